From an optimization exercise on the open Yosys and OpenROAD flow, aimed at small area; shortcuts taken in it are not production practice.
In this exercise RTL edits were held to simulation tests only and were not proved equivalent to the original.
Order is by start time. A run may have started before the one above it ended, and the first run may already hold edits.
Some runs may be left out. An edit can pass the tests and still lose a function that they never use.
Power is estimated from default activity; no workload was simulated.

==> design.v <==
module cvt_lane (
    input  wire [31:0] src,
    input  wire [2:0]  dfmt,      
    input  wire [2:0]  rm,        
    output reg  [15:0] res,
    output reg         sat,       
    output reg         flz,       
    output wire        mag_ok,    
    output reg  [63:0] mag        
);
    localparam F_W16 = 3'd0, F_W8 = 3'd1, F_W8X = 3'd2, F_INT8 = 3'd3, F_UINT8 = 3'd4;
    localparam RNE = 3'd0, RNA = 3'd1, RUP = 3'd2, RDN = 3'd3, RTZ = 3'd4;
    wire        s = src[31];
    wire [7:0]  ex = src[30:23];
    wire [22:0] fr = src[22:0];
    wire        is_nan  = (ex == 8'hFF) && (fr != 0);
    wire        is_inf  = (ex == 8'hFF) && (fr == 0);
    wire        is_zero = (ex == 8'h00) && (fr == 0);
    wire [23:0] m = {ex != 8'h00, fr};
    wire [7:0]  eeff = (ex == 8'h00) ? 8'd1 : ex;
    wire signed [9:0] e = $signed({2'b00, eeff}) - 10'sd127;
    reg        [2:0] fbits;
    reg signed [9:0] emin;
    reg signed [9:0] emax;
    reg        [7:0] bias;
    reg        [15:0] largest;
    reg              is_int;
    always @(*) begin
        is_int = 1'b0;
        case (dfmt)
            F_W16:   begin fbits = 3'd7; emin = -10'sd126; emax = 10'sd127; bias = 8'd127; largest = 16'h7F7F; end
            F_W8:    begin fbits = 3'd3; emin = -10'sd6;   emax = 10'sd8;   bias = 8'd7;   largest = 16'h007F; end
            F_W8X:   begin fbits = 3'd2; emin = -10'sd14;  emax = 10'sd16;  bias = 8'd15;  largest = 16'h007F; end
            default: begin fbits = 3'd0; emin = 10'sd0;    emax = 10'sd7;   bias = 8'd0;   largest = 16'h0000; is_int = 1'b1; end
        endcase
    end
    wire signed [9:0] e_ulp = is_int ? 10'sd0
                             : ((e >= emin) ? e : emin) - $signed({7'd0, fbits});
    wire signed [10:0] sh_full = $signed({e_ulp[9], e_ulp}) - ($signed({3'b000, eeff}) - 11'sd150);
    wire [4:0] sh = (sh_full > 11'sd26) ? 5'd26 : sh_full[4:0];
    wire [49:0] wide  = {m, 26'd0} >> sh;
    wire [23:0] q     = wide[49:26];    
    wire        guard = wide[25];
    wire        stick = (wide[24:0] != 0);
    wire        inexact = guard | stick;
    reg up;
    always @(*) begin
        case (rm)
            RNE:     up = guard & (stick | q[0]);
            RNA:     up = guard;
            RUP:     up = inexact & ~s;
            RDN:     up = inexact & s;
            default: up = 1'b0;
        endcase
    end
    wire [8:0] r = {1'b0, q[7:0]} + {8'd0, up};
    wire        f_normal = (e >= emin);
    wire [15:0] f_code = f_normal ? (({8'd0, e[7:0] + bias - 8'd1} << fbits) + {7'd0, r})
                                  : {7'd0, r};
    wire        f_ovf = (e > emax) || (f_code > largest);
    wire        to_inf = (rm == RNE) || (rm == RNA) || (rm == RUP && !s) || (rm == RDN && s);
    always @(*) begin
        res = 16'd0;
        sat = 1'b0;
        flz = 1'b0;
        if (!is_int) begin
            if (is_nan) begin
                res = (dfmt == F_W16) ? 16'h7FC0 : 16'h0080;
            end else if (is_inf) begin
                if (dfmt == F_W16) res = {s, 15'h7F80};
                else begin res = {8'd0, s, 7'h7F}; sat = 1'b1; end
            end else if (is_zero) begin
                res = (dfmt == F_W16) ? {s, 15'd0} : 16'd0;
            end else if (f_ovf) begin
                sat = 1'b1;
                if (dfmt == F_W16) res = to_inf ? {s, 15'h7F80} : {s, 15'h7F7F};
                else               res = {8'd0, s, 7'h7F};
            end else if (r == 9'd0) begin
                flz = 1'b1;
                res = (dfmt == F_W16) ? {s, 15'd0} : 16'd0;
            end else begin
                if (dfmt == F_W16) res = {s, f_code[14:0]};
                else               res = {8'd0, s, f_code[6:0]};
            end
        end else begin
            if (is_nan) begin
                res = 16'd0; sat = 1'b1;
            end else if (is_inf || e > emax) begin
                sat = 1'b1;
                if (dfmt == F_INT8) res = s ? 16'h0080 : 16'h007F;
                else                res = s ? 16'h0000 : 16'h00FF;
            end else if (dfmt == F_INT8) begin
                if (!s && r > 9'd127)      begin res = 16'h007F; sat = 1'b1; end
                else if (s && r > 9'd128)  begin res = 16'h0080; sat = 1'b1; end
                else begin
                    res = {8'd0, s ? (8'd0 - r[7:0]) : r[7:0]};
                    flz = (r == 9'd0) && !is_zero;
                end
            end else begin
                if (s && r != 9'd0)   begin res = 16'h0000; sat = 1'b1; end
                else if (r > 9'd255)  begin res = 16'h00FF; sat = 1'b1; end
                else begin
                    res = {8'd0, r[7:0]};
                    flz = (r == 9'd0) && !is_zero;
                end
            end
        end
    end
    assign mag_ok = !is_nan;
    reg [4:0]  lz;
    reg [22:0] fn;
    integer i;
    always @(*) begin
        lz = 5'd0;
        for (i = 0; i < 23; i = i + 1)
            if (fr[i]) lz = 5'd22 - i[4:0];
        fn = fr << (lz + 5'd1);
        if (is_inf)
            mag = 64'h7FF0_0000_0000_0000;
        else if (is_zero)
            mag = 64'd0;
        else if (ex == 8'h00)
            mag = {1'b0, 11'd896 - {6'd0, lz}, fn, 29'd0};
        else
            mag = {1'b0, {3'd0, ex} + 11'd896, fr, 29'd0};
    end
endmodule
module cvt_unit (
    input  wire         clk,
    input  wire         rst_n,        
    input  wire         in_valid,
    input  wire [255:0] in_data,      
    input  wire [7:0]   in_mask,      
    input  wire [2:0]   in_dfmt,
    input  wire [2:0]   in_rm,
    input  wire         wr_rmax,
    input  wire         wr_nsat,
    input  wire         wr_nflz,
    input  wire [63:0]  wr_data,
    output reg          out_valid,
    output reg  [127:0] out_data,     
    output reg  [63:0]  rmax,
    output reg  [31:0]  nsat,
    output reg  [31:0]  nflz
);
    localparam LANES = 8;
    wire [15:0] l_res    [0:LANES-1];
    wire        l_sat    [0:LANES-1];
    wire        l_flz    [0:LANES-1];
    wire        l_magok  [0:LANES-1];
    wire [63:0] l_mag    [0:LANES-1];
    genvar g;
    generate
        for (g = 0; g < LANES; g = g + 1) begin : lane
            cvt_lane u_lane (
                .src    (in_data[32*g +: 32]),
                .dfmt   (in_dfmt),
                .rm     (in_rm),
                .res    (l_res[g]),
                .sat    (l_sat[g]),
                .flz    (l_flz[g]),
                .mag_ok (l_magok[g]),
                .mag    (l_mag[g])
            );
        end
    endgenerate
    reg [127:0] res_all;
    reg [3:0]   sat_cnt;
    reg [3:0]   flz_cnt;
    integer i;
    always @(*) begin
        res_all = 128'd0;
        sat_cnt = 4'd0;
        flz_cnt = 4'd0;
        for (i = 0; i < LANES; i = i + 1) begin
            if (in_mask[i]) begin
                res_all[16*i +: 16] = l_res[i];
                sat_cnt = sat_cnt + {3'd0, l_sat[i]};
                flz_cnt = flz_cnt + {3'd0, l_flz[i]};
            end
        end
    end
    wire        t1_ok  [0:3];
    wire [63:0] t1_mag [0:3];
    wire        t2_ok  [0:1];
    wire [63:0] t2_mag [0:1];
    generate
        for (g = 0; g < 4; g = g + 1) begin : max1
            wire a_ok = in_mask[2*g]   && l_magok[2*g];
            wire b_ok = in_mask[2*g+1] && l_magok[2*g+1];
            assign t1_ok[g]  = a_ok || b_ok;
            assign t1_mag[g] = (!a_ok || (b_ok && l_mag[2*g+1] > l_mag[2*g])) ? l_mag[2*g+1] : l_mag[2*g];
        end
        for (g = 0; g < 2; g = g + 1) begin : max2
            assign t2_ok[g]  = t1_ok[2*g] || t1_ok[2*g+1];
            assign t2_mag[g] = (!t1_ok[2*g] || (t1_ok[2*g+1] && t1_mag[2*g+1] > t1_mag[2*g]))
                               ? t1_mag[2*g+1] : t1_mag[2*g];
        end
    endgenerate
    wire        any_mag = t2_ok[0] || t2_ok[1];
    wire [63:0] max_mag = (!t2_ok[0] || (t2_ok[1] && t2_mag[1] > t2_mag[0])) ? t2_mag[1] : t2_mag[0];
    wire [63:0] rmax_w = wr_rmax ? wr_data : rmax;
    wire [31:0] nsat_w = wr_nsat ? wr_data[31:0] : nsat;
    wire [31:0] nflz_w = wr_nflz ? wr_data[31:0] : nflz;
    wire        h_nan   = (rmax_w[62:52] == 11'h7FF) && (rmax_w[51:0] != 0);
    wire        h_below = h_nan || rmax_w[63] || (max_mag > rmax_w);
    wire        take    = in_valid && any_mag && h_below;
    wire [32:0] nsat_sum = {1'b0, nsat_w} + {29'd0, in_valid ? sat_cnt : 4'd0};
    wire [32:0] nflz_sum = {1'b0, nflz_w} + {29'd0, in_valid ? flz_cnt : 4'd0};
    always @(posedge clk) begin
        if (!rst_n) begin
            out_valid <= 1'b0;
            rmax      <= 64'd0;
            nsat      <= 32'd0;
            nflz      <= 32'd0;
        end else begin
            out_valid <= in_valid;
            rmax      <= take ? max_mag : rmax_w;
            nsat      <= nsat_sum[32] ? 32'hFFFF_FFFF : nsat_sum[31:0];
            nflz      <= nflz_sum[32] ? 32'hFFFF_FFFF : nflz_sum[31:0];
        end
    end
    always @(posedge clk) begin
        if (in_valid)
            out_data <= res_all;
    end
endmodule
==> run.sh <==
#!/bin/bash
# synth_recipe.tcl (not shown) runs the flow's synth.tcl, then flattens the netlist and writes it again
# the make line also repeats each setting of config.mk as NAME=value (left out here)
make -C /OpenROAD-flow-scripts/flow DESIGN_CONFIG=/design/flow/config.mk WORK_HOME=/design/flow/orfs CLKGATE_MAP_FILE= SYNTH_SCRIPT=/design/flow/synth_recipe.tcl finish
==> config.mk <==
export PLATFORM = sky130hd
export DESIGN_NAME = cvt_unit
export DESIGN_NICKNAME = cvt_unit
export VERILOG_FILES = /design/flow/design.v
export SDC_FILE = /design/flow/constraint.sdc
export NUM_CORES = 4
export LEC_CHECK = 0
export CAP_MARGIN = 20
export CORE_MARGIN = 2
export CORE_UTILIZATION = 40
export SLEW_MARGIN = 20
==> constraint.sdc <==
create_clock -name core_clock -period 28.0 [get_ports {clk}]
set_input_delay 5.6000 -clock core_clock [delete_from_list [all_inputs] [get_ports {clk}]]
set_output_delay 5.6000 -clock core_clock [all_outputs]
set_load 0.01 [all_outputs]
==> results of run 1 <==
-- state kept, by name, indices dropped and copies added (netlist names) --
signal     flops
rmax          64
out_data     128
out_valid      1
nsat          32
nflz          32
-- path summary, 6_finish.rpt --
| kind | to | slack (ns) | from |
|---|---|---|---|
| setup / recovery | nsat[29] | 1.31 | in_data[30] |
| hold / removal | rmax[6] | 0.53 | rmax[6] |
| setup reg to reg | rmax[50] | 23.47 | rmax[34] |
| hold reg to reg | rmax[6] | 0.53 | rmax[6] |
-- stage by stage --
step / utilization, % / power (mW) / hold WS (ns)
2_1_floorplan: - / 3.86 / 0.539
3_5_place_dp: 44.8 / 5.55 / 0.510
6_report: 45.6 / 6.29 / 0.526
4_1_cts: 45.5 / 6.12 / 0.525
3_3_place_gp: 44.8 / 5.53 / 0.495
5_1_grt: 45.6 / 6.70 / 0.569
-- kinds of logic (layout without fill, tap and decap cells) --
group,count (synthesis),in the layout,synth area share [%]
fa+ha+maj,969,969,14.7
buf+inv,1472,1730,6.73
flops,257,257,7.61
xor+xnor,506,506,5.30
compound gates,3941,3941,31.4
mux,697,697,10.4
simple gates,4297,4297,24.0
other cells,0,24,0
-- per-layer routing --
layer	vias to the layer above	wire, um	global-route usage, %
li1	45600	-	-
met1	48900	183000	52.2
met2	6109	189000	59.3
met3	1038	44600	7.22
met4	24	27000	20.1
met5	-	162	0
-- power groups by stage --
stage / sequential (mW) / combinational, mW / clock [mW]
2_1_floorplan: 0.524 / 3.33 / 0
6_report: 0.525 / 5.23 / 0.540
5_1_grt: 0.528 / 5.61 / 0.560
3_5_place_dp: 0.529 / 5.02 / 0
4_1_cts: 0.523 / 5.05 / 0.548
3_3_place_gp: 0.529 / 5.00 / 0
-- final cells by class --
cell class / count / area (um2)
Inverter: 641 / 2410
Fill cell: 21700 / 114000
Tap cell: 2805 / 3510
Clock inverter: 24 / 359
Clock buffer: 42 / 986
Antenna cell: 24 / 60.1
Timing Repair Buffer: 1023 / 9200
Sequential cell: 257 / 6430
Multi-Input combinational cell: 10400 / 72800
-- synthesized netlist by cell type (140+ instances only) --
| cell | n | share of area (%) |
|---|---|---|
| sky130_fd_sc_hd__nor2b_1 | 199 | 1.5 |
| sky130_fd_sc_hd__inv_1 | 617 | 2.7 |
| sky130_fd_sc_hd__ha_1 | 932 | 14 |
| sky130_fd_sc_hd__nand2b_1 | 157 | 1.2 |
| sky130_fd_sc_hd__a31oi_1 | 141 | 1.0 |
| sky130_fd_sc_hd__nor2_1 | 1257 | 5.6 |
| sky130_fd_sc_hd__a211oi_1 | 181 | 1.6 |
| sky130_fd_sc_hd__nor4_1 | 140 | 1.0 |
| sky130_fd_sc_hd__mux2i_1 | 452 | 5.4 |
| sky130_fd_sc_hd__a21o_1 | 258 | 2.3 |
| sky130_fd_sc_hd__o21a_1 | 158 | 1.4 |
| sky130_fd_sc_hd__o21ai_0 | 722 | 4.3 |
| sky130_fd_sc_hd__nand4_1 | 148 | 1.1 |
| sky130_fd_sc_hd__clkbuf_1 | 677 | 3.0 |
| sky130_fd_sc_hd__xnor2_1 | 310 | 3.2 |
| sky130_fd_sc_hd__xor2_1 | 191 | 2.0 |
| sky130_fd_sc_hd__nand2_1 | 1221 | 5.4 |
| sky130_fd_sc_hd__a21oi_1 | 1021 | 6.1 |
| sky130_fd_sc_hd__nand3_1 | 331 | 2.0 |
| sky130_fd_sc_hd__nor3_1 | 350 | 2.1 |
-- critical path, delay by kind of cell --
family / cells / cell delay, ns
and+or+nand+nor: 42 / 6.93
muxes: 5 / 1.31
AOI/OAI and AO/OA: 33 / 6.33
xor gates and xnor gates: 5 / 0.87
adders and majority gates: 16 / 4.66
buffers and inverters: 9 / 1.45
-- repair_timing --
action | 4_1_cts | 5_1_grt
gates resized for setup | 0 | 59
setup buffers | 0 | 3
setup endpoints to repair | 0 | 64
==> parameters.txt, run 1 <==
Parameter                              Value

Timing
  Worst Skew    0.0383 ns
  Crit path time final    26.69 ns
  Setup slack of the critical path after layout    1.31 ns
  Least-Margin Pin Slew    1.31 ns
  Final setup violating endpoints    0
  Highest Clock Rate    0.0375 GHz
  Slew headroom    9.86%
  Count of pins over their slew limit    0
  Fin. Hold Viols    0
  Post-route setup TNS    0 ns
  Part of the cycle the worst path needs    95.3%

Setup path
  FF-to-FF path depth    18
  CP max-delay cell    sky130_fd_sc_hd__clkdlybuf4s50_1
  Critical path startpoint category    primary input
  Critical Path End Type    flip-flop
  Crit Path Class    primary input to flip-flop
  Data arrival, critical path    27.20 ns
  Crit Path Max Fanout    13
  Critical path's most frequent cell    sky130_fd_sc_hd__ha_1
  Slowest stage delay, CP    0.46 ns
  Worst Path Required    28.51 ns

Place
  Post-detailed-placement half-perimeter wirelength    350000 um
  Last weighted congestion value of the routability-driven placer    1.02
  Minimum setup slack after placement    0.270 ns
  Placed instance area    0.0940 mm2
  DP Cell Count    15100
  I/O Buffers    596

Worst hold path
  Cell depth of the worst hold path    2
  Path class of the lowest-slack min-delay path    flip-flop to flip-flop

Run
  MaxCap Viol Count    0

Synth
  Post-Synthesis Net Count    13400
  Distinct cells, synth    139
  Number of warnings reported in the yosys synthesis log    2
  Fraction of registers with async set or reset after synthesis    0%
  Count of flip-flops with a built-in enable after synthesis    128
  Part of the Yosys area used for sequential elements    7.61%
  Gate Count Post-Synth    12100
  Most used DFF post-synth    sky130_fd_sc_hd__dfxtp_1
  Number of storage elements in the synthesis netlist    257
  Synthesized area per cell    6.95 um2
  Post-synthesis instance area    0.0844 mm2

Cells and area
  Most common library cell in the layout ignoring fill and taps    sky130_fd_sc_hd__nor2_1
  Fraction of final layout cells with drive strength greater than 1    8.32%
  Leading cell types in the layout, fill and taps excluded    sky130_fd_sc_hd__nor2_1 (1248), sky130_fd_sc_hd__nand2_1 (1216), sky130_fd_sc_hd__a21oi_1 (1011), sky130_fd_sc_hd__ha_1 (932), sky130_fd_sc_hd__o21ai_0 (714)
  Non-Filler Cell Area, Final    0.0958 mm2
  Final-stage net count    13700
  Synth-to-Final Area Change    13.4%
  Final Non-Filler Cells    15200

Global route
  First-pass GRT wire length    642000 um
  Antenna violations before repair    37
  Vias in the first global route    94400
  Maximum number of pins on one net before global-route repair    87
  Sum of overflow across all layers after global routing    0
  GRT Total Usage    39.0%

Floorplanning
  Top-Level Pins    597
  Die Wd    463 um
  Y dimension of the die    463 um
  Number of cell rows    168
  Core ar.    0.210 mm2
  Full die area    0.215 mm2
  Initial cell density of the core    40.2%

Drt
  Drt first pass iters    10
  Post-detailed-route wirelength per cell    29.1 um
  DRT antenna net count    0
  Wire length after detailed routing    444000 um
  Iteration-0 DRC count of the detailed router    13000
  Residual DRC count    0
  Number of vias in the routed layout    102000
  Vias per std cell    6.68

Power
  Power per standard cell area    65.7 mW/mm2
  Internal Pwr Total    2.66 mW
  Maximum vdd drop    0.0495 mV
  Switching component of the power    3.64 mW
  Share of total power in sequential cells    8.3%
  Part of the power in the clock network    8.6%
  Switching share of power    57.8%
  Share of power burned in combinational logic    83.1%
  Leak    39.9 nW

Clock network
  Number of buffers created by CTS    37
  Clock root cell    sky130_fd_sc_hd__clkbuf_16
  Count of hold-fix buffers inserted at cts    0
  Number of clock sinks    257
  Buffers from clock root to sink, at most    3
  Max H-tree Level    2
  Clock tree from TritonCTS    built
  Clock Pin Slew Worst Setup and Hold Paths    0.06 ns
  Clock latency on the worst-skew pair    0.69 ns

Status
  Status  no timing/DRC/antenna violations
==> run 2, diff against run 1 <==
==> design.v (replaced) <==
module cvt_lane (
    input  wire [31:0] src,
    input  wire [2:0]  dfmt,      
    input  wire [2:0]  rm,        
    input  wire        en,        
    output wire [15:0] res,
    output wire        sat,       
    output wire        flz        
);
    wire        s  = src[31];
    wire [7:0]  ex = src[30:23];
    wire [22:0] fr = src[22:0];
    wire ex_ff   = &ex;
    wire ex_z    = ~|ex;
    wire lo_nz   = |fr[14:0];
    wire fr_nz   = lo_nz | (|fr[22:15]);
    wire is_nan  = ex_ff & fr_nz;
    wire is_zero = ex_z & ~fr_nz;
    wire f16  = ~dfmt[2] & ~dfmt[1] & ~dfmt[0];
    wire f8   = ~dfmt[1] & dfmt[0];
    wire f8x  = dfmt[1] & ~dfmt[0];
    wire fi8  = dfmt[1] & dfmt[0];
    wire fu8  = dfmt[2];
    wire fint = fi8 | fu8;
    wire w8_norm  = ex >= 8'd121;
    wire w8_tiny  = ex <  8'd117;
    wire w8_ovf   = ex >  8'd135;
    wire w8x_norm = ex >= 8'd113;
    wire w8x_tiny = ex <  8'd110;
    wire w8x_ovf  = ex >  8'd143;
    wire int_tiny = ex <  8'd126;
    wire int_ovf  = ex >  8'd134;
    wire fnorm = (f8 & w8_norm) | (f8x & w8x_norm);
    wire tiny  = (f8 & w8_tiny) | (f8x & w8x_tiny) | (fint & int_tiny);
    wire ovf_e = (f8 & w8_ovf) | (f8x & w8x_ovf) | (fint & int_ovf);
    wire [3:0] sh_sub = (f8 ? 4'd13 : 4'd6) - ex[3:0];
    wire [3:0] sh = f16   ? 4'd0 :
                    tiny  ? 4'd15 :
                    fnorm ? (f8 ? 4'd4 : 4'd5) : sh_sub;
    wire lead = ~ex_z & (f16 ? ex[0] : ~fnorm);
    wire [8:0] w0 = {lead, fr[22:15]};
    wire [8:0] w1 = sh[0] ? {1'b0, w0[8:1]} : w0;
    wire       s1 = sh[0] & w0[0];
    wire [8:0] w2 = sh[1] ? {2'b0, w1[8:2]} : w1;
    wire       s2 = sh[1] & (|w1[1:0]);
    wire [8:0] w3 = sh[2] ? {4'b0, w2[8:4]} : w2;
    wire       s3 = sh[2] & (|w2[3:0]);
    wire [8:0] w4 = sh[3] ? {8'd0, w3[8]} : w3;
    wire       s4 = sh[3] & (|w3[7:0]);
    wire [7:0] kept  = w4[8:1];
    wire       guard = w4[0];
    wire       stick = lo_nz | s1 | s2 | s3 | s4;
    reg up;
    always @(*) begin
        case (rm)
            3'd0:    up = guard & (stick | kept[0]);
            3'd1:    up = guard;
            3'd2:    up = (guard | stick) & ~s;
            3'd3:    up = (guard | stick) & s;
            default: up = 1'b0;
        endcase
    end
    wire inv = fi8 & s;
    wire [14:0] x = {f16 ? ex[7:1] : 7'd0, kept ^ {8{inv}}}
                  | {8'd0, f8 & fnorm ? {~ex[3], ex[2:0]} : 4'd0, 3'd0}
                  | {8'd0, f8x & fnorm ? {~ex[4], ex[3:0]} : 5'd0, 2'd0};
    wire [15:0] r = {1'b0, x} + {15'd0, up ^ inv};
    wire r_z8  = ~|r[8:0];
    wire r_z15 = r_z8 & ~|r[14:9];
    wire        sat16 = ~ex_ff & (&r[14:7]);
    wire        flz16 = r_z15 & ~is_zero & ~ex_ff;
    wire [15:0] res16 = is_nan ? 16'h7FC0 : {s, r[14:0]};
    wire        sat8  = ~is_nan & (ovf_e | r[7]);
    wire        flz8  = ~ovf_e & r_z8 & ~is_zero;
    wire [7:0]  res8  = is_nan ? 8'h80 : sat8 ? {s, 7'h7F} : r_z8 ? 8'h00 : {s, r[6:0]};
    wire        sati  = is_nan | ovf_e | (s ? ~r[8] & ~r[7] : r[8] | r[7]);
    wire        flzi  = (s ? r[8] : r_z8) & ~is_zero & ~ovf_e;
    wire [7:0]  resi  = is_nan ? 8'h00 : sati ? (s ? 8'h80 : 8'h7F) : r[7:0];
    wire        satu  = is_nan | ovf_e | (s ? ~r_z8 : r[8]);
    wire        flzu  = r_z8 & ~is_zero & ~ovf_e & ~is_nan;
    wire [7:0]  resu  = (is_nan | s) ? 8'h00 : satu ? 8'hFF : r[7:0];
    assign res = ~en  ? 16'd0 :
                 f16  ? res16 :
                 fi8  ? {8'd0, resi} :
                 fu8  ? {8'd0, resu} : {8'd0, res8};
    assign sat = en & (f16 ? sat16 : fi8 ? sati : fu8 ? satu : sat8);
    assign flz = en & (f16 ? flz16 : fi8 ? flzi : fu8 ? flzu : flz8);
endmodule
module cvt_unit (
    input  wire         clk,
    input  wire         rst_n,        
    input  wire         in_valid,
    input  wire [255:0] in_data,      
    input  wire [7:0]   in_mask,      
    input  wire [2:0]   in_dfmt,
    input  wire [2:0]   in_rm,
    input  wire         wr_rmax,
    input  wire         wr_nsat,
    input  wire         wr_nflz,
    input  wire [63:0]  wr_data,
    output reg          out_valid,
    output reg  [127:0] out_data,     
    output reg  [63:0]  rmax,
    output reg  [31:0]  nsat,
    output reg  [31:0]  nflz
);
    localparam LANES = 8;
    wire [127:0] res_all;
    wire [7:0]   l_sat;
    wire [7:0]   l_flz;
    wire [7:0]   l_ok;
    genvar g;
    generate
        for (g = 0; g < LANES; g = g + 1) begin : lane
            cvt_lane u_lane (
                .src (in_data[32*g +: 32]),
                .dfmt(in_dfmt),
                .rm  (in_rm),
                .en  (in_mask[g]),
                .res (res_all[16*g +: 16]),
                .sat (l_sat[g]),
                .flz (l_flz[g])
            );
            assign l_ok[g] = in_mask[g] &
                             ~((&in_data[32*g+30 : 32*g+23]) & (|in_data[32*g+22 : 32*g]));
        end
    endgenerate
    wire        t1_ok  [0:3];
    wire [30:0] t1_mag [0:3];
    wire        t2_ok  [0:1];
    wire [30:0] t2_mag [0:1];
    generate
        for (g = 0; g < 4; g = g + 1) begin : max1
            wire [30:0] a = in_data[64*g +: 31];
            wire [30:0] b = in_data[64*g+32 +: 31];
            assign t1_ok[g]  = l_ok[2*g] | l_ok[2*g+1];
            assign t1_mag[g] = (~l_ok[2*g] | (l_ok[2*g+1] & (b > a))) ? b : a;
        end
        for (g = 0; g < 2; g = g + 1) begin : max2
            assign t2_ok[g]  = t1_ok[2*g] | t1_ok[2*g+1];
            assign t2_mag[g] = (~t1_ok[2*g] | (t1_ok[2*g+1] & (t1_mag[2*g+1] > t1_mag[2*g])))
                               ? t1_mag[2*g+1] : t1_mag[2*g];
        end
    endgenerate
    wire        any_ok = t2_ok[0] | t2_ok[1];
    wire [30:0] mx = (~t2_ok[0] | (t2_ok[1] & (t2_mag[1] > t2_mag[0]))) ? t2_mag[1] : t2_mag[0];
    wire [7:0]  mx_e = mx[30:23];
    wire [22:0] mx_f = mx[22:0];
    reg  [4:0]  lz;
    integer i;
    always @(*) begin
        lz = 5'd0;
        for (i = 0; i < 23; i = i + 1)
            if (mx_f[i]) lz = 5'd22 - i[4:0];
    end
    wire [22:0] mx_fn = mx_f << (lz + 5'd1);
    wire        mx_sub = (mx_e == 8'h00);
    wire [10:0] c_e = (&mx_e) ? 11'h7FF :
                      mx_sub ? ((mx_f == 23'd0) ? 11'd0 : 11'd896 - {6'd0, lz}) :
                      {mx_e[7], {3{~mx_e[7]}}, mx_e[6:0]};
    wire [22:0] c_f = mx_sub ? mx_fn : mx_f;
    wire [33:0] c_hi = {c_e, c_f};      
    wire [63:0] rmax_w = wr_rmax ? wr_data : rmax;
    wire [31:0] nsat_w = wr_nsat ? wr_data[31:0] : nsat;
    wire [31:0] nflz_w = wr_nflz ? wr_data[31:0] : nflz;
    wire h_nan = (&rmax_w[62:52]) & (|rmax_w[51:0]);
    wire take  = in_valid & any_ok & (h_nan | rmax_w[63] | (c_hi > rmax_w[62:29]));
    wire [3:0] sat_cnt = l_sat[0] + l_sat[1] + l_sat[2] + l_sat[3]
                       + l_sat[4] + l_sat[5] + l_sat[6] + l_sat[7];
    wire [3:0] flz_cnt = l_flz[0] + l_flz[1] + l_flz[2] + l_flz[3]
                       + l_flz[4] + l_flz[5] + l_flz[6] + l_flz[7];
    wire [32:0] nsat_sum = {1'b0, nsat_w} + {29'd0, in_valid ? sat_cnt : 4'd0};
    wire [32:0] nflz_sum = {1'b0, nflz_w} + {29'd0, in_valid ? flz_cnt : 4'd0};
    always @(posedge clk) begin
        if (!rst_n) begin
            out_valid <= 1'b0;
            rmax      <= 64'd0;
            nsat      <= 32'd0;
            nflz      <= 32'd0;
        end else begin
            out_valid <= in_valid;
            rmax      <= take ? {1'b0, c_hi, 29'd0} : rmax_w;
            nsat      <= nsat_sum[31:0] | {32{nsat_sum[32]}};
            nflz      <= nflz_sum[31:0] | {32{nflz_sum[32]}};
        end
    end
    always @(posedge clk)
        out_data <= res_all;
endmodule
--- a/config.mk
+++ b/config.mk
@@ -6,6 +6,7 @@
 export NUM_CORES = 4
 export LEC_CHECK = 0
+export ABC_AREA = 1
 export CAP_MARGIN = 20
 export CORE_MARGIN = 2
-export CORE_UTILIZATION = 40
+export CORE_UTILIZATION = 50
 export SLEW_MARGIN = 20
==> parameters.txt, run 2 <==
Parameter                              Value

Clock network
  Number of buffers created by CTS    28 (was 37)
  Number of clock sinks    257 (unchanged)
  Buffer count from post-CTS setup fixing    0 (unchanged)
  Clock latency on the worst-skew pair    0.60 ns (was 0.69 ns)
  Post-cts repair resize count    0 (unchanged)
  Count of hold-fix buffers inserted at cts    0 (unchanged)
  Buffers from clock root to sink, at most    3 (unchanged)
  Clock root cell    sky130_fd_sc_hd__clkbuf_16 (unchanged)
  Max H-tree Level    1 (was 2)
  Clock tree from TritonCTS    built (unchanged)
  Clock Pin Slew Worst Setup and Hold Paths    0.06 ns (about the same)

Run
  MaxCap Viol Count    0 (unchanged)

Floorplanning
  Die Wd    273 um (was 463 um)
  Top-Level Pins    597 (unchanged)
  Initial cell density of the core    50.6% (was 40.2%)
  Full die area    0.0746 mm2 (was 0.215 mm2)
  Core ar.    0.0716 mm2 (was 0.210 mm2)
  Number of cell rows    98 (was 168)
  Y dimension of the die    273 um (was 463 um)

Cells and area
  Fraction of final layout cells with drive strength greater than 1    5.94% (was 8.32%)
  Flip-flop count of the largest register after layout    128 (unchanged)
  Non-Filler Cell Area, Final    0.0435 mm2 (was 0.0958 mm2)
  Final Non-Filler Cells    7620 (was 15200)
  Leading cell types in the layout, fill and taps excluded    sky130_fd_sc_hd__nand2_1 (1637), sky130_fd_sc_hd__inv_1 (746), sky130_fd_sc_hd__nor2_1 (607), sky130_fd_sc_hd__clkdlybuf4s50_1 (592), sky130_fd_sc_hd__o21ai_0 (499) (was sky130_fd_sc_hd__nor2_1 (1248), sky130_fd_sc_hd__nand2_1 (1216), sky130_fd_sc_hd__a21oi_1 (1011), sky130_fd_sc_hd__ha_1 (932), sky130_fd_sc_hd__o21ai_0 (714))
  Register containing the most flip-flops in the final layout    out_data (unchanged)
  Largest regs    out_data: 128 flops, rmax: 64 flops (unchanged)
  Synth-to-Final Area Change    20.2% (was 13.4%)
  Post-layout utilization of the core    60.8% (was 45.6%)
  Final-stage net count    7288 (was 13700)
  Most common library cell in the layout ignoring fill and taps    sky130_fd_sc_hd__nand2_1 (was sky130_fd_sc_hd__nor2_1)
  Filler cells    7224 (was 21700)

Setup path
  End of the worst register-to-register path    nsat[26] (was rmax[50])
  Startpoint of the worst register-to-register path    nsat[1] (was rmax[34])
  Crit Path Class    primary input to flip-flop (unchanged)
  Critical Path End Type    flip-flop (unchanged)
  Crit path buf inv count    9 (unchanged)
  Slowest stage delay, CP    0.87 ns (was 0.46 ns)
  Critical path startpoint category    primary input (unchanged)
  Worst Path Required    28.54 ns (was 28.51 ns)
  CP max-delay cell    sky130_fd_sc_hd__clkinv_1 (was sky130_fd_sc_hd__clkdlybuf4s50_1)
  Launch point of the worst path    in_data[175] (was in_data[30])
  Data arrival, critical path    20.67 ns (was 27.20 ns)
  Top Family by Delay on Critical Path    simple AND/OR/NAND/NOR gates (unchanged)
  Register-to-register setup slack    23.53 ns (was 23.47 ns)
  FF-to-FF path depth    21 (was 18)
  Critical path's most frequent cell    sky130_fd_sc_hd__nand2_1 (was sky130_fd_sc_hd__ha_1)
  Crit Path Max Fanout    63 (was 13)

Synth
  Post-synthesis instance area    0.0362 mm2 (was 0.0844 mm2)
  Most used DFF post-synth    sky130_fd_sc_hd__dfxtp_1 (unchanged)
  Cell with the most instances after synthesis    sky130_fd_sc_hd__nand2_1 (was sky130_fd_sc_hd__nor2_1)
  Part of the Yosys area used for sequential elements    14.2% (was 7.61%)
  Number of storage elements in the synthesis netlist    257 (unchanged)
  Yosys top cell by area    sky130_fd_sc_hd__nand2_1 (was sky130_fd_sc_hd__ha_1)
  Proportion of netlist area held by the largest area contributor    17.0% (was 13.8%)
  Fraction of registers with async set or reset after synthesis    0% (unchanged)
  Gate Count Post-Synth    6162 (was 12100)
  Top cells by count, synth    sky130_fd_sc_hd__nand2_1 (1638), sky130_fd_sc_hd__inv_1 (748), sky130_fd_sc_hd__nor2_1 (607), sky130_fd_sc_hd__o21ai_0 (499), sky130_fd_sc_hd__nand3_1 (344) (was sky130_fd_sc_hd__nor2_1 (1257), sky130_fd_sc_hd__nand2_1 (1221), sky130_fd_sc_hd__a21oi_1 (1021), sky130_fd_sc_hd__ha_1 (932), sky130_fd_sc_hd__o21ai_0 (722))
  Count of flip-flops with a built-in enable after synthesis    0 (was 128)
  Number of warnings reported in the yosys synthesis log    2 (unchanged)
  Synthesized area per cell    5.88 um2 (was 6.95 um2)
  Synth area leaders    sky130_fd_sc_hd__nand2_1 (17%), sky130_fd_sc_hd__dfxtp_1 (14%), sky130_fd_sc_hd__ha_1 (10%) (was sky130_fd_sc_hd__ha_1 (14%), sky130_fd_sc_hd__a21oi_1 (6.1%), sky130_fd_sc_hd__nor2_1 (5.6%))
  Distinct cells, synth    85 (was 139)
  Post-Synthesis Net Count    6819 (was 13400)

Drt
  Number of vias in the routed layout    43200 (was 102000)
  DRT antenna net count    0 (unchanged)
  Drt first pass iters    8 (was 10)
  Vias per std cell    5.67 (was 6.68)
  Residual DRC count    0 (unchanged)
  Post-detailed-route wirelength per cell    19.1 um (was 29.1 um)
  Iteration-0 DRC count of the detailed router    3857 (was 13000)
  Wire length after detailed routing    146000 um (was 444000 um)

Power
  Maximum vdd drop    0.0524 mV (was 0.0495 mV)
  Power per standard cell area    51.7 mW/mm2 (was 65.7 mW/mm2)
  Leak    20.9 nW (was 39.9 nW)
  PnR Total Power    2.25 mW (was 6.29 mW)

Timing
  Least-Margin Pin Slew    1.08 ns (was 1.31 ns)
  Setup repair after global routing missed its margin    no
  Highest Clock Rate    0.0497 GHz (was 0.0375 GHz)
  Count of pins over their slew limit    0 (unchanged)
  Part of the cycle the worst path needs    71.9% (was 95.3%)
  Final setup violating endpoints    0 (unchanged)
  Worst Skew    0.00812 ns (was 0.0383 ns)
  Fin. Hold Viols    0 (unchanged)
  Slew headroom    28.0% (was 9.86%)
  Worst Hold Margin    0.547 ns (was 0.526 ns)
  Crit path time final    20.13 ns (was 26.69 ns)
  Setup slack of the critical path after layout    7.87 ns (was 1.31 ns)
  Post-route setup TNS    0 ns (unchanged)

Global route
  GRT Total Usage    37.4% (was 39.0%)
  Sum of overflow across all layers after global routing    0 (unchanged)
  Antenna violations before repair    27 (was 37)
  First-pass GRT wire length    222000 um (was 642000 um)
  Vias in the first global route    40500 (was 94400)
  Maximum number of pins on one net before global-route repair    96 (was 87)

Place
  Post-detailed-placement half-perimeter wirelength    120000 um (was 350000 um)
  Placed instance area    0.0425 mm2 (was 0.0940 mm2)
  Last weighted congestion value of the routability-driven placer    1.05 (was 1.02)
  I/O Buffers    596 (unchanged)
  DP Cell Count    7551 (was 15100)
  Minimum setup slack after placement    7.79 ns (was 0.270 ns)

Worst hold path
  Capture endpoint of the worst hold path    rmax[10] (was rmax[6])
  Path class of the lowest-slack min-delay path    flip-flop to flip-flop (unchanged)
  Cell depth of the worst hold path    2 (unchanged)
  Hold Path Origin    rmax[10] (was rmax[6])

Status
  Status  no timing/DRC/antenna violations (unchanged)
[run 2: cell count changes in the layout (fill, tap and decap cells not counted), sizes merged, moves of 200 or more]
cell   previous run  this run
nand2          1225      1699
mux2i           452        47
nor2           1259       654
a21o            258        15
a21oi          1027       351
nor2b           200         0
ha              932       299
buf             436        33
xnor2           313        34
nor3            352        97
[run 2: layout make-up]
class	count	area [um2]	share of cell area (%)
multi-input cells	4890	26900	61.8
repair buffers	625	6170	14.2
flip-flops and latches	257	5140	11.8
inverters	829	3110	7.15
well taps	950	1190	2.73
clock buffers	36	781	1.79
clock inverters	14	185	0.425
diodes	19	47.5	0.109
[run 2: power by group]
| group | leakage, nW | total (mW) | internal (mW) | switching, mW |
|---|---|---|---|---|
| Clock | 0.472 | 0.383 | 0.225 | 0.158 |
| Combinational | 18.3 | 1.44 | 0.495 | 0.942 |
| Sequential | 2.12 | 0.429 | 0.409 | 0.0203 |
| Total | 20.9 | 2.25 | 1.13 | 1.12 |
[run 2: cells by family after synthesis]
logic type	count (synthesis)	share of synthesized area, %
buf+inv	1015	11.5
mux	47	1.30
simple gates	3033	36.2
xor+xnor	207	5.19
fa+ha+maj	317	11.3
compound gates	1286	20.2
flops	257	14.2
[run 2: how the worst max path moves through the flow]
| stage | slack (ns) | to | cells past startpoint |
|---|---|---|---|
| 2_1_floorplan | 12.32 | nsat[31] | 64 |
| 3_3_place_gp | 7.85 | rmax[46] | 74 |
| 3_5_place_dp | 7.79 | rmax[37] | 78 |
| 4_1_cts | 8.36 | rmax[37] | 78 |
| 5_1_grt | 6.65 | rmax[47] | 79 |
| 6_report | 7.87 | rmax[37] | 79 |
[run 2: worst reg2reg max path, stage by stage (launching register included)]
cell,delay [ns]
sky130_fd_sc_hd__dfxtp_1,0.35
sky130_fd_sc_hd__inv_1,0.04
sky130_fd_sc_hd__o21ai_0,0.25
sky130_fd_sc_hd__inv_1,0.11
sky130_fd_sc_hd__fa_1,0.44
sky130_fd_sc_hd__o21ai_0,0.41
sky130_fd_sc_hd__nand3_1,0.19
sky130_fd_sc_hd__or3_1,0.46
sky130_fd_sc_hd__nor3_1,0.17
sky130_fd_sc_hd__nand3_1,0.13
sky130_fd_sc_hd__nor3_1,0.16
sky130_fd_sc_hd__nand3_1,0.11
sky130_fd_sc_hd__nor3_1,0.28
sky130_fd_sc_hd__nand2_1,0.15
sky130_fd_sc_hd__nor2_1,0.27
sky130_fd_sc_hd__inv_1,0.07
sky130_fd_sc_hd__nor2_1,0.15
sky130_fd_sc_hd__inv_1,0.09
sky130_fd_sc_hd__nor2_1,0.29
sky130_fd_sc_hd__a31o_2,0.16
sky130_fd_sc_hd__o21ai_0,0.07
sky130_fd_sc_hd__inv_1,0.07
[run 2: routing by layer]
layer  track usage, %  vias up  part of all wire [%]
met5                0        -                 0.080
met3             6.75      480                   8.3
li1                 -    21300                     -
met4             23.7       16                   7.0
met2             64.6     1891                    47
met1             42.4    19500                    38
==> run 3, diff against run 2 <==
--- a/design.v
+++ b/design.v
@@ -113,20 +113,21 @@
     generate
         for (g = 0; g < LANES; g = g + 1) begin : lane
+            wire en = in_valid & in_mask[g];
             cvt_lane u_lane (
                 .src (in_data[32*g +: 32]),
                 .dfmt(in_dfmt),
                 .rm  (in_rm),
-                .en  (in_mask[g]),
+                .en  (en),
                 .res (res_all[16*g +: 16]),
                 .sat (l_sat[g]),
                 .flz (l_flz[g])
             );
-            assign l_ok[g] = in_mask[g] &
+            assign l_ok[g] = en &
                              ~((&in_data[32*g+30 : 32*g+23]) & (|in_data[32*g+22 : 32*g]));
         end
     endgenerate
-    wire        t1_ok  [0:3];
+    wire [3:0]  t1_ok;
     wire [30:0] t1_mag [0:3];
-    wire        t2_ok  [0:1];
+    wire [1:0]  t2_ok;
     wire [30:0] t2_mag [0:1];
     generate
@@ -134,42 +135,49 @@
             wire [30:0] a = in_data[64*g +: 31];
             wire [30:0] b = in_data[64*g+32 +: 31];
+            wire        gt;
+            cvt_gt #(31) u_gt (.a(b), .b(a), .gt(gt));
             assign t1_ok[g]  = l_ok[2*g] | l_ok[2*g+1];
-            assign t1_mag[g] = (~l_ok[2*g] | (l_ok[2*g+1] & (b > a))) ? b : a;
+            assign t1_mag[g] = (~l_ok[2*g] | (l_ok[2*g+1] & gt)) ? b : a;
         end
         for (g = 0; g < 2; g = g + 1) begin : max2
+            wire gt;
+            cvt_gt #(31) u_gt (.a(t1_mag[2*g+1]), .b(t1_mag[2*g]), .gt(gt));
             assign t2_ok[g]  = t1_ok[2*g] | t1_ok[2*g+1];
-            assign t2_mag[g] = (~t1_ok[2*g] | (t1_ok[2*g+1] & (t1_mag[2*g+1] > t1_mag[2*g])))
-                               ? t1_mag[2*g+1] : t1_mag[2*g];
+            assign t2_mag[g] = (~t1_ok[2*g] | (t1_ok[2*g+1] & gt)) ? t1_mag[2*g+1] : t1_mag[2*g];
         end
     endgenerate
-    wire        any_ok = t2_ok[0] | t2_ok[1];
-    wire [30:0] mx = (~t2_ok[0] | (t2_ok[1] & (t2_mag[1] > t2_mag[0]))) ? t2_mag[1] : t2_mag[0];
+    wire        gt3;
+    cvt_gt #(31) u_gt3 (.a(t2_mag[1]), .b(t2_mag[0]), .gt(gt3));
+    wire [30:0] mx = (~t2_ok[0] | (t2_ok[1] & gt3)) ? t2_mag[1] : t2_mag[0];
+    wire any_ok = |l_ok;
     wire [7:0]  mx_e = mx[30:23];
-    wire [22:0] mx_f = mx[22:0];
-    reg  [4:0]  lz;
-    integer i;
-    always @(*) begin
-        lz = 5'd0;
-        for (i = 0; i < 23; i = i + 1)
-            if (mx_f[i]) lz = 5'd22 - i[4:0];
-    end
-    wire [22:0] mx_fn = mx_f << (lz + 5'd1);
-    wire        mx_sub = (mx_e == 8'h00);
+    wire [22:0] f0 = mx[22:0];
+    wire        z16 = ~|f0[22:7];
+    wire [22:0] f1 = z16 ? {f0[6:0], 16'd0} : f0;
+    wire        z8 = ~|f1[22:15];
+    wire [22:0] f2 = z8 ? {f1[14:0], 8'd0} : f1;
+    wire        z4 = ~|f2[22:19];
+    wire [22:0] f3 = z4 ? {f2[18:0], 4'd0} : f2;
+    wire        z2 = ~|f3[22:21];
+    wire [22:0] f4 = z2 ? {f3[20:0], 2'd0} : f3;
+    wire        z1 = ~f4[22];
+    wire [22:0] f5 = z1 ? {f4[21:0], 1'd0} : f4;
+    wire [4:0]  lz = {z16, z8, z4, z2, z1};
+    wire        mx_sub = ~|mx_e;
     wire [10:0] c_e = (&mx_e) ? 11'h7FF :
-                      mx_sub ? ((mx_f == 23'd0) ? 11'd0 : 11'd896 - {6'd0, lz}) :
+                      mx_sub ? (f4[22] | f4[21] ? 11'd896 - {6'd0, lz} : 11'd0) :
                       {mx_e[7], {3{~mx_e[7]}}, mx_e[6:0]};
-    wire [22:0] c_f = mx_sub ? mx_fn : mx_f;
-    wire [33:0] c_hi = {c_e, c_f};      
+    wire [22:0] c_f = mx_sub ? {f5[21:0], 1'b0} : f0;
+    wire [33:0] c_hi = {c_e, c_f};
     wire [63:0] rmax_w = wr_rmax ? wr_data : rmax;
     wire [31:0] nsat_w = wr_nsat ? wr_data[31:0] : nsat;
     wire [31:0] nflz_w = wr_nflz ? wr_data[31:0] : nflz;
+    wire gt;
+    cvt_gt #(34) u_gth (.a(c_hi), .b(rmax_w[62:29]), .gt(gt));
     wire h_nan = (&rmax_w[62:52]) & (|rmax_w[51:0]);
-    wire take  = in_valid & any_ok & (h_nan | rmax_w[63] | (c_hi > rmax_w[62:29]));
-    wire [3:0] sat_cnt = l_sat[0] + l_sat[1] + l_sat[2] + l_sat[3]
-                       + l_sat[4] + l_sat[5] + l_sat[6] + l_sat[7];
-    wire [3:0] flz_cnt = l_flz[0] + l_flz[1] + l_flz[2] + l_flz[3]
-                       + l_flz[4] + l_flz[5] + l_flz[6] + l_flz[7];
-    wire [32:0] nsat_sum = {1'b0, nsat_w} + {29'd0, in_valid ? sat_cnt : 4'd0};
-    wire [32:0] nflz_sum = {1'b0, nflz_w} + {29'd0, in_valid ? flz_cnt : 4'd0};
+    wire take  = any_ok & (h_nan | rmax_w[63] | gt);
+    wire [31:0] nsat_n, nflz_n;
+    cvt_count u_csat (.w(nsat_w), .l(l_sat), .q(nsat_n));
+    cvt_count u_cflz (.w(nflz_w), .l(l_flz), .q(nflz_n));
     always @(posedge clk) begin
         if (!rst_n) begin
@@ -181,6 +189,6 @@
             out_valid <= in_valid;
             rmax      <= take ? {1'b0, c_hi, 29'd0} : rmax_w;
-            nsat      <= nsat_sum[31:0] | {32{nsat_sum[32]}};
-            nflz      <= nflz_sum[31:0] | {32{nflz_sum[32]}};
+            nsat      <= nsat_n;
+            nflz      <= nflz_n;
         end
     end
@@ -188,2 +196,40 @@
         out_data <= res_all;
 endmodule
+module cvt_count (
+    input  wire [31:0] w,
+    input  wire [7:0]  l,
+    output wire [31:0] q
+);
+    wire [1:0] a0 = l[0] + l[1] + l[2];
+    wire [1:0] a1 = l[3] + l[4] + l[5];
+    wire [1:0] a2 = l[6] + l[7];
+    wire [3:0] cnt = a0 + a1 + a2;
+    wire [4:0] lo = w[3:0] + cnt;
+    reg [31:0] s;
+    reg        c;
+    integer k;
+    always @(*) begin
+        s[3:0] = lo[3:0];
+        c = lo[4];
+        for (k = 4; k < 32; k = k + 1) begin
+            s[k] = w[k] ^ c;
+            c = c & w[k];
+        end
+    end
+    assign q = s | {32{c}};
+endmodule
+module cvt_gt #(parameter W = 31) (
+    input  wire [W-1:0] a,
+    input  wire [W-1:0] b,
+    output wire         gt
+);
+    wire [W:0] c;
+    assign c[0] = 1'b0;
+    genvar k;
+    generate
+        for (k = 0; k < W; k = k + 1) begin : bit_
+            assign c[k+1] = (a[k] & ~b[k]) | ((a[k] | ~b[k]) & c[k]);
+        end
+    endgenerate
+    assign gt = c[W];
+endmodule
--- a/config.mk
+++ b/config.mk
@@ -9,4 +9,4 @@
 export CAP_MARGIN = 20
 export CORE_MARGIN = 2
-export CORE_UTILIZATION = 50
+export CORE_UTILIZATION = 60
 export SLEW_MARGIN = 20
==> parameters.txt, run 3 <==
Parameter                              Value

Place
  I/O Buffers    596 (unchanged)
  Post-detailed-placement half-perimeter wirelength    105000 um (was 120000 um)
  Placed instance area    0.0382 mm2 (was 0.0425 mm2)
  DP Cell Count    6897 (was 7551)
  Minimum setup slack after placement    5.89 ns (was 7.79 ns)
  Last weighted congestion value of the routability-driven placer    1.10 (was 1.05)

Timing
  Highest Clock Rate    0.0452 GHz (was 0.0497 GHz)
  Count of pins over their slew limit    0 (unchanged)
  Slew headroom    26.0% (was 28.0%)
  Worst Skew    0.0144 ns (was 0.00812 ns)
  Final setup violating endpoints    0 (unchanged)
  Setup slack of the critical path after layout    5.89 ns (was 7.87 ns)
  Part of the cycle the worst path needs    79.0% (was 71.9%)
  Setup repair after global routing missed its margin    no (unchanged)
  Least-Margin Pin Slew    1.11 ns (was 1.08 ns)
  Crit path time final    22.11 ns (was 20.13 ns)
  Post-route setup TNS    0 ns (unchanged)
  Fin. Hold Viols    0 (unchanged)

Power
  PnR Total Power    1.82 mW (was 2.25 mW)
  Maximum vdd drop    0.0555 mV (was 0.0524 mV)
  Power per standard cell area    46.3 mW/mm2 (was 51.7 mW/mm2)
  Leak    19.1 nW (was 20.9 nW)

Cells and area
  Final Non-Filler Cells    6972 (was 7620)
  Largest regs    out_data: 128 flops, rmax: 64 flops (unchanged)
  Most common library cell in the layout ignoring fill and taps    sky130_fd_sc_hd__nand2_1 (unchanged)
  Register containing the most flip-flops in the final layout    out_data (unchanged)
  Flip-flop count of the largest register after layout    128 (unchanged)
  Final-stage net count    6699 (was 7288)
  Synth-to-Final Area Change    22.4% (was 20.2%)
  Fraction of final layout cells with drive strength greater than 1    4.58% (was 5.94%)
  Leading cell types in the layout, fill and taps excluded    sky130_fd_sc_hd__nand2_1 (1463), sky130_fd_sc_hd__inv_1 (832), sky130_fd_sc_hd__o21ai_0 (603), sky130_fd_sc_hd__nor2_1 (593), sky130_fd_sc_hd__clkdlybuf4s50_1 (591) (was sky130_fd_sc_hd__nand2_1 (1637), sky130_fd_sc_hd__inv_1 (746), sky130_fd_sc_hd__nor2_1 (607), sky130_fd_sc_hd__clkdlybuf4s50_1 (592), sky130_fd_sc_hd__o21ai_0 (499))
  Non-Filler Cell Area, Final    0.0393 mm2 (was 0.0435 mm2)

Synth
  Count of flip-flops with a built-in enable after synthesis    0 (unchanged)
  Synthesized area per cell    5.53 um2 (was 5.88 um2)
  Post-Synthesis Net Count    6258 (was 6819)
  Top cells by count, synth    sky130_fd_sc_hd__nand2_1 (1464), sky130_fd_sc_hd__inv_1 (833), sky130_fd_sc_hd__o21ai_0 (604), sky130_fd_sc_hd__nor2_1 (594), sky130_fd_sc_hd__a21oi_1 (290) (was sky130_fd_sc_hd__nand2_1 (1638), sky130_fd_sc_hd__inv_1 (748), sky130_fd_sc_hd__nor2_1 (607), sky130_fd_sc_hd__o21ai_0 (499), sky130_fd_sc_hd__nand3_1 (344))
  Largest family of logic cells by synthesized area    simple AND/OR/NAND/NOR gates (unchanged)
  Gate Count Post-Synth    5801 (was 6162)
  Post-synthesis instance area    0.0321 mm2 (was 0.0362 mm2)
  Yosys top cell by area    sky130_fd_sc_hd__nand2_1 (unchanged)
  Fraction of the mapped netlist area in compound gates    23.6% (was 20.2%)
  Simple-gate share of the synthesized area    36.1% (was 36.2%)
  Cell with the most instances after synthesis    sky130_fd_sc_hd__nand2_1 (unchanged)
  Synth area leaders    sky130_fd_sc_hd__nand2_1 (17%), sky130_fd_sc_hd__dfxtp_1 (16%), sky130_fd_sc_hd__inv_1 (9.7%) (was sky130_fd_sc_hd__nand2_1 (17%), sky130_fd_sc_hd__dfxtp_1 (14%), sky130_fd_sc_hd__ha_1 (10%))
  Most used DFF post-synth    sky130_fd_sc_hd__dfxtp_1 (unchanged)
  Mux contribution to synthesized area    0.503% (was 1.30%)
  Part of the Yosys area used for sequential elements    16.0% (was 14.2%)
  Number of warnings reported in the yosys synthesis log    3 (was 2)
  Fraction of registers with async set or reset after synthesis    0% (unchanged)
  Proportion of netlist area held by the largest area contributor    17.1% (was 17.0%)
  Distinct cells, synth    60 (was 85)
  Number of storage elements in the synthesis netlist    257 (unchanged)
  Post-synthesis share of cell area spent on full adders, half adders and majority gates    4.98% (was 11.3%)
  Xor/xnor cell area share of the yosys netlist    4.69% (was 5.19%)

Setup path
  CP max-delay cell    sky130_fd_sc_hd__clkdlybuf4s50_1 (was sky130_fd_sc_hd__clkinv_1)
  Critical path startpoint category    primary input (unchanged)
  Crit Path Class    primary input to flip-flop (unchanged)
  Critical path's most frequent cell    sky130_fd_sc_hd__ha_1 (was sky130_fd_sc_hd__nand2_1)
  Critical Path End Type    flip-flop (unchanged)
  Slowest stage delay, CP    0.95 ns (was 0.87 ns)
  Worst Path Required    28.47 ns (was 28.54 ns)
  Crit Path Max Fanout    28 (was 63)
  Data arrival, critical path    22.58 ns (was 20.67 ns)

Global route
  Antenna violations before repair    21 (was 27)
  Most utilized layer in the global route result    met2 (unchanged)
  GRT Total Usage    45.8% (was 37.4%)
  Met3 Usage GRT    11.0% (was 6.75%)
  First-pass GRT wire length    205000 um (was 222000 um)
  Vias in the first global route    38200 (was 40500)
  Maximum number of pins on one net before global-route repair    97 (was 96)
  Sum of overflow across all layers after global routing    0 (unchanged)
  GRT met2 Usage    73.3% (was 64.6%)
  Met1 capacity usage during global routing    53.9% (was 42.4%)

Floorplanning
  Top-Level Pins    597 (unchanged)
  Die Wd    235 um (was 273 um)
  Number of cell rows    84 (was 98)
  Core ar.    0.0528 mm2 (was 0.0716 mm2)
  Full die area    0.0554 mm2 (was 0.0746 mm2)
  Initial cell density of the core    60.8% (was 50.6%)
  Y dimension of the die    235 um (was 273 um)

Clock network
  Number of buffers created by CTS    30 (was 28)
  Clock latency on the worst-skew pair    0.63 ns (was 0.60 ns)
  Count of hold-fix buffers inserted at cts    0 (unchanged)
  Max H-tree Level    1 (unchanged)
  Post-cts repair resize count    0 (unchanged)
  Buffer count from post-CTS setup fixing    0 (unchanged)
  Clock Pin Slew Worst Setup and Hold Paths    0.06 ns (about the same)
  Buffers from clock root to sink, at most    3 (unchanged)
  Number of clock sinks    257 (unchanged)
  Clock root cell    sky130_fd_sc_hd__clkbuf_16 (unchanged)
  Clock tree from TritonCTS    built (unchanged)

Drt
  Wire length after detailed routing    134000 um (was 146000 um)
  DRT antenna net count    0 (unchanged)
  Number of vias in the routed layout    42200 (was 43200)
  Residual DRC count    0 (unchanged)
  Iteration-0 DRC count of the detailed router    5597 (was 3857)
  Drt first pass iters    12 (was 8)
  Vias per std cell    6.05 (was 5.67)
  Post-detailed-route wirelength per cell    19.2 um (was 19.1 um)

Status
  Status  no timing/DRC/antenna violations (unchanged)

Run
  MaxCap Viol Count    0 (unchanged)

Worst hold path
  Path class of the lowest-slack min-delay path    flip-flop to flip-flop (unchanged)
run 3: changes by cell type in the layout (fill, tap and decap cells not counted), moves of 33 or more:
cell	change
sky130_fd_sc_hd__a21oi_1	-53
sky130_fd_sc_hd__ha_1	-200
sky130_fd_sc_hd__inv_1	+86
sky130_fd_sc_hd__nand2_1	-174
sky130_fd_sc_hd__nand2_2	-33
sky130_fd_sc_hd__nand3_1	-70
sky130_fd_sc_hd__o21ai_0	+104
sky130_fd_sc_hd__o21ai_1	-66
sky130_fd_sc_hd__o21ai_2	-35
sky130_fd_sc_hd__o22ai_1	+76
sky130_fd_sc_hd__or2_2	+35
run 3: worst paths after layout:
path	start	to	slack, ns	cells past startpoint
min	rmax[13]	rmax[13]	0.56	2
min reg2reg	rmax[13]	rmax[13]	0.56	2
max reg2reg	nflz[0]	nflz[25]	20.27	37
max	in_dfmt[0]	nflz[25]	5.89	73
run 3: cell type report:
| type | count | area [um2] |
|---|---|---|
| multi-input cells | 4384 | 22400 |
| flip-flops and latches | 257 | 5140 |
| repair buffers | 632 | 6210 |
| clock buffers | 40 | 858 |
| well taps | 688 | 861 |
| fillers | 4538 | 13500 |
| inverters | 937 | 3520 |
| clock inverters | 16 | 209 |
| diodes | 18 | 45.0 |
run 3: report_power, final:
group / switching, mW / total [mW] / internal [mW]
clock: 0.185 / 0.430 / 0.245
combinational: 0.617 / 0.959 / 0.343
sequential: 0.0268 / 0.430 / 0.403
total: 0.828 / 1.82 / 0.991
run 3: layer usage:
layer,vias up,routed length (um)
met2,2892,57300
met3,655,17500
li1,20000,-
met4,10,11700
met1,18700,47000
met5,-,57
run 3: cells by family after synthesis:
logic type	count (synthesis)
fa+ha+maj	117
flops	257
simple gates	2732
compound gates	1347
xor+xnor	172
mux	16
buf+inv	1160
run 3: critical path, delay by kind of cell:
family | cells | cell delay [ns]
adder cells (fa/ha/maj) | 33 | 7.83
AND/OR/NAND/NOR | 20 | 3.56
buffers and inverters | 8 | 2.69
AO/OA/AOI/OAI | 8 | 1.94
XOR/XNOR | 3 | 0.60
multiplexers | 1 | 0.33
run 3: metrics by stage:
step | utilization, % | hold WS (ns)
after detailed placement | 72.4 | 0.548
after CTS | 74.4 | 0.562
final | 74.5 | 0.561
after global routing | 74.5 | 0.596
after global placement | 72.4 | 0.525
after floorplan | - | 0.563
==> run 4, diff against run 3 <==
==> flow/run.sh (new file) <==
#!/bin/bash
# Layout flow: the standard ORFS flow, with two changes to how the
# netlist is built:
#  - synthesis maps with an area-oriented ABC script (flow/area.abc) in place
#    of ORFS's; everything else in the standard flow's synthesis script is unchanged, so
#    the registers keep their names and cells;
#  - the port buffers that global placement inserts are buf_1 cells.
set -euo pipefail
W=$PWD
F=$W/flow

# ORFS's synth.tcl with the ABC script swapped, and the standard flow's synthesis
# wrapper sourcing it in place of the original
sed 's|^source \$::env(SCRIPTS_DIR)/synth_preamble.tcl$|&\nset abc_args [lreplace $abc_args 1 1 $::env(AREA_ABC_SCRIPT)]|' \
    "$FLOW_HOME/scripts/synth.tcl" > "$W/synth_area.tcl"
grep -q AREA_ABC_SCRIPT "$W/synth_area.tcl"
sed "s|source \$::env(SCRIPTS_DIR)/synth.tcl|source $W/synth_area.tcl|" \
    "$W/synth_recipe.tcl" > "$W/synth_wrap.tcl"
grep -q "synth_area.tcl" "$W/synth_wrap.tcl"

bash "$W/standard.sh" \
    SYNTH_SCRIPT="$W/synth_wrap.tcl" \
    AREA_ABC_SCRIPT="$F/area.abc" \
    BUFFER_PORTS_ARGS="-buffer_cell sky130_fd_sc_hd__buf_1" \
    finish > "$W/standard.log" 2>&1
==> flow/area.abc (new file) <==
strash
balance -l; resub -K 6 -l; rewrite -l; resub -K 6 -N 2 -l; refactor -l; resub -K 8 -l; balance -l; resub -K 8 -N 2 -l; rewrite -l; resub -K 10 -l; rewrite -z -l; resub -K 10 -N 2 -l; balance -l; resub -K 12 -l; refactor -z -l; resub -K 12 -N 2 -l; rewrite -z -l; balance -l
balance -l; resub -K 6 -l; rewrite -l; resub -K 6 -N 2 -l; refactor -l; resub -K 8 -l; balance -l; resub -K 8 -N 2 -l; rewrite -l; resub -K 10 -l; rewrite -z -l; resub -K 10 -N 2 -l; balance -l; resub -K 12 -l; refactor -z -l; resub -K 12 -N 2 -l; rewrite -z -l; balance -l
dch -f
amap
topo
stime -c
==> standard.sh (new file) <==
#!/bin/bash
# synth_recipe.tcl (not shown) runs the flow's synth.tcl, then flattens the netlist and writes it again
# the make line also repeats each setting of config.mk as NAME=value (left out here)
make -C /OpenROAD-flow-scripts/flow DESIGN_CONFIG=/design/flow/config.mk WORK_HOME=/design/flow/orfs CLKGATE_MAP_FILE= SYNTH_SCRIPT=/design/flow/synth_recipe.tcl "${@:-finish}"
--- a/config.mk
+++ b/config.mk
@@ -6,5 +6,4 @@
 export NUM_CORES = 4
 export LEC_CHECK = 0
-export ABC_AREA = 1
 export CAP_MARGIN = 20
 export CORE_MARGIN = 2
removed: run.sh
==> parameters.txt, run 4 <==
Parameter                              Value

Synth
  Top cells by count, synth    sky130_fd_sc_hd__nor2_1 (1024), sky130_fd_sc_hd__clkinv_1 (540), sky130_fd_sc_hd__o21ai_0 (437), sky130_fd_sc_hd__o22ai_1 (432), sky130_fd_sc_hd__nand2_1 (363) (was sky130_fd_sc_hd__nand2_1 (1464), sky130_fd_sc_hd__inv_1 (833), sky130_fd_sc_hd__o21ai_0 (604), sky130_fd_sc_hd__nor2_1 (594), sky130_fd_sc_hd__a21oi_1 (290))
  Gate Count Post-Synth    4516 (was 5801)
  Post-synthesis instance area    0.0278 mm2 (was 0.0321 mm2)
  Yosys top cell by area    sky130_fd_sc_hd__dfxtp_1 (was sky130_fd_sc_hd__nand2_1)
  Number of storage elements in the synthesis netlist    257 (unchanged)
  Proportion of netlist area held by the largest area contributor    18.5% (was 17.1%)
  Synthesized area per cell    6.15 um2 (was 5.53 um2)
  Fraction of registers with async set or reset after synthesis    0% (unchanged)
  Most used DFF post-synth    sky130_fd_sc_hd__dfxtp_1 (unchanged)
  Part of the Yosys area used for sequential elements    18.5% (was 16.0%)
  Post-Synthesis Net Count    4973 (was 6258)
  Synth area leaders    sky130_fd_sc_hd__dfxtp_1 (19%), sky130_fd_sc_hd__nor2_1 (14%), sky130_fd_sc_hd__o22ai_1 (9.7%) (was sky130_fd_sc_hd__nand2_1 (17%), sky130_fd_sc_hd__dfxtp_1 (16%), sky130_fd_sc_hd__inv_1 (9.7%))
  Distinct cells, synth    52 (was 60)
  Number of warnings reported in the yosys synthesis log    3 (unchanged)
  Cell with the most instances after synthesis    sky130_fd_sc_hd__nor2_1 (was sky130_fd_sc_hd__nand2_1)
  Count of flip-flops with a built-in enable after synthesis    0 (unchanged)

Status
  Status    did not finish (was no timing/DRC/antenna violations)
  Tool error    [ERROR GRT-0116] Global routing finished with congestion. Check the congestion regions in the DRC Viewer.
  Exit stage    global routing (5_1_grt)

Floorplanning
  Number of cell rows    78 (was 84)
  Die Wd    219 um (was 235 um)
  Y dimension of the die    219 um (was 235 um)
  Top-Level Pins    597 (unchanged)
  Initial cell density of the core    61.0% (was 60.8%)

Global route
  First-pass GRT wire length    254000 um
  GRT Total Usage    68.8%
  Vias in the first global route    44900
  Sum of overflow across all layers after global routing    22
  Maximum number of pins on one net before global-route repair    68

Clock network
  Buffers from clock root to sink, at most    3 (unchanged)
  Clock root cell    sky130_fd_sc_hd__clkbuf_16 (unchanged)
  Number of buffers created by CTS    29 (was 30)
  Max H-tree Level    1 (unchanged)
  Number of clock sinks    257 (unchanged)
  Count of hold-fix buffers inserted at cts    0 (unchanged)

Place
  Placed instance area    0.0368 mm2 (was 0.0382 mm2)
  I/O Buffers    596 (unchanged)
  Post-detailed-placement half-perimeter wirelength    101000 um (was 105000 um)
  Last weighted congestion value of the routability-driven placer    1.06 (was 1.10)
  Minimum setup slack after placement    -4.77 ns (was 5.89 ns)
run 4: cell types whose count changed after synthesis, moves of 60 or more:
cell	previous run	this run
sky130_fd_sc_hd__clkbuf_1	149	0
sky130_fd_sc_hd__clkinv_1	23	540
sky130_fd_sc_hd__inv_1	833	0
sky130_fd_sc_hd__inv_2	81	0
sky130_fd_sc_hd__nand2_1	1464	363
sky130_fd_sc_hd__nand3_1	274	82
sky130_fd_sc_hd__nand4_1	117	57
sky130_fd_sc_hd__nor2_1	594	1024
sky130_fd_sc_hd__o21a_1	6	135
sky130_fd_sc_hd__o21ai_0	604	437
sky130_fd_sc_hd__o21ai_1	112	0
sky130_fd_sc_hd__o22a_1	0	81
sky130_fd_sc_hd__o22ai_1	110	432
sky130_fd_sc_hd__xor2_1	133	0
run 4: layer usage:
layer / GRT usage, % / GRT overflow
met3: 48.8 / 3
met2: 87.5 / 6
met1: 71.2 / 2
met4: 64.1 / 11
met5: 27.6 / 0
run 4: kinds of logic after synthesis:
group                    Yosys count  share of synthesized area [%]
AND/OR/NAND/NOR                 1828                           28.0
buffers and inverters            540                           7.29
adder cells (fa/ha/maj)          117                           5.75
AO/OA/AOI/OAI                   1774                           40.5
flip-flops                       257                           18.5
run 4: per-stage QoR:
step                      std cells  setup TNS (ns)
after CTS                      6599         -239.55
after detailed placement       6431         -300.50
after global placement         6431         -251.46
after floorplan                4516         -227.11
run 4: how the worst max path moves through the flow:
stage	cells past startpoint	endpoint	startpoint	slack (ns)
global placement	252	rmax[60]	in_data[225]	-3.98
detailed placement	255	rmax[60]	in_data[225]	-4.77
floorplan	246	rmax[40]	in_data[33]	-3.72
CTS	247	rmax[22]	in_data[97]	-3.78
run 4: what timing repair did:
action	4_1_cts
pin swaps	41
endpoints found under the setup margin	64
setup buffers	109
cloned	7
resized for setup	123
run 4: power groups by stage:
stage / Combinational (mW) / Sequential (mW) / Clock, mW
2_1_floorplan: 0.567 / 0.437 / 0
3_3_place_gp: 0.979 / 0.429 / 0
3_5_place_dp: 0.995 / 0.428 / 0
4_1_cts: 1.10 / 0.422 / 0.418
==> run 5, diff against run 4 <==
--- a/design.v
+++ b/design.v
@@ -1,10 +1,15 @@
 module cvt_lane (
     input  wire [31:0] src,
-    input  wire [2:0]  dfmt,      
-    input  wire [2:0]  rm,        
+    input  wire        f16,       
+    input  wire        f8,        
+    input  wire        f8x,
+    input  wire        fi8,
+    input  wire        fu8,
+    input  wire [3:0]  rmode,     
     input  wire        en,        
     output wire [15:0] res,
     output wire        sat,       
-    output wire        flz        
+    output wire        flz,       
+    output wire        ok         
 );
     wire        s  = src[31];
@@ -17,9 +22,4 @@
     wire is_nan  = ex_ff & fr_nz;
     wire is_zero = ex_z & ~fr_nz;
-    wire f16  = ~dfmt[2] & ~dfmt[1] & ~dfmt[0];
-    wire f8   = ~dfmt[1] & dfmt[0];
-    wire f8x  = dfmt[1] & ~dfmt[0];
-    wire fi8  = dfmt[1] & dfmt[0];
-    wire fu8  = dfmt[2];
     wire fint = fi8 | fu8;
     wire w8_norm  = ex >= 8'd121;
@@ -51,14 +51,8 @@
     wire       guard = w4[0];
     wire       stick = lo_nz | s1 | s2 | s3 | s4;
-    reg up;
-    always @(*) begin
-        case (rm)
-            3'd0:    up = guard & (stick | kept[0]);
-            3'd1:    up = guard;
-            3'd2:    up = (guard | stick) & ~s;
-            3'd3:    up = (guard | stick) & s;
-            default: up = 1'b0;
-        endcase
-    end
+    wire up = (rmode[0] & guard & (stick | kept[0]))
+            | (rmode[1] & guard)
+            | (rmode[2] & (guard | stick) & ~s)
+            | (rmode[3] & (guard | stick) & s);
     wire inv = fi8 & s;
     wire [14:0] x = {f16 ? ex[7:1] : 7'd0, kept ^ {8{inv}}}
@@ -86,4 +80,5 @@
     assign sat = en & (f16 ? sat16 : fi8 ? sati : fu8 ? satu : sat8);
     assign flz = en & (f16 ? flz16 : fi8 ? flzi : fu8 ? flzu : flz8);
+    assign ok  = en & ~is_nan;
 endmodule
 module cvt_unit (
@@ -110,4 +105,11 @@
     wire [7:0]   l_flz;
     wire [7:0]   l_ok;
+    wire f16 = ~in_dfmt[2] & ~in_dfmt[1] & ~in_dfmt[0];
+    wire f8  = ~in_dfmt[1] & in_dfmt[0];
+    wire f8x = in_dfmt[1] & ~in_dfmt[0];
+    wire fi8 = in_dfmt[1] & in_dfmt[0];
+    wire fu8 = in_dfmt[2];
+    wire [3:0] rmode = {~in_rm[2] & in_rm[1] & in_rm[0], ~in_rm[2] & in_rm[1] & ~in_rm[0],
+                        ~in_rm[1] & in_rm[0], ~in_rm[2] & ~in_rm[1] & ~in_rm[0]};
     genvar g;
     generate
@@ -116,13 +118,16 @@
             cvt_lane u_lane (
                 .src (in_data[32*g +: 32]),
-                .dfmt(in_dfmt),
-                .rm  (in_rm),
+                .f16 (f16),
+                .f8  (f8),
+                .f8x (f8x),
+                .fi8 (fi8),
+                .fu8 (fu8),
+                .rmode(rmode),
                 .en  (en),
                 .res (res_all[16*g +: 16]),
                 .sat (l_sat[g]),
-                .flz (l_flz[g])
+                .flz (l_flz[g]),
+                .ok  (l_ok[g])
             );
-            assign l_ok[g] = en &
-                             ~((&in_data[32*g+30 : 32*g+23]) & (|in_data[32*g+22 : 32*g]));
         end
     endgenerate
@@ -224,12 +229,21 @@
     output wire         gt
 );
-    wire [W:0] c;
+    localparam G = (W + 3) / 4;
+    wire [4*G-1:0] ax = {{(4*G-W){1'b0}}, a};
+    wire [4*G-1:0] bx = {{(4*G-W){1'b0}}, b};
+    wire [G:0] c;
     assign c[0] = 1'b0;
     genvar k;
     generate
-        for (k = 0; k < W; k = k + 1) begin : bit_
-            assign c[k+1] = (a[k] & ~b[k]) | ((a[k] | ~b[k]) & c[k]);
+        for (k = 0; k < G; k = k + 1) begin : grp
+            wire [3:0] x = ax[4*k +: 4];
+            wire [3:0] y = bx[4*k +: 4];
+            wire [3:0] e = ~(x ^ y);
+            wire [3:0] h = x & ~y;
+            wire g_gt = h[3] | (e[3] & h[2]) | (e[3] & e[2] & h[1]) | (e[3] & e[2] & e[1] & h[0]);
+            wire g_eq = &e;
+            assign c[k+1] = g_gt | (g_eq & c[k]);
         end
     endgenerate
-    assign gt = c[W];
-endmodule
+    assign gt = c[G];
+endmodule
==> flow/run.sh (replaced) <==
#!/bin/bash
# Layout flow: the standard ORFS flow, with two changes to how the
# netlist is built:
#  - synthesis keeps the lane module (cvt_lane) apart until mapping and maps
#    it with an area-oriented ABC script (flow/area.abc); the top level,
#    which holds the timing-critical RMAX path and every register, is
#    mapped with ORFS's own script. Everything else in the standard flow's synthesis
#    script is unchanged and the design is flattened before it is written,
#    so the registers keep their names and cells;
#  - the port buffers that global placement inserts are buf_1 cells.
set -euo pipefail
W=$PWD
F=$W/flow

# ORFS's synth.tcl with the two ABC calls, and the standard flow's synthesis wrapper
# sourcing it in place of the original
sed 's|^  log_cmd abc {\*}\$abc_args$|  log_cmd abc {*}[lreplace $abc_args 1 1 $::env(AREA_ABC_SCRIPT)] cvt_lane\n  log_cmd abc {*}$abc_args cvt_unit|' \
    "$FLOW_HOME/scripts/synth.tcl" > "$W/synth_area.tcl"
grep -q AREA_ABC_SCRIPT "$W/synth_area.tcl"
sed "s|source \$::env(SCRIPTS_DIR)/synth.tcl|source $W/synth_area.tcl|" \
    "$W/synth_recipe.tcl" > "$W/synth_wrap.tcl"
grep -q "synth_area.tcl" "$W/synth_wrap.tcl"

bash "$W/standard.sh" \
    SYNTH_SCRIPT="$W/synth_wrap.tcl" \
    SYNTH_KEEP_MODULES=cvt_lane \
    AREA_ABC_SCRIPT="$F/area.abc" \
    BUFFER_PORTS_ARGS="-buffer_cell sky130_fd_sc_hd__buf_1" \
    finish > "$W/standard.log" 2>&1
--- a/config.mk
+++ b/config.mk
@@ -6,6 +6,7 @@
 export NUM_CORES = 4
 export LEC_CHECK = 0
+export ABC_AREA = 1
 export CAP_MARGIN = 20
 export CORE_MARGIN = 2
-export CORE_UTILIZATION = 60
+export CORE_UTILIZATION = 50
 export SLEW_MARGIN = 20
==> parameters.txt, run 5 <==
Parameter                              Value

Status
  Status  no timing/DRC/antenna violations (was did not finish)

Synth
  Top cells by count, synth    sky130_fd_sc_hd__nand2_1 (992), sky130_fd_sc_hd__nor2_1 (856), sky130_fd_sc_hd__o21ai_0 (526), sky130_fd_sc_hd__a21oi_1 (365), sky130_fd_sc_hd__inv_1 (363) (was sky130_fd_sc_hd__nor2_1 (1024), sky130_fd_sc_hd__clkinv_1 (540), sky130_fd_sc_hd__o21ai_0 (437), sky130_fd_sc_hd__o22ai_1 (432), sky130_fd_sc_hd__nand2_1 (363))
  Synth area leaders    sky130_fd_sc_hd__dfxtp_1 (16%), sky130_fd_sc_hd__ha_1 (13%), sky130_fd_sc_hd__nand2_1 (12%) (was sky130_fd_sc_hd__dfxtp_1 (19%), sky130_fd_sc_hd__nor2_1 (14%), sky130_fd_sc_hd__o22ai_1 (9.7%))
  Yosys top cell by area    sky130_fd_sc_hd__dfxtp_1 (unchanged)
  Synthesized area per cell    6.05 um2 (was 6.15 um2)
  Post-synthesis instance area    0.0322 mm2 (was 0.0278 mm2)
  Count of flip-flops with a built-in enable after synthesis    0 (unchanged)
  Post-Synthesis Net Count    6026 (was 4973)
  Number of storage elements in the synthesis netlist    257 (unchanged)
  Proportion of netlist area held by the largest area contributor    16.0% (was 18.5%)
  Gate Count Post-Synth    5329 (was 4516)
  Distinct cells, synth    62 (was 52)
  Part of the Yosys area used for sequential elements    16.0% (was 18.5%)
  Cell with the most instances after synthesis    sky130_fd_sc_hd__nand2_1 (was sky130_fd_sc_hd__nor2_1)
  Fraction of registers with async set or reset after synthesis    0% (unchanged)
  Most used DFF post-synth    sky130_fd_sc_hd__dfxtp_1 (unchanged)
  Number of warnings reported in the yosys synthesis log    2 (was 3)

Setup path
  Slowest stage delay, CP    0.66 ns
  Data arrival, critical path    21.99 ns
  Critical path startpoint category    primary input
  Worst Path Required    28.49 ns
  Critical Path End Type    flip-flop
  Crit Path Max Fanout    28
  Critical path's most frequent cell    sky130_fd_sc_hd__ha_1
  CP max-delay cell    sky130_fd_sc_hd__fa_1
  Crit Path Class    primary input to flip-flop

Floorplanning
  Y dimension of the die    258 um (was 219 um)
  Core ar.    0.0641 mm2
  Full die area    0.0665 mm2
  Die Wd    258 um (was 219 um)
  Top-Level Pins    597 (unchanged)
  Initial cell density of the core    50.3% (was 61.0%)
  Number of cell rows    93 (was 78)

Clock network
  Clock tree from TritonCTS    built
  Count of hold-fix buffers inserted at cts    0 (unchanged)
  Clock Pin Slew Worst Setup and Hold Paths    0.06 ns
  Post-cts repair resize count    0 (was 123)
  Clock latency on the worst-skew pair    0.63 ns
  Number of clock sinks    257 (unchanged)
  Clock root cell    sky130_fd_sc_hd__clkbuf_16 (unchanged)
  Buffer count from post-CTS setup fixing    0 (was 109)
  Max H-tree Level    1 (unchanged)
  Buffers from clock root to sink, at most    3 (unchanged)
  Number of buffers created by CTS    30 (was 29)

Timing
  Slew headroom    15.6%
  Setup slack of the critical path after layout    6.50 ns
  Worst Hold Margin    0.544 ns
  Highest Clock Rate    0.0465 GHz
  Fin. Hold Viols    0
  Count of pins over their slew limit    0
  Final setup violating endpoints    0
  Post-route setup TNS    0 ns
  Worst Skew    0.0222 ns
  Least-Margin Pin Slew    1.26 ns
  Part of the cycle the worst path needs    76.8%
  Crit path time final    21.50 ns
  Setup repair after global routing missed its margin    no

Global route
  GRT Total Usage    36.2%
  First-pass GRT wire length    194000 um
  Maximum number of pins on one net before global-route repair    95
  Sum of overflow across all layers after global routing    0
  Antenna violations before repair    34
  Vias in the first global route    34800

Place
  Placed instance area    0.0354 mm2 (was 0.0368 mm2)
  Last weighted congestion value of the routability-driven placer    0.990 (was 1.06)
  Minimum setup slack after placement    6.08 ns (was -4.77 ns)
  Post-detailed-placement half-perimeter wirelength    104000 um (was 101000 um)
  I/O Buffers    596 (unchanged)

Drt
  Drt first pass iters    7
  Vias per std cell    5.81
  Number of vias in the routed layout    39400
  Post-detailed-route wirelength per cell    18.8 um
  Wire length after detailed routing    128000 um
  DRT antenna net count    0
  Iteration-0 DRC count of the detailed router    3673
  Residual DRC count    0

Power
  Maximum vdd drop    0.0509 mV
  Leak    15.6 nW
  Power per standard cell area    48.6 mW/mm2

Cells and area
  Final-stage net count    6586
  Synth-to-Final Area Change    13.3%
  Post-layout utilization of the core    57.0%
  Register containing the most flip-flops in the final layout    out_data
  Largest regs    out_data: 128 flops, rmax: 64 flops
  Leading cell types in the layout, fill and taps excluded    sky130_fd_sc_hd__nand2_1 (992), sky130_fd_sc_hd__nor2_1 (854), sky130_fd_sc_hd__buf_1 (591), sky130_fd_sc_hd__o21ai_0 (526), sky130_fd_sc_hd__a21oi_1 (365)
  Most common library cell in the layout ignoring fill and taps    sky130_fd_sc_hd__nand2_1
  Flip-flop count of the largest register after layout    128
  Fraction of final layout cells with drive strength greater than 1    3.35%
  Filler cells    6747
  Non-Filler Cell Area, Final    0.0365 mm2

Run
  MaxCap Viol Count    0

Worst hold path
  Path class of the lowest-slack min-delay path    flip-flop to flip-flop
run 5: cell count changes after synthesis, moves of 119 or more:
cell and change:
sky130_fd_sc_hd__nand2_1 +629, sky130_fd_sc_hd__inv_1 +363, sky130_fd_sc_hd__o22ai_1 -359, sky130_fd_sc_hd__ha_1 +240, sky130_fd_sc_hd__clkinv_1 -223, sky130_fd_sc_hd__nor2_1 -168
sky130_fd_sc_hd__o21a_1 -119
run 5: worst max-delay path, delay by kind of cell:
family                   cells  cell delay (ns)
AO/OA/AOI/OAI               13             2.74
adder cells (fa/ha/maj)     36             7.97
buffers and inverters       13             2.45
AND/OR/NAND/NOR             20             3.02
XOR/XNOR                     1             0.17
run 5: layout make-up:
class                      count  area [um2]  area share [%]
multi-input combinational   4273       24100            65.9
sequential                   257        5140            14.1
inverter                     693        2600            7.12
timing repair buffer         634        2530            6.93
tap                          855        1070            2.93
clock buffer                  42         866            2.37
clock inverter                14         201           0.551
antenna                       23        57.6           0.158
run 5: worst paths after layout:
path / start / to / slack, ns / depth (start not counted)
hold reg to reg: rmax[23] / rmax[23] / 0.54 / 2
setup / recovery: in_dfmt[0] / nsat[21] / 6.50 / 83
hold / removal: rmax[23] / rmax[23] / 0.54 / 2
setup reg to reg: nflz[0] / nflz[17] / 21.17 / 37
run 5: per-stage QoR:
stage / cells / power, mW
global placement: 6711 / 1.33
global route: 6786 / 1.91
detailed placement: 6711 / 1.34
CTS: 6767 / 1.76
finish: 6791 / 1.78
floorplan: 5329 / 1.07
run 5: power by group:
part           internal, mW  switching (mW)
combinational         0.298           0.628
sequential            0.407          0.0211
clock                 0.245           0.176
run 5: modules after synthesis, one instance, submodules excluded:
module	times used	cells inside	cell area (um2)
cvt_lane	8	302	1590
cvt_unit	1	2913	19500
run 5: cell families after synthesis:
| family | count (synthesis) | synth area share, % |
|---|---|---|
| simple gates | 2453 | 32.4 |
| mux | 7 | 0.233 |
| compound gates | 1452 | 27.5 |
| fa+ha+maj | 357 | 14.3 |
| flops | 257 | 16.0 |
| xor+xnor | 4 | 0.109 |
| buf+inv | 799 | 9.51 |
run 5: layer usage:
layer  wire, um  global-route usage (%)
met1      55600                    48.8
met2      55700                    57.4
met3      10700                    5.98
met4       5460                    14.7
met5        144                       0
==> run 6, diff against run 5 <==
--- a/design.v
+++ b/design.v
@@ -229,21 +229,12 @@
     output wire         gt
 );
-    localparam G = (W + 3) / 4;
-    wire [4*G-1:0] ax = {{(4*G-W){1'b0}}, a};
-    wire [4*G-1:0] bx = {{(4*G-W){1'b0}}, b};
-    wire [G:0] c;
+    wire [W:0] c;
     assign c[0] = 1'b0;
     genvar k;
     generate
-        for (k = 0; k < G; k = k + 1) begin : grp
-            wire [3:0] x = ax[4*k +: 4];
-            wire [3:0] y = bx[4*k +: 4];
-            wire [3:0] e = ~(x ^ y);
-            wire [3:0] h = x & ~y;
-            wire g_gt = h[3] | (e[3] & h[2]) | (e[3] & e[2] & h[1]) | (e[3] & e[2] & e[1] & h[0]);
-            wire g_eq = &e;
-            assign c[k+1] = g_gt | (g_eq & c[k]);
+        for (k = 0; k < W; k = k + 1) begin : bit_
+            assign c[k+1] = (a[k] & ~b[k]) | ((a[k] | ~b[k]) & c[k]);
         end
     endgenerate
-    assign gt = c[G];
-endmodule
+    assign gt = c[W];
+endmodule
==> flow/run.sh (replaced) <==
#!/bin/bash
# Layout flow: the standard ORFS flow, with these changes to how the
# netlist is built:
#  - synthesis keeps the lane and counter modules (cvt_lane, cvt_count)
#    apart until technology mapping; they are not timing-critical and are
#    mapped with an area-oriented ABC script (flow/area.abc), without full-
#    and half-adder extraction. The top level, which holds the
#    timing-critical RMAX path and every register, is mapped with
#    flow/top.abc (ORFS's mapping after extra AIG restructuring). The rest
#    of the standard flow's synthesis script is unchanged and the design is flattened
#    before it is written, so the registers keep their names and cells;
#  - the port buffers that global placement inserts are buf_1 cells.
# Each tool's output goes to the ORFS logs under orfs/logs and to
# standard.log in this folder.
set -euo pipefail
W=$PWD
F=$W/flow

# ORFS's synth.tcl with the ABC calls and the adder extraction split by
# module, and the standard flow's synthesis wrapper sourcing it in place of the original
sed -e 's|^  log_cmd abc {\*}\$abc_args$|  log_cmd abc {*}[lreplace $abc_args 1 1 $::env(AREA_ABC_SCRIPT)] cvt_lane cvt_count\n  log_cmd abc {*}[lreplace $abc_args 1 1 $::env(TOP_ABC_SCRIPT)] cvt_unit|' \
    -e 's|^  extract_fa {\*}\[dont_use_extract_fa_args\]$|& cvt_unit|' \
    "$FLOW_HOME/scripts/synth.tcl" > "$W/synth_area.tcl"
grep -q "extract_fa .* cvt_unit" "$W/synth_area.tcl"
grep -q AREA_ABC_SCRIPT "$W/synth_area.tcl"
sed "s|source \$::env(SCRIPTS_DIR)/synth.tcl|source $W/synth_area.tcl|" \
    "$W/synth_recipe.tcl" > "$W/synth_wrap.tcl"
grep -q "synth_area.tcl" "$W/synth_wrap.tcl"

bash "$W/standard.sh" \
    SYNTH_SCRIPT="$W/synth_wrap.tcl" \
    SYNTH_KEEP_MODULES="cvt_lane cvt_count" \
    AREA_ABC_SCRIPT="$F/area.abc" \
    TOP_ABC_SCRIPT="$F/top.abc" \
    BUFFER_PORTS_ARGS="-buffer_cell sky130_fd_sc_hd__buf_1" \
    ${EXTRA_ARGS:-} \
    finish > "$W/standard.log" 2>&1
==> flow/top.abc (new file) <==
strash
balance -l; resub -K 6 -l; rewrite -l; resub -K 6 -N 2 -l; refactor -l; resub -K 8 -l; balance -l; resub -K 8 -N 2 -l; rewrite -l; resub -K 10 -l; rewrite -z -l; resub -K 10 -N 2 -l; balance -l; resub -K 12 -l; refactor -z -l; resub -K 12 -N 2 -l; rewrite -z -l; balance -l
balance -l; resub -K 6 -l; rewrite -l; resub -K 6 -N 2 -l; refactor -l; resub -K 8 -l; balance -l; resub -K 8 -N 2 -l; rewrite -l; resub -K 10 -l; rewrite -z -l; resub -K 10 -N 2 -l; balance -l; resub -K 12 -l; refactor -z -l; resub -K 12 -N 2 -l; rewrite -z -l; balance -l
dch -f
map -B 0.9
topo
stime -c
--- a/config.mk
+++ b/config.mk
@@ -6,5 +6,4 @@
 export NUM_CORES = 4
 export LEC_CHECK = 0
-export ABC_AREA = 1
 export CAP_MARGIN = 20
 export CORE_MARGIN = 2
==> parameters.txt, run 6 <==
Parameter                              Value

Synth
  Part of the Yosys area used for sequential elements    17.5% (was 16.0%)
  Post-synthesis instance area    0.0294 mm2 (was 0.0322 mm2)
  Gate Count Post-Synth    5351 (was 5329)
  Most used DFF post-synth    sky130_fd_sc_hd__dfxtp_1 (unchanged)
  Cell with the most instances after synthesis    sky130_fd_sc_hd__nand2_1 (unchanged)
  Count of flip-flops with a built-in enable after synthesis    0 (unchanged)
  Fraction of registers with async set or reset after synthesis    0% (unchanged)
  Yosys top cell by area    sky130_fd_sc_hd__dfxtp_1 (unchanged)
  Synth area leaders    sky130_fd_sc_hd__dfxtp_1 (17%), sky130_fd_sc_hd__nand2_1 (15%), sky130_fd_sc_hd__clkinv_1 (12%) (was sky130_fd_sc_hd__dfxtp_1 (16%), sky130_fd_sc_hd__ha_1 (13%), sky130_fd_sc_hd__nand2_1 (12%))
  Top cells by count, synth    sky130_fd_sc_hd__nand2_1 (1177), sky130_fd_sc_hd__clkinv_1 (911), sky130_fd_sc_hd__nor2_1 (805), sky130_fd_sc_hd__o21ai_0 (589), sky130_fd_sc_hd__a21oi_1 (298) (was sky130_fd_sc_hd__nand2_1 (992), sky130_fd_sc_hd__nor2_1 (856), sky130_fd_sc_hd__o21ai_0 (526), sky130_fd_sc_hd__a21oi_1 (365), sky130_fd_sc_hd__inv_1 (363))
  Number of warnings reported in the yosys synthesis log    2 (unchanged)
  Proportion of netlist area held by the largest area contributor    17.5% (was 16.0%)
  Distinct cells, synth    46 (was 62)
  Synthesized area per cell    5.50 um2 (was 6.05 um2)
  Post-Synthesis Net Count    5692 (was 6026)
  Number of storage elements in the synthesis netlist    257 (unchanged)

Status
  Status  no timing/DRC/antenna violations (unchanged)

Cells and area
  Multi-input combinational cell area    0.0209 mm2 (was 0.0241 mm2)
  Most common library cell in the layout ignoring fill and taps    sky130_fd_sc_hd__nand2_1 (unchanged)
  Flip-flop count of the largest register after layout    128 (unchanged)
  Leading cell types in the layout, fill and taps excluded    sky130_fd_sc_hd__nand2_1 (1172), sky130_fd_sc_hd__clkinv_1 (911), sky130_fd_sc_hd__nor2_1 (803), sky130_fd_sc_hd__buf_1 (591), sky130_fd_sc_hd__o21ai_0 (585) (was sky130_fd_sc_hd__nand2_1 (992), sky130_fd_sc_hd__nor2_1 (854), sky130_fd_sc_hd__buf_1 (591), sky130_fd_sc_hd__o21ai_0 (526), sky130_fd_sc_hd__a21oi_1 (365))
  Fraction of final layout cells with drive strength greater than 1    2.99% (was 3.35%)
  Final-stage net count    6366 (was 6586)
  Filler cells    6209 (was 6747)
  Synth-to-Final Area Change    16.1% (was 13.3%)
  Register containing the most flip-flops in the final layout    out_data (unchanged)
  Area taken by flip-flops and latches    0.00514 mm2 (unchanged)
  Largest regs    out_data: 128 flops, rmax: 64 flops (unchanged)
  Post-layout utilization of the core    59.0% (was 57.0%)
  Final Non-Filler Cells    6839 (was 6791)

Timing
  Part of the cycle the worst path needs    74.2% (was 76.8%)
  Crit path time final    20.77 ns (was 21.50 ns)
  Fin. Hold Viols    0 (unchanged)
  Highest Clock Rate    0.0482 GHz (was 0.0465 GHz)
  Least-Margin Pin Slew    1.04 ns (was 1.26 ns)
  Count of pins over their slew limit    0 (unchanged)
  Slew headroom    29.6% (was 15.6%)
  Worst Skew    0.0319 ns (was 0.0222 ns)
  Setup repair after global routing missed its margin    no (unchanged)
  Final setup violating endpoints    0 (unchanged)
  Post-route setup TNS    0 ns (unchanged)
  Setup slack of the critical path after layout    7.23 ns (was 6.50 ns)

Clock network
  Buffers from clock root to sink, at most    3 (unchanged)
  Clock root cell    sky130_fd_sc_hd__clkbuf_16 (unchanged)
  Max H-tree Level    1 (unchanged)
  Post-cts repair resize count    0 (unchanged)
  Number of buffers created by CTS    29 (was 30)
  Number of clock sinks    257 (unchanged)
  Count of hold-fix buffers inserted at cts    0 (unchanged)
  Clock Pin Slew Worst Setup and Hold Paths    0.06 ns (about the same)
  Buffer count from post-CTS setup fixing    0 (unchanged)
  Clock tree from TritonCTS    built (unchanged)
  Clock latency on the worst-skew pair    0.62 ns (was 0.63 ns)

Worst hold path
  Path class of the lowest-slack min-delay path    flip-flop to flip-flop (unchanged)
  Hold Path Origin    rmax[19] (was rmax[23])

Setup path
  Data arrival, critical path    21.21 ns (was 21.99 ns)
  Slowest stage delay, CP    0.84 ns (was 0.66 ns)
  Launch point of the worst path    in_data[160] (was in_dfmt[0])
  Critical path startpoint category    primary input (unchanged)
  Critical path's most frequent cell    sky130_fd_sc_hd__nand2_1 (was sky130_fd_sc_hd__ha_1)
  Crit Path Max Fanout    60 (was 28)
  Crit Path Class    primary input to flip-flop (unchanged)
  CP max-delay cell    sky130_fd_sc_hd__nand2_1 (was sky130_fd_sc_hd__fa_1)
  Startpoint of the worst register-to-register path    nflz[0] (unchanged)
  Worst Path Required    28.45 ns (was 28.49 ns)
  Critical Path End Type    flip-flop (unchanged)

Place
  DP Cell Count    6759 (was 6711)
  I/O Buffers    596 (unchanged)
  Minimum setup slack after placement    7.00 ns (was 6.08 ns)
  Post-detailed-placement half-perimeter wirelength    98500 um (was 104000 um)
  Last weighted congestion value of the routability-driven placer    1.04 (was 0.990)

Drt
  Iteration-0 DRC count of the detailed router    3902 (was 3673)
  DRT antenna net count    0 (unchanged)
  Number of vias in the routed layout    39900 (was 39400)
  Wire length after detailed routing    123000 um (was 128000 um)
  Post-detailed-route wirelength per cell    18.0 um (was 18.8 um)
  Residual DRC count    0 (unchanged)
  Drt first pass iters    9 (was 7)
  Vias per std cell    5.83 (was 5.81)

Floorplanning
  Die Wd    247 um (was 258 um)
  Number of cell rows    88 (was 93)
  Full die area    0.0608 mm2 (was 0.0665 mm2)
  Top-Level Pins    597 (unchanged)
  Core ar.    0.0579 mm2 (was 0.0641 mm2)
  Y dimension of the die    247 um (was 258 um)
  Initial cell density of the core    50.8% (was 50.3%)

Global route
  Antenna violations before repair    33 (was 34)
  Sum of overflow across all layers after global routing    0 (unchanged)
  Vias in the first global route    34100 (was 34800)
  First-pass GRT wire length    187000 um (was 194000 um)
  GRT Total Usage    38.2% (was 36.2%)
  Maximum number of pins on one net before global-route repair    103 (was 95)
  Met3 Usage GRT    8.47% (was 5.98%)
  GRT met2 Usage    59.7% (was 57.4%)
  Most utilized layer in the global route result    met2 (unchanged)
  Met1 capacity usage during global routing    48.8% (about the same)

Power
  Power per standard cell area    49.5 mW/mm2 (was 48.6 mW/mm2)
  Maximum vdd drop    0.0546 mV (was 0.0509 mV)
  Leak    12.9 nW (was 15.6 nW)
  PnR Total Power    1.69 mW (was 1.78 mW)

Run
  MaxCap Viol Count    0 (unchanged)
[run 6: changes by cell type in the layout (fill, tap and decap cells not counted), moves of 50 or more]
cell | previous run | this run
sky130_fd_sc_hd__and3_1 | 6 | 56
sky130_fd_sc_hd__o22ai_1 | 73 | 231
sky130_fd_sc_hd__o21ai_0 | 526 | 585
sky130_fd_sc_hd__a32oi_1 | 57 | 0
sky130_fd_sc_hd__a21oi_1 | 365 | 298
sky130_fd_sc_hd__ha_1 | 339 | 1
sky130_fd_sc_hd__inv_1 | 363 | 0
sky130_fd_sc_hd__nand2_1 | 992 | 1172
sky130_fd_sc_hd__a31oi_1 | 43 | 96
sky130_fd_sc_hd__clkinv_1 | 317 | 911
sky130_fd_sc_hd__o221ai_1 | 24 | 88
sky130_fd_sc_hd__nor2_1 | 854 | 803
[run 6: routing by layer]
layer  wire [um]  up-vias  share of wire (%)
met4        7200       26                5.9
met1       50300    17600                 41
met3       12300      374                 10
met2       53000     1937                 43
li1            -    20000                  -
met5         172        -               0.14
[run 6: worst paths after layout]
path | depth (start not counted) | slack [ns] | endpoint
worst max-delay path | 163 | 7.23 | rmax[8]
worst min-delay path | 2 | 0.54 | rmax[19]
worst max register to register | 40 | 20.94 | nflz[10]
worst min register to register | 2 | 0.54 | rmax[19]
[run 6: cell families (layout without fill, tap and decap cells)]
family / count (synthesis) / in the layout / share of synthesized area (%)
simple gates: 2550 / 2550 / 36.6
compound gates: 1625 / 1625 / 34.0
buf+inv: 911 / 1608 / 11.6
flops: 257 / 257 / 17.5
mux: 7 / 7 / 0.255
fa+ha+maj: 1 / 1 / 0.0425
other cells: 0 / 26 / 0
[run 6: cell type report]
class                      instances  area share, %
antenna                           26          0.190
clock buffer                      40           2.45
clock inverter                    14          0.644
inverter                         911           10.0
multi-input combinational       4183           61.2
sequential                       257           15.1
tap                              765           2.80
timing repair buffer             643           7.69
[run 6: through the flow]
step / instance area (um2) / hold slack [ns]
global route: 34100 / 0.575
floorplan: 29400 / 0.568
detailed placement: 33000 / 0.534
CTS: 34100 / 0.550
finish: 34200 / 0.544
global placement: 33000 / 0.527
[run 6: modules after synthesis (local to each module, per instance)]
module,flip-flops and latches,area (um2)
cvt_lane,0,1470
cvt_unit,257,16300
cvt_count,0,696
[run 6: where the power goes]
group / leakage [nW] / internal [mW] / switching (mW)
sequential: 2.11 / 0.402 / 0.0193
combinational: 10.3 / 0.268 / 0.578
clock: 0.521 / 0.255 / 0.169
total: 12.9 / 0.926 / 0.766
[run 6: worst max-delay path, delay by kind of cell]
family | cells | cell delay (ns)
buf+inv | 12 | 2.70
compound gates | 10 | 2.07
simple gates | 141 | 10.78
==> run 7, diff against run 6 <==
--- a/design.v
+++ b/design.v
@@ -176,6 +176,4 @@
     wire [33:0] c_hi = {c_e, c_f};
     wire [63:0] rmax_w = wr_rmax ? wr_data : rmax;
-    wire [31:0] nsat_w = wr_nsat ? wr_data[31:0] : nsat;
-    wire [31:0] nflz_w = wr_nflz ? wr_data[31:0] : nflz;
     wire gt;
     cvt_gt #(34) u_gth (.a(c_hi), .b(rmax_w[62:29]), .gt(gt));
@@ -183,18 +181,18 @@
     wire take  = any_ok & (h_nan | rmax_w[63] | gt);
     wire [31:0] nsat_n, nflz_n;
-    cvt_count u_csat (.w(nsat_w), .l(l_sat), .q(nsat_n));
-    cvt_count u_cflz (.w(nflz_w), .l(l_flz), .q(nflz_n));
+    cvt_count u_csat (.rst_n(rst_n), .cur(nsat), .wr(wr_nsat), .wd(wr_data[31:0]), .l(l_sat), .q(nsat_n));
+    cvt_count u_cflz (.rst_n(rst_n), .cur(nflz), .wr(wr_nflz), .wd(wr_data[31:0]), .l(l_flz), .q(nflz_n));
     always @(posedge clk) begin
         if (!rst_n) begin
             out_valid <= 1'b0;
             rmax      <= 64'd0;
-            nsat      <= 32'd0;
-            nflz      <= 32'd0;
         end else begin
             out_valid <= in_valid;
             rmax      <= take ? {1'b0, c_hi, 29'd0} : rmax_w;
-            nsat      <= nsat_n;
-            nflz      <= nflz_n;
-        end
+        end
+    end
+    always @(posedge clk) begin
+        nsat <= nsat_n;
+        nflz <= nflz_n;
     end
     always @(posedge clk)
@@ -202,8 +200,12 @@
 endmodule
 module cvt_count (
-    input  wire [31:0] w,
+    input  wire        rst_n,
+    input  wire [31:0] cur,
+    input  wire        wr,
+    input  wire [31:0] wd,
     input  wire [7:0]  l,
     output wire [31:0] q
 );
+    wire [31:0] w = wr ? wd : cur;
     wire [1:0] a0 = l[0] + l[1] + l[2];
     wire [1:0] a1 = l[3] + l[4] + l[5];
@@ -222,5 +224,5 @@
         end
     end
-    assign q = s | {32{c}};
+    assign q = {32{rst_n}} & (s | {32{c}});
 endmodule
 module cvt_gt #(parameter W = 31) (
==> flow/area.abc (replaced) <==
strash
&get -n
&deepsyn -T 60
&put
dch -f
amap
topo
stime -c
==> parameters.txt, run 7 <==
Parameter                              Value

Status
  Status  no timing/DRC/antenna violations (unchanged)

Floorplanning
  Initial cell density of the core    50.7% (was 50.8%)
  Top-Level Pins    597 (unchanged)
  Full die area    0.0553 mm2 (was 0.0608 mm2)
  Y dimension of the die    235 um (was 247 um)
  Number of cell rows    84 (was 88)
  Core ar.    0.0527 mm2 (was 0.0579 mm2)
  Die Wd    235 um (was 247 um)

Synth
  Synthesized area per cell    5.49 um2 (was 5.50 um2)
  Count of flip-flops with a built-in enable after synthesis    0 (unchanged)
  Proportion of netlist area held by the largest area contributor    19.3% (was 17.5%)
  Synth area leaders    sky130_fd_sc_hd__dfxtp_1 (19%), sky130_fd_sc_hd__nand2_1 (14%), sky130_fd_sc_hd__clkinv_1 (12%) (was sky130_fd_sc_hd__dfxtp_1 (17%), sky130_fd_sc_hd__nand2_1 (15%), sky130_fd_sc_hd__clkinv_1 (12%))
  Distinct cells, synth    42 (was 46)
  Fraction of registers with async set or reset after synthesis    0% (unchanged)
  Post-synthesis instance area    0.0267 mm2 (was 0.0294 mm2)
  Part of the Yosys area used for sequential elements    19.3% (was 17.5%)
  Gate Count Post-Synth    4863 (was 5351)
  Cell with the most instances after synthesis    sky130_fd_sc_hd__nand2_1 (unchanged)
  Top cells by count, synth    sky130_fd_sc_hd__nand2_1 (1025), sky130_fd_sc_hd__clkinv_1 (840), sky130_fd_sc_hd__nor2_1 (793), sky130_fd_sc_hd__o21ai_0 (460), sky130_fd_sc_hd__a21oi_1 (312) (was sky130_fd_sc_hd__nand2_1 (1177), sky130_fd_sc_hd__clkinv_1 (911), sky130_fd_sc_hd__nor2_1 (805), sky130_fd_sc_hd__o21ai_0 (589), sky130_fd_sc_hd__a21oi_1 (298))
  Most used DFF post-synth    sky130_fd_sc_hd__dfxtp_1 (unchanged)
  Number of storage elements in the synthesis netlist    257 (unchanged)
  Yosys top cell by area    sky130_fd_sc_hd__dfxtp_1 (unchanged)
  Post-Synthesis Net Count    5204 (was 5692)
  Number of warnings reported in the yosys synthesis log    2 (unchanged)

Power
  PnR Total Power    1.58 mW (was 1.69 mW)
  Power per standard cell area    50.6 mW/mm2 (was 49.5 mW/mm2)
  Leak    11.9 nW (was 12.9 nW)
  Maximum vdd drop    0.0448 mV (was 0.0546 mV)

Place
  DP Cell Count    6193 (was 6759)
  Post-detailed-placement half-perimeter wirelength    91000 um (was 98500 um)
  I/O Buffers    596 (unchanged)
  Minimum setup slack after placement    5.56 ns (was 7.00 ns)
  Last weighted congestion value of the routability-driven placer    1.07 (was 1.04)

Timing
  Crit path time final    22.27 ns (was 20.77 ns)
  Post-route setup TNS    0 ns (unchanged)
  Fin. Hold Viols    0 (unchanged)
  Slew headroom    17.3% (was 29.6%)
  Least-Margin Pin Slew    1.23 ns (was 1.04 ns)
  Highest Clock Rate    0.0449 GHz (was 0.0482 GHz)
  Setup repair after global routing missed its margin    no (unchanged)
  Part of the cycle the worst path needs    79.5% (was 74.2%)
  Final setup violating endpoints    0 (unchanged)
  Setup slack of the critical path after layout    5.73 ns (was 7.23 ns)
  Count of pins over their slew limit    0 (unchanged)
  Worst Skew    0.00759 ns (was 0.0319 ns)

Cells and area
  Register containing the most flip-flops in the final layout    out_data (unchanged)
  Largest regs    out_data: 128 flops, rmax: 64 flops (unchanged)
  Most common library cell in the layout ignoring fill and taps    sky130_fd_sc_hd__nand2_1 (unchanged)
  Leading cell types in the layout, fill and taps excluded    sky130_fd_sc_hd__nand2_1 (1024), sky130_fd_sc_hd__clkinv_1 (840), sky130_fd_sc_hd__nor2_1 (790), sky130_fd_sc_hd__buf_1 (594), sky130_fd_sc_hd__o21ai_0 (460) (was sky130_fd_sc_hd__nand2_1 (1172), sky130_fd_sc_hd__clkinv_1 (911), sky130_fd_sc_hd__nor2_1 (803), sky130_fd_sc_hd__buf_1 (591), sky130_fd_sc_hd__o21ai_0 (585))
  Fraction of final layout cells with drive strength greater than 1    3.78% (was 2.99%)
  Final-stage net count    5879 (was 6366)
  Final Non-Filler Cells    6260 (was 6839)
  Flip-flop count of the largest register after layout    128 (unchanged)
  Filler cells    5548 (was 6209)
  Synth-to-Final Area Change    17.2% (was 16.1%)

Clock network
  Buffer count from post-CTS setup fixing    0 (unchanged)
  Max H-tree Level    1 (unchanged)
  Count of hold-fix buffers inserted at cts    0 (unchanged)
  Post-cts repair resize count    0 (unchanged)
  Clock tree from TritonCTS    built (unchanged)
  Number of clock sinks    257 (unchanged)
  Clock latency on the worst-skew pair    0.60 ns (was 0.62 ns)
  Clock Pin Slew Worst Setup and Hold Paths    0.06 ns (about the same)
  Number of buffers created by CTS    28 (was 29)
  Clock root cell    sky130_fd_sc_hd__clkbuf_16 (unchanged)
  Buffers from clock root to sink, at most    3 (unchanged)

Global route
  Met1 capacity usage during global routing    50.9% (was 48.8%)
  GRT met2 Usage    59.9% (was 59.7%)
  Antenna violations before repair    19 (was 33)
  Most utilized layer in the global route result    met2 (unchanged)
  Met3 Usage GRT    7.48% (was 8.47%)
  Sum of overflow across all layers after global routing    0 (unchanged)
  Vias in the first global route    31400 (was 34100)
  Maximum number of pins on one net before global-route repair    73 (was 103)
  First-pass GRT wire length    172000 um (was 187000 um)
  GRT Total Usage    38.3% (was 38.2%)

Drt
  DRT antenna net count    0 (unchanged)
  Post-detailed-route wirelength per cell    18.1 um (was 18.0 um)
  Drt first pass iters    6 (was 9)
  Number of vias in the routed layout    36100 (was 39900)
  Vias per std cell    5.77 (was 5.83)
  Residual DRC count    0 (unchanged)
  Wire length after detailed routing    113000 um (was 123000 um)
  Iteration-0 DRC count of the detailed router    3400 (was 3902)

Worst hold path
  Path class of the lowest-slack min-delay path    flip-flop to flip-flop (unchanged)
  Hold Path Origin    rmax[0] (was rmax[19])

Setup path
  Data arrival, critical path    22.79 ns (was 21.21 ns)
  Launch point of the worst path    in_data[123] (was in_data[160])
  Worst Path Required    28.52 ns (was 28.45 ns)
  Startpoint of the worst register-to-register path    nsat[0] (was nflz[0])
  Crit Path Class    primary input to flip-flop (unchanged)
  CP max-delay cell    sky130_fd_sc_hd__a2111oi_2 (was sky130_fd_sc_hd__nand2_1)
  Slowest stage delay, CP    0.87 ns (was 0.84 ns)
  Critical Path End Type    flip-flop (unchanged)
  Crit Path Max Fanout    30 (was 60)
  Critical path's most frequent cell    sky130_fd_sc_hd__nor2_1 (was sky130_fd_sc_hd__nand2_1)
  Critical path startpoint category    primary input (unchanged)

Run
  MaxCap Viol Count    0 (unchanged)
run 7: where the power goes:
| part | internal [mW] | switching (mW) | leakage [nW] |
|---|---|---|---|
| combinational | 0.238 | 0.525 | 9.32 |
| clock | 0.233 | 0.167 | 0.480 |
| sequential | 0.402 | 0.0183 | 2.11 |
| total | 0.873 | 0.710 | 11.9 |
run 7: path summary, 6_finish.rpt:
| check | depth (start not counted) | slack (ns) | end |
|---|---|---|---|
| min reg2reg | 2 | 0.53 | rmax[0] |
| min | 2 | 0.53 | rmax[0] |
| max | 107 | 5.73 | nflz[24] |
| max reg2reg | 72 | 18.02 | nsat[16] |
run 7: layout make-up:
cell class / instances / area [um2] / area share [%]
Antenna cell: 12 / 30.0 / 0.0960
Clock buffer: 32 / 756 / 2.41
Clock inverter: 20 / 254 / 0.812
Inverter: 840 / 3150 / 10.1
Multi-Input combinational cell: 3766 / 18500 / 59.0
Sequential cell: 257 / 5140 / 16.4
Tap cell: 688 / 861 / 2.75
Timing Repair Buffer: 645 / 2630 / 8.41
run 7: modules after synthesis (local to each module, per instance):
module     times used  cells  area (um2)
cvt_count           2    216         985
cvt_lane            8    246        1210
cvt_unit            1   2463       15100
run 7: logic make-up after synthesis:
| group | count (synthesis) | synth area share (%) |
|---|---|---|
| xor+xnor | 1 | 0.0328 |
| simple gates | 2419 | 38.2 |
| flops | 257 | 19.3 |
| buf+inv | 840 | 11.8 |
| compound gates | 1303 | 29.0 |
| mux | 42 | 1.68 |
| fa+ha+maj | 1 | 0.0468 |
run 7: routing by layer:
layer / share of wire (%) / wire (um)
met5: 0.11 / 121
met4: 5.2 / 5880
met3: 10 / 11700
met2: 43 / 48200
met1: 42 / 47200
run 7: per-stage QoR:
stage               utilization [%]  hold WS, ns  instance area, um2
CTS                            59.3        0.535               31200
global placement               57.4        0.508               30200
global route                   59.4        0.575               31300
detailed placement             57.4        0.521               30200
floorplan                         -        0.559               26700
finish                         59.4        0.533               31300
run 7: critical path: cells and delay by family:
family,cells,cell delay (ns)
AOI/OAI and AO/OA,17,3.82
buffers and inverters,35,4.42
and+or+nand+nor,55,8.93
==> run 8, diff against run 7 <==
--- a/design.v
+++ b/design.v
@@ -231,12 +231,21 @@
     output wire         gt
 );
-    wire [W:0] c;
+    localparam G = (W + 3) / 4;
+    wire [4*G-1:0] ax = {{(4*G-W){1'b0}}, a};
+    wire [4*G-1:0] bx = {{(4*G-W){1'b0}}, b};
+    wire [G:0] c;
     assign c[0] = 1'b0;
     genvar k;
     generate
-        for (k = 0; k < W; k = k + 1) begin : bit_
-            assign c[k+1] = (a[k] & ~b[k]) | ((a[k] | ~b[k]) & c[k]);
+        for (k = 0; k < G; k = k + 1) begin : grp
+            wire [3:0] x = ax[4*k +: 4];
+            wire [3:0] y = bx[4*k +: 4];
+            wire [3:0] e = ~(x ^ y);
+            wire [3:0] h = x & ~y;
+            wire g_gt = h[3] | (e[3] & h[2]) | (e[3] & e[2] & h[1]) | (e[3] & e[2] & e[1] & h[0]);
+            wire g_eq = &e;
+            assign c[k+1] = g_gt | (g_eq & c[k]);
         end
     endgenerate
-    assign gt = c[W];
-endmodule
+    assign gt = c[G];
+endmodule
--- a/flow/run.sh
+++ b/flow/run.sh
@@ -4,8 +4,10 @@
 #  - synthesis keeps the lane and counter modules (cvt_lane, cvt_count)
 #    apart until technology mapping; they are not timing-critical and are
-#    mapped with an area-oriented ABC script (flow/area.abc), without full-
+#    mapped with an area-oriented ABC script (flow/area.abc: ABC's deepsyn
+#    AIG optimisation, then area mapping), without full-
 #    and half-adder extraction. The top level, which holds the
 #    timing-critical RMAX path and every register, is mapped with
-#    flow/top.abc (ORFS's mapping after extra AIG restructuring). The rest
+#    flow/top.abc (AIG restructuring, area mapping, then ABC's buffering
+#    and gate sizing towards a delay target). The rest
 #    of the standard flow's synthesis script is unchanged and the design is flattened
 #    before it is written, so the registers keep their names and cells;
--- a/flow/top.abc
+++ b/flow/top.abc
@@ -3,5 +3,8 @@
 balance -l; resub -K 6 -l; rewrite -l; resub -K 6 -N 2 -l; refactor -l; resub -K 8 -l; balance -l; resub -K 8 -N 2 -l; rewrite -l; resub -K 10 -l; rewrite -z -l; resub -K 10 -N 2 -l; balance -l; resub -K 12 -l; refactor -z -l; resub -K 12 -N 2 -l; rewrite -z -l; balance -l
 dch -f
-map -B 0.9
+amap
 topo
+buffer -c
+upsize -c -D 17000
+dnsize -c -D 17000
 stime -c
==> parameters.txt, run 8 <==
Parameter                              Value

Clock network
  Clock tree from TritonCTS    built (unchanged)
  Clock latency on the worst-skew pair    0.62 ns (was 0.60 ns)
  Buffers from clock root to sink, at most    3 (unchanged)
  Number of clock sinks    257 (unchanged)
  Post-cts repair resize count    0 (unchanged)
  Buffer count from post-CTS setup fixing    0 (unchanged)
  Count of hold-fix buffers inserted at cts    0 (unchanged)
  Number of buffers created by CTS    28 (unchanged)
  Clock Pin Slew Worst Setup and Hold Paths    0.06 ns (about the same)
  Max H-tree Level    1 (unchanged)
  Clock root cell    sky130_fd_sc_hd__clkbuf_16 (unchanged)

Place
  Post-detailed-placement half-perimeter wirelength    91700 um (was 91000 um)
  Last weighted congestion value of the routability-driven placer    1.04 (was 1.07)
  Minimum setup slack after placement    1.23 ns (was 5.56 ns)
  I/O Buffers    596 (unchanged)
  Placed instance area    0.0299 mm2 (was 0.0302 mm2)
  DP Cell Count    5415 (was 6193)

Setup path
  CP max-delay cell    sky130_fd_sc_hd__buf_4 (was sky130_fd_sc_hd__a2111oi_2)
  Worst Path Required    28.43 ns (was 28.52 ns)
  Critical path startpoint category    primary input (unchanged)
  Slowest stage delay, CP    0.56 ns (was 0.87 ns)
  Critical Path End Type    flip-flop (unchanged)
  Data arrival, critical path    26.43 ns (was 22.79 ns)
  Crit path buf inv count    14 (was 35)
  Critical path's most frequent cell    sky130_fd_sc_hd__nor2_1 (unchanged)
  Register-to-register setup slack    18.09 ns (was 18.02 ns)
  Crit Path Class    primary input to flip-flop (unchanged)
  Top Family by Delay on Critical Path    compound AO/OA/AOI/OAI gates (was simple AND/OR/NAND/NOR gates)
  Crit Path Max Fanout    64 (was 30)

Synth
  Most used DFF post-synth    sky130_fd_sc_hd__dfxtp_1 (unchanged)
  Top cells by count, synth    sky130_fd_sc_hd__nor2_1 (929), sky130_fd_sc_hd__a21oi_1 (463), sky130_fd_sc_hd__o22ai_1 (360), sky130_fd_sc_hd__clkinv_1 (324), sky130_fd_sc_hd__dfxtp_1 (257) (was sky130_fd_sc_hd__nand2_1 (1025), sky130_fd_sc_hd__clkinv_1 (840), sky130_fd_sc_hd__nor2_1 (793), sky130_fd_sc_hd__o21ai_0 (460), sky130_fd_sc_hd__a21oi_1 (312))
  Post-synthesis instance area    0.0267 mm2 (about the same)
  Count of flip-flops with a built-in enable after synthesis    0 (unchanged)
  Yosys top cell by area    sky130_fd_sc_hd__dfxtp_1 (unchanged)
  Part of the Yosys area used for sequential elements    19.3% (about the same)
  Cell with the most instances after synthesis    sky130_fd_sc_hd__nor2_1 (was sky130_fd_sc_hd__nand2_1)
  Gate Count Post-Synth    4163 (was 4863)
  Xor/xnor cell area share of the yosys netlist    0% (was 0.0328%)
  Synthesized area per cell    6.41 um2 (was 5.49 um2)
  Simple-gate share of the synthesized area    25.2% (was 38.2%)
  Proportion of netlist area held by the largest area contributor    19.3% (about the same)
  Number of warnings reported in the yosys synthesis log    2 (unchanged)
  Synth area leaders    sky130_fd_sc_hd__dfxtp_1 (19%), sky130_fd_sc_hd__nor2_1 (13%), sky130_fd_sc_hd__ha_1 (11%) (was sky130_fd_sc_hd__dfxtp_1 (19%), sky130_fd_sc_hd__nand2_1 (14%), sky130_fd_sc_hd__clkinv_1 (12%))
  Fraction of registers with async set or reset after synthesis    0% (unchanged)
  Post-Synthesis Net Count    4744 (was 5204)
  Mux contribution to synthesized area    0% (was 1.68%)
  Post-synthesis share of cell area spent on full adders, half adders and majority gates    11.3% (was 0.0468%)
  Distinct cells, synth    56 (was 42)
  Fraction of the mapped netlist area in compound gates    35.5% (was 29.0%)
  Largest family of logic cells by synthesized area    compound AO/OA/AOI/OAI gates (was simple AND/OR/NAND/NOR gates)
  Number of storage elements in the synthesis netlist    257 (unchanged)

Timing
  Part of the cycle the worst path needs    92.9% (was 79.5%)
  Fin. Hold Viols    0 (unchanged)
  Setup slack of the critical path after layout    2.00 ns (was 5.73 ns)
  Highest Clock Rate    0.0385 GHz (was 0.0449 GHz)
  Count of pins over their slew limit    0 (unchanged)
  Worst Skew    0.0386 ns (was 0.00759 ns)
  Crit path time final    26.00 ns (was 22.27 ns)
  Final setup violating endpoints    0 (unchanged)
  Setup repair after global routing missed its margin    no (unchanged)
  Post-route setup TNS    0 ns (unchanged)
  Worst Hold Margin    0.545 ns (was 0.533 ns)
  Slew headroom    28.9% (was 17.3%)
  Least-Margin Pin Slew    1.06 ns (was 1.23 ns)

Floorplanning
  Core ar.    0.0527 mm2 (unchanged)
  Initial cell density of the core    50.7% (about the same)
  Full die area    0.0552 mm2 (was 0.0553 mm2)
  Die Wd    235 um (about the same)
  Number of cell rows    84 (unchanged)
  Y dimension of the die    235 um (about the same)
  Top-Level Pins    597 (unchanged)

Power
  Power per standard cell area    50.2 mW/mm2 (was 50.6 mW/mm2)
  Leak    12.3 nW (was 11.9 nW)
  PnR Total Power    1.55 mW (was 1.58 mW)
  Maximum vdd drop    0.0408 mV (was 0.0448 mV)

Cells and area
  Non-Filler Cell Area, Final    0.0310 mm2 (was 0.0313 mm2)
  Final-stage net count    5338 (was 5879)
  Post-layout utilization of the core    58.8% (was 59.4%)
  Largest regs    out_data: 128 flops, rmax: 64 flops (unchanged)
  Leading cell types in the layout, fill and taps excluded    sky130_fd_sc_hd__nor2_1 (922), sky130_fd_sc_hd__buf_1 (595), sky130_fd_sc_hd__a21oi_1 (462), sky130_fd_sc_hd__o22ai_1 (360), sky130_fd_sc_hd__clkinv_1 (322) (was sky130_fd_sc_hd__nand2_1 (1024), sky130_fd_sc_hd__clkinv_1 (840), sky130_fd_sc_hd__nor2_1 (790), sky130_fd_sc_hd__buf_1 (594), sky130_fd_sc_hd__o21ai_0 (460))
  Flip-flop count of the largest register after layout    128 (unchanged)
  Register containing the most flip-flops in the final layout    out_data (unchanged)
  Filler cells    5410 (was 5548)
  Synth-to-Final Area Change    16.1% (was 17.2%)
  Most common library cell in the layout ignoring fill and taps    sky130_fd_sc_hd__nor2_1 (was sky130_fd_sc_hd__nand2_1)
  Fraction of final layout cells with drive strength greater than 1    2.80% (was 3.78%)
  Final Non-Filler Cells    5479 (was 6260)

Drt
  Number of vias in the routed layout    33900 (was 36100)
  Iteration-0 DRC count of the detailed router    3262 (was 3400)
  Wire length after detailed routing    113000 um (about the same)
  Residual DRC count    0 (unchanged)
  Post-detailed-route wirelength per cell    20.7 um (was 18.1 um)
  Vias per std cell    6.19 (was 5.77)
  Drt first pass iters    7 (was 6)
  DRT antenna net count    0 (unchanged)

Global route
  Sum of overflow across all layers after global routing    0 (unchanged)
  First-pass GRT wire length    171000 um (was 172000 um)
  Maximum number of pins on one net before global-route repair    66 (was 73)
  GRT Total Usage    38.6% (was 38.3%)
  Vias in the first global route    30400 (was 31400)
  Antenna violations before repair    15 (was 19)

Worst hold path
  Path class of the lowest-slack min-delay path    flip-flop to flip-flop (unchanged)

Status
  Status  no timing/DRC/antenna violations (unchanged)

Run
  MaxCap Viol Count    0 (unchanged)
## run 8: cell types whose count changed after synthesis, sizes merged, moves of 135 or more
cell,delta
nor2,+136
nand3,-135
o22ai,+150
inv,+210
clkinv,-516
nand2,-865
o21ai,-284
a21oi,+151
ha,+240
## run 8: kinds of logic (layout without fill, tap and decap cells)
| family | count (synthesis) | in the layout |
|---|---|---|
| compound gates | 1510 | 1510 |
| fa+ha+maj | 241 | 241 |
| buf+inv | 617 | 1233 |
| flops | 257 | 257 |
| other cells | 0 | 12 |
| simple gates | 1538 | 1538 |
## run 8: path summary, 6_finish.rpt
check / from / end / depth (start not counted)
max reg2reg: nflz[0] / nflz[3] / 72
min: rmax[5] / rmax[5] / 2
max: in_data[129] / rmax[55] / 109
min reg2reg: rmax[5] / rmax[5] / 2
## run 8: per-layer routing
layer  wire (um)  up-vias  global-route usage, %
met5          49        -                      0
met4        7510       10                   21.8
met3       10400      415                   7.89
met2       51300     1705                   63.6
met1       44200    15300                   46.7
li1            -    16400                      -
## run 8: per-module statistics from Yosys (local to each module, per instance)
module	flops+latches	cells	times used	area, um2
cvt_count	0	216	2	985
cvt_unit	257	1819	1	15000
cvt_lane	0	239	8	1220
## run 8: worst min-delay path, stage by stage, from the launching register on
cell and delay, ns:
sky130_fd_sc_hd__dfxtp_1 0.33, sky130_fd_sc_hd__o22ai_1 0.09, sky130_fd_sc_hd__nor2_1 0.09
## run 8: power by group
| group | internal (mW) | total [mW] | switching (mW) |
|---|---|---|---|
| logic | 0.253 | 0.734 | 0.480 |
| clock network | 0.231 | 0.395 | 0.164 |
| registers | 0.404 | 0.426 | 0.0215 |
| total | 0.889 | 1.55 | 0.666 |
## run 8: layout make-up
cell class	instances	area (um2)	area share [%]
diodes	12	30.0	0.0969
clock buffers	40	816	2.63
clock inverters	12	168	0.541
inverters	534	2010	6.48
multi-input cells	3289	19300	62.4
flip-flops and latches	257	5140	16.6
well taps	688	861	2.78
repair buffers	647	2620	8.45
==> run 9, diff against run 8 <==
==> design.v: back to that of run 6 <==
--- a/flow/run.sh
+++ b/flow/run.sh
@@ -4,10 +4,8 @@
 #  - synthesis keeps the lane and counter modules (cvt_lane, cvt_count)
 #    apart until technology mapping; they are not timing-critical and are
-#    mapped with an area-oriented ABC script (flow/area.abc: ABC's deepsyn
-#    AIG optimisation, then area mapping), without full-
+#    mapped with an area-oriented ABC script (flow/area.abc), without full-
 #    and half-adder extraction. The top level, which holds the
 #    timing-critical RMAX path and every register, is mapped with
-#    flow/top.abc (AIG restructuring, area mapping, then ABC's buffering
-#    and gate sizing towards a delay target). The rest
+#    flow/top.abc (ORFS's mapping after extra AIG restructuring). The rest
 #    of the standard flow's synthesis script is unchanged and the design is flattened
 #    before it is written, so the registers keep their names and cells;
==> flow/area.abc (replaced) <==
strash
balance -l; resub -K 6 -l; rewrite -l; resub -K 6 -N 2 -l; refactor -l; resub -K 8 -l; balance -l; resub -K 8 -N 2 -l; rewrite -l; resub -K 10 -l; rewrite -z -l; resub -K 10 -N 2 -l; balance -l; resub -K 12 -l; refactor -z -l; resub -K 12 -N 2 -l; rewrite -z -l; balance -l
balance -l; resub -K 6 -l; rewrite -l; resub -K 6 -N 2 -l; refactor -l; resub -K 8 -l; balance -l; resub -K 8 -N 2 -l; rewrite -l; resub -K 10 -l; rewrite -z -l; resub -K 10 -N 2 -l; balance -l; resub -K 12 -l; refactor -z -l; resub -K 12 -N 2 -l; rewrite -z -l; balance -l
dch -f
amap
topo
stime -c
--- a/flow/top.abc
+++ b/flow/top.abc
@@ -3,8 +3,5 @@
 balance -l; resub -K 6 -l; rewrite -l; resub -K 6 -N 2 -l; refactor -l; resub -K 8 -l; balance -l; resub -K 8 -N 2 -l; rewrite -l; resub -K 10 -l; rewrite -z -l; resub -K 10 -N 2 -l; balance -l; resub -K 12 -l; refactor -z -l; resub -K 12 -N 2 -l; rewrite -z -l; balance -l
 dch -f
-amap
+map -B 0.9
 topo
-buffer -c
-upsize -c -D 17000
-dnsize -c -D 17000
 stime -c
--- a/config.mk
+++ b/config.mk
@@ -9,3 +9,4 @@
 export CORE_MARGIN = 2
 export CORE_UTILIZATION = 50
+export CTS_BUF_LIST = sky130_fd_sc_hd__clkbuf_4
 export SLEW_MARGIN = 20
==> parameters.txt, run 9 <==
Parameter                              Value

Clock network
  Max H-tree Level    3 (was 1)
  Count of hold-fix buffers inserted at cts    0 (unchanged)
  Clock root cell    sky130_fd_sc_hd__clkbuf_4 (was sky130_fd_sc_hd__clkbuf_16)
  Clock latency on the worst-skew pair    0.85 ns (was 0.62 ns)
  Clock Pin Slew Worst Setup and Hold Paths    0.06 ns (about the same)
  Clock tree from TritonCTS    built (unchanged)
  Number of clock sinks    257 (unchanged)
  Post-cts repair resize count    0 (unchanged)
  Number of buffers created by CTS    72 (was 28)
  Buffer count from post-CTS setup fixing    0 (unchanged)
  Buffers from clock root to sink, at most    3 (unchanged)

Worst hold path
  Cell depth of the worst hold path    2 (unchanged)
  Hold Path Origin    rmax[14] (was rmax[5])
  Path class of the lowest-slack min-delay path    flip-flop to flip-flop (unchanged)
  Capture endpoint of the worst hold path    rmax[14] (was rmax[5])

Floorplanning
  Top-Level Pins    597 (unchanged)
  Full die area    0.0608 mm2 (was 0.0552 mm2)
  Initial cell density of the core    50.8% (was 50.7%)
  Number of cell rows    88 (was 84)
  Die Wd    247 um (was 235 um)
  Y dimension of the die    247 um (was 235 um)
  Core ar.    0.0579 mm2 (was 0.0527 mm2)

Cells and area
  Largest regs    out_data: 128 flops, rmax: 64 flops (unchanged)
  Leading cell types in the layout, fill and taps excluded    sky130_fd_sc_hd__nand2_1 (1172), sky130_fd_sc_hd__clkinv_1 (929), sky130_fd_sc_hd__nor2_1 (803), sky130_fd_sc_hd__buf_1 (591), sky130_fd_sc_hd__o21ai_0 (585) (was sky130_fd_sc_hd__nor2_1 (922), sky130_fd_sc_hd__buf_1 (595), sky130_fd_sc_hd__a21oi_1 (462), sky130_fd_sc_hd__o22ai_1 (360), sky130_fd_sc_hd__clkinv_1 (322))
  Most common library cell in the layout ignoring fill and taps    sky130_fd_sc_hd__nand2_1 (was sky130_fd_sc_hd__nor2_1)
  Fraction of final layout cells with drive strength greater than 1    3.86% (was 2.80%)
  Flip-flop count of the largest register after layout    128 (unchanged)
  Synth-to-Final Area Change    15.7% (was 16.1%)
  Register containing the most flip-flops in the final layout    out_data (unchanged)
  Final Non-Filler Cells    6912 (was 5479)
  Non-Filler Cell Area, Final    0.0340 mm2 (was 0.0310 mm2)
  Final-stage net count    6409 (was 5338)

Place
  DP Cell Count    6759 (was 5415)
  Last weighted congestion value of the routability-driven placer    1.04 (about the same)
  I/O Buffers    596 (unchanged)
  Post-detailed-placement half-perimeter wirelength    98500 um (was 91700 um)
  Placed instance area    0.0330 mm2 (was 0.0299 mm2)

Global route
  Vias in the first global route    34500 (was 30400)
  GRT Total Usage    38.6% (about the same)
  Sum of overflow across all layers after global routing    0 (unchanged)
  Antenna violations before repair    36 (was 15)
  Maximum number of pins on one net before global-route repair    103 (was 66)
  First-pass GRT wire length    188000 um (was 171000 um)

Synth
  Gate Count Post-Synth    5351 (was 4163)
  Most used DFF post-synth    sky130_fd_sc_hd__dfxtp_1 (unchanged)
  Top cells by count, synth    sky130_fd_sc_hd__nand2_1 (1177), sky130_fd_sc_hd__clkinv_1 (911), sky130_fd_sc_hd__nor2_1 (805), sky130_fd_sc_hd__o21ai_0 (589), sky130_fd_sc_hd__a21oi_1 (298) (was sky130_fd_sc_hd__nor2_1 (929), sky130_fd_sc_hd__a21oi_1 (463), sky130_fd_sc_hd__o22ai_1 (360), sky130_fd_sc_hd__clkinv_1 (324), sky130_fd_sc_hd__dfxtp_1 (257))
  Distinct cells, synth    46 (was 56)
  Cell with the most instances after synthesis    sky130_fd_sc_hd__nand2_1 (was sky130_fd_sc_hd__nor2_1)
  Number of warnings reported in the yosys synthesis log    2 (unchanged)
  Synthesized area per cell    5.50 um2 (was 6.41 um2)
  Yosys top cell by area    sky130_fd_sc_hd__dfxtp_1 (unchanged)
  Post-Synthesis Net Count    5692 (was 4744)
  Part of the Yosys area used for sequential elements    17.5% (was 19.3%)
  Fraction of registers with async set or reset after synthesis    0% (unchanged)
  Synth area leaders    sky130_fd_sc_hd__dfxtp_1 (17%), sky130_fd_sc_hd__nand2_1 (15%), sky130_fd_sc_hd__clkinv_1 (12%) (was sky130_fd_sc_hd__dfxtp_1 (19%), sky130_fd_sc_hd__nor2_1 (13%), sky130_fd_sc_hd__ha_1 (11%))
  Number of storage elements in the synthesis netlist    257 (unchanged)
  Proportion of netlist area held by the largest area contributor    17.5% (was 19.3%)
  Count of flip-flops with a built-in enable after synthesis    0 (unchanged)
  Post-synthesis instance area    0.0294 mm2 (was 0.0267 mm2)

Setup path
  Worst Path Required    28.61 ns (was 28.43 ns)
  Launch point of the worst path    in_data[130] (was in_data[129])
  Critical path startpoint category    primary input (unchanged)
  Data arrival, critical path    21.14 ns (was 26.43 ns)
  CP max-delay cell    sky130_fd_sc_hd__nand2_1 (was sky130_fd_sc_hd__buf_4)
  Crit Path Max Fanout    60 (was 64)
  Register-to-register setup slack    20.94 ns (was 18.09 ns)
  Critical Path End Type    flip-flop (unchanged)
  Crit Path Class    primary input to flip-flop (unchanged)
  FF-to-FF path depth    40 (was 72)
  End of the worst register-to-register path    nflz[4] (was nflz[3])
  Slowest stage delay, CP    0.82 ns (was 0.56 ns)
  Startpoint of the worst register-to-register path    nflz[0] (unchanged)
  Critical path's most frequent cell    sky130_fd_sc_hd__nand2_1 (was sky130_fd_sc_hd__nor2_1)

Run
  MaxCap Viol Count    0 (unchanged)

Timing
  Crit path time final    20.53 ns (was 26.00 ns)
  Count of pins over their slew limit    0 (unchanged)
  Part of the cycle the worst path needs    73.3% (was 92.9%)
  Worst Hold Margin    0.557 ns (was 0.545 ns)
  Worst Skew    0.0968 ns (was 0.0386 ns)
  Slew headroom    29.2% (was 28.9%)
  Post-route setup TNS    0 ns (unchanged)
  Fin. Hold Viols    0 (unchanged)
  Setup repair after global routing missed its margin    no (unchanged)
  Least-Margin Pin Slew    1.05 ns (was 1.06 ns)
  Highest Clock Rate    0.0487 GHz (was 0.0385 GHz)
  Final setup violating endpoints    0 (unchanged)

Power
  Power per standard cell area    47.9 mW/mm2 (was 50.2 mW/mm2)
  Leak    12.9 nW (was 12.3 nW)
  PnR Total Power    1.63 mW (was 1.55 mW)
  Maximum vdd drop    0.0474 mV (was 0.0408 mV)

Drt
  Wire length after detailed routing    124000 um (was 113000 um)
  Residual DRC count    0 (unchanged)
  DRT antenna net count    0 (unchanged)
  Drt first pass iters    7 (unchanged)
  Number of vias in the routed layout    40200 (was 33900)
  Post-detailed-route wirelength per cell    17.9 um (was 20.7 um)
  Vias per std cell    5.81 (was 6.19)
  Iteration-0 DRC count of the detailed router    3979 (was 3262)

Status
  Status  no timing/DRC/antenna violations (unchanged)
[run 9: changes by cell type after synthesis, moves of 165 or more]
| cell | before | now |
|---|---|---|
| sky130_fd_sc_hd__o21ai_0 | 176 | 589 |
| sky130_fd_sc_hd__a21oi_1 | 463 | 298 |
| sky130_fd_sc_hd__nand2_1 | 160 | 1177 |
| sky130_fd_sc_hd__ha_1 | 241 | 1 |
| sky130_fd_sc_hd__clkinv_1 | 324 | 911 |
| sky130_fd_sc_hd__inv_1 | 209 | 0 |
[run 9: where the power goes]
group	switching, mW	total, mW	internal (mW)
registers	0.0193	0.421	0.402
logic	0.579	0.848	0.268
clock network	0.176	0.362	0.186
total	0.774	1.63	0.857
[run 9: per-stage QoR]
stage | utilization, % | worst slack, ns
6_report | 58.8 | 7.47
5_1_grt | 58.7 | 5.15
4_1_cts | 58.6 | 7.78
3_5_place_dp | 57.0 | 7.00
3_3_place_gp | 57.0 | 7.18
2_1_floorplan | - | 4.98
[run 9: worst max-delay path by stage]
stage                to  slack [ns]
2_1_floorplan  nsat[30]        4.98
3_3_place_gp    rmax[5]        7.18
3_5_place_dp   rmax[22]        7.00
4_1_cts        rmax[24]        7.78
5_1_grt         rmax[3]        5.15
6_report       rmax[24]        7.47
[run 9: per-layer routing]
metal | up-vias | share of wire, % | wire length [um] | GRT usage [%]
li1 | 20100 | - | - | -
met5 | - | 0.16 | 194 | 0
met4 | 28 | 5.9 | 7320 | 22.0
met2 | 1903 | 43 | 53200 | 59.7
met1 | 17700 | 41 | 50700 | 48.8
met3 | 407 | 10 | 12400 | 9.59
[run 9: layout make-up]
| cell class | instances | area (um2) |
|---|---|---|
| multi-input cells | 4183 | 20900 |
| diodes | 30 | 75.1 |
| fillers | 6266 | 23900 |
| well taps | 765 | 957 |
| repair buffers | 643 | 2630 |
| clock buffers | 95 | 713 |
| clock inverters | 28 | 204 |
| inverters | 911 | 3420 |
| flip-flops and latches | 257 | 5140 |
[run 9: critical path, delay by kind of cell]
family	cells	cell delay (ns)
AOI/OAI and AO/OA	10	2.20
and+or+nand+nor	140	10.64
buffers and inverters	12	2.63
[run 9: cell families after synthesis]
| kind of cell | synth area share (%) |
|---|---|
| DFF | 17.5 |
| muxes | 0.255 |
| buffers and inverters | 11.6 |
| AOI/OAI and AO/OA | 34.0 |
| and+or+nand+nor | 36.6 |
| adders and majority gates | 0.0425 |
[run 9: per-module statistics from Yosys (local to each module, per instance)]
module / cells / flip-flops and latches
cvt_count: 135 / 0
cvt_lane: 279 / 0
cvt_unit: 2849 / 257
==> run 10, diff against run 9 <==
--- a/design.v
+++ b/design.v
@@ -157,25 +157,22 @@
     wire any_ok = |l_ok;
     wire [7:0]  mx_e = mx[30:23];
-    wire [22:0] f0 = mx[22:0];
-    wire        z16 = ~|f0[22:7];
-    wire [22:0] f1 = z16 ? {f0[6:0], 16'd0} : f0;
-    wire        z8 = ~|f1[22:15];
-    wire [22:0] f2 = z8 ? {f1[14:0], 8'd0} : f1;
-    wire        z4 = ~|f2[22:19];
-    wire [22:0] f3 = z4 ? {f2[18:0], 4'd0} : f2;
-    wire        z2 = ~|f3[22:21];
-    wire [22:0] f4 = z2 ? {f3[20:0], 2'd0} : f3;
-    wire        z1 = ~f4[22];
-    wire [22:0] f5 = z1 ? {f4[21:0], 1'd0} : f4;
-    wire [4:0]  lz = {z16, z8, z4, z2, z1};
     wire        mx_sub = ~|mx_e;
+    wire [23:0] f0 = {~mx_sub, mx[22:0]};
+    wire        z16 = ~|f0[23:8];
+    wire [23:0] f1 = z16 ? {f0[7:0], 16'd0} : f0;
+    wire        z8 = ~|f1[23:16];
+    wire [23:0] f2 = z8 ? {f1[15:0], 8'd0} : f1;
+    wire        z4 = ~|f2[23:20];
+    wire [23:0] f3 = z4 ? {f2[19:0], 4'd0} : f2;
+    wire        z2 = ~|f3[23:22];
+    wire [23:0] f4 = z2 ? {f3[21:0], 2'd0} : f3;
+    wire        z1 = ~f4[23];
+    wire [23:0] f5 = z1 ? {f4[22:0], 1'd0} : f4;
+    wire [4:0]  n = {z16, z8, z4, z2, z1};
     wire [10:0] c_e = (&mx_e) ? 11'h7FF :
-                      mx_sub ? (f4[22] | f4[21] ? 11'd896 - {6'd0, lz} : 11'd0) :
+                      mx_sub ? (f5[23] ? 11'd897 - {6'd0, n} : 11'd0) :
                       {mx_e[7], {3{~mx_e[7]}}, mx_e[6:0]};
-    wire [22:0] c_f = mx_sub ? {f5[21:0], 1'b0} : f0;
-    wire [33:0] c_hi = {c_e, c_f};
+    wire [33:0] c_hi = {c_e, f5[22:0]};
     wire [63:0] rmax_w = wr_rmax ? wr_data : rmax;
-    wire [31:0] nsat_w = wr_nsat ? wr_data[31:0] : nsat;
-    wire [31:0] nflz_w = wr_nflz ? wr_data[31:0] : nflz;
     wire gt;
     cvt_gt #(34) u_gth (.a(c_hi), .b(rmax_w[62:29]), .gt(gt));
@@ -183,18 +180,18 @@
     wire take  = any_ok & (h_nan | rmax_w[63] | gt);
     wire [31:0] nsat_n, nflz_n;
-    cvt_count u_csat (.w(nsat_w), .l(l_sat), .q(nsat_n));
-    cvt_count u_cflz (.w(nflz_w), .l(l_flz), .q(nflz_n));
+    cvt_count u_csat (.rst_n(rst_n), .cur(nsat), .wr(wr_nsat), .wd(wr_data[31:0]), .l(l_sat), .q(nsat_n));
+    cvt_count u_cflz (.rst_n(rst_n), .cur(nflz), .wr(wr_nflz), .wd(wr_data[31:0]), .l(l_flz), .q(nflz_n));
     always @(posedge clk) begin
         if (!rst_n) begin
             out_valid <= 1'b0;
             rmax      <= 64'd0;
-            nsat      <= 32'd0;
-            nflz      <= 32'd0;
         end else begin
             out_valid <= in_valid;
             rmax      <= take ? {1'b0, c_hi, 29'd0} : rmax_w;
-            nsat      <= nsat_n;
-            nflz      <= nflz_n;
-        end
+        end
+    end
+    always @(posedge clk) begin
+        nsat <= nsat_n;
+        nflz <= nflz_n;
     end
     always @(posedge clk)
@@ -202,8 +199,12 @@
 endmodule
 module cvt_count (
-    input  wire [31:0] w,
+    input  wire        rst_n,
+    input  wire [31:0] cur,
+    input  wire        wr,
+    input  wire [31:0] wd,
     input  wire [7:0]  l,
     output wire [31:0] q
 );
+    wire [31:0] w = wr ? wd : cur;
     wire [1:0] a0 = l[0] + l[1] + l[2];
     wire [1:0] a1 = l[3] + l[4] + l[5];
@@ -222,5 +223,5 @@
         end
     end
-    assign q = s | {32{c}};
+    assign q = {32{rst_n}} & (s | {32{c}});
 endmodule
 module cvt_gt #(parameter W = 31) (
@@ -229,12 +230,21 @@
     output wire         gt
 );
-    wire [W:0] c;
+    localparam G = (W + 5) / 6;
+    wire [6*G-1:0] ax = {{(6*G-W){1'b0}}, a};
+    wire [6*G-1:0] bx = {{(6*G-W){1'b0}}, b};
+    wire [G:0] c;
     assign c[0] = 1'b0;
     genvar k;
     generate
-        for (k = 0; k < W; k = k + 1) begin : bit_
-            assign c[k+1] = (a[k] & ~b[k]) | ((a[k] | ~b[k]) & c[k]);
+        for (k = 0; k < G; k = k + 1) begin : grp
+            wire [5:0] x = ax[6*k +: 6];
+            wire [5:0] y = bx[6*k +: 6];
+            wire [5:0] e = ~(x ^ y);
+            wire [5:0] h = x & ~y;
+            wire g_gt = (h[5]) | (e[5] & h[4]) | (e[5] & e[4] & h[3]) | (e[5] & e[4] & e[3] & h[2]) | (e[5] & e[4] & e[3] & e[2] & h[1]) | (e[5] & e[4] & e[3] & e[2] & e[1] & h[0]);
+            wire g_eq = &e;
+            assign c[k+1] = g_gt | (g_eq & c[k]);
         end
     endgenerate
-    assign gt = c[W];
-endmodule
+    assign gt = c[G];
+endmodule
==> flow/run.sh (replaced) <==
#!/bin/bash
# Layout flow: the standard ORFS flow, with these changes to how the
# netlist is built:
#  - synthesis keeps the lane and counter modules (cvt_lane, cvt_count)
#    apart until technology mapping; they are not timing-critical and are
#    mapped with an area-oriented ABC script (flow/area.abc: ABC's deepsyn
#    AIG optimisation, then area mapping). The top level, which holds the
#    timing-critical RMAX path and every register, is mapped with
#    flow/top.abc (AIG restructuring, area mapping, then ABC's buffering
#    and gate sizing towards a delay target). Full- and half-adder
#    extraction is skipped (ADDER_MAP_FILE empty): ABC maps that logic
#    smaller here. The rest
#    of the standard flow's synthesis script is unchanged and the design is flattened
#    before it is written, so the registers keep their names and cells;
#  - the port buffers that global placement inserts are buf_1 cells.
# Each tool's output goes to the ORFS logs under orfs/logs and to
# standard.log in this folder.
set -euo pipefail
W=$PWD
F=$W/flow

# ORFS's synth.tcl with the ABC call split by module, and the standard flow's synthesis
# wrapper sourcing it in place of the original
sed -e 's|^  log_cmd abc {\*}\$abc_args$|  log_cmd abc {*}[lreplace $abc_args 1 1 $::env(AREA_ABC_SCRIPT)] cvt_lane cvt_count\n  log_cmd abc {*}[lreplace $abc_args 1 1 $::env(TOP_ABC_SCRIPT)] cvt_unit|' \
    "$FLOW_HOME/scripts/synth.tcl" > "$W/synth_area.tcl"
grep -q AREA_ABC_SCRIPT "$W/synth_area.tcl"
sed "s|source \$::env(SCRIPTS_DIR)/synth.tcl|source $W/synth_area.tcl|" \
    "$W/synth_recipe.tcl" > "$W/synth_wrap.tcl"
grep -q "synth_area.tcl" "$W/synth_wrap.tcl"

bash "$W/standard.sh" \
    SYNTH_SCRIPT="$W/synth_wrap.tcl" \
    SYNTH_KEEP_MODULES="cvt_lane cvt_count" \
    ADDER_MAP_FILE= \
    AREA_ABC_SCRIPT="$F/area.abc" \
    TOP_ABC_SCRIPT="$F/top.abc" \
    BUFFER_PORTS_ARGS="-buffer_cell sky130_fd_sc_hd__buf_1" \
    finish > "$W/standard.log" 2>&1
==> flow/area.abc (replaced) <==
strash
&get -n
&deepsyn -T 60
&put
dch -f
amap
topo
stime -c
--- a/flow/top.abc
+++ b/flow/top.abc
@@ -3,5 +3,8 @@
 balance -l; resub -K 6 -l; rewrite -l; resub -K 6 -N 2 -l; refactor -l; resub -K 8 -l; balance -l; resub -K 8 -N 2 -l; rewrite -l; resub -K 10 -l; rewrite -z -l; resub -K 10 -N 2 -l; balance -l; resub -K 12 -l; refactor -z -l; resub -K 12 -N 2 -l; rewrite -z -l; balance -l
 dch -f
-map -B 0.9
+amap
 topo
+buffer -c
+upsize -c -D 17000
+dnsize -c -D 17000
 stime -c
--- a/config.mk
+++ b/config.mk
@@ -9,4 +9,3 @@
 export CORE_MARGIN = 2
 export CORE_UTILIZATION = 50
-export CTS_BUF_LIST = sky130_fd_sc_hd__clkbuf_4
 export SLEW_MARGIN = 20
==> parameters.txt, run 10 <==
Parameter                              Value

Clock network
  Buffer count from post-CTS setup fixing    0 (unchanged)
  Post-cts repair resize count    0 (unchanged)
  Clock tree from TritonCTS    built (unchanged)
  Max H-tree Level    1 (was 3)
  Number of clock sinks    257 (unchanged)
  Clock root cell    sky130_fd_sc_hd__clkbuf_16 (was sky130_fd_sc_hd__clkbuf_4)
  Count of hold-fix buffers inserted at cts    0 (unchanged)
  Number of buffers created by CTS    29 (was 72)
  Clock latency on the worst-skew pair    0.61 ns (was 0.85 ns)
  Clock Pin Slew Worst Setup and Hold Paths    0.06 ns (about the same)
  Buffers from clock root to sink, at most    3 (unchanged)

Cells and area
  Largest regs    out_data: 128 flops, rmax: 64 flops (unchanged)
  Fraction of final layout cells with drive strength greater than 1    2.76% (was 3.86%)
  Synth-to-Final Area Change    17.1% (was 15.7%)
  Flip-flop count of the largest register after layout    128 (unchanged)
  Final-stage net count    5057 (was 6409)
  Register containing the most flip-flops in the final layout    out_data (unchanged)
  Most common library cell in the layout ignoring fill and taps    sky130_fd_sc_hd__nor2_1 (was sky130_fd_sc_hd__nand2_1)
  Leading cell types in the layout, fill and taps excluded    sky130_fd_sc_hd__nor2_1 (980), sky130_fd_sc_hd__buf_1 (595), sky130_fd_sc_hd__o22ai_1 (477), sky130_fd_sc_hd__a21oi_1 (334), sky130_fd_sc_hd__clkinv_1 (322) (was sky130_fd_sc_hd__nand2_1 (1172), sky130_fd_sc_hd__clkinv_1 (929), sky130_fd_sc_hd__nor2_1 (803), sky130_fd_sc_hd__buf_1 (591), sky130_fd_sc_hd__o21ai_0 (585))

Synth
  Fraction of the mapped netlist area in compound gates    41.7% (was 34.0%)
  Largest family of logic cells by synthesized area    compound AO/OA/AOI/OAI gates (was simple AND/OR/NAND/NOR gates)
  Proportion of netlist area held by the largest area contributor    20.6% (was 17.5%)
  Number of warnings reported in the yosys synthesis log    2 (unchanged)
  Fraction of registers with async set or reset after synthesis    0% (unchanged)
  Synth area leaders    sky130_fd_sc_hd__dfxtp_1 (21%), sky130_fd_sc_hd__nor2_1 (15%), sky130_fd_sc_hd__o22ai_1 (12%) (was sky130_fd_sc_hd__dfxtp_1 (17%), sky130_fd_sc_hd__nand2_1 (15%), sky130_fd_sc_hd__clkinv_1 (12%))
  Post-synthesis share of cell area spent on full adders, half adders and majority gates    0% (was 0.0425%)
  Post-synthesis instance area    0.0250 mm2 (was 0.0294 mm2)
  Gate Count Post-Synth    4130 (was 5351)
  Number of storage elements in the synthesis netlist    257 (unchanged)
  Most used DFF post-synth    sky130_fd_sc_hd__dfxtp_1 (unchanged)
  Part of the Yosys area used for sequential elements    20.6% (was 17.5%)
  Distinct cells, synth    59 (was 46)
  Simple-gate share of the synthesized area    27.7% (was 36.6%)
  Synthesized area per cell    6.05 um2 (was 5.50 um2)
  Top cells by count, synth    sky130_fd_sc_hd__nor2_1 (984), sky130_fd_sc_hd__o22ai_1 (477), sky130_fd_sc_hd__a21oi_1 (335), sky130_fd_sc_hd__clkinv_1 (323), sky130_fd_sc_hd__dfxtp_1 (257) (was sky130_fd_sc_hd__nand2_1 (1177), sky130_fd_sc_hd__clkinv_1 (911), sky130_fd_sc_hd__nor2_1 (805), sky130_fd_sc_hd__o21ai_0 (589), sky130_fd_sc_hd__a21oi_1 (298))
  Count of flip-flops with a built-in enable after synthesis    0 (unchanged)
  Post-Synthesis Net Count    4470 (was 5692)
  Cell with the most instances after synthesis    sky130_fd_sc_hd__nor2_1 (was sky130_fd_sc_hd__nand2_1)
  Mux contribution to synthesized area    0% (was 0.255%)
  Yosys top cell by area    sky130_fd_sc_hd__dfxtp_1 (unchanged)
  Xor/xnor cell area share of the yosys netlist    0% (unchanged)

Floorplanning
  Core ar.    0.0492 mm2 (was 0.0579 mm2)
  Full die area    0.0518 mm2 (was 0.0608 mm2)
  Die Wd    228 um (was 247 um)
  Top-Level Pins    597 (unchanged)
  Y dimension of the die    228 um (was 247 um)
  Initial cell density of the core    50.8% (about the same)
  Number of cell rows    81 (was 88)

Setup path
  Critical path startpoint category    primary input (unchanged)
  Slowest stage delay, CP    0.76 ns (was 0.82 ns)
  Startpoint of the worst register-to-register path    nflz[0] (unchanged)
  Data arrival, critical path    25.30 ns (was 21.14 ns)
  CP max-delay cell    sky130_fd_sc_hd__nand2_1 (unchanged)
  Crit Path Max Fanout    61 (was 60)
  Launch point of the worst path    in_data[231] (was in_data[130])
  Register-to-register setup slack    18.28 ns (was 20.94 ns)
  FF-to-FF path depth    72 (was 40)
  Crit Path Class    primary input to flip-flop (unchanged)
  Worst Path Required    28.49 ns (was 28.61 ns)
  End of the worst register-to-register path    nflz[13] (was nflz[4])
  Critical Path End Type    flip-flop (unchanged)

Global route
  First-pass GRT wire length    165000 um (was 188000 um)
  GRT met2 Usage    64.2% (was 59.7%)
  Met1 capacity usage during global routing    48.6% (was 48.8%)
  Most utilized layer in the global route result    met2 (unchanged)
  Sum of overflow across all layers after global routing    0 (unchanged)
  Met3 Usage GRT    10.2% (was 9.59%)
  Maximum number of pins on one net before global-route repair    66 (was 103)
  Antenna violations before repair    19 (was 36)
  GRT Total Usage    39.9% (was 38.6%)
  Vias in the first global route    30000 (was 34500)

Power
  Power per standard cell area    51.4 mW/mm2 (was 47.9 mW/mm2)
  Leak    10.6 nW (was 12.9 nW)
  Maximum vdd drop    0.0523 mV (was 0.0474 mV)

Timing
  Slew headroom    27.8% (was 29.2%)
  Part of the cycle the worst path needs    88.6% (was 73.3%)
  Worst Skew    0.0190 ns (was 0.0968 ns)
  Setup repair after global routing missed its margin    no (unchanged)
  Crit path time final    24.81 ns (was 20.53 ns)
  Final setup violating endpoints    0 (unchanged)
  Fin. Hold Viols    0 (unchanged)
  Count of pins over their slew limit    0 (unchanged)
  Post-route setup TNS    0 ns (unchanged)
  Highest Clock Rate    0.0403 GHz (was 0.0487 GHz)
  Setup slack of the critical path after layout    3.19 ns (was 7.47 ns)
  Least-Margin Pin Slew    1.08 ns (was 1.05 ns)

Place
  Last weighted congestion value of the routability-driven placer    1.09 (was 1.04)
  Post-detailed-placement half-perimeter wirelength    87400 um (was 98500 um)
  I/O Buffers    596 (unchanged)
  Minimum setup slack after placement    3.38 ns (was 7.00 ns)

Status
  Status  no timing/DRC/antenna violations (unchanged)

Drt
  Residual DRC count    0 (unchanged)
  DRT antenna net count    0 (unchanged)
  Drt first pass iters    9 (was 7)
  Vias per std cell    6.32 (was 5.81)
  Number of vias in the routed layout    34200 (was 40200)
  Post-detailed-route wirelength per cell    20.2 um (was 17.9 um)
  Iteration-0 DRC count of the detailed router    3667 (was 3979)
  Wire length after detailed routing    109000 um (was 124000 um)

Worst hold path
  Hold Path Origin    rmax[25] (was rmax[14])
  Cell depth of the worst hold path    2 (unchanged)
  Capture endpoint of the worst hold path    rmax[25] (was rmax[14])
  Path class of the lowest-slack min-delay path    flip-flop to flip-flop (unchanged)

Run
  MaxCap Viol Count    0 (unchanged)
## run 10: cell types whose count changed after synthesis, sizes merged, moves of 41 or more
| cell | previous run | this run |
|---|---|---|
| and3 | 56 | 1 |
| a211oi | 32 | 83 |
| nand3 | 165 | 40 |
| inv | 0 | 256 |
| o21ai | 589 | 219 |
| or3 | 0 | 41 |
| nor2 | 805 | 984 |
| o22ai | 231 | 477 |
| clkbuf | 0 | 61 |
| o221ai | 88 | 32 |
| clkinv | 911 | 323 |
| nand2 | 1177 | 196 |
| o21a | 41 | 105 |
## run 10: per-layer routing
layer	share of wire (%)	vias to the layer above
li1	-	16400
met1	39	15400
met2	44	2011
met3	11	413
met4	6.0	18
met5	0.11	-
## run 10: cells by family (layout without fill, tap and decap cells)
kind of cell    Yosys count  in the layout
flops                   257            257
simple gates           1599           1599
buf+inv                 664           1274
other cells               0             13
compound gates         1610           1610
## run 10: worst max path at each step
stage / to / slack, ns / cells past startpoint
CTS: rmax[61] / 3.89 / 104
floorplan: nflz[0] / 5.02 / 102
global placement: rmax[61] / 3.78 / 95
finish: rmax[61] / 3.19 / 95
detailed placement: rmax[61] / 3.38 / 104
global route: rmax[61] / 1.04 / 104
## run 10: report_power, final
part | internal [mW] | total (mW) | switching, mW
clock | 0.243 | 0.410 | 0.167
combinational | 0.225 | 0.669 | 0.444
sequential | 0.403 | 0.424 | 0.0208
total | 0.870 | 1.50 | 0.632
## run 10: critical path: cells and delay by family
family | cells | cell delay [ns]
AOI/OAI and AO/OA | 42 | 7.75
and+or+nand+nor | 39 | 6.80
buffers and inverters | 14 | 5.07
## run 10: layout make-up
cell class                 count  area, um2
tap                          664        831
fill                        5021      19900
sequential                   257       5140
clock buffer                  35        768
inverter                     579       2170
multi-input combinational   3209      17500
timing repair buffer         641       2590
antenna                       13       32.5
clock inverter                19        249
## run 10: through the flow
step | cell area (um2) | power [mW] | std cells | hold WS, ns | utilization, %
final | 29200 | 1.50 | 5417 | 0.542 | 59.5
after global routing | 29200 | 1.58 | 5411 | 0.581 | 59.5
after CTS | 29200 | 1.48 | 5402 | 0.546 | 59.3
after detailed placement | 28100 | 1.07 | 5348 | 0.531 | 57.3
after global placement | 28100 | 1.08 | 5348 | 0.512 | 57.3
after floorplan | 25000 | 0.867 | 4130 | 0.572 | -
## run 10: per-module statistics from Yosys, one instance, submodules excluded
module | times used | cells | area [um2]
cvt_lane | 8 | 239 | 1220
cvt_unit | 1 | 1786 | 13300
cvt_count | 2 | 216 | 985
==> run 11, diff against run 10 <==
--- a/config.mk
+++ b/config.mk
@@ -9,3 +9,4 @@
 export CORE_MARGIN = 2
 export CORE_UTILIZATION = 50
+export CTS_BUF_LIST = sky130_fd_sc_hd__clkbuf_4
 export SLEW_MARGIN = 20
==> parameters.txt, run 11 <==
Parameter                              Value

Timing
  Worst Skew    0.0648 ns (was 0.0190 ns)
  Setup repair after global routing missed its margin    no (unchanged)
  Count of pins over their slew limit    0 (unchanged)
  Fin. Hold Viols    0 (unchanged)
  Part of the cycle the worst path needs    90.5% (was 88.6%)
  Setup slack of the critical path after layout    2.66 ns (was 3.19 ns)
  Final setup violating endpoints    0 (unchanged)
  Least-Margin Pin Slew    1.06 ns (was 1.08 ns)
  Highest Clock Rate    0.0395 GHz (was 0.0403 GHz)
  Crit path time final    25.34 ns (was 24.81 ns)
  Worst Hold Margin    0.544 ns (was 0.542 ns)
  Post-route setup TNS    0 ns (unchanged)
  Slew headroom    27.3% (was 27.8%)

Clock network
  Count of hold-fix buffers inserted at cts    0 (unchanged)
  Clock root cell    sky130_fd_sc_hd__clkbuf_4 (was sky130_fd_sc_hd__clkbuf_16)
  Max H-tree Level    3 (was 1)
  Buffers from clock root to sink, at most    3 (unchanged)
  Clock tree from TritonCTS    built (unchanged)
  Clock latency on the worst-skew pair    0.85 ns (was 0.61 ns)
  Post-cts repair resize count    0 (unchanged)
  Clock Pin Slew Worst Setup and Hold Paths    0.07 ns (was 0.06 ns)
  Number of buffers created by CTS    69 (was 29)
  Buffer count from post-CTS setup fixing    0 (unchanged)
  Number of clock sinks    257 (unchanged)

Setup path
  Startpoint of the worst register-to-register path    nflz[0] (unchanged)
  Crit path buf inv count    15 (was 14)
  Slowest stage delay, CP    0.74 ns (was 0.76 ns)
  Register-to-register setup slack    18.31 ns (was 18.28 ns)
  CP max-delay cell    sky130_fd_sc_hd__nand2_1 (unchanged)
  Worst Path Required    28.71 ns (was 28.49 ns)
  Top Family by Delay on Critical Path    compound AO/OA/AOI/OAI gates (unchanged)
  End of the worst register-to-register path    nflz[4] (was nflz[13])
  Crit Path Max Fanout    61 (unchanged)
  Critical path startpoint category    primary input (unchanged)
  Data arrival, critical path    26.05 ns (was 25.30 ns)
  FF-to-FF path depth    72 (unchanged)
  Critical Path End Type    flip-flop (unchanged)
  Crit Path Class    primary input to flip-flop (unchanged)

Synth
  Top cells by count, synth    sky130_fd_sc_hd__nor2_1 (976), sky130_fd_sc_hd__o22ai_1 (477), sky130_fd_sc_hd__a21oi_1 (359), sky130_fd_sc_hd__clkinv_1 (315), sky130_fd_sc_hd__o21ai_0 (258) (was sky130_fd_sc_hd__nor2_1 (984), sky130_fd_sc_hd__o22ai_1 (477), sky130_fd_sc_hd__a21oi_1 (335), sky130_fd_sc_hd__clkinv_1 (323), sky130_fd_sc_hd__dfxtp_1 (257))
  Distinct cells, synth    58 (was 59)
  Gate Count Post-Synth    4186 (was 4130)
  Post-synthesis instance area    0.0249 mm2 (was 0.0250 mm2)
  Simple-gate share of the synthesized area    29.7% (was 27.7%)
  Number of warnings reported in the yosys synthesis log    2 (unchanged)
  Synth area leaders    sky130_fd_sc_hd__dfxtp_1 (21%), sky130_fd_sc_hd__nor2_1 (15%), sky130_fd_sc_hd__o22ai_1 (12%) (unchanged)
  Most used DFF post-synth    sky130_fd_sc_hd__dfxtp_1 (unchanged)
  Count of flip-flops with a built-in enable after synthesis    0 (unchanged)
  Largest family of logic cells by synthesized area    compound AO/OA/AOI/OAI gates (unchanged)
  Mux contribution to synthesized area    0% (unchanged)
  Synthesized area per cell    5.95 um2 (was 6.05 um2)
  Fraction of registers with async set or reset after synthesis    0% (unchanged)
  Post-Synthesis Net Count    4526 (was 4470)
  Xor/xnor cell area share of the yosys netlist    0% (unchanged)
  Fraction of the mapped netlist area in compound gates    39.7% (was 41.7%)
  Proportion of netlist area held by the largest area contributor    20.6% (about the same)
  Number of storage elements in the synthesis netlist    257 (unchanged)
  Part of the Yosys area used for sequential elements    20.6% (about the same)
  Post-synthesis share of cell area spent on full adders, half adders and majority gates    0% (unchanged)
  Cell with the most instances after synthesis    sky130_fd_sc_hd__nor2_1 (unchanged)
  Yosys top cell by area    sky130_fd_sc_hd__dfxtp_1 (unchanged)

Drt
  Number of vias in the routed layout    34600 (was 34200)
  Residual DRC count    0 (unchanged)
  Drt first pass iters    6 (was 9)
  Vias per std cell    6.24 (was 6.32)
  Iteration-0 DRC count of the detailed router    3796 (was 3667)
  Post-detailed-route wirelength per cell    20.0 um (was 20.2 um)
  DRT antenna net count    0 (unchanged)
  Wire length after detailed routing    111000 um (was 109000 um)

Floorplanning
  Core ar.    0.0491 mm2 (was 0.0492 mm2)
  Top-Level Pins    597 (unchanged)
  Full die area    0.0516 mm2 (was 0.0518 mm2)
  Die Wd    227 um (was 228 um)
  Y dimension of the die    227 um (was 228 um)
  Number of cell rows    81 (unchanged)
  Initial cell density of the core    50.8% (about the same)

Place
  Post-detailed-placement half-perimeter wirelength    87400 um (about the same)
  Last weighted congestion value of the routability-driven placer    1.08 (was 1.09)
  Minimum setup slack after placement    2.61 ns (was 3.38 ns)
  I/O Buffers    596 (unchanged)

Power
  Power per standard cell area    49.5 mW/mm2 (was 51.4 mW/mm2)
  Maximum vdd drop    0.0379 mV (was 0.0523 mV)
  Leak    10.5 nW (was 10.6 nW)

Cells and area
  Final-stage net count    5151 (was 5057)
  Synth-to-Final Area Change    16.4% (was 17.1%)
  Leading cell types in the layout, fill and taps excluded    sky130_fd_sc_hd__nor2_1 (970), sky130_fd_sc_hd__buf_1 (595), sky130_fd_sc_hd__o22ai_1 (477), sky130_fd_sc_hd__a21oi_1 (358), sky130_fd_sc_hd__clkinv_1 (325) (was sky130_fd_sc_hd__nor2_1 (980), sky130_fd_sc_hd__buf_1 (595), sky130_fd_sc_hd__o22ai_1 (477), sky130_fd_sc_hd__a21oi_1 (334), sky130_fd_sc_hd__clkinv_1 (322))
  Largest regs    out_data: 128 flops, rmax: 64 flops (unchanged)
  Fraction of final layout cells with drive strength greater than 1    3.83% (was 2.76%)
  Register containing the most flip-flops in the final layout    out_data (unchanged)
  Most common library cell in the layout ignoring fill and taps    sky130_fd_sc_hd__nor2_1 (unchanged)
  Flip-flop count of the largest register after layout    128 (unchanged)

Worst hold path
  Path class of the lowest-slack min-delay path    flip-flop to flip-flop (unchanged)
  Cell depth of the worst hold path    2 (unchanged)
  Capture endpoint of the worst hold path    rmax[25] (unchanged)
  Hold Path Origin    rmax[25] (unchanged)

Global route
  Vias in the first global route    30600 (was 30000)
  First-pass GRT wire length    166000 um (was 165000 um)
  Sum of overflow across all layers after global routing    0 (unchanged)
  GRT Total Usage    40.7% (was 39.9%)
  Antenna violations before repair    20 (was 19)
  Maximum number of pins on one net before global-route repair    66 (unchanged)

Run
  MaxCap Viol Count    0 (unchanged)

Status
  Status  no timing/DRC/antenna violations (unchanged)
[run 11: where the power goes]
| group | switching, mW | internal, mW |
|---|---|---|
| combinational | 0.449 | 0.223 |
| sequential | 0.0203 | 0.403 |
| clock | 0.175 | 0.164 |
[run 11: routing by layer]
metal,wire length (um),share of wire [%],GRT usage (%)
met3,13500,12,12.2
met4,6770,6.1,23.9
met5,57,0.051,0
met1,42500,38,49.7
met2,47900,43,63.4
[run 11: cell families (layout without fill, tap and decap cells)]
group,count (synthesis),count (layout)
flops,257,257
buf+inv,656,1326
simple gates,1703,1703
other cells,0,20
compound gates,1570,1570
[run 11: worst max-delay path by stage]
stage / startpoint / end / slack, ns / cells past startpoint
3_5_place_dp: in_data[193] / rmax[60] / 2.61 / 102
5_1_grt: in_data[192] / rmax[61] / 0.64 / 102
6_report: in_data[193] / rmax[60] / 2.66 / 102
2_1_floorplan: in_dfmt[2] / nflz[0] / 4.82 / 103
3_3_place_gp: in_data[193] / rmax[61] / 2.98 / 102
4_1_cts: in_data[193] / rmax[60] / 3.41 / 102
[run 11: area by class of cell]
type | count | area [um2]
Clock buffer | 92 | 691
Timing Repair Buffer | 639 | 2570
Sequential cell | 257 | 5140
Antenna cell | 20 | 50.0
Fill cell | 5154 | 20000
Multi-Input combinational cell | 3273 | 17400
Tap cell | 664 | 831
Inverter | 571 | 2140
Clock inverter | 24 | 153
[run 11: Yosys stat by module, one instance, submodules excluded]
module | cell area [um2] | times used
cvt_unit | 13300 | 1
cvt_lane | 1210 | 8
cvt_count | 985 | 2
[run 11: through the flow]
stage	cell area, um2	instances	total power [mW]	util (%)
after CTS	28900	5519	1.42	59.0
after floorplan	24900	4186	0.869	-
after detailed placement	28100	5403	1.08	57.3
after global placement	28100	5403	1.08	57.2
final	29000	5540	1.44	59.1
after global routing	29000	5529	1.52	59.1
[run 11: worst reg2reg max path, delay by kind of cell, from the launching register on]
kind	cells	cell delay [ns]
buf+inv	27	2.98
flops	1	0.31
compound gates	6	0.93
simple gates	39	5.33
==> run 12, diff against run 11 <==
==> flow/area.abc (replaced) <==
strash
&get -n
&deepsyn -T 150
&put
dch -f
amap
topo
stime -c
==> parameters.txt, run 12 <==
Parameter                              Value

Cells and area
  Largest regs    out_data: 128 flops, rmax: 64 flops (unchanged)
  Fraction of final layout cells with drive strength greater than 1    3.61% (was 3.83%)
  Final Non-Filler Cells    5447 (was 5540)
  Final-stage net count    5053 (was 5151)
  Flip-flop count of the largest register after layout    128 (unchanged)
  Most common library cell in the layout ignoring fill and taps    sky130_fd_sc_hd__nor2_1 (unchanged)
  Synth-to-Final Area Change    16.3% (was 16.4%)
  Leading cell types in the layout, fill and taps excluded    sky130_fd_sc_hd__nor2_1 (875), sky130_fd_sc_hd__buf_1 (595), sky130_fd_sc_hd__o22ai_1 (469), sky130_fd_sc_hd__clkinv_1 (377), sky130_fd_sc_hd__a21oi_1 (310) (was sky130_fd_sc_hd__nor2_1 (970), sky130_fd_sc_hd__buf_1 (595), sky130_fd_sc_hd__o22ai_1 (477), sky130_fd_sc_hd__a21oi_1 (358), sky130_fd_sc_hd__clkinv_1 (325))
  Register containing the most flip-flops in the final layout    out_data (unchanged)

Synth
  Yosys top cell by area    sky130_fd_sc_hd__dfxtp_1 (unchanged)
  Most used DFF post-synth    sky130_fd_sc_hd__dfxtp_1 (unchanged)
  Fraction of registers with async set or reset after synthesis    0% (unchanged)
  Part of the Yosys area used for sequential elements    20.7% (was 20.6%)
  Synthesized area per cell    6.07 um2 (was 5.95 um2)
  Synth area leaders    sky130_fd_sc_hd__dfxtp_1 (21%), sky130_fd_sc_hd__nor2_1 (13%), sky130_fd_sc_hd__o22ai_1 (12%) (was sky130_fd_sc_hd__dfxtp_1 (21%), sky130_fd_sc_hd__nor2_1 (15%), sky130_fd_sc_hd__o22ai_1 (12%))
  Number of storage elements in the synthesis netlist    257 (unchanged)
  Post-Synthesis Net Count    4438 (was 4526)
  Distinct cells, synth    59 (was 58)
  Proportion of netlist area held by the largest area contributor    20.7% (was 20.6%)
  Gate Count Post-Synth    4098 (was 4186)
  Number of warnings reported in the yosys synthesis log    2 (unchanged)
  Post-synthesis instance area    0.0249 mm2 (about the same)
  Cell with the most instances after synthesis    sky130_fd_sc_hd__nor2_1 (unchanged)
  Count of flip-flops with a built-in enable after synthesis    0 (unchanged)
  Top cells by count, synth    sky130_fd_sc_hd__nor2_1 (880), sky130_fd_sc_hd__o22ai_1 (469), sky130_fd_sc_hd__clkinv_1 (363), sky130_fd_sc_hd__a21oi_1 (311), sky130_fd_sc_hd__dfxtp_1 (257) (was sky130_fd_sc_hd__nor2_1 (976), sky130_fd_sc_hd__o22ai_1 (477), sky130_fd_sc_hd__a21oi_1 (359), sky130_fd_sc_hd__clkinv_1 (315), sky130_fd_sc_hd__o21ai_0 (258))

Setup path
  Launch point of the worst path    in_data[47] (was in_data[193])
  Slowest stage delay, CP    0.67 ns (was 0.74 ns)
  Critical path's most frequent cell    sky130_fd_sc_hd__inv_1
  Critical Path End Type    flip-flop (unchanged)
  Register-to-register setup slack    17.95 ns (was 18.31 ns)
  Crit Path Max Fanout    60 (was 61)
  Data arrival, critical path    26.38 ns (was 26.05 ns)
  Crit Path Class    primary input to flip-flop (unchanged)
  CP max-delay cell    sky130_fd_sc_hd__inv_1 (was sky130_fd_sc_hd__nand2_1)
  Critical path startpoint category    primary input (unchanged)
  End of the worst register-to-register path    nsat[3] (was nflz[4])
  Worst Path Required    28.73 ns (was 28.71 ns)
  Startpoint of the worst register-to-register path    nsat[0] (was nflz[0])
  FF-to-FF path depth    72 (unchanged)

Worst hold path
  Path class of the lowest-slack min-delay path    flip-flop to flip-flop (unchanged)
  Capture endpoint of the worst hold path    rmax[26] (was rmax[25])
  Cell depth of the worst hold path    2 (unchanged)
  Hold Path Origin    rmax[26] (was rmax[25])

Drt
  Post-detailed-route wirelength per cell    20.3 um (was 20.0 um)
  Vias per std cell    6.25 (was 6.24)
  DRT antenna net count    0 (unchanged)
  Number of vias in the routed layout    34000 (was 34600)
  Drt first pass iters    6 (unchanged)
  Iteration-0 DRC count of the detailed router    3923 (was 3796)
  Residual DRC count    0 (unchanged)
  Wire length after detailed routing    110000 um (was 111000 um)

Clock network
  Clock tree from TritonCTS    built (unchanged)
  Clock latency on the worst-skew pair    0.89 ns (was 0.85 ns)
  Count of hold-fix buffers inserted at cts    0 (unchanged)
  Clock root cell    sky130_fd_sc_hd__clkbuf_4 (unchanged)
  Post-cts repair resize count    0 (unchanged)
  Number of clock sinks    257 (unchanged)
  Buffer count from post-CTS setup fixing    0 (unchanged)
  Clock Pin Slew Worst Setup and Hold Paths    0.06 ns (was 0.07 ns)
  Buffers from clock root to sink, at most    3 (unchanged)
  Max H-tree Level    3 (unchanged)
  Number of buffers created by CTS    71 (was 69)

Place
  DP Cell Count    5302 (was 5403)
  Last weighted congestion value of the routability-driven placer    1.08 (about the same)
  Post-detailed-placement half-perimeter wirelength    87000 um (was 87400 um)
  I/O Buffers    596 (unchanged)

Floorplanning
  Y dimension of the die    227 um (about the same)
  Die Wd    227 um (about the same)
  Top-Level Pins    597 (unchanged)
  Initial cell density of the core    50.7% (was 50.8%)
  Number of cell rows    81 (unchanged)
  Core ar.    0.0491 mm2 (unchanged)
  Full die area    0.0515 mm2 (was 0.0516 mm2)

Timing
  Fin. Hold Viols    0 (unchanged)
  Slew headroom    17.3% (was 27.3%)
  Least-Margin Pin Slew    1.23 ns (was 1.06 ns)
  Highest Clock Rate    0.0390 GHz (was 0.0395 GHz)
  Final setup violating endpoints    0 (unchanged)
  Setup repair after global routing missed its margin    no (unchanged)
  Post-route setup TNS    0 ns (unchanged)
  Crit path time final    25.65 ns (was 25.34 ns)
  Count of pins over their slew limit    0 (unchanged)
  Worst Skew    0.0650 ns (was 0.0648 ns)
  Part of the cycle the worst path needs    91.6% (was 90.5%)
  Worst Hold Margin    0.538 ns (was 0.544 ns)

Power
  Leak    10.3 nW (was 10.5 nW)
  Power per standard cell area    50.3 mW/mm2 (was 49.5 mW/mm2)
  Maximum vdd drop    0.0411 mV (was 0.0379 mV)

Global route
  Vias in the first global route    29800 (was 30600)
  First-pass GRT wire length    164000 um (was 166000 um)
  Sum of overflow across all layers after global routing    0 (unchanged)
  Maximum number of pins on one net before global-route repair    66 (unchanged)
  Antenna violations before repair    12 (was 20)
  GRT Total Usage    40.5% (was 40.7%)

Run
  MaxCap Viol Count    0 (unchanged)

Status
  Status  no timing/DRC/antenna violations (unchanged)
==> run 12: changes by cell type after synthesis, moves of 24 or more <==
cell                       delta
sky130_fd_sc_hd__nor2_1      -96
sky130_fd_sc_hd__nand2_1     -72
sky130_fd_sc_hd__a21oi_1     -48
sky130_fd_sc_hd__clkinv_1    +48
sky130_fd_sc_hd__nor4_1      -40
sky130_fd_sc_hd__nor3_1      +32
sky130_fd_sc_hd__o22a_1      +24
sky130_fd_sc_hd__o311ai_0    +24
==> run 12: layout make-up <==
type	count	area [um2]
antenna	22	55.1
clock buffer	96	721
clock inverter	25	181
fill	5145	20100
inverter	619	2320
multi-input combinational	3137	17200
sequential	257	5140
tap	664	831
timing repair buffer	627	2500
==> run 12: worst max-delay path, delay by kind of cell <==
kind	cells	cell delay (ns)
compound gates	41	7.37
buf+inv	19	6.18
simple gates	43	7.16
==> run 12: per-layer routing <==
| metal | track usage, % | routed length, um |
|---|---|---|
| met1 | 49.9 | 42300 |
| met2 | 64.0 | 48700 |
| met3 | 10.6 | 12600 |
| met4 | 23.1 | 6720 |
| met5 | 0 | 27 |
==> run 12: power by group <==
group	switching (mW)	total (mW)	internal, mW
registers	0.0224	0.426	0.403
logic	0.447	0.671	0.224
clock network	0.179	0.359	0.180
total	0.648	1.46	0.808
==> run 12: per-stage QoR <==
stage          worst slack, ns  area [um2]  power, mW  utilization, %
2_1_floorplan             3.65       24900      0.869               -
3_3_place_gp              2.31       27900       1.08            56.9
3_5_place_dp              1.86       27900       1.08            56.9
4_1_cts                   2.69       28800       1.44            58.8
5_1_grt                  0.255       28900       1.55            58.9
6_report                  2.35       28900       1.46            59.0
==> run 12: logic make-up after synthesis <==
group	Yosys count	share of synthesized area, %
simple gates	1559	27.6
buf+inv	704	10.6
compound gates	1578	41.1
flops	257	20.7
==> run 12: modules after synthesis (local to each module, per instance) <==
| module | times used | flip-flops and latches | cells | area [um2] |
|---|---|---|---|---|
| cvt_lane | 8 | 0 | 235 | 1200 |
| cvt_unit | 1 | 257 | 1786 | 13300 |
| cvt_count | 2 | 0 | 216 | 985 |
==> run 12: how the worst max path moves through the flow <==
stage,to,slack (ns),cells past startpoint
floorplan,nflz[0],3.65,100
global placement,rmax[46],2.31,99
detailed placement,rmax[62],1.86,103
CTS,rmax[62],2.69,103
global route,rmax[62],0.26,99
finish,rmax[62],2.35,103
==> run 13, diff against run 12 <==
--- a/flow/run.sh
+++ b/flow/run.sh
@@ -13,5 +13,7 @@
 #    of the standard flow's synthesis script is unchanged and the design is flattened
 #    before it is written, so the registers keep their names and cells;
-#  - the port buffers that global placement inserts are buf_1 cells.
+#  - the port buffers that global placement inserts are buf_1 cells;
+#  - clock tree synthesis runs with ORFS's arguments and the buffer list
+#    from config.mk, but inserts no dummy loads.
 # Each tool's output goes to the ORFS logs under orfs/logs and to
 # standard.log in this folder.
@@ -36,3 +38,4 @@
     TOP_ABC_SCRIPT="$F/top.abc" \
     BUFFER_PORTS_ARGS="-buffer_cell sky130_fd_sc_hd__buf_1" \
+    CTS_ARGS="-sink_clustering_enable -repair_clock_nets -dont_use_dummy_load -buf_list sky130_fd_sc_hd__clkbuf_4" \
     finish > "$W/standard.log" 2>&1
==> flow/area.abc (replaced) <==
strash
&get -n
&deepsyn -T 60
&put
dch -f
amap
topo
stime -c
==> parameters.txt, run 13 <==
Parameter                              Value

Timing
  Least-Margin Pin Slew    1.08 ns (was 1.23 ns)
  Fin. Hold Viols    0 (unchanged)
  Part of the cycle the worst path needs    90.5% (was 91.6%)
  Crit path time final    25.35 ns (was 25.65 ns)
  Highest Clock Rate    0.0395 GHz (was 0.0390 GHz)
  Post-route setup TNS    0 ns (unchanged)
  Worst Skew    0.100 ns (was 0.0650 ns)
  Slew headroom    27.1% (was 17.3%)
  Count of pins over their slew limit    0 (unchanged)
  Setup repair after global routing missed its margin    no (unchanged)
  Final setup violating endpoints    0 (unchanged)

Global route
  GRT Total Usage    40.6% (was 40.5%)
  Sum of overflow across all layers after global routing    0 (unchanged)
  Maximum number of pins on one net before global-route repair    66 (unchanged)
  First-pass GRT wire length    166000 um (was 164000 um)
  Vias in the first global route    30500 (was 29800)
  Antenna violations before repair    20 (was 12)

Clock network
  Buffers from clock root to sink, at most    3 (unchanged)
  Clock Pin Slew Worst Setup and Hold Paths    0.06 ns (about the same)
  Count of hold-fix buffers inserted at cts    0 (unchanged)
  Clock latency on the worst-skew pair    0.86 ns (was 0.89 ns)
  Number of clock sinks    257 (unchanged)
  Post-cts repair resize count    0 (unchanged)
  Max H-tree Level    3 (unchanged)
  Buffer count from post-CTS setup fixing    0 (unchanged)
  Clock root cell    sky130_fd_sc_hd__clkbuf_4 (unchanged)
  Clock tree from TritonCTS    built (unchanged)
  Number of buffers created by CTS    69 (was 71)

Worst hold path
  Capture endpoint of the worst hold path    rmax[25] (was rmax[26])
  Path class of the lowest-slack min-delay path    flip-flop to flip-flop (unchanged)
  Cell depth of the worst hold path    2 (unchanged)
  Hold Path Origin    rmax[25] (was rmax[26])

Setup path
  FF-to-FF path depth    72 (unchanged)
  Crit Path Max Fanout    61 (was 60)
  Crit Path Class    primary input to flip-flop (unchanged)
  Critical Path End Type    flip-flop (unchanged)
  Data arrival, critical path    26.03 ns (was 26.38 ns)
  Launch point of the worst path    in_data[193] (was in_data[47])
  End of the worst register-to-register path    nflz[12] (was nsat[3])
  Critical path startpoint category    primary input (unchanged)
  Worst Path Required    28.69 ns (was 28.73 ns)
  Register-to-register setup slack    18.31 ns (was 17.95 ns)
  CP max-delay cell    sky130_fd_sc_hd__nand2_1 (was sky130_fd_sc_hd__inv_1)
  Slowest stage delay, CP    0.75 ns (was 0.67 ns)
  Startpoint of the worst register-to-register path    nflz[0] (was nsat[0])

Synth
  Gate Count Post-Synth    4186 (was 4098)
  Post-Synthesis Net Count    4526 (was 4438)
  Synthesized area per cell    5.95 um2 (was 6.07 um2)
  Fraction of registers with async set or reset after synthesis    0% (unchanged)
  Distinct cells, synth    58 (was 59)
  Number of storage elements in the synthesis netlist    257 (unchanged)
  Number of warnings reported in the yosys synthesis log    2 (unchanged)
  Cell with the most instances after synthesis    sky130_fd_sc_hd__nor2_1 (unchanged)
  Most used DFF post-synth    sky130_fd_sc_hd__dfxtp_1 (unchanged)
  Part of the Yosys area used for sequential elements    20.6% (was 20.7%)
  Count of flip-flops with a built-in enable after synthesis    0 (unchanged)
  Synth area leaders    sky130_fd_sc_hd__dfxtp_1 (21%), sky130_fd_sc_hd__nor2_1 (15%), sky130_fd_sc_hd__o22ai_1 (12%) (was sky130_fd_sc_hd__dfxtp_1 (21%), sky130_fd_sc_hd__nor2_1 (13%), sky130_fd_sc_hd__o22ai_1 (12%))
  Proportion of netlist area held by the largest area contributor    20.6% (was 20.7%)
  Top cells by count, synth    sky130_fd_sc_hd__nor2_1 (976), sky130_fd_sc_hd__o22ai_1 (477), sky130_fd_sc_hd__a21oi_1 (359), sky130_fd_sc_hd__clkinv_1 (315), sky130_fd_sc_hd__o21ai_0 (258) (was sky130_fd_sc_hd__nor2_1 (880), sky130_fd_sc_hd__o22ai_1 (469), sky130_fd_sc_hd__clkinv_1 (363), sky130_fd_sc_hd__a21oi_1 (311), sky130_fd_sc_hd__dfxtp_1 (257))
  Yosys top cell by area    sky130_fd_sc_hd__dfxtp_1 (unchanged)
  Post-synthesis instance area    0.0249 mm2 (about the same)

Drt
  Wire length after detailed routing    111000 um (was 110000 um)
  Post-detailed-route wirelength per cell    20.1 um (was 20.3 um)
  Residual DRC count    0 (unchanged)
  DRT antenna net count    0 (unchanged)
  Drt first pass iters    9 (was 6)
  Number of vias in the routed layout    34400 (was 34000)
  Vias per std cell    6.27 (was 6.25)
  Iteration-0 DRC count of the detailed router    3786 (was 3923)

Power
  Leak    10.3 nW (about the same)
  Maximum vdd drop    0.0367 mV (was 0.0411 mV)
  Power per standard cell area    47.3 mW/mm2 (was 50.3 mW/mm2)
  PnR Total Power    1.36 mW (was 1.46 mW)

Cells and area
  Final-stage net count    5151 (was 5053)
  Leading cell types in the layout, fill and taps excluded    sky130_fd_sc_hd__nor2_1 (970), sky130_fd_sc_hd__buf_1 (595), sky130_fd_sc_hd__o22ai_1 (477), sky130_fd_sc_hd__a21oi_1 (358), sky130_fd_sc_hd__clkinv_1 (314) (was sky130_fd_sc_hd__nor2_1 (875), sky130_fd_sc_hd__buf_1 (595), sky130_fd_sc_hd__o22ai_1 (469), sky130_fd_sc_hd__clkinv_1 (377), sky130_fd_sc_hd__a21oi_1 (310))
  Register containing the most flip-flops in the final layout    out_data (unchanged)
  Most common library cell in the layout ignoring fill and taps    sky130_fd_sc_hd__nor2_1 (unchanged)
  Synth-to-Final Area Change    15.1% (was 16.3%)
  Fraction of final layout cells with drive strength greater than 1    3.12% (was 3.61%)
  Largest regs    out_data: 128 flops, rmax: 64 flops (unchanged)
  Flip-flop count of the largest register after layout    128 (unchanged)

Floorplanning
  Initial cell density of the core    50.8% (was 50.7%)
  Y dimension of the die    227 um (about the same)
  Core ar.    0.0491 mm2 (unchanged)
  Die Wd    227 um (about the same)
  Top-Level Pins    597 (unchanged)
  Full die area    0.0516 mm2 (was 0.0515 mm2)
  Number of cell rows    81 (unchanged)

Run
  MaxCap Viol Count    0 (unchanged)

Place
  Post-detailed-placement half-perimeter wirelength    87400 um (was 87000 um)
  I/O Buffers    596 (unchanged)
  Last weighted congestion value of the routability-driven placer    1.08 (about the same)

Status
  Status  no timing/DRC/antenna violations (unchanged)
run 13: cell count changes after synthesis, sizes merged, moves of 32 or more:
cell    change
nor2       +96
nand2      +72
a21oi      +48
clkinv     -48
nor4       +40
nor3       -32
run 13: Yosys stat by module, one instance, submodules excluded:
module | cell area [um2] | cells inside | copies in the design | flip-flops and latches
cvt_unit | 13300 | 1786 | 1 | 257
cvt_count | 985 | 216 | 2 | 0
cvt_lane | 1210 | 246 | 8 | 0
run 13: layout make-up:
type,count,area [um2]
Inverter,571,2140
Clock buffer,69,518
Antenna cell,20,50.0
Fill cell,5168,20400
Sequential cell,257,5140
Tap cell,664,831
Timing Repair Buffer,639,2570
Multi-Input combinational cell,3273,17400
run 13: how the worst max path moves through the flow:
stage,endpoint,cells after the start
final,rmax[60],102
after detailed placement,rmax[60],102
after CTS,rmax[60],102
after global routing,rmax[61],102
after floorplan,nflz[0],103
after global placement,rmax[61],102
run 13: critical path, delay by kind of cell:
kind	cells	cell delay, ns
buffers and inverters	15	5.14
AOI/OAI and AO/OA	49	9.44
and+or+nand+nor	38	5.76
run 13: metrics by stage:
stage,instances,util [%],setup WS (ns),hold WS [ns],area (um2)
2_1_floorplan,4186,-,4.82,0.572,24900
3_3_place_gp,5403,57.2,2.98,0.518,28100
3_5_place_dp,5403,57.3,2.61,0.532,28100
4_1_cts,5472,58.3,3.36,0.546,28600
5_1_grt,5482,58.4,0.606,0.575,28700
6_report,5493,58.5,2.65,0.543,28700
run 13: where the power goes:
group / internal [mW] / switching [mW]
Clock: 0.112 / 0.151
Combinational: 0.223 / 0.449
Sequential: 0.404 / 0.0204
Total: 0.738 / 0.620
run 13: metal layers:
metal / track usage, % / share of wire [%] / vias to the layer above
met5: 0 / 0.037 / -
met4: 23.9 / 5.9 / 6
met3: 11.5 / 12 / 381
met2: 63.3 / 44 / 2027
met1: 50.0 / 38 / 15500
li1: - / - / 16500
run 13: logic make-up (layout without fill, tap and decap cells):
family / count (synthesis) / after routing / share of synthesized area (%)
AOI/OAI and AO/OA: 1570 / 1570 / 39.7
and+or+nand+nor: 1703 / 1703 / 29.7
DFF: 257 / 257 / 20.6
other: 0 / 20 / 0
buffers and inverters: 656 / 1279 / 9.88
==> run 14, diff against run 13 <==
==> flow/area.abc (replaced) <==
strash
&get -n
&deepsyn -T 150
&put
dch -f
amap
topo
stime -c
==> parameters.txt, run 14 <==
Parameter                              Value

Setup path
  Launch point of the worst path    in_data[47] (was in_data[193])
  Data arrival, critical path    26.39 ns (was 26.03 ns)
  Register-to-register setup slack    17.97 ns (was 18.31 ns)
  Crit Path Class    primary input to flip-flop (unchanged)
  Startpoint of the worst register-to-register path    nsat[0] (was nflz[0])
  CP max-delay cell    sky130_fd_sc_hd__inv_1 (was sky130_fd_sc_hd__nand2_1)
  Critical Path End Type    flip-flop (unchanged)
  End of the worst register-to-register path    nsat[0] (was nflz[12])
  Critical path startpoint category    primary input (unchanged)
  FF-to-FF path depth    72 (unchanged)
  Worst Path Required    28.67 ns (was 28.69 ns)
  Crit Path Max Fanout    60 (was 61)
  Critical path's most frequent cell    sky130_fd_sc_hd__inv_1
  Slowest stage delay, CP    0.68 ns (was 0.75 ns)

Cells and area
  Leading cell types in the layout, fill and taps excluded    sky130_fd_sc_hd__nor2_1 (875), sky130_fd_sc_hd__buf_1 (595), sky130_fd_sc_hd__o22ai_1 (469), sky130_fd_sc_hd__clkinv_1 (362), sky130_fd_sc_hd__a21oi_1 (310) (was sky130_fd_sc_hd__nor2_1 (970), sky130_fd_sc_hd__buf_1 (595), sky130_fd_sc_hd__o22ai_1 (477), sky130_fd_sc_hd__a21oi_1 (358), sky130_fd_sc_hd__clkinv_1 (314))
  Flip-flop count of the largest register after layout    128 (unchanged)
  Multi-input combinational cell area    0.0172 mm2 (was 0.0174 mm2)
  Final-stage net count    5054 (was 5151)
  Filler cells    5188 (was 5168)
  Synth-to-Final Area Change    14.9% (was 15.1%)
  Register containing the most flip-flops in the final layout    out_data (unchanged)
  Area taken by flip-flops and latches    0.00514 mm2 (unchanged)
  Fraction of final layout cells with drive strength greater than 1    2.93% (was 3.12%)
  Most common library cell in the layout ignoring fill and taps    sky130_fd_sc_hd__nor2_1 (unchanged)
  Final Non-Filler Cells    5393 (was 5493)
  Largest regs    out_data: 128 flops, rmax: 64 flops (unchanged)

Power
  Leak    10.1 nW (was 10.3 nW)
  Power per standard cell area    47.6 mW/mm2 (was 47.3 mW/mm2)
  PnR Total Power    1.36 mW (about the same)
  Maximum vdd drop    0.0388 mV (was 0.0367 mV)

Global route
  Sum of overflow across all layers after global routing    0 (unchanged)
  First-pass GRT wire length    164000 um (was 166000 um)
  Vias in the first global route    29800 (was 30500)
  Antenna violations before repair    12 (was 20)
  Maximum number of pins on one net before global-route repair    66 (unchanged)
  GRT Total Usage    40.5% (was 40.6%)

Clock network
  Max H-tree Level    3 (unchanged)
  Post-cts repair resize count    0 (unchanged)
  Buffers from clock root to sink, at most    3 (unchanged)
  Clock root cell    sky130_fd_sc_hd__clkbuf_4 (unchanged)
  Clock tree from TritonCTS    built (unchanged)
  Clock Pin Slew Worst Setup and Hold Paths    0.06 ns (about the same)
  Buffer count from post-CTS setup fixing    0 (unchanged)
  Count of hold-fix buffers inserted at cts    0 (unchanged)
  Clock latency on the worst-skew pair    0.85 ns (was 0.86 ns)
  Number of clock sinks    257 (unchanged)
  Number of buffers created by CTS    71 (was 69)

Timing
  Fin. Hold Viols    0 (unchanged)
  Count of pins over their slew limit    0 (unchanged)
  Highest Clock Rate    0.0389 GHz (was 0.0395 GHz)
  Least-Margin Pin Slew    1.23 ns (was 1.08 ns)
  Setup repair after global routing missed its margin    no (unchanged)
  Post-route setup TNS    0 ns (unchanged)
  Final setup violating endpoints    0 (unchanged)
  Part of the cycle the worst path needs    91.8% (was 90.5%)
  Setup slack of the critical path after layout    2.29 ns (was 2.65 ns)
  Worst Hold Margin    0.539 ns (was 0.543 ns)
  Worst Skew    0.0957 ns (was 0.100 ns)
  Crit path time final    25.71 ns (was 25.35 ns)
  Slew headroom    18.1% (was 27.1%)

Worst hold path
  Capture endpoint of the worst hold path    rmax[2] (was rmax[25])
  Path class of the lowest-slack min-delay path    flip-flop to flip-flop (unchanged)
  Cell depth of the worst hold path    2 (unchanged)
  Hold Path Origin    rmax[2] (was rmax[25])

Floorplanning
  Core ar.    0.0491 mm2 (unchanged)
  Number of cell rows    81 (unchanged)
  Top-Level Pins    597 (unchanged)
  Y dimension of the die    227 um (about the same)
  Initial cell density of the core    50.7% (was 50.8%)
  Die Wd    227 um (about the same)
  Full die area    0.0515 mm2 (was 0.0516 mm2)

Drt
  Vias per std cell    6.29 (was 6.27)
  DRT antenna net count    0 (unchanged)
  Number of vias in the routed layout    33900 (was 34400)
  Post-detailed-route wirelength per cell    20.4 um (was 20.1 um)
  Residual DRC count    0 (unchanged)
  Iteration-0 DRC count of the detailed router    4039 (was 3786)
  Drt first pass iters    9 (unchanged)
  Wire length after detailed routing    110000 um (was 111000 um)

Place
  Minimum setup slack after placement    1.86 ns (was 2.61 ns)
  I/O Buffers    596 (unchanged)
  DP Cell Count    5302 (was 5403)
  Post-detailed-placement half-perimeter wirelength    87000 um (was 87400 um)
  Last weighted congestion value of the routability-driven placer    1.08 (about the same)

Synth
  Mux contribution to synthesized area    0% (unchanged)
  Simple-gate share of the synthesized area    27.6% (was 29.7%)
  Post-synthesis share of cell area spent on full adders, half adders and majority gates    0% (unchanged)
  Proportion of netlist area held by the largest area contributor    20.7% (was 20.6%)
  Xor/xnor cell area share of the yosys netlist    0% (unchanged)
  Part of the Yosys area used for sequential elements    20.7% (was 20.6%)
  Distinct cells, synth    59 (was 58)
  Number of storage elements in the synthesis netlist    257 (unchanged)
  Number of warnings reported in the yosys synthesis log    2 (unchanged)
  Count of flip-flops with a built-in enable after synthesis    0 (unchanged)
  Synthesized area per cell    6.07 um2 (was 5.95 um2)
  Gate Count Post-Synth    4098 (was 4186)
  Fraction of the mapped netlist area in compound gates    41.1% (was 39.7%)
  Yosys top cell by area    sky130_fd_sc_hd__dfxtp_1 (unchanged)
  Most used DFF post-synth    sky130_fd_sc_hd__dfxtp_1 (unchanged)
  Cell with the most instances after synthesis    sky130_fd_sc_hd__nor2_1 (unchanged)
  Post-Synthesis Net Count    4438 (was 4526)
  Fraction of registers with async set or reset after synthesis    0% (unchanged)
  Post-synthesis instance area    0.0249 mm2 (about the same)
  Largest family of logic cells by synthesized area    compound AO/OA/AOI/OAI gates (unchanged)
  Synth area leaders    sky130_fd_sc_hd__dfxtp_1 (21%), sky130_fd_sc_hd__nor2_1 (13%), sky130_fd_sc_hd__o22ai_1 (12%) (was sky130_fd_sc_hd__dfxtp_1 (21%), sky130_fd_sc_hd__nor2_1 (15%), sky130_fd_sc_hd__o22ai_1 (12%))
  Top cells by count, synth    sky130_fd_sc_hd__nor2_1 (880), sky130_fd_sc_hd__o22ai_1 (469), sky130_fd_sc_hd__clkinv_1 (363), sky130_fd_sc_hd__a21oi_1 (311), sky130_fd_sc_hd__dfxtp_1 (257) (was sky130_fd_sc_hd__nor2_1 (976), sky130_fd_sc_hd__o22ai_1 (477), sky130_fd_sc_hd__a21oi_1 (359), sky130_fd_sc_hd__clkinv_1 (315), sky130_fd_sc_hd__o21ai_0 (258))

Run
  MaxCap Viol Count    0 (unchanged)

Status
  Status  no timing/DRC/antenna violations (unchanged)
-- run 14: cell count changes in the layout (fill, tap and decap cells not counted), sizes merged, moves of 24 or more --
cell    previous run  this run
o311ai             1        25
nor2             976       880
a21oi            359       311
nor4              96        56
clkinv           314       362
nand2            236       164
o22a              44        68
nor3             145       177
-- run 14: modules after synthesis (local to each module, per instance) --
module / flops+latches / cell area, um2
cvt_count: 0 / 985
cvt_lane: 0 / 1200
cvt_unit: 257 / 13300
-- run 14: worst max-delay path, delay by kind of cell --
kind	cells	cell delay, ns
and+or+nand+nor	43	7.17
buffers and inverters	19	6.20
AOI/OAI and AO/OA	41	7.37
-- run 14: kinds of logic after synthesis --
| logic type | Yosys count |
|---|---|
| and+or+nand+nor | 1559 |
| AOI/OAI and AO/OA | 1578 |
| buffers and inverters | 704 |
| DFF | 257 |
-- run 14: per-layer routing --
layer / vias up / share of wire, % / GRT usage [%]
met5: - / 0.025 / 0
met4: 4 / 6.3 / 23.0
met3: 418 / 11 / 10.6
met2: 2016 / 44 / 64.1
met1: 15200 / 39 / 49.9
li1: 16300 / - / -
-- run 14: power by group --
group | internal [mW] | leakage [nW] | switching [mW] | total [mW]
Clock | 0.114 | 0.327 | 0.149 | 0.264
Combinational | 0.225 | 7.66 | 0.446 | 0.671
Sequential | 0.404 | 2.11 | 0.0221 | 0.426
Total | 0.743 | 10.1 | 0.618 | 1.36
-- run 14: layout make-up --
cell class,instances,area share (%)
inverter,619,8.13
multi-input combinational,3137,60.1
tap,664,2.91
antenna,17,0.149
timing repair buffer,628,8.80
clock buffer,71,1.87
sequential,257,18.0
-- run 14: worst max path at each step --
| stage | to | cells past startpoint |
|---|---|---|
| floorplan | nflz[0] | 100 |
| global placement | rmax[46] | 99 |
| detailed placement | rmax[62] | 103 |
| CTS | rmax[62] | 103 |
| global route | rmax[62] | 99 |
| finish | rmax[62] | 103 |
-- run 14: per-stage QoR --
step	instance area, um2	utilization, %
3_3_place_gp	27900	56.9
4_1_cts	28500	58.0
6_report	28600	58.2
3_5_place_dp	27900	56.9
2_1_floorplan	24900	-
5_1_grt	28600	58.2

==> afterwards: timing with drivers on the ports <==
Ports are ideal in the flow. The routed layouts listed here were re-timed in OpenROAD.
Step 1, drivers: a clkbuf_16 drives clk and a buf_2 each remaining input, both assumed.
Step 2 adds t to the input delays and takes it off the output delays; t is the mean of the earliest and latest rising clock arrival at the registers after step 1. Input paths then give back, and output paths get back, about the clock's delay inside the block.
Three values: ideal ports, drivers, drivers and shift; two values: the first two.
run | t (ns) | setup slack, ns | worst register clock-pin slew, ns
run 1 | 0.743 | 1.307 / 1.373 / 0.630 | 0.07 / 0.07
run 2 | 0.657 | 7.870 / 7.892 / 7.234 | 0.06 / 0.06
run 3 | 0.693 | 5.891 / 5.932 / 5.239 | 0.07 / 0.07
run 5 | 0.682 | 6.500 / 6.539 / 5.856 | 0.07 / 0.07
run 6 | 0.672 | 7.235 / 7.272 / 6.600 | 0.06 / 0.06
run 7 | 0.657 | 5.730 / 5.769 / 5.112 | 0.07 / 0.07
run 8 | 0.663 | 2.000 / 2.047 / 1.385 | 0.07 / 0.07
run 9 | 0.868 | 7.473 / 7.512 / 6.644 | 0.08 / 0.08
run 10 | 0.663 | 3.191 / 3.209 / 2.546 | 0.07 / 0.07
run 11 | 0.888 | 2.659 / 2.700 / 1.812 | 0.08 / 0.08
run 12 | 0.934 | 2.350 / 2.389 / 1.455 | 0.07 / 0.07
run 13 | 0.864 | 2.654 / 2.696 / 1.832 | 0.07 / 0.07
run 14 | 0.872 | 2.287 / 2.327 / 1.455 | 0.07 / 0.07
After both steps setup and hold are still met in every run listed. The setup slack of run 12, which loses most, moves by +0.039 ns with the drivers and by -0.895 ns with both steps.
